This design comes from an exercise in tuning for small area, a short achievable clock period and few clock cycles on the open sky130 flow, not from production work. At most, simulation tests tie the RTL to the original design; equivalence was not proved. Runs are listed by start time; runs that overlapped did not see each other's results, and the first one shown may already differ from the original design. Not every run is shown, and edits may drop behaviour that the tests do not exercise. No functional check of the RTL was part of runs 4 and 5.

==> design/flow/design.v <==
module chz_hash_core (
  input  wire          clk,
  input  wire          rst,           
  input  wire          in_valid,
  output wire          in_ready,
  input  wire          in_first,      
  input  wire          in_mode,       
  input  wire [1023:0] in_block,      
  output reg           out_valid,
  output wire [383:0]  out_digest
);
  localparam [1:0] S_IDLE = 2'd0, S_RUN = 2'd1, S_FINAL = 2'd2;
  function automatic [31:0] rotr32(input [31:0] x, input integer n);
    rotr32 = (x >> n) | (x << (32 - n));
  endfunction
  function automatic [63:0] rotr64(input [63:0] x, input integer n);
    rotr64 = (x >> n) | (x << (64 - n));
  endfunction
  function automatic [63:0] big_sigma0(input m, input [63:0] x);
    big_sigma0 = m ? (rotr64(x, 28) ^ rotr64(x, 34) ^ rotr64(x, 39))
                   : {32'h0, rotr32(x[31:0], 2) ^ rotr32(x[31:0], 13) ^ rotr32(x[31:0], 22)};
  endfunction
  function automatic [63:0] big_sigma1(input m, input [63:0] x);
    big_sigma1 = m ? (rotr64(x, 14) ^ rotr64(x, 18) ^ rotr64(x, 41))
                   : {32'h0, rotr32(x[31:0], 6) ^ rotr32(x[31:0], 11) ^ rotr32(x[31:0], 25)};
  endfunction
  function automatic [63:0] small_sigma0(input m, input [63:0] x);
    small_sigma0 = m ? (rotr64(x, 1) ^ rotr64(x, 8) ^ (x >> 7))
                     : {32'h0, rotr32(x[31:0], 7) ^ rotr32(x[31:0], 18) ^ (x[31:0] >> 3)};
  endfunction
  function automatic [63:0] small_sigma1(input m, input [63:0] x);
    small_sigma1 = m ? (rotr64(x, 19) ^ rotr64(x, 61) ^ (x >> 6))
                     : {32'h0, rotr32(x[31:0], 17) ^ rotr32(x[31:0], 19) ^ (x[31:0] >> 10)};
  endfunction
  function automatic [63:0] wadd(input m, input [63:0] s);
    wadd = m ? s : {32'h0, s[31:0]};
  endfunction
  function automatic [63:0] iv(input m, input [2:0] i);
    if (m) begin
      case (i)
        3'd0: iv = 64'hcbbb9d5dc1059ed8;
        3'd1: iv = 64'h629a292a367cd507;
        3'd2: iv = 64'h9159015a3070dd17;
        3'd3: iv = 64'h152fecd8f70e5939;
        3'd4: iv = 64'h67332667ffc00b31;
        3'd5: iv = 64'h8eb44a8768581511;
        3'd6: iv = 64'hdb0c2e0d64f98fa7;
        default: iv = 64'h47b5481dbefa4fa4;
      endcase
    end else begin
      case (i)
        3'd0: iv = 64'h6a09e667;
        3'd1: iv = 64'hbb67ae85;
        3'd2: iv = 64'h3c6ef372;
        3'd3: iv = 64'ha54ff53a;
        3'd4: iv = 64'h510e527f;
        3'd5: iv = 64'h9b05688c;
        3'd6: iv = 64'h1f83d9ab;
        default: iv = 64'h5be0cd19;
      endcase
    end
  endfunction
  reg  [1:0]  state;
  reg  [6:0]  round;
  reg         mode;                  
  reg  [7:0][63:0]  hv;            
  reg  [15:0][63:0] wv;            
  reg  [63:0] a, b, c, d, e, f, g, h;
  reg [31:0] k256_t;
  always @* begin
    case (round)
      7'd0: k256_t = 32'h428a2f98;
      7'd1: k256_t = 32'h71374491;
      7'd2: k256_t = 32'hb5c0fbcf;
      7'd3: k256_t = 32'he9b5dba5;
      7'd4: k256_t = 32'h3956c25b;
      7'd5: k256_t = 32'h59f111f1;
      7'd6: k256_t = 32'h923f82a4;
      7'd7: k256_t = 32'hab1c5ed5;
      7'd8: k256_t = 32'hd807aa98;
      7'd9: k256_t = 32'h12835b01;
      7'd10: k256_t = 32'h243185be;
      7'd11: k256_t = 32'h550c7dc3;
      7'd12: k256_t = 32'h72be5d74;
      7'd13: k256_t = 32'h80deb1fe;
      7'd14: k256_t = 32'h9bdc06a7;
      7'd15: k256_t = 32'hc19bf174;
      7'd16: k256_t = 32'he49b69c1;
      7'd17: k256_t = 32'hefbe4786;
      7'd18: k256_t = 32'h0fc19dc6;
      7'd19: k256_t = 32'h240ca1cc;
      7'd20: k256_t = 32'h2de92c6f;
      7'd21: k256_t = 32'h4a7484aa;
      7'd22: k256_t = 32'h5cb0a9dc;
      7'd23: k256_t = 32'h76f988da;
      7'd24: k256_t = 32'h983e5152;
      7'd25: k256_t = 32'ha831c66d;
      7'd26: k256_t = 32'hb00327c8;
      7'd27: k256_t = 32'hbf597fc7;
      7'd28: k256_t = 32'hc6e00bf3;
      7'd29: k256_t = 32'hd5a79147;
      7'd30: k256_t = 32'h06ca6351;
      7'd31: k256_t = 32'h14292967;
      7'd32: k256_t = 32'h27b70a85;
      7'd33: k256_t = 32'h2e1b2138;
      7'd34: k256_t = 32'h4d2c6dfc;
      7'd35: k256_t = 32'h53380d13;
      7'd36: k256_t = 32'h650a7354;
      7'd37: k256_t = 32'h766a0abb;
      7'd38: k256_t = 32'h81c2c92e;
      7'd39: k256_t = 32'h92722c85;
      7'd40: k256_t = 32'ha2bfe8a1;
      7'd41: k256_t = 32'ha81a664b;
      7'd42: k256_t = 32'hc24b8b70;
      7'd43: k256_t = 32'hc76c51a3;
      7'd44: k256_t = 32'hd192e819;
      7'd45: k256_t = 32'hd6990624;
      7'd46: k256_t = 32'hf40e3585;
      7'd47: k256_t = 32'h106aa070;
      7'd48: k256_t = 32'h19a4c116;
      7'd49: k256_t = 32'h1e376c08;
      7'd50: k256_t = 32'h2748774c;
      7'd51: k256_t = 32'h34b0bcb5;
      7'd52: k256_t = 32'h391c0cb3;
      7'd53: k256_t = 32'h4ed8aa4a;
      7'd54: k256_t = 32'h5b9cca4f;
      7'd55: k256_t = 32'h682e6ff3;
      7'd56: k256_t = 32'h748f82ee;
      7'd57: k256_t = 32'h78a5636f;
      7'd58: k256_t = 32'h84c87814;
      7'd59: k256_t = 32'h8cc70208;
      7'd60: k256_t = 32'h90befffa;
      7'd61: k256_t = 32'ha4506ceb;
      7'd62: k256_t = 32'hbef9a3f7;
      7'd63: k256_t = 32'hc67178f2;
      default: k256_t = 32'h0;
    endcase
  end
  reg [63:0] k512_t;
  always @* begin
    case (round)
      7'd0: k512_t = 64'h428a2f98d728ae22;
      7'd1: k512_t = 64'h7137449123ef65cd;
      7'd2: k512_t = 64'hb5c0fbcfec4d3b2f;
      7'd3: k512_t = 64'he9b5dba58189dbbc;
      7'd4: k512_t = 64'h3956c25bf348b538;
      7'd5: k512_t = 64'h59f111f1b605d019;
      7'd6: k512_t = 64'h923f82a4af194f9b;
      7'd7: k512_t = 64'hab1c5ed5da6d8118;
      7'd8: k512_t = 64'hd807aa98a3030242;
      7'd9: k512_t = 64'h12835b0145706fbe;
      7'd10: k512_t = 64'h243185be4ee4b28c;
      7'd11: k512_t = 64'h550c7dc3d5ffb4e2;
      7'd12: k512_t = 64'h72be5d74f27b896f;
      7'd13: k512_t = 64'h80deb1fe3b1696b1;
      7'd14: k512_t = 64'h9bdc06a725c71235;
      7'd15: k512_t = 64'hc19bf174cf692694;
      7'd16: k512_t = 64'he49b69c19ef14ad2;
      7'd17: k512_t = 64'hefbe4786384f25e3;
      7'd18: k512_t = 64'h0fc19dc68b8cd5b5;
      7'd19: k512_t = 64'h240ca1cc77ac9c65;
      7'd20: k512_t = 64'h2de92c6f592b0275;
      7'd21: k512_t = 64'h4a7484aa6ea6e483;
      7'd22: k512_t = 64'h5cb0a9dcbd41fbd4;
      7'd23: k512_t = 64'h76f988da831153b5;
      7'd24: k512_t = 64'h983e5152ee66dfab;
      7'd25: k512_t = 64'ha831c66d2db43210;
      7'd26: k512_t = 64'hb00327c898fb213f;
      7'd27: k512_t = 64'hbf597fc7beef0ee4;
      7'd28: k512_t = 64'hc6e00bf33da88fc2;
      7'd29: k512_t = 64'hd5a79147930aa725;
      7'd30: k512_t = 64'h06ca6351e003826f;
      7'd31: k512_t = 64'h142929670a0e6e70;
      7'd32: k512_t = 64'h27b70a8546d22ffc;
      7'd33: k512_t = 64'h2e1b21385c26c926;
      7'd34: k512_t = 64'h4d2c6dfc5ac42aed;
      7'd35: k512_t = 64'h53380d139d95b3df;
      7'd36: k512_t = 64'h650a73548baf63de;
      7'd37: k512_t = 64'h766a0abb3c77b2a8;
      7'd38: k512_t = 64'h81c2c92e47edaee6;
      7'd39: k512_t = 64'h92722c851482353b;
      7'd40: k512_t = 64'ha2bfe8a14cf10364;
      7'd41: k512_t = 64'ha81a664bbc423001;
      7'd42: k512_t = 64'hc24b8b70d0f89791;
      7'd43: k512_t = 64'hc76c51a30654be30;
      7'd44: k512_t = 64'hd192e819d6ef5218;
      7'd45: k512_t = 64'hd69906245565a910;
      7'd46: k512_t = 64'hf40e35855771202a;
      7'd47: k512_t = 64'h106aa07032bbd1b8;
      7'd48: k512_t = 64'h19a4c116b8d2d0c8;
      7'd49: k512_t = 64'h1e376c085141ab53;
      7'd50: k512_t = 64'h2748774cdf8eeb99;
      7'd51: k512_t = 64'h34b0bcb5e19b48a8;
      7'd52: k512_t = 64'h391c0cb3c5c95a63;
      7'd53: k512_t = 64'h4ed8aa4ae3418acb;
      7'd54: k512_t = 64'h5b9cca4f7763e373;
      7'd55: k512_t = 64'h682e6ff3d6b2b8a3;
      7'd56: k512_t = 64'h748f82ee5defb2fc;
      7'd57: k512_t = 64'h78a5636f43172f60;
      7'd58: k512_t = 64'h84c87814a1f0ab72;
      7'd59: k512_t = 64'h8cc702081a6439ec;
      7'd60: k512_t = 64'h90befffa23631e28;
      7'd61: k512_t = 64'ha4506cebde82bde9;
      7'd62: k512_t = 64'hbef9a3f7b2c67915;
      7'd63: k512_t = 64'hc67178f2e372532b;
      7'd64: k512_t = 64'hca273eceea26619c;
      7'd65: k512_t = 64'hd186b8c721c0c207;
      7'd66: k512_t = 64'heada7dd6cde0eb1e;
      7'd67: k512_t = 64'hf57d4f7fee6ed178;
      7'd68: k512_t = 64'h06f067aa72176fba;
      7'd69: k512_t = 64'h0a637dc5a2c898a6;
      7'd70: k512_t = 64'h113f9804bef90dae;
      7'd71: k512_t = 64'h1b710b35131c471b;
      7'd72: k512_t = 64'h28db77f523047d84;
      7'd73: k512_t = 64'h32caab7b40c72493;
      7'd74: k512_t = 64'h3c9ebe0a15c9bebc;
      7'd75: k512_t = 64'h431d67c49c100d4c;
      7'd76: k512_t = 64'h4cc5d4becb3e42b6;
      7'd77: k512_t = 64'h597f299cfc657e2a;
      7'd78: k512_t = 64'h5fcb6fab3ad6faec;
      7'd79: k512_t = 64'h6c44198c4a475817;
      default: k512_t = 64'h0;
    endcase
  end
  assign in_ready = (state == S_IDLE);
  wire        accept  = in_valid && in_ready;
  wire        mode_in = in_first ? in_mode : mode;
  wire [63:0] k_t = mode ? k512_t : {32'h0, k256_t};
  wire [63:0] ch   = (e & f) ^ (~e & g);
  wire [63:0] maj  = (a & b) ^ (a & c) ^ (b & c);
  wire [63:0] t1   = wadd(mode, h + big_sigma1(mode, e) + ch + k_t + wv[0]);
  wire [63:0] t2   = wadd(mode, big_sigma0(mode, a) + maj);
  wire [63:0] w_new = wadd(mode, small_sigma1(mode, wv[14]) + wv[9] +
                                 small_sigma0(mode, wv[1]) + wv[0]);
  wire [6:0]  last_round = mode ? 7'd79 : 7'd63;
  integer i;
  always @(posedge clk) begin
    if (rst) begin
      state     <= S_IDLE;
      out_valid <= 1'b0;
    end else begin
      out_valid <= 1'b0;
      case (state)
        S_IDLE: begin
          if (accept) begin
            mode  <= mode_in;
            round <= 7'd0;
            state <= S_RUN;
            for (i = 0; i < 16; i = i + 1)
              wv[i] <= mode_in ? in_block[1023 - 64*i -: 64]
                               : {32'h0, in_block[511 - 32*i -: 32]};
            if (in_first) begin
              for (i = 0; i < 8; i = i + 1)
                hv[i] <= iv(in_mode, i[2:0]);
              a <= iv(in_mode, 3'd0);
              b <= iv(in_mode, 3'd1);
              c <= iv(in_mode, 3'd2);
              d <= iv(in_mode, 3'd3);
              e <= iv(in_mode, 3'd4);
              f <= iv(in_mode, 3'd5);
              g <= iv(in_mode, 3'd6);
              h <= iv(in_mode, 3'd7);
            end else begin
              a <= hv[0];
              b <= hv[1];
              c <= hv[2];
              d <= hv[3];
              e <= hv[4];
              f <= hv[5];
              g <= hv[6];
              h <= hv[7];
            end
          end
        end
        S_RUN: begin
          h <= g;
          g <= f;
          f <= e;
          e <= wadd(mode, d + t1);
          d <= c;
          c <= b;
          b <= a;
          a <= wadd(mode, t1 + t2);
          for (i = 0; i < 15; i = i + 1)
            wv[i] <= wv[i+1];
          wv[15] <= w_new;
          round <= round + 7'd1;
          if (round == last_round)
            state <= S_FINAL;
        end
        S_FINAL: begin
          hv[0] <= wadd(mode, hv[0] + a);
          hv[1] <= wadd(mode, hv[1] + b);
          hv[2] <= wadd(mode, hv[2] + c);
          hv[3] <= wadd(mode, hv[3] + d);
          hv[4] <= wadd(mode, hv[4] + e);
          hv[5] <= wadd(mode, hv[5] + f);
          hv[6] <= wadd(mode, hv[6] + g);
          hv[7] <= wadd(mode, hv[7] + h);
          out_valid <= 1'b1;
          state     <= S_IDLE;
        end
        default: state <= S_IDLE;
      endcase
    end
  end
  assign out_digest = mode ? {hv[0], hv[1], hv[2], hv[3], hv[4], hv[5]}
                           : {128'h0, hv[0][31:0], hv[1][31:0], hv[2][31:0], hv[3][31:0],
                              hv[4][31:0], hv[5][31:0], hv[6][31:0], hv[7][31:0]};
endmodule
==> design/flow/run.sh <==
#!/bin/bash
# synth_recipe.tcl (not shown) runs the flow's synth.tcl, then flattens the netlist and writes it again
# the make line also repeats each setting of config.mk as NAME=value (left out here)
make -C /OpenROAD-flow-scripts/flow DESIGN_CONFIG=/design/flow/config.mk WORK_HOME=/design/flow/orfs CLKGATE_MAP_FILE= SYNTH_SCRIPT=/design/flow/synth_recipe.tcl finish
==> design/flow/config.mk <==
export PLATFORM = sky130hd
export DESIGN_NAME = chz_hash_core
export DESIGN_NICKNAME = chz_hash_core
export VERILOG_FILES = /design/flow/design.v
export SDC_FILE = /design/flow/constraint.sdc
export NUM_CORES = 8
export LEC_CHECK = 0
export CAP_MARGIN = 20
export CORE_MARGIN = 2
export CORE_UTILIZATION = 40
export SLEW_MARGIN = 20
export SYNTH_MEMORY_MAX_BITS = 16384
==> design/flow/constraint.sdc <==
create_clock -name core_clock -period 12.0 [get_ports {clk}]
set_input_delay 2.4000 -clock core_clock [delete_from_list [all_inputs] [get_ports {clk}]]
set_output_delay 2.4000 -clock core_clock [all_outputs]
set_load 0.01 [all_outputs]
==> impl_metrics.py, run 1 <==
metrics = {
    "cells_and_area": {
        "final_util": 0.473,
        "syn_to_final_growth_pct": 17.6,
        "final_nets": 21300,
        "final_layout_size_suffix_gt1_frac": 0.0599,
        "stdcell_count": 24900,
        "layout_common_cells": "3,167 x nand2_1, 2,056 x edfxtp_1, 1,601 x nor2_1, 1,521 x a21oi_1, 1,413 x clkdlybuf4s50_1",
        "final_common_cell": "nand2_1",
    },
    "global_route": {
        "grt.busiest_layer": "met2",
        "grt_util_met1": 0.509,
        "grt_first_pass_wirelength_mm": 1250,
        "grt_overflow": 0,
        "grt_max_degree": 188,
        "grt_util_all_layers": 0.445,
        "grt_pass1_vias": 145000,
        "use_met3": 0.111,
        "met2_usage": 0.682,
        "antenna_found_initial": 253,
    },
    "synth": {
        "synth_nets": 20500,
        "yosys_warnings": 1,
        "yosysUniqueCellTypes": 107,
        "syn_area_um2": 162000,
        "postSynthCellCount": 18400,
        "synth-seq-cells": 2155,
        "dominantRegCellSynth": "edfxtp_1",
        "seq_area_frac_synth": 0.393,
        "synthArstFlopShare": 0,
        "postSynthAreaPerCell_um2": 8.83,
        "synth_edf_count": 2056,
    },
    "critical_path": {
        "crit_start": "mode",
        "worstSetupPathType": "flip-flop to flip-flop",
        "critPathMaxStageDelay_ns": 0.53,
        "r2r_setup_slack_ns": 1.44,
        "critPathMostFrequentCell": "fa_1",
        "end_kind": "flip-flop",
        "r2r-end": "e[58]",
        "critPathMaxFanout": 116,
        "crit_arrival_ns": 11.21,
        "cp_data_required_time_ns": 12.65,
        "cp-start-kind": "flip-flop",
        "r2r-start": "mode",
        "rr_worst_depth": 34,
        "crit_slowest_cell": "a311oi_1",
    },
    "timing": {
        "maxSlewViolCount": 0,
        "tightest_slew_ns": 1.31,
        "finalHoldViolCount": 0,
        "setup_slack_ns": 1.44,
        "rsz0062_at_grt": "false",
        "maxSlewHeadroom": 0.120,
        "min_period_ns": 10.56,
        "timing.final.crit_share": 0.880,
        "setup_viol": 0,
        "finalClockSkew_ns": 0.0678,
        "max_freq_mhz": 94.7,
    },
    "route": {
        "wire_per_inst_um": 38.1,
        "dr.pass1.iters": 9,
        "routed-via-count": 157000,
        "vias_per_cell": 6.30,
        "drt_iter0_markers": 23000,
        "totalWireLength_mm": 949,
        "ant_nets": 0,
        "route.detailed.drc": 0,
    },
    "die": {
        "num_io_pins": 1415,
        "die_y_um": 641,
        "core_um2": 403000,
        "die_area_um2": 410000,
        "rows": 233,
        "fp.dieW_um": 641,
        "start_util": 0.402,
    },
    "clocking": {
        "cts_post_setup_buffers_inserted": 0,
        "cts_resized": 0,
        "ctsHoldBuffers": 0,
        "cts_num_sinks": 2155,
        "cts_tree": "done",
        "cts-root-buf": "clkbuf_16",
        "clk_latency_ns": 1.00,
        "cts_made_buffers": 277,
        "cts.clk_slew.worst_paths_ns": 0.07,
        "htree_levels": 5,
        "clock_path_buffers": 4,
    },
    "placement": {
        "dpl_worst_slack_ns": 1.66,
        "dp.cells": 24200,
        "port_buffers": 1414,
        "place_hpwl_mm": 751,
        "gp_congestion": 1.08,
    },
    "outcome": {
        "status": "complete, no violations",
    },
    "min_path": {
        "min_from": "wv[701]",
        "hp-class": "flip-flop to flip-flop",
        "min_to": "wv[637]",
        "holdPathStages": 2,
    },
    "job": {
        "drv_cap": 0,
    },
}
==> synth_stat cells, types with 99 or more instances <==
master | count | area (um2)
xor2_1 | 494 | 4330
o22ai_1 | 205 | 1280
nand2_1 | 3171 | 11900
mux2_2 | 274 | 3090
ha_1 | 823 | 10300
a21oi_1 | 1525 | 7630
xnor2_1 | 939 | 8220
nor2_1 | 1613 | 6050
nand2b_1 | 125 | 782
edfxtp_1 | 2056 | 61700
a31oi_1 | 705 | 4410
nor3_1 | 168 | 841
o21bai_1 | 124 | 931
inv_1 | 577 | 2170
dfxtp_1 | 99 | 1980
fa_1 | 329 | 6590
nor2b_1 | 119 | 744
a21o_1 | 581 | 4360
nand3_1 | 312 | 1560
o21ai_0 | 1402 | 7020
clkbuf_1 | 1159 | 4350
and2_1 | 212 | 1330
==> cell families after synthesis <==
group	share of synthesized area
AO/OA/AOI/OAI	0.199
XOR/XNOR	0.0780
adder cells (fa/ha/maj)	0.109
buffers and inverters	0.0440
flip-flops	0.393
multiplexers	0.0206
AND/OR/NAND/NOR	0.157
==> worst max path at each step <==
stage               endpoint  slack [ns]  cells past startpoint
global placement       e[58]        1.79                     34
global route           e[62]        0.91                     34
finish                 e[58]        1.44                     34
detailed placement     e[62]        1.66                     34
floorplan              hv[0]       -3.02                      2
CTS                    e[62]        1.56                     34
==> critical path, delay by kind of cell (launching register included) <==
kind                     cells  cell delay, ns
buffers and inverters        3            0.60
AND/OR/NAND/NOR              5            1.10
XOR/XNOR                     2            0.58
adder cells (fa/ha/maj)      7            2.79
AO/OA/AOI/OAI               17            4.61
flip-flops                   1            0.44
==> state kept, by name (all words and copies together) (netlist names), 7 cells and up, named ones only <==
name	count
a	64
round	7
e	64
b	64
k512_t	64
c	64
hv	512
f	64
wv	1024
g	64
h	64
d	64
==> layout make-up <==
type | instances | area (um2)
Fill cell | 39300 | 213000
Multi-Input combinational cell | 14300 | 91700
Sequential cell | 2155 | 63700
Timing Repair Buffer | 1762 | 17100
Clock buffer | 326 | 7190
Tap cell | 5405 | 6760
Inverter | 581 | 2230
Clock inverter | 164 | 1430
Antenna cell | 187 | 468
==> stage by stage <==
step	TNS, ns	hold WS (ns)	area [um2]
final	0	0.521	191000
after global routing	0	0.529	190000
after CTS	0	0.513	190000
after detailed placement	0	0.507	181000
after global placement	0	0.501	181000
after floorplan	-1543.77	0.496	162000
==> metal layers <==
layer  routed length [um]  up-vias
met5                  508        -
met4               106000       74
met3                97700     2710
met2               417000    10400
met1               328000    76700
li1                     -    67100
Testbench counts, summed over its fixed seeds: cycles 58,116.
Power of run 1 is not shown: the default activity estimate is doubtful for this run.
==> run 2, diff against run 1 <==
==> design/flow/design.v (replaced) <==
module chz_hash_core (
  input  wire          clk,
  input  wire          rst,           
  input  wire          in_valid,
  output wire          in_ready,
  input  wire          in_first,      
  input  wire          in_mode,       
  input  wire [1023:0] in_block,      
  output reg           out_valid,
  output wire [383:0]  out_digest
);
  function automatic [31:0] rotr32(input [31:0] x, input integer n);
    rotr32 = (x >> n) | (x << (32 - n));
  endfunction
  function automatic [63:0] rotr64(input [63:0] x, input integer n);
    rotr64 = (x >> n) | (x << (64 - n));
  endfunction
  function automatic [63:0] big_sigma0(input m, input [63:0] x);
    reg [63:0] r5;
    reg [31:0] r2;
    r5 = rotr64(x, 28) ^ rotr64(x, 34) ^ rotr64(x, 39);
    r2 = rotr32(x[31:0], 2) ^ rotr32(x[31:0], 13) ^ rotr32(x[31:0], 22);
    big_sigma0 = {r5[63:32], m ? r5[31:0] : r2};
  endfunction
  function automatic [63:0] big_sigma1(input m, input [63:0] x);
    reg [63:0] r5;
    reg [31:0] r2;
    r5 = rotr64(x, 14) ^ rotr64(x, 18) ^ rotr64(x, 41);
    r2 = rotr32(x[31:0], 6) ^ rotr32(x[31:0], 11) ^ rotr32(x[31:0], 25);
    big_sigma1 = {r5[63:32], m ? r5[31:0] : r2};
  endfunction
  function automatic [63:0] small_sigma0(input m, input [63:0] x);
    reg [63:0] r5;
    reg [31:0] r2;
    r5 = rotr64(x, 1) ^ rotr64(x, 8) ^ (x >> 7);
    r2 = rotr32(x[31:0], 7) ^ rotr32(x[31:0], 18) ^ (x[31:0] >> 3);
    small_sigma0 = {r5[63:32], m ? r5[31:0] : r2};
  endfunction
  function automatic [63:0] small_sigma1(input m, input [63:0] x);
    reg [63:0] r5;
    reg [31:0] r2;
    r5 = rotr64(x, 19) ^ rotr64(x, 61) ^ (x >> 6);
    r2 = rotr32(x[31:0], 17) ^ rotr32(x[31:0], 19) ^ (x[31:0] >> 10);
    small_sigma1 = {r5[63:32], m ? r5[31:0] : r2};
  endfunction
  function automatic [63:0] iv(input m, input [2:0] i);
    if (m) begin
      case (i)
        3'd0: iv = 64'hcbbb9d5dc1059ed8;
        3'd1: iv = 64'h629a292a367cd507;
        3'd2: iv = 64'h9159015a3070dd17;
        3'd3: iv = 64'h152fecd8f70e5939;
        3'd4: iv = 64'h67332667ffc00b31;
        3'd5: iv = 64'h8eb44a8768581511;
        3'd6: iv = 64'hdb0c2e0d64f98fa7;
        default: iv = 64'h47b5481dbefa4fa4;
      endcase
    end else begin
      case (i)
        3'd0: iv = 64'h6a09e667;
        3'd1: iv = 64'hbb67ae85;
        3'd2: iv = 64'h3c6ef372;
        3'd3: iv = 64'ha54ff53a;
        3'd4: iv = 64'h510e527f;
        3'd5: iv = 64'h9b05688c;
        3'd6: iv = 64'h1f83d9ab;
        default: iv = 64'h5be0cd19;
      endcase
    end
  endfunction
  reg               mode;         
  reg               mode_s1;      
  reg               mode_s0n;     
  reg               mode_w;
  reg               omode;        
  reg               ldmode;       
  reg               ldfirst;      
  reg               ld;           
  reg  [3:0]        lcnt;         
  reg               rdy;          
  reg               pre;          
  reg               run;          
  reg               tail;         
  reg  [6:0]        rcnt;         
  reg  [6:0]        kcnt;         
  reg               fin3, fin2, fin1;   
  reg  [15:0][63:0] w;            
  reg  [63:0]       a, b, c, d, e, f, g, p;
  reg  [7:0][63:0]  hv;           
  reg [63:0] krom;
  always @* begin
    case (kcnt)
      7'd0: krom = 64'h428a2f98d728ae22;
      7'd1: krom = 64'h7137449123ef65cd;
      7'd2: krom = 64'hb5c0fbcfec4d3b2f;
      7'd3: krom = 64'he9b5dba58189dbbc;
      7'd4: krom = 64'h3956c25bf348b538;
      7'd5: krom = 64'h59f111f1b605d019;
      7'd6: krom = 64'h923f82a4af194f9b;
      7'd7: krom = 64'hab1c5ed5da6d8118;
      7'd8: krom = 64'hd807aa98a3030242;
      7'd9: krom = 64'h12835b0145706fbe;
      7'd10: krom = 64'h243185be4ee4b28c;
      7'd11: krom = 64'h550c7dc3d5ffb4e2;
      7'd12: krom = 64'h72be5d74f27b896f;
      7'd13: krom = 64'h80deb1fe3b1696b1;
      7'd14: krom = 64'h9bdc06a725c71235;
      7'd15: krom = 64'hc19bf174cf692694;
      7'd16: krom = 64'he49b69c19ef14ad2;
      7'd17: krom = 64'hefbe4786384f25e3;
      7'd18: krom = 64'h0fc19dc68b8cd5b5;
      7'd19: krom = 64'h240ca1cc77ac9c65;
      7'd20: krom = 64'h2de92c6f592b0275;
      7'd21: krom = 64'h4a7484aa6ea6e483;
      7'd22: krom = 64'h5cb0a9dcbd41fbd4;
      7'd23: krom = 64'h76f988da831153b5;
      7'd24: krom = 64'h983e5152ee66dfab;
      7'd25: krom = 64'ha831c66d2db43210;
      7'd26: krom = 64'hb00327c898fb213f;
      7'd27: krom = 64'hbf597fc7beef0ee4;
      7'd28: krom = 64'hc6e00bf33da88fc2;
      7'd29: krom = 64'hd5a79147930aa725;
      7'd30: krom = 64'h06ca6351e003826f;
      7'd31: krom = 64'h142929670a0e6e70;
      7'd32: krom = 64'h27b70a8546d22ffc;
      7'd33: krom = 64'h2e1b21385c26c926;
      7'd34: krom = 64'h4d2c6dfc5ac42aed;
      7'd35: krom = 64'h53380d139d95b3df;
      7'd36: krom = 64'h650a73548baf63de;
      7'd37: krom = 64'h766a0abb3c77b2a8;
      7'd38: krom = 64'h81c2c92e47edaee6;
      7'd39: krom = 64'h92722c851482353b;
      7'd40: krom = 64'ha2bfe8a14cf10364;
      7'd41: krom = 64'ha81a664bbc423001;
      7'd42: krom = 64'hc24b8b70d0f89791;
      7'd43: krom = 64'hc76c51a30654be30;
      7'd44: krom = 64'hd192e819d6ef5218;
      7'd45: krom = 64'hd69906245565a910;
      7'd46: krom = 64'hf40e35855771202a;
      7'd47: krom = 64'h106aa07032bbd1b8;
      7'd48: krom = 64'h19a4c116b8d2d0c8;
      7'd49: krom = 64'h1e376c085141ab53;
      7'd50: krom = 64'h2748774cdf8eeb99;
      7'd51: krom = 64'h34b0bcb5e19b48a8;
      7'd52: krom = 64'h391c0cb3c5c95a63;
      7'd53: krom = 64'h4ed8aa4ae3418acb;
      7'd54: krom = 64'h5b9cca4f7763e373;
      7'd55: krom = 64'h682e6ff3d6b2b8a3;
      7'd56: krom = 64'h748f82ee5defb2fc;
      7'd57: krom = 64'h78a5636f43172f60;
      7'd58: krom = 64'h84c87814a1f0ab72;
      7'd59: krom = 64'h8cc702081a6439ec;
      7'd60: krom = 64'h90befffa23631e28;
      7'd61: krom = 64'ha4506cebde82bde9;
      7'd62: krom = 64'hbef9a3f7b2c67915;
      7'd63: krom = 64'hc67178f2e372532b;
      7'd64: krom = 64'hca273eceea26619c;
      7'd65: krom = 64'hd186b8c721c0c207;
      7'd66: krom = 64'heada7dd6cde0eb1e;
      7'd67: krom = 64'hf57d4f7fee6ed178;
      7'd68: krom = 64'h06f067aa72176fba;
      7'd69: krom = 64'h0a637dc5a2c898a6;
      7'd70: krom = 64'h113f9804bef90dae;
      7'd71: krom = 64'h1b710b35131c471b;
      7'd72: krom = 64'h28db77f523047d84;
      7'd73: krom = 64'h32caab7b40c72493;
      7'd74: krom = 64'h3c9ebe0a15c9bebc;
      7'd75: krom = 64'h431d67c49c100d4c;
      7'd76: krom = 64'h4cc5d4becb3e42b6;
      7'd77: krom = 64'h597f299cfc657e2a;
      7'd78: krom = 64'h5fcb6fab3ad6faec;
      7'd79: krom = 64'h6c44198c4a475817;
      default: krom = 64'h0;
    endcase
  end
  wire [63:0] k_t = {krom[63:32], mode ? krom[31:0] : krom[63:32]};
  wire [6:0] n_m18 = mode ? 7'd62 : 7'd46;    
  wire [6:0] n_m4  = mode ? 7'd76 : 7'd60;    
  wire       can_ld   = !ld && !pre && (!run || tail);
  wire       start_ld = in_valid && can_ld;
  wire       ld_last  = ld && (lcnt == 4'd15);
  assign in_ready = rdy;
  always @(posedge clk) begin
    if (rst) begin
      ld        <= 1'b0;
      rdy       <= 1'b0;
      pre       <= 1'b0;
      run       <= 1'b0;
      tail      <= 1'b0;
      fin3      <= 1'b0;
      fin2      <= 1'b0;
      fin1      <= 1'b0;
      out_valid <= 1'b0;
    end else begin
      if (start_ld) begin
        ld      <= 1'b1;
        ldfirst <= in_first;
        ldmode  <= in_first ? in_mode : ldmode;
      end else if (ld_last) begin
        ld      <= 1'b0;
      end
      rdy <= ld && (lcnt == 4'd14);
      pre <= ld_last;
      if (pre) begin
        run  <= 1'b1;
        tail <= 1'b0;
      end else begin
        if (fin1) run <= 1'b0;
        if (run && rcnt == n_m18) tail <= 1'b1;
      end
      fin3      <= run && (rcnt == n_m4);
      fin2      <= fin3;
      fin1      <= fin2;
      out_valid <= fin1;
    end
  end
  always @(posedge clk) begin
    lcnt <= start_ld ? 4'd0 : lcnt + 4'd1;
    rcnt <= pre ? 7'd0 : rcnt + 7'd1;
    kcnt <= ld_last ? 7'd0 : kcnt + 7'd1;
    if (ld_last) begin
      mode     <= ldmode;
      mode_s0n <= !ldmode;
    end
    if (ld_last || pre) mode_s1 <= ldmode;
    if (ld_last || rdy) mode_w <= ldmode;
    if (fin1)    omode <= mode;
  end
  wire [7:0][63:0] y;
  genvar gi;
  generate
    for (gi = 0; gi < 8; gi = gi + 1) begin : g_y
      assign y[gi] = ldfirst ? iv(ldmode, gi) : hv[gi];
    end
  endgenerate
  wire [63:0] ld_word = {in_block[1023 - 64*lcnt -: 32],
                         ldmode ? in_block[991 - 64*lcnt -: 32] : in_block[511 - 32*lcnt -: 32]};
  function automatic [127:0] csa(input [63:0] x, input [63:0] y, input [63:0] z);
    csa = {((x & y) | (x & z) | (y & z)) << 1, x ^ y ^ z};
  endfunction
  wire [127:0] wc1   = csa(w[0], w[9], small_sigma0(mode_w, w[1]));
  wire [127:0] wc2   = csa(wc1[63:0], wc1[127:64], small_sigma1(mode_w, w[14]));
  wire [63:0]  w_new = wc2[63:0] + wc2[127:64];
  wire [63:0] s1 = big_sigma1(mode_s1, e);
  wire [63:0] ch = (e & f) ^ (~e & g);
  wire [63:0] s0 = big_sigma0(!mode_s0n, a);
  wire [63:0] mj = (a & b) ^ (a & c) ^ (b & c);
  wire [63:0] x0 = fin1 ? hv[0] : 64'h0;
  wire [63:0] x4 = fin1 ? hv[4] : 64'h0;
  wire [127:0] ac1 = csa(p, x0, mj);
  wire [127:0] ac2 = csa(s1, ch, s0);
  wire [127:0] ac3 = csa(ac1[63:0], ac1[127:64], ac2[63:0]);
  wire [127:0] ac4 = csa(ac3[63:0], ac3[127:64], ac2[127:64]);
  wire [63:0]  sum_a = ac4[63:0] + ac4[127:64];
  wire [127:0] ec1 = csa(p, d, x4);
  wire [127:0] ec2 = csa(ec1[63:0], ec1[127:64], ch);
  wire [127:0] ec3 = csa(ec2[63:0], ec2[127:64], s1);
  wire [63:0]  sum_e = ec3[63:0] + ec3[127:64];
  wire [127:0] pc1   = csa(pre ? y[7] : g, k_t, w[0]);
  wire [63:0]  p_new = pc1[63:0] + pc1[127:64];
  wire [63:0] ha   = fin3 ? hv[3] : (fin2 ? hv[2] : hv[1]);
  wire [63:0] he   = fin3 ? hv[7] : (fin2 ? hv[6] : hv[5]);
  wire [63:0] sa_h = a + ha;
  wire [63:0] se_h = e + he;
  integer i;
  always @(posedge clk) begin
    for (i = 0; i < 15; i = i + 1)
      w[i] <= w[i+1];
    w[15] <= ld ? ld_word : w_new;
    a <= pre ? y[0] : sum_a;
    b <= pre ? y[1] : a;
    c <= pre ? y[2] : b;
    d <= pre ? y[3] : c;
    e <= pre ? y[4] : sum_e;
    f <= pre ? y[5] : e;
    g <= pre ? y[6] : f;
    p <= p_new;
    if (pre && ldfirst) begin
      for (i = 0; i < 8; i = i + 1)
        hv[i] <= iv(ldmode, i[2:0]);
    end
    if (fin3) begin
      hv[3] <= sa_h;
      hv[7] <= se_h;
    end
    if (fin2) begin
      hv[2] <= sa_h;
      hv[6] <= se_h;
    end
    if (fin1) begin
      hv[1] <= sa_h;
      hv[5] <= se_h;
      hv[0] <= sum_a;
      hv[4] <= sum_e;
    end
  end
  assign out_digest = omode ? {hv[0], hv[1], hv[2], hv[3], hv[4], hv[5]}
                            : {128'h0, hv[0][31:0], hv[1][31:0], hv[2][31:0], hv[3][31:0],
                               hv[4][31:0], hv[5][31:0], hv[6][31:0], hv[7][31:0]};
endmodule
==> impl_metrics.py, run 2 <==
metrics = {
    "synth": {
        "synth-seq-cells": 2146,
        "synth_edf_count": 519,
        "postSynthCellCount": 14300,
        "seq_area_frac_synth": 0.362,
        "synth_area_leaders": "dfxtp_1 24%, edfxtp_1 12%, fa_1 9.5%",
        "synth_nets": 16400,
        "yosysUniqueCellTypes": 109,
        "syn_area_um2": 133000,
        "yosysTopAreaCellShare": 0.245,
        "postSynthAreaPerCell_um2": 9.28,
        "dominantRegCellSynth": "dfxtp_1",
        "synth_commonest_cells": "1,627 x dfxtp_1, 1,528 x nand2_1, 965 x inv_1, 943 x clkbuf_1, 813 x nor2_1",
        "synthArstFlopShare": 0,
        "synth_area_leader_cell": "dfxtp_1",
        "yosys_warnings": 1,
        "yosys.cell_count.top_type": "dfxtp_1",
    },
    "critical_path": {
        "critPathMaxFanout": 10,
        "crit_slowest_cell": "a21oi_1",
        "r2r_setup_slack_ns": 4.03,
        "worstSetupPathType": "flip-flop to flip-flop",
        "cp-start-kind": "flip-flop",
        "crit_arrival_ns": 8.66,
        "cp_data_required_time_ns": 12.69,
        "critPathMaxStageDelay_ns": 1.00,
        "crit_chain": "xor2_1 > xnor2_1 > nor2_1 > a21oi_1 > fa_1 > fa_1 > inv_1 > fa_1 > ha_1 > fa_1 > a211oi_1 > o41ai_2 > a31oi_1 > nor4b_2 > buf_4 > o211ai_1 > a31oi_1 > o21ai_1 > o21ai_1 > a31oi_1 > xnor2_1 > a21o_1",
        "end_kind": "flip-flop",
        "critPathMostFrequentCell": "fa_1",
    },
    "cells_and_area": {
        "syn_to_final_growth_pct": 20.0,
        "top_register": "w",
        "largest_reg_flops": 1024,
        "largest_registers": "w x1024, hv x512",
        "final_common_cell": "dfxtp_1",
        "final_layout_size_suffix_gt1_frac": 0.0832,
        "final_nets": 17200,
        "layout_common_cells": "1,620 x dfxtp_1, 1,514 x nand2_1, 1,414 x clkdlybuf4s50_1, 964 x inv_1, 802 x nor2_1",
    },
    "route": {
        "ant_nets": 0,
        "routed-via-count": 124000,
        "wire_per_inst_um": 41.6,
        "drt_iter0_markers": 15600,
        "dr.pass1.iters": 7,
        "totalWireLength_mm": 831,
        "route.detailed.drc": 0,
        "vias_per_cell": 6.21,
    },
    "die": {
        "core_um2": 331000,
        "die_area_um2": 338000,
        "rows": 211,
        "start_util": 0.403,
        "fp.dieW_um": 581,
        "num_io_pins": 1415,
        "die_y_um": 581,
    },
    "timing": {
        "min_period_ns": 7.97,
        "fin_tns_setup_ns": 0,
        "maxSlewHeadroom": 0.0909,
        "finalHoldViolCount": 0,
        "finalClockSkew_ns": 0.162,
        "setup_viol": 0,
        "max_freq_mhz": 126,
        "rsz0062_at_grt": "false",
        "holdWs_ns": 0.169,
        "maxSlewViolCount": 0,
        "tightest_slew_ns": 1.36,
        "timing.final.crit_share": 0.664,
    },
    "outcome": {
        "status": "complete, no violations",
    },
    "clocking": {
        "ctsHoldBuffers": 0,
        "cts_post_setup_buffers_inserted": 0,
        "clk_latency_ns": 1.03,
        "cts_num_sinks": 2146,
        "cts-root-buf": "clkbuf_16",
        "cts_made_buffers": 230,
        "cts_tree": "done",
        "cts_resized": 0,
        "cts.clk_slew.worst_paths_ns": 0.06,
        "htree_levels": 4,
        "clock_path_buffers": 4,
    },
    "job": {
        "drv_cap": 0,
    },
    "global_route": {
        "grt_max_degree": 193,
        "grt_util_all_layers": 0.477,
        "grt_overflow": 0,
        "grt_pass1_vias": 118000,
        "antenna_found_initial": 232,
        "grt_first_pass_wirelength_mm": 1090,
    },
    "placement": {
        "place_hpwl_mm": 671,
        "gp_congestion": 1.08,
        "port_buffers": 1414,
    },
    "min_path": {
        "hp-class": "flip-flop to flip-flop",
    },
}
==> run 2: changes by cell type in the layout (fill, tap and decap cells not counted), sizes merged, moves of 312 or more <==
| cell | previous run | this run |
|---|---|---|
| ha | 823 | 403 |
| a21oi | 1531 | 696 |
| edfxtp | 2056 | 519 |
| nand2 | 3171 | 1529 |
| inv | 598 | 995 |
| nor2 | 1613 | 814 |
| dfxtp | 99 | 1627 |
| a31oi | 707 | 395 |
| o21ai | 1440 | 832 |
==> run 2: final timing paths <==
| check | start | to | cells after the start |
|---|---|---|---|
| max | e[13] | hv[56] | 22 |
| min | w[301] | w[237] | 0 |
| max reg2reg | e[13] | hv[56] | 22 |
| min reg2reg | w[301] | w[237] | 0 |
==> run 2: final cells by class <==
class / instances / area, um2
well taps: 4366 / 5460
flip-flops and latches: 2146 / 48200
clock buffers: 300 / 6410
repair buffers: 1721 / 16700
diodes: 242 / 606
inverters: 972 / 3660
fillers: 31900 / 171000
clock inverters: 125 / 1380
multi-input cells: 10100 / 77400
==> run 2: through the flow <==
step	area (um2)	utilization	instances	setup WS, ns
final	160000	0.483	20000	4.03
after global routing	160000	0.482	19900	3.89
after CTS	159000	0.481	19700	4.41
after detailed placement	151000	0.458	19300	4.43
after global placement	151000	0.457	19300	4.49
after floorplan	133000	-	14300	4.62
==> run 2: logic make-up (layout without fill, tap and decap cells) <==
| logic type | after synthesis | after routing | share of synthesized area |
|---|---|---|---|
| mux | 696 | 696 | 0.0686 |
| other cells | 0 | 242 | 0 |
| simple gates | 3699 | 3699 | 0.127 |
| buf+inv | 2101 | 3118 | 0.0606 |
| compound gates | 3545 | 3545 | 0.175 |
| xor+xnor | 1071 | 1071 | 0.0706 |
| flops | 2146 | 2146 | 0.362 |
| fa+ha+maj | 1091 | 1091 | 0.137 |
==> run 2: critical path: cells and delay by family, from the launching register on <==
family                     cells  cell delay, ns
AOI/OAI and AO/OA             10            3.67
adders and majority gates      5            2.35
buffers and inverters          2            0.25
DFF                            1            0.74
xor gates and xnor gates       3            0.49
and+or+nand+nor                2            0.19
==> run 2: metal layers <==
layer / share of wire / GRT usage
met1: 0.34 / 0.524
met4: 0.12 / 0.498
met2: 0.44 / 0.725
met3: 0.094 / 0.127
met5: 0.00034 / 0
Testbench counts for the RTL of run 2, summed over its fixed seeds: cycles 57,478.
Power of run 2 is left out: the tool's default activity adds up to more than one toggle a clock period on the data nets, which glitch-free logic cannot reach.
==> run 3, diff against run 2 <==
--- a/design/flow/config.mk
+++ b/design/flow/config.mk
@@ -8,5 +8,6 @@
 export CAP_MARGIN = 20
 export CORE_MARGIN = 2
 export CORE_UTILIZATION = 40
+export SETUP_SLACK_MARGIN = 5
 export SLEW_MARGIN = 20
 export SYNTH_MEMORY_MAX_BITS = 16384
==> impl_metrics.py, run 3 <==
metrics = {
    "clocking": {
        "clk_latency_ns": 0.99,
        "cts-root-buf": "clkbuf_16",
        "htree_levels": 4,
        "clock_path_buffers": 4,
        "cts_tree": "done",
        "cts.clk_slew.worst_paths_ns": 0.07,
        "ctsHoldBuffers": 0,
        "cts_made_buffers": 229,
        "cts_num_sinks": 2146,
    },
    "timing": {
        "timing.final.crit_share": 0.584,
        "finalHoldViolCount": 0,
        "min_period_ns": 7.00,
        "max_freq_mhz": 143,
        "maxSlewViolCount": 0,
        "tightest_slew_ns": 1.34,
        "rsz0062_at_grt": "true",
        "fin_tns_setup_ns": 0,
        "maxSlewHeadroom": 0.110,
        "finalClockSkew_ns": 0.0980,
        "setup_viol": 0,
    },
    "cells_and_area": {
        "fillers": 31800,
        "final_area_um2": 160000,
        "largest_reg_flops": 1024,
        "largest_registers": "w x1024, hv x512",
        "final_layout_size_suffix_gt1_frac": 0.0831,
        "syn_to_final_growth_pct": 20.0,
        "final_util": 0.483,
        "final_common_cell": "dfxtp_1",
        "layout_common_cells": "1,609 x dfxtp_1, 1,514 x nand2_1, 1,413 x clkdlybuf4s50_1, 964 x inv_1, 800 x nor2_1",
        "final_nets": 17200,
        "top_register": "w",
    },
    "critical_path": {
        "worstSetupPathType": "flip-flop to flip-flop",
        "end_kind": "flip-flop",
        "cp_data_required_time_ns": 12.72,
        "crit_arrival_ns": 7.72,
        "rr_worst_depth": 17,
        "r2r_setup_slack_ns": 5.00,
        "cp-start-kind": "flip-flop",
        "critPathMaxFanout": 95,
    },
    "synth": {
        "dominantRegCellSynth": "dfxtp_1",
        "seq_area_frac_synth": 0.362,
        "yosys.cell_count.top_type": "dfxtp_1",
        "yosysTopAreaCellShare": 0.245,
        "synth_area_leaders": "dfxtp_1 24%, edfxtp_1 12%, fa_1 9.5%",
        "synth_nets": 16400,
        "syn_area_um2": 133000,
        "synth_area_leader_cell": "dfxtp_1",
        "postSynthAreaPerCell_um2": 9.28,
        "yosysUniqueCellTypes": 109,
        "synth-seq-cells": 2146,
        "synth_commonest_cells": "1,627 x dfxtp_1, 1,528 x nand2_1, 965 x inv_1, 943 x clkbuf_1, 813 x nor2_1",
        "postSynthCellCount": 14300,
        "yosys_warnings": 1,
        "synthArstFlopShare": 0,
        "synth_edf_count": 519,
    },
    "route": {
        "drt_iter0_markers": 15600,
        "route.detailed.drc": 0,
        "routed-via-count": 123000,
        "vias_per_cell": 6.16,
        "ant_nets": 0,
        "totalWireLength_mm": 809,
        "dr.pass1.iters": 8,
        "wire_per_inst_um": 40.6,
    },
    "global_route": {
        "grt_pass1_vias": 117000,
        "antenna_found_initial": 208,
        "grt_util_all_layers": 0.463,
        "grt_first_pass_wirelength_mm": 1060,
        "grt_max_degree": 202,
        "grt_overflow": 0,
    },
    "min_path": {
        "holdPathStages": 0,
        "hp-class": "flip-flop to flip-flop",
    },
    "die": {
        "num_io_pins": 1415,
        "core_um2": 331000,
        "fp.dieW_um": 581,
        "die_y_um": 581,
        "rows": 211,
        "die_area_um2": 338000,
        "start_util": 0.403,
    },
    "placement": {
        "placed_cell_area_um2": 151000,
        "port_buffers": 1414,
        "place_hpwl_mm": 653,
        "gp_congestion": 1.10,
    },
    "job": {
        "drv_cap": 0,
    },
    "outcome": {
        "status": "complete, no violations",
    },
}
==> run 3: changes by cell type in the layout (fill, tap and decap cells not counted), sizes merged <==
cell / before / now
clkbuf: 303 / 325
clkdlybuf4s50: 1414 / 1413
buf: 304 / 272
bufinv: 15 / 13
diode: 242 / 239
clkinvlp: 13 / 4
inv: 995 / 994
clkinv: 74 / 65
==> run 3: per-layer routing <==
| layer | global-route usage | vias up | share of wire |
|---|---|---|---|
| met4 | 0.458 | 54 | 0.12 |
| met3 | 0.125 | 2293 | 0.095 |
| met2 | 0.707 | 7840 | 0.44 |
| met1 | 0.517 | 61000 | 0.35 |
| li1 | - | 51500 | - |
| met5 | 0 | - | 0.00048 |
==> run 3: final timing paths <==
| path | start | end |
|---|---|---|
| worst min register to register | w[314] | w[250] |
| worst max-delay path | ldfirst | p[30] |
| worst max register to register | ldfirst | p[30] |
| worst min-delay path | w[314] | w[250] |
==> run 3: metrics by stage <==
step | setup slack (ns) | std cells | hold slack, ns
2_1_floorplan | 6.24 | 14300 | 0.310
3_3_place_gp | 4.61 | 19300 | 0.310
3_5_place_dp | 4.61 | 19300 | 0.312
4_1_cts | 4.97 | 19700 | 0.223
5_1_grt | 4.96 | 19900 | 0.251
6_report | 5.00 | 19900 | 0.235
==> run 3: area by class of cell <==
type	count	area (um2)	area share
repair buffers	1686	16500	0.103
flip-flops and latches	2146	48200	0.301
inverters	972	3660	0.0229
diodes	239	598	0.00374
multi-input cells	10100	77500	0.485
well taps	4366	5460	0.0342
clock buffers	324	6730	0.0421
clock inverters	104	1180	0.00737
==> run 3: critical path, stage by stage, from the launching register on <==
cell and delay [ns]:
edfxtp_1 0.32, buf_4 0.43, nand2_8 0.34, buf_12 0.37
buf_4 0.50, a31oi_1 0.87, fa_1 0.56, ha_1 0.43
nand2_1 0.08, a21oi_1 0.15, a221o_1 0.17, inv_1 0.05
a21boi_1 0.41, o21ai_1 0.21, o21ai_0 0.37, nand3_1 0.19
o21ai_0 0.23, xor2_1 0.79
==> run 3: kinds of logic (layout without fill, tap and decap cells) <==
| family | after synthesis | count (layout) | synth area share |
|---|---|---|---|
| flip-flops | 2146 | 2146 | 0.362 |
| buffers and inverters | 2101 | 3086 | 0.0606 |
| AO/OA/AOI/OAI | 3545 | 3545 | 0.175 |
| AND/OR/NAND/NOR | 3699 | 3699 | 0.127 |
| adder cells (fa/ha/maj) | 1091 | 1091 | 0.137 |
| XOR/XNOR | 1071 | 1071 | 0.0706 |
| multiplexers | 696 | 696 | 0.0686 |
| other | 0 | 239 | 0 |
==> run 3: repair_timing <==
action | in CTS | in global routing
setup buffers | 0 | 1
gates resized for setup | 14 | 32
setup endpoints to repair | 35 | 63
cloned | 0 | 1
Power of run 3 is left out for the same reason.
==> run 4, diff against run 3 <==
--- a/design/flow/design.v
+++ b/design/flow/design.v
@@ -71,22 +71,32 @@
   reg               mode;         
   reg               mode_s1;      
   reg               mode_s0n;     
-  reg               mode_w;
+  reg               mode_w;       
   reg               omode;        
+  reg               omode_n;      
+  reg               ldnf;         
   reg               ldmode;       
   reg               ldfirst;      
+  reg               bfirst;       
   reg               ld;           
   reg  [3:0]        lcnt;         
   reg               rdy;          
-  reg               pre;          
+  reg               epre;         
+  reg               apre;         
+  reg               apost;        
   reg               run;          
   reg               tail;         
   reg  [6:0]        rcnt;         
   reg  [6:0]        kcnt;         
-  reg               fin3, fin2, fin1;   
+  reg               f3, f2, f1, f0, fz;   
   reg  [15:0][63:0] w;            
-  reg  [63:0]       a, b, c, d, e, f, g, p;
+  reg  [63:0]       a, b, c, d;   
+  reg  [63:0]       e, f, g;      
+  reg  [63:0]       pe;           
+  reg  [63:0]       ws0, ws1;     
+  reg  [63:0]       kr;           
   reg  [7:0][63:0]  hv;           
+  wire       ld_last  = ld && (lcnt == 4'd15);
   reg [63:0] krom;
   always @* begin
     case (kcnt)
@@ -173,128 +183,165 @@
       default: krom = 64'h0;
     endcase
   end
-  wire [63:0] k_t = {krom[63:32], mode ? krom[31:0] : krom[63:32]};
+  wire        kmode = ld_last ? ldmode : mode;
+  wire [63:0] k_nx  = {krom[63:32], kmode ? krom[31:0] : krom[63:32]};
   wire [6:0] n_m18 = mode ? 7'd62 : 7'd46;    
   wire [6:0] n_m4  = mode ? 7'd76 : 7'd60;    
-  wire       can_ld   = !ld && !pre && (!run || tail);
+  wire       can_ld   = !ld && !epre && (!run || tail);
   wire       start_ld = in_valid && can_ld;
-  wire       ld_last  = ld && (lcnt == 4'd15);
   assign in_ready = rdy;
   always @(posedge clk) begin
     if (rst) begin
       ld        <= 1'b0;
       rdy       <= 1'b0;
-      pre       <= 1'b0;
+      epre      <= 1'b0;
+      apre      <= 1'b0;
+      apost     <= 1'b0;
       run       <= 1'b0;
       tail      <= 1'b0;
-      fin3      <= 1'b0;
-      fin2      <= 1'b0;
-      fin1      <= 1'b0;
+      f3        <= 1'b0;
+      f2        <= 1'b0;
+      f1        <= 1'b0;
+      f0        <= 1'b0;
+      fz        <= 1'b0;
       out_valid <= 1'b0;
     end else begin
       if (start_ld) begin
         ld      <= 1'b1;
         ldfirst <= in_first;
+        ldnf    <= !in_first;
         ldmode  <= in_first ? in_mode : ldmode;
       end else if (ld_last) begin
         ld      <= 1'b0;
       end
-      rdy <= ld && (lcnt == 4'd14);
-      pre <= ld_last;
-      if (pre) begin
+      rdy   <= ld && (lcnt == 4'd14);
+      epre  <= ld_last;
+      apre  <= epre;
+      apost <= apre;
+      if (epre) begin
         run  <= 1'b1;
         tail <= 1'b0;
       end else begin
-        if (fin1) run <= 1'b0;
+        if (f1) run <= 1'b0;
         if (run && rcnt == n_m18) tail <= 1'b1;
       end
-      fin3      <= run && (rcnt == n_m4);
-      fin2      <= fin3;
-      fin1      <= fin2;
-      out_valid <= fin1;
+      f3        <= run && (rcnt == n_m4);
+      f2        <= f3;
+      f1        <= f2;
+      f0        <= f1;
+      fz        <= f0;
+      out_valid <= fz;
     end
   end
   always @(posedge clk) begin
     lcnt <= start_ld ? 4'd0 : lcnt + 4'd1;
-    rcnt <= pre ? 7'd0 : rcnt + 7'd1;
-    kcnt <= ld_last ? 7'd0 : kcnt + 7'd1;
-    if (ld_last) begin
-      mode     <= ldmode;
-      mode_s0n <= !ldmode;
-    end
-    if (ld_last || pre) mode_s1 <= ldmode;
-    if (ld_last || rdy) mode_w <= ldmode;
-    if (fin1)    omode <= mode;
+    rcnt <= epre ? 7'd0 : rcnt + 7'd1;
+    kcnt <= (ld && lcnt == 4'd14) ? 7'd0 : kcnt + 7'd1;
+    if (ld_last) mode <= ldmode;
+    if (ld_last || epre) mode_s1 <= ldmode;
+    if (ld && lcnt == 4'd14) mode_w <= ldmode;
+    if (epre) begin
+      mode_s0n <= !mode;
+      bfirst   <= ldfirst;
+    end
+    if (f1) begin
+      omode   <= mode;
+      omode_n <= !mode;
+    end
   end
+  wire [63:0] he   = f3 ? hv[7] : (f2 ? hv[6] : (f1 ? hv[5] : hv[4]));
+  wire [63:0] ha   = f2 ? hv[3] : (f1 ? hv[2] : (f0 ? hv[1] : hv[0]));
+  wire [63:0] se_h = e + he;
+  wire [63:0] sa_h = a + ha;
   wire [7:0][63:0] y;
   genvar gi;
   generate
     for (gi = 0; gi < 8; gi = gi + 1) begin : g_y
-      assign y[gi] = ldfirst ? iv(ldmode, gi) : hv[gi];
+      if (gi == 0)
+        assign y[gi] = ldfirst ? iv(ldmode, gi) : (fz ? sa_h : hv[gi]);
+      else if (gi == 4)
+        assign y[gi] = ldfirst ? iv(ldmode, gi) : (f0 ? se_h : hv[gi]);
+      else
+        assign y[gi] = ldfirst ? iv(ldmode, gi) : hv[gi];
     end
   endgenerate
   wire [63:0] ld_word = {in_block[1023 - 64*lcnt -: 32],
                          ldmode ? in_block[991 - 64*lcnt -: 32] : in_block[511 - 32*lcnt -: 32]};
+  function automatic [63:0] add64(input [63:0] x, input [63:0] y);
+    reg [63:0] gg, pp, p0;
+    integer l, j;
+    gg = x & y;
+    pp = x ^ y;
+    p0 = pp;
+    for (l = 0; l < 6; l = l + 1)
+      for (j = 63; j >= 0; j = j - 1)
+        if ((j >> l) & 1) begin
+          gg[j] = gg[j] | (pp[j] & gg[((j >> l) << l) - 1]);
+          pp[j] = pp[j] & pp[((j >> l) << l) - 1];
+        end
+    add64 = p0 ^ {gg[62:0], 1'b0};
+  endfunction
   function automatic [127:0] csa(input [63:0] x, input [63:0] y, input [63:0] z);
     csa = {((x & y) | (x & z) | (y & z)) << 1, x ^ y ^ z};
   endfunction
-  wire [127:0] wc1   = csa(w[0], w[9], small_sigma0(mode_w, w[1]));
-  wire [127:0] wc2   = csa(wc1[63:0], wc1[127:64], small_sigma1(mode_w, w[14]));
-  wire [63:0]  w_new = wc2[63:0] + wc2[127:64];
-  wire [63:0] s1 = big_sigma1(mode_s1, e);
-  wire [63:0] ch = (e & f) ^ (~e & g);
-  wire [63:0] s0 = big_sigma0(!mode_s0n, a);
-  wire [63:0] mj = (a & b) ^ (a & c) ^ (b & c);
-  wire [63:0] x0 = fin1 ? hv[0] : 64'h0;
-  wire [63:0] x4 = fin1 ? hv[4] : 64'h0;
-  wire [127:0] ac1 = csa(p, x0, mj);
-  wire [127:0] ac2 = csa(s1, ch, s0);
-  wire [127:0] ac3 = csa(ac1[63:0], ac1[127:64], ac2[63:0]);
-  wire [127:0] ac4 = csa(ac3[63:0], ac3[127:64], ac2[127:64]);
-  wire [63:0]  sum_a = ac4[63:0] + ac4[127:64];
-  wire [127:0] ec1 = csa(p, d, x4);
-  wire [127:0] ec2 = csa(ec1[63:0], ec1[127:64], ch);
-  wire [127:0] ec3 = csa(ec2[63:0], ec2[127:64], s1);
-  wire [63:0]  sum_e = ec3[63:0] + ec3[127:64];
-  wire [127:0] pc1   = csa(pre ? y[7] : g, k_t, w[0]);
-  wire [63:0]  p_new = pc1[63:0] + pc1[127:64];
-  wire [63:0] ha   = fin3 ? hv[3] : (fin2 ? hv[2] : hv[1]);
-  wire [63:0] he   = fin3 ? hv[7] : (fin2 ? hv[6] : hv[5]);
-  wire [63:0] sa_h = a + ha;
-  wire [63:0] se_h = e + he;
+  wire [127:0] wc1   = csa(w[0], w[9], ws0);
+  wire [127:0] wc2   = csa(wc1[63:0], wc1[127:64], ws1);
+  wire [63:0]  w_new = add64(wc2[63:0], wc2[127:64]);
+  wire [63:0]  s1    = big_sigma1(mode_s1, e);
+  wire [63:0]  ch    = (e & f) ^ (~e & g);
+  wire [127:0] ec    = csa(s1, ch, pe);
+  wire [63:0]  sum_e = add64(ec[63:0], ec[127:64]);
+  wire [63:0]  s0    = big_sigma0(!mode_s0n, a);
+  wire [63:0]  mj    = (a & b) ^ (a & c) ^ (b & c);
+  wire [127:0] ac1   = csa(e, ~d, mj);
+  wire [127:0] ac2   = csa(ac1[63:0], {ac1[127:65], 1'b1}, s0);
+  wire [63:0]  sum_a = add64(ac2[63:0], ac2[127:64]);
+  wire [63:0]  y7p   = ldnf ? hv[7] : iv(ldmode, 3'd7);
+  wire [63:0]  y3p   = ldnf ? hv[3] : iv(ldmode, 3'd3);
+  wire [63:0]  y2p   = ldnf ? hv[2] : iv(ldmode, 3'd2);
+  wire [63:0]  ph    = epre ? y7p : g;
+  wire [63:0]  pd    = epre ? y3p : (apre ? y2p : b);
+  wire [127:0] pc1   = csa(ph, kr, w[0]);
+  wire [127:0] pc2   = csa(pc1[63:0], pc1[127:64], pd);
+  wire [63:0]  pe_new = add64(pc2[63:0], pc2[127:64]);
   integer i;
   always @(posedge clk) begin
     for (i = 0; i < 15; i = i + 1)
       w[i] <= w[i+1];
     w[15] <= ld ? ld_word : w_new;
-    a <= pre ? y[0] : sum_a;
-    b <= pre ? y[1] : a;
-    c <= pre ? y[2] : b;
-    d <= pre ? y[3] : c;
-    e <= pre ? y[4] : sum_e;
-    f <= pre ? y[5] : e;
-    g <= pre ? y[6] : f;
-    p <= p_new;
-    if (pre && ldfirst) begin
+    a  <= apre ? y[0] : sum_a;
+    b  <= apre ? y[1] : a;
+    c  <= apre ? y[2] : b;
+    d  <= apre ? y[3] : c;
+    e  <= epre ? y[4] : sum_e;
+    f  <= epre ? y[5] : e;
+    g  <= epre ? y[6] : f;
+    pe <= pe_new;
+    kr <= k_nx;
+    ws0 <= small_sigma0(mode_w, w[2]);
+    ws1 <= small_sigma1(mode_w, w[15]);
+    if (apost && bfirst) begin
       for (i = 0; i < 8; i = i + 1)
-        hv[i] <= iv(ldmode, i[2:0]);
+        hv[i] <= iv(mode, i[2:0]);
     end
-    if (fin3) begin
+    if (f3) hv[7] <= se_h;
+    if (f2) begin
+      hv[6] <= se_h;
       hv[3] <= sa_h;
-      hv[7] <= se_h;
     end
-    if (fin2) begin
+    if (f1) begin
+      hv[5] <= se_h;
       hv[2] <= sa_h;
-      hv[6] <= se_h;
     end
-    if (fin1) begin
+    if (f0) begin
+      hv[4] <= se_h;
       hv[1] <= sa_h;
-      hv[5] <= se_h;
-      hv[0] <= sum_a;
-      hv[4] <= sum_e;
     end
+    if (fz) hv[0] <= sa_h;
   end
-  assign out_digest = omode ? {hv[0], hv[1], hv[2], hv[3], hv[4], hv[5]}
-                            : {128'h0, hv[0][31:0], hv[1][31:0], hv[2][31:0], hv[3][31:0],
-                               hv[4][31:0], hv[5][31:0], hv[6][31:0], hv[7][31:0]};
+  assign out_digest[383:192] = omode ? {hv[0], hv[1], hv[2]}
+                                     : {128'h0, hv[0][31:0], hv[1][31:0]};
+  assign out_digest[191:0]   = !omode_n ? {hv[3], hv[4], hv[5]}
+                                        : {hv[2][31:0], hv[3][31:0], hv[4][31:0],
+                                           hv[5][31:0], hv[6][31:0], hv[7][31:0]};
 endmodule
==> impl_metrics.py, run 4 <==
metrics = {
    "route": {
        "totalWireLength_mm": 818,
        "dr.pass1.iters": 30,
        "wire_per_inst_um": 42.1,
        "route.detailed.drc": 0,
        "routed-via-count": 123000,
        "vias_per_cell": 6.31,
        "ant_nets": 0,
        "drt_iter0_markers": 19800,
    },
    "critical_path": {
        "r2r_setup_slack_ns": 5.01,
        "critPathMaxFanout": 50,
        "crit_chain": "buf_4 > buf_6 > mux2i_1 > nor2_1 > a21oi_1 > o21ai_0 > ha_1 > nand4_1 > or3_1 > nor4b_2 > nand4_1 > a211o_1 > a211oi_2 > o21ai_1 > xnor2_1 > mux2i_1 > o21ai_1 > o21a_1",
        "worstSetupPathType": "flip-flop to flip-flop",
        "end_kind": "flip-flop",
        "crit_arrival_ns": 7.84,
        "cp.buffers_inverters": 2,
        "cp_data_required_time_ns": 12.84,
        "critPathMaxStageDelay_ns": 0.83,
        "cp-start-kind": "flip-flop",
        "crit_slowest_cell": "dfxtp_4",
        "cpLargestDelayFamily": "compound AO/OA/AOI/OAI gates",
    },
    "synth": {
        "yosysTopAreaCellShare": 0.281,
        "postSynthAreaPerCell_um2": 9.51,
        "synth-seq-cells": 2345,
        "yosys_warnings": 1,
        "synth_edf_count": 521,
        "synth_nets": 15600,
        "synthArstFlopShare": 0,
        "seq_area_frac_synth": 0.401,
        "dominantRegCellSynth": "dfxtp_1",
        "synth_area_leaders": "dfxtp_1 28%, edfxtp_1 12%, fa_1 7.1%",
        "yosysUniqueCellTypes": 96,
        "postSynthCellCount": 13700,
        "synth_area_leader_cell": "dfxtp_1",
        "syn_area_um2": 130000,
        "yosys.cell_count.top_type": "dfxtp_1",
        "synth_commonest_cells": "1,824 x dfxtp_1, 1,178 x nand2_1, 1,158 x a21oi_1, 951 x nor2_1, 864 x inv_1",
    },
    "cells_and_area": {
        "final_area_um2": 158000,
        "stdcell_count": 19400,
        "syn_to_final_growth_pct": 21.7,
        "final_util": 0.489,
        "multi_input_area_um2": 70900,
        "fillers": 30800,
        "largest_reg_flops": 1024,
        "final_nets": 16500,
        "largest_registers": "w x1024, hv x512",
        "seq_area_um2": 52200,
        "final_layout_size_suffix_gt1_frac": 0.0880,
        "layout_common_cells": "1,814 x dfxtp_1, 1,414 x clkdlybuf4s50_1, 1,162 x nand2_1, 1,153 x a21oi_1, 937 x nor2_1",
        "final_common_cell": "dfxtp_1",
        "top_register": "w",
    },
    "die": {
        "core_um2": 324000,
        "start_util": 0.402,
        "fp.dieW_um": 574,
        "die_y_um": 574,
        "num_io_pins": 1415,
        "rows": 209,
        "die_area_um2": 330000,
    },
    "global_route": {
        "grt_max_degree": 200,
        "grt_util_all_layers": 0.481,
        "grt_pass1_vias": 112000,
        "antenna_found_initial": 269,
        "grt_first_pass_wirelength_mm": 1070,
        "grt_overflow": 0,
    },
    "timing": {
        "maxSlewHeadroom": 0.0944,
        "timing.final.crit_share": 0.583,
        "rsz0062_at_grt": "false",
        "fin_tns_setup_ns": 0,
        "tightest_slew_ns": 1.34,
        "setup_viol": 0,
        "min_period_ns": 6.99,
        "finalHoldViolCount": 0,
        "finalClockSkew_ns": 0.104,
        "max_freq_mhz": 143,
        "maxSlewViolCount": 0,
    },
    "clocking": {
        "ctsHoldBuffers": 0,
        "clk_latency_ns": 0.97,
        "clock_path_buffers": 4,
        "cts-root-buf": "clkbuf_16",
        "cts.clk_slew.worst_paths_ns": 0.07,
        "cts_made_buffers": 262,
        "cts_num_sinks": 2345,
        "cts_tree": "done",
        "htree_levels": 5,
    },
    "placement": {
        "port_buffers": 1414,
        "placed_cell_area_um2": 148000,
        "dp.cells": 18600,
        "place_hpwl_mm": 647,
        "gp_congestion": 1.08,
    },
    "outcome": {
        "status": "complete, no violations",
    },
    "min_path": {
        "hp-class": "flip-flop to flip-flop",
    },
    "job": {
        "drv_cap": 0,
    },
}
==> run 4: cell type report <==
type	instances	area share
Inverter	871	0.0207
Sequential cell	2345	0.330
Timing Repair Buffer	1698	0.104
Clock buffer	349	0.0474
Antenna cell	309	0.00488
Multi-Input combinational cell	9412	0.448
Clock inverter	125	0.0109
Tap cell	4325	0.0342
==> run 4: worst paths after layout <==
kind / start / to / cells past startpoint
max: f1 / e[59] / 18
min: w[69] / w[5] / 0
max reg2reg: f1 / e[59] / 18
min reg2reg: w[69] / w[5] / 0
==> run 4: what timing repair did <==
item / in CTS / in global routing
setup endpoints to repair: 0 / 14
gates resized for setup: 0 / 1
setup buffers: 0 / 3
==> run 4: metal layers <==
layer  up-vias  share of wire  global-route usage
li1      49900              -                   -
met1     60400           0.36               0.578
met2      9678           0.41               0.670
met3      2470           0.13               0.190
met4       102          0.097               0.410
met5         -        0.00093             0.00301
==> run 4: stage by stage <==
step | hold slack [ns] | setup slack (ns)
after floorplan | 0.310 | 6.66
after global placement | 0.310 | 5.21
after detailed placement | 0.312 | 5.07
after CTS | 0.222 | 5.10
after global routing | 0.239 | 5.07
final | 0.234 | 5.01
==> run 4: worst reg2reg max path: cells and delay by family (launching register included) <==
kind,cells,cell delay (ns)
compound gates,7,1.85
xor+xnor,1,0.57
fa+ha+maj,1,0.51
buf+inv,2,1.10
flops,1,0.83
mux,2,0.43
simple gates,5,1.66
==> run 4: logic make-up (layout without fill, tap and decap cells) <==
group	after synthesis	in the layout	share of synthesized area
AOI/OAI and AO/OA	3599	3599	0.173
xor gates and xnor gates	1021	1021	0.0687
adders and majority gates	919	919	0.114
buffers and inverters	1924	3043	0.0568
DFF	2345	2345	0.401
muxes	773	773	0.0803
other	0	309	0
and+or+nand+nor	3100	3100	0.106
Power of run 4 is not shown: the default activity estimate is doubtful for this run.
==> run 5, diff against run 4 <==
==> design/flow/flow/run.sh (new file) <==
#!/bin/bash
set -euo pipefail
bash standard.sh SETUP_SLACK_MARGIN=7 finish > standard.log 2>&1
==> design/flow/standard.sh (new file) <==
#!/bin/bash
# synth_recipe.tcl (not shown) runs the flow's synth.tcl, then flattens the netlist and writes it again
# the make line also repeats each setting of config.mk as NAME=value (left out here)
make -C /OpenROAD-flow-scripts/flow DESIGN_CONFIG=/design/flow/config.mk WORK_HOME=/design/flow/orfs CLKGATE_MAP_FILE= SYNTH_SCRIPT=/design/flow/synth_recipe.tcl "${@:-finish}"
--- a/design/flow/config.mk
+++ b/design/flow/config.mk
@@ -8,6 +8,5 @@
 export CAP_MARGIN = 20
 export CORE_MARGIN = 2
 export CORE_UTILIZATION = 40
-export SETUP_SLACK_MARGIN = 5
 export SLEW_MARGIN = 20
 export SYNTH_MEMORY_MAX_BITS = 16384
removed: design/flow/run.sh
==> impl_metrics.py, run 5 <==
metrics = {
    "critical_path": {
        "cp.buffers_inverters": 7,
        "crit_arrival_ns": 6.08,
        "worstSetupPathType": "flip-flop to flip-flop",
        "critPathMaxFanout": 62,
        "end_kind": "flip-flop",
        "cp_data_required_time_ns": 12.82,
        "cp-start-kind": "flip-flop",
        "critPathMaxStageDelay_ns": 0.66,
        "crit_chain": "inv_4 > ha_1 > nand4_1 > buf_4 > inv_1 > or2_2 > buf_4 > inv_2 > clkbuf_8 > buf_12 > nand2_1 > nand2_1 > nor2_1 > nor3_1 > a221oi_1 > o21ai_0",
        "cpLargestDelayFamily": "buffers and inverters",
        "crit_slowest_cell": "a221oi_1",
    },
    "timing": {
        "setup_viol": 0,
        "maxSlewHeadroom": 0.0347,
        "fin_tns_setup_ns": 0,
        "rsz0062_at_grt": "true",
        "tightest_slew_ns": 1.44,
        "finalClockSkew_ns": 0.0908,
        "maxSlewViolCount": 0,
        "min_period_ns": 5.26,
        "max_freq_mhz": 190,
        "timing.final.crit_share": 0.438,
        "setup_slack_ns": 6.74,
        "finalHoldViolCount": 0,
    },
    "cells_and_area": {
        "final_nets": 16700,
        "top_register": "w",
        "layout_common_cells": "1,731 x dfxtp_1, 1,209 x clkdlybuf4s50_1, 1,155 x nand2_1, 1,088 x a21oi_1, 926 x nor2_1",
        "syn_to_final_growth_pct": 25.7,
        "final_common_cell": "dfxtp_1",
        "largest_reg_flops": 1024,
        "largest_registers": "w x1024, hv x512",
        "final_layout_size_suffix_gt1_frac": 0.126,
    },
    "die": {
        "start_util": 0.402,
        "fp.dieW_um": 574,
        "rows": 209,
        "num_io_pins": 1415,
        "die_area_um2": 330000,
        "core_um2": 324000,
        "die_y_um": 574,
    },
    "clocking": {
        "cts_tree": "done",
        "ctsHoldBuffers": 0,
        "cts.clk_slew.worst_paths_ns": 0.07,
        "htree_levels": 4,
        "cts-root-buf": "clkbuf_16",
        "cts_num_sinks": 2345,
        "clk_latency_ns": 1.00,
        "cts_made_buffers": 245,
        "clock_path_buffers": 4,
    },
    "synth": {
        "seq_area_frac_synth": 0.401,
        "synth_area_leaders": "dfxtp_1 28%, edfxtp_1 12%, fa_1 7.1%",
        "synth_comb_area_leader": "compound AO/OA/AOI/OAI gates",
        "yosysUniqueCellTypes": 96,
        "yosysTopAreaCellShare": 0.281,
        "synth_nets": 15600,
        "synth-seq-cells": 2345,
        "dominantRegCellSynth": "dfxtp_1",
        "synth_xor_area_frac": 0.0687,
        "synth_simple_gate_area_frac": 0.106,
        "postSynthCellCount": 13700,
        "synthArstFlopShare": 0,
        "yosys_warnings": 1,
        "muxShareOfSynthArea": 0.0803,
        "yosys.cell_count.top_type": "dfxtp_1",
        "synth_commonest_cells": "1,824 x dfxtp_1, 1,178 x nand2_1, 1,158 x a21oi_1, 951 x nor2_1, 864 x inv_1",
        "synth_area_leader_cell": "dfxtp_1",
        "syn_area_um2": 130000,
        "synth_fa_ha_area_frac": 0.114,
        "synth_edf_count": 521,
        "synth_compound_gate_area_share": 0.173,
        "postSynthAreaPerCell_um2": 9.51,
    },
    "route": {
        "vias_per_cell": 6.41,
        "wl_met1_mm": 298,
        "dr.pass1.iters": 28,
        "drt_iter0_markers": 20000,
        "met2_length_mm": 339,
        "totalWireLength_mm": 849,
        "wl_met3_mm": 120,
        "routed-via-count": 126000,
        "route.detailed.drc": 0,
        "wire_per_inst_um": 43.3,
        "ant_nets": 0,
        "maxUsedRoutingLayer": "met5",
    },
    "outcome": {
        "status": "complete, no violations",
    },
    "global_route": {
        "grt_util_all_layers": 0.496,
        "grt_first_pass_wirelength_mm": 1090,
        "antenna_found_initial": 284,
        "grt_pass1_vias": 113000,
        "grt_overflow": 0,
        "grt_max_degree": 128,
    },
    "placement": {
        "gp_congestion": 1.12,
        "dpl_worst_slack_ns": 5.44,
        "place_hpwl_mm": 652,
        "port_buffers": 1414,
    },
    "job": {
        "drv_cap": 0,
    },
    "min_path": {
        "hp-class": "flip-flop to flip-flop",
    },
}
## run 5: cell counts after synthesis
Identical to the previous run, type by type.
## run 5: what timing repair did
item                       CTS  global route
setup buffers               95           101
gates resized for setup    494           400
pin swaps                   39            73
gates cloned                24            15
setup endpoints to repair  932           474
## run 5: through the flow
stage | area, um2 | instances | hold slack, ns | utilization
3_3_place_gp | 148000 | 18700 | 0.310 | 0.458
6_report | 164000 | 19600 | 0.292 | 0.505
4_1_cts | 160000 | 19200 | 0.250 | 0.494
5_1_grt | 163000 | 19500 | 0.275 | 0.504
3_5_place_dp | 148000 | 18700 | 0.312 | 0.458
2_1_floorplan | 130000 | 13700 | 0.310 | -
## run 5: area by class of cell
cell class,instances,area (um2)
antenna,255,638
clock buffer,344,7190
clock inverter,116,1500
fill,30200,160000
inverter,871,3310
multi-input combinational,9413,72700
sequential,2345,52400
tap,4325,5410
timing repair buffer,1942,20400
## run 5: metal layers
metal / GRT usage / vias to the layer above
met5: 0.0128 / -
met3: 0.221 / 3027
met4: 0.439 / 104
met2: 0.682 / 10700
met1: 0.579 / 61500
li1: - / 50300
## run 5: worst paths after layout
path | from | to | slack (ns) | depth (start not counted)
setup reg to reg | lcnt[0] | krom[35] | 6.74 | 16
hold reg to reg | w[94] | w[30] | 0.29 | 0
setup / recovery | lcnt[0] | krom[35] | 6.74 | 16
hold / removal | w[94] | w[30] | 0.29 | 0
## run 5: logic make-up after synthesis
group / Yosys count
buffers and inverters: 1924
flip-flops: 2345
AO/OA/AOI/OAI: 3599
multiplexers: 773
adder cells (fa/ha/maj): 919
XOR/XNOR: 1021
AND/OR/NAND/NOR: 3100
Power of run 5 is not shown: default switching activity piles up to over one toggle a cycle in this logic, so the estimate is an artifact.
==> run 6, diff against run 5 <==
--- a/design/flow/design.v
+++ b/design/flow/design.v
@@ -68,6 +68,20 @@
       endcase
     end
   endfunction
+  function automatic [63:0] add64(input [63:0] x, input [63:0] y);
+    reg [63:0] gg, pp, p0;
+    integer l, j;
+    gg = x & y;
+    pp = x ^ y;
+    p0 = pp;
+    for (l = 0; l < 6; l = l + 1)
+      for (j = 63; j >= 0; j = j - 1)
+        if ((j >> l) & 1) begin
+          gg[j] = gg[j] | (pp[j] & gg[((j >> l) << l) - 1]);
+          pp[j] = pp[j] & pp[((j >> l) << l) - 1];
+        end
+    add64 = p0 ^ {gg[62:0], 1'b0};
+  endfunction
   reg               mode;         
   reg               mode_s1;      
   reg               mode_s0n;     
@@ -75,6 +89,7 @@
   reg               omode;        
   reg               omode_n;      
   reg               ldnf;         
+  reg               ldnf2;
   reg               ldmode;       
   reg               ldfirst;      
   reg               bfirst;       
@@ -93,7 +108,6 @@
   reg  [63:0]       a, b, c, d;   
   reg  [63:0]       e, f, g;      
   reg  [63:0]       pe;           
-  reg  [63:0]       ws0, ws1;     
   reg  [63:0]       kr;           
   reg  [7:0][63:0]  hv;           
   wire       ld_last  = ld && (lcnt == 4'd15);
@@ -183,8 +197,8 @@
       default: krom = 64'h0;
     endcase
   end
-  wire        kmode = ld_last ? ldmode : mode;
   wire [63:0] k_nx  = {krom[63:32], kmode ? krom[31:0] : krom[63:32]};
+  reg         kmode;         
   wire [6:0] n_m18 = mode ? 7'd62 : 7'd46;    
   wire [6:0] n_m4  = mode ? 7'd76 : 7'd60;    
   wire       can_ld   = !ld && !epre && (!run || tail);
@@ -210,6 +224,7 @@
         ld      <= 1'b1;
         ldfirst <= in_first;
         ldnf    <= !in_first;
+        ldnf2   <= !(in_first && in_valid);
         ldmode  <= in_first ? in_mode : ldmode;
       end else if (ld_last) begin
         ld      <= 1'b0;
@@ -238,8 +253,9 @@
     rcnt <= epre ? 7'd0 : rcnt + 7'd1;
     kcnt <= (ld && lcnt == 4'd14) ? 7'd0 : kcnt + 7'd1;
     if (ld_last) mode <= ldmode;
+    kmode <= ((ld && lcnt == 4'd14) || ld_last) ? ldmode : mode;
     if (ld_last || epre) mode_s1 <= ldmode;
-    if (ld && lcnt == 4'd14) mode_w <= ldmode;
+    if (ld_last || rdy) mode_w <= ldmode;
     if (epre) begin
       mode_s0n <= !mode;
       bfirst   <= ldfirst;
@@ -251,8 +267,8 @@
   end
   wire [63:0] he   = f3 ? hv[7] : (f2 ? hv[6] : (f1 ? hv[5] : hv[4]));
   wire [63:0] ha   = f2 ? hv[3] : (f1 ? hv[2] : (f0 ? hv[1] : hv[0]));
-  wire [63:0] se_h = e + he;
-  wire [63:0] sa_h = a + ha;
+  wire [63:0] se_h = add64(e, he);
+  wire [63:0] sa_h = add64(a, ha);
   wire [7:0][63:0] y;
   genvar gi;
   generate
@@ -265,44 +281,85 @@
         assign y[gi] = ldfirst ? iv(ldmode, gi) : hv[gi];
     end
   endgenerate
-  wire [63:0] ld_word = {in_block[1023 - 64*lcnt -: 32],
-                         ldmode ? in_block[991 - 64*lcnt -: 32] : in_block[511 - 32*lcnt -: 32]};
-  function automatic [63:0] add64(input [63:0] x, input [63:0] y);
-    reg [63:0] gg, pp, p0;
-    integer l, j;
-    gg = x & y;
-    pp = x ^ y;
-    p0 = pp;
-    for (l = 0; l < 6; l = l + 1)
-      for (j = 63; j >= 0; j = j - 1)
-        if ((j >> l) & 1) begin
-          gg[j] = gg[j] | (pp[j] & gg[((j >> l) << l) - 1]);
-          pp[j] = pp[j] & pp[((j >> l) << l) - 1];
-        end
-    add64 = p0 ^ {gg[62:0], 1'b0};
+  reg [63:0] ld_word;
+  integer q;
+  always @* begin
+    ld_word = 64'h0;
+    for (q = 0; q < 16; q = q + 1) begin
+      if (lcnt == q) ld_word[63:32] = ld_word[63:32] | in_block[1023 - 64*q -: 32];
+      if ((ldmode && lcnt == q) || (!ldmode && q >= 8 && lcnt == 2*(q-8)+1))
+        ld_word[31:0] = ld_word[31:0] | in_block[991 - 64*q -: 32];
+      if (!ldmode && q >= 8 && lcnt == 2*(q-8))
+        ld_word[31:0] = ld_word[31:0] | in_block[1023 - 64*q -: 32];
+    end
+  end
+  function automatic [127:0] csa_s1(input m, input [63:0] x, input [63:0] y, input [63:0] z);
+    reg [63:0] r5a, r5b, r5c, sg;
+    reg [31:0] r2a, r2b, r2c;
+    r5a = rotr64(x, 14); r5b = rotr64(x, 18); r5c = rotr64(x, 41);
+    r2a = rotr32(x[31:0], 6); r2b = rotr32(x[31:0], 11); r2c = rotr32(x[31:0], 25);
+    sg  = big_sigma1(m, x);
+    csa_s1 = {((sg & y) | (sg & z) | (y & z)) << 1,
+              (r5a[63:32] ^ y[63:32]) ^ (r5b[63:32] ^ z[63:32]) ^ r5c[63:32],
+              m ? ((r5a[31:0] ^ y[31:0]) ^ (r5b[31:0] ^ z[31:0]) ^ r5c[31:0])
+                : ((r2a ^ y[31:0]) ^ (r2b ^ z[31:0]) ^ r2c)};
+  endfunction
+  function automatic [127:0] csa_s0(input m, input [63:0] x, input [63:0] y, input [63:0] z);
+    reg [63:0] r5a, r5b, r5c, sg;
+    reg [31:0] r2a, r2b, r2c;
+    r5a = rotr64(x, 28); r5b = rotr64(x, 34); r5c = rotr64(x, 39);
+    r2a = rotr32(x[31:0], 2); r2b = rotr32(x[31:0], 13); r2c = rotr32(x[31:0], 22);
+    sg  = big_sigma0(m, x);
+    csa_s0 = {((sg & y) | (sg & z) | (y & z)) << 1,
+              (r5a[63:32] ^ y[63:32]) ^ (r5b[63:32] ^ z[63:32]) ^ r5c[63:32],
+              m ? ((r5a[31:0] ^ y[31:0]) ^ (r5b[31:0] ^ z[31:0]) ^ r5c[31:0])
+                : ((r2a ^ y[31:0]) ^ (r2b ^ z[31:0]) ^ r2c)};
+  endfunction
+  function automatic [127:0] csa_ss0(input m, input [63:0] x, input [63:0] y, input [63:0] z);
+    reg [63:0] r5a, r5b, r5c, sg;
+    reg [31:0] r2a, r2b, r2c;
+    r5a = rotr64(x, 1); r5b = rotr64(x, 8); r5c = x >> 7;
+    r2a = rotr32(x[31:0], 7); r2b = rotr32(x[31:0], 18); r2c = x[31:0] >> 3;
+    sg  = small_sigma0(m, x);
+    csa_ss0 = {((sg & y) | (sg & z) | (y & z)) << 1,
+               (r5a[63:32] ^ y[63:32]) ^ (r5b[63:32] ^ z[63:32]) ^ r5c[63:32],
+               m ? ((r5a[31:0] ^ y[31:0]) ^ (r5b[31:0] ^ z[31:0]) ^ r5c[31:0])
+                 : ((r2a ^ y[31:0]) ^ (r2b ^ z[31:0]) ^ r2c)};
+  endfunction
+  function automatic [127:0] csa_ss1(input m, input [63:0] x, input [63:0] y, input [63:0] z);
+    reg [63:0] r5a, r5b, r5c, sg;
+    reg [31:0] r2a, r2b, r2c;
+    r5a = rotr64(x, 19); r5b = rotr64(x, 61); r5c = x >> 6;
+    r2a = rotr32(x[31:0], 17); r2b = rotr32(x[31:0], 19); r2c = x[31:0] >> 10;
+    sg  = small_sigma1(m, x);
+    csa_ss1 = {((sg & y) | (sg & z) | (y & z)) << 1,
+               (r5a[63:32] ^ y[63:32]) ^ (r5b[63:32] ^ z[63:32]) ^ r5c[63:32],
+               m ? ((r5a[31:0] ^ y[31:0]) ^ (r5b[31:0] ^ z[31:0]) ^ r5c[31:0])
+                 : ((r2a ^ y[31:0]) ^ (r2b ^ z[31:0]) ^ r2c)};
   endfunction
   function automatic [127:0] csa(input [63:0] x, input [63:0] y, input [63:0] z);
     csa = {((x & y) | (x & z) | (y & z)) << 1, x ^ y ^ z};
   endfunction
-  wire [127:0] wc1   = csa(w[0], w[9], ws0);
-  wire [127:0] wc2   = csa(wc1[63:0], wc1[127:64], ws1);
+  wire [127:0] wc1   = csa_ss0(mode_w, w[1], w[0], w[9]);
+  wire [127:0] wc2   = csa_ss1(mode_w, w[14], wc1[63:0], wc1[127:64]);
   wire [63:0]  w_new = add64(wc2[63:0], wc2[127:64]);
-  wire [63:0]  s1    = big_sigma1(mode_s1, e);
   wire [63:0]  ch    = (e & f) ^ (~e & g);
-  wire [127:0] ec    = csa(s1, ch, pe);
+  wire [127:0] ec    = csa_s1(mode_s1, e, ch, pe);
   wire [63:0]  sum_e = add64(ec[63:0], ec[127:64]);
-  wire [63:0]  s0    = big_sigma0(!mode_s0n, a);
   wire [63:0]  mj    = (a & b) ^ (a & c) ^ (b & c);
   wire [127:0] ac1   = csa(e, ~d, mj);
-  wire [127:0] ac2   = csa(ac1[63:0], {ac1[127:65], 1'b1}, s0);
+  wire [127:0] ac2   = csa_s0(!mode_s0n, a, ac1[63:0], {ac1[127:65], 1'b1});
   wire [63:0]  sum_a = add64(ac2[63:0], ac2[127:64]);
   wire [63:0]  y7p   = ldnf ? hv[7] : iv(ldmode, 3'd7);
-  wire [63:0]  y3p   = ldnf ? hv[3] : iv(ldmode, 3'd3);
-  wire [63:0]  y2p   = ldnf ? hv[2] : iv(ldmode, 3'd2);
+  wire [63:0]  y3p   = ldnf2 ? hv[3] : iv(ldmode, 3'd3);
+  wire [63:0]  y2p   = ldnf2 ? hv[2] : iv(ldmode, 3'd2);
   wire [63:0]  ph    = epre ? y7p : g;
   wire [63:0]  pd    = epre ? y3p : (apre ? y2p : b);
   wire [127:0] pc1   = csa(ph, kr, w[0]);
-  wire [127:0] pc2   = csa(pc1[63:0], pc1[127:64], pd);
+  wire [63:0]  pd3   = epre ? y3p : y2p;
+  wire [127:0] pc2   = {((pc1[63:0] & pc1[127:64]) | ((pc1[63:0] | pc1[127:64]) & pd)) << 1,
+                        (apre | epre) ? (pc1[63:0] ^ pc1[127:64] ^ pd3)
+                                      : (pc1[63:0] ^ pc1[127:64] ^ b)};
   wire [63:0]  pe_new = add64(pc2[63:0], pc2[127:64]);
   integer i;
   always @(posedge clk) begin
@@ -318,8 +375,6 @@
     g  <= epre ? y[6] : f;
     pe <= pe_new;
     kr <= k_nx;
-    ws0 <= small_sigma0(mode_w, w[2]);
-    ws1 <= small_sigma1(mode_w, w[15]);
     if (apost && bfirst) begin
       for (i = 0; i < 8; i = i + 1)
         hv[i] <= iv(mode, i[2:0]);
==> design/flow/flow/run.sh (replaced) <==
#!/bin/bash
# The standard layout (standard.sh) with two changes to how it is made:
#  - port buffers are buf_1 cells instead of the delay cells buffer_ports picks;
#  - repair_timing is asked to leave 8 ns (on the worst 5% of endpoints) of setup slack on the design's clock.
# The SDC and the clock period are unchanged.
set -euo pipefail
bash standard.sh "BUFFER_PORTS_ARGS=-buffer_cell sky130_fd_sc_hd__buf_1" SETUP_SLACK_MARGIN=8 TNS_END_PERCENT=5 finish > standard.log 2>&1
--- a/design/flow/config.mk
+++ b/design/flow/config.mk
@@ -5,8 +5,8 @@
 export SDC_FILE = /design/flow/constraint.sdc
 export NUM_CORES = 8
 export LEC_CHECK = 0
-export CAP_MARGIN = 20
+export CAP_MARGIN = 30
 export CORE_MARGIN = 2
 export CORE_UTILIZATION = 40
-export SLEW_MARGIN = 20
+export SLEW_MARGIN = 30
 export SYNTH_MEMORY_MAX_BITS = 16384
==> impl_metrics.py, run 6 <==
metrics = {
    "timing": {
        "finalHoldViolCount": 0,
        "tightest_slew_ns": 2.03,
        "rsz0062_at_grt": "true",
        "min_period_ns": 5.22,
        "max_freq_mhz": 192,
        "finalClockSkew_ns": 0.0773,
        "fin_tns_setup_ns": 0,
        "maxSlewHeadroom": -0.352,
        "maxSlewViolCount": 10,
        "timing.final.crit_share": 0.435,
        "setup_viol": 0,
    },
    "global_route": {
        "grt_max_degree": 110,
        "grt_util_all_layers": 0.573,
        "use_met3": 0.355,
        "antenna_found_initial": 359,
        "grt_util_met1": 0.618,
        "met2_usage": 0.744,
        "grt_first_pass_wirelength_mm": 1180,
        "grt_pass1_vias": 110000,
        "grt_overflow": 0,
        "grt.busiest_layer": "met2",
    },
    "clocking": {
        "cts_made_buffers": 238,
        "cts-root-buf": "clkbuf_16",
        "cts.clk_slew.worst_paths_ns": 0.06,
        "cts_tree": "done",
        "clock_path_buffers": 4,
        "clk_latency_ns": 0.97,
        "cts_num_sinks": 2219,
        "ctsHoldBuffers": 0,
        "htree_levels": 4,
    },
    "critical_path": {
        "r2r_setup_slack_ns": 6.78,
        "rr_worst_depth": 20,
        "cp-start-kind": "flip-flop",
        "end_kind": "flip-flop",
        "worstSetupPathType": "flip-flop to flip-flop",
        "r2r-end": "pe[63]",
        "cp_data_required_time_ns": 12.79,
        "crit_end": "pe[63]",
        "crit_start": "ldnf",
        "r2r-start": "ldnf",
        "critPathMaxFanout": 15,
        "crit_arrival_ns": 6.00,
    },
    "job": {
        "drv_cap": 3,
    },
    "synth": {
        "postSynthAreaPerCell_um2": 9.46,
        "postSynthCellCount": 13100,
        "synth_compound_gate_area_share": 0.185,
        "syn_area_um2": 124000,
        "synth_fa_ha_area_frac": 0.102,
        "synth_nets": 14800,
        "synth_area_leader_cell": "dfxtp_1",
        "yosys_warnings": 1,
        "yosys.cell_count.top_type": "dfxtp_1",
        "synth_xor_area_frac": 0.113,
        "yosysTopAreaCellShare": 0.274,
        "synth_commonest_cells": "1,696 x dfxtp_1, 1,180 x xnor2_1, 1,048 x a21oi_1, 989 x nand2_1, 797 x nor2_1",
        "muxShareOfSynthArea": 0.0451,
        "synth-seq-cells": 2219,
        "yosysUniqueCellTypes": 117,
        "dominantRegCellSynth": "dfxtp_1",
        "synth_simple_gate_area_frac": 0.109,
        "seq_area_frac_synth": 0.400,
        "synth_comb_area_leader": "compound AO/OA/AOI/OAI gates",
        "synth_area_leaders": "dfxtp_1 27%, edfxtp_1 13%, xnor2_1 8.3%",
        "synthArstFlopShare": 0,
        "synth_edf_count": 523,
    },
    "cells_and_area": {
        "multi_input_area_um2": 72400,
        "final_common_cell": "dfxtp_1",
        "largest_reg_flops": 1024,
        "final_util": 0.493,
        "seq_area_um2": 49900,
        "largest_registers": "w x1024, hv x512",
        "syn_to_final_growth_pct": 22.6,
        "top_register": "w",
        "fillers": 29500,
        "final_nets": 16200,
        "layout_common_cells": "1,560 x dfxtp_1, 1,394 x buf_1, 1,127 x xnor2_1, 962 x a21oi_1, 946 x nand2_1",
        "final_layout_size_suffix_gt1_frac": 0.157,
    },
    "route": {
        "wire_per_inst_um": 47.6,
        "drt_iter0_markers": 23800,
        "route.detailed.drc": 0,
        "vias_per_cell": 6.71,
        "ant_nets": 0,
        "totalWireLength_mm": 917,
        "dr.pass1.iters": 17,
        "routed-via-count": 129000,
    },
    "outcome": {
        "status": "finished with violations",
        "failed_checks": "capacitance limit, slew limit",
    },
    "die": {
        "start_util": 0.402,
        "num_io_pins": 1415,
        "rows": 204,
        "die_y_um": 561,
        "core_um2": 309000,
        "die_area_um2": 315000,
        "fp.dieW_um": 561,
    },
    "placement": {
        "gp_congestion": 1.15,
        "place_hpwl_mm": 680,
        "port_buffers": 1414,
    },
    "min_path": {
        "hp-class": "flip-flop to flip-flop",
    },
}
run 6: cell types whose count changed after synthesis, moves of 189 or more:
| cell | previous run | this run |
|---|---|---|
| fa_1 | 464 | 162 |
| nand2_1 | 1178 | 989 |
| xnor2_1 | 704 | 1180 |
| inv_1 | 864 | 481 |
| maj3_1 | 52 | 291 |
| a22oi_1 | 41 | 358 |
run 6: what timing repair did:
item                        CTS  global route
pin swaps                   156           149
setup buffers               170           136
cloned                       33            16
gates resized for setup     626           437
setup endpoints to repair  1187          1099
run 6: per-layer routing:
layer | share of wire | vias to the layer above
met2 | 0.39 | 12400
met1 | 0.33 | 63000
li1 | - | 49700
met5 | 0.0032 | -
met4 | 0.12 | 122
met3 | 0.16 | 3983
run 6: critical path: stages (launching register included):
cell and delay [ns]:
edfxtp_1 0.39, buf_12 0.13, buf_12 0.19, nand3b_1 0.11, o21ai_1 0.42, fa_1 0.56, inv_1 0.07, ha_1 0.23
xnor2_1 0.17, ha_1 0.34, nand2_1 0.06, or2_4 0.25, o31ai_4 0.38, o211ai_4 0.15, o31ai_4 0.37, o221ai_4 0.20
a21oi_4 0.23, a41oi_4 0.22, o21ai_4 0.24, a41oi_2 0.15, xnor2_1 0.14
run 6: cell families (layout without fill, tap and decap cells):
group	Yosys count	count (layout)
AND/OR/NAND/NOR	2923	2924
multiplexers	516	516
buffers and inverters	1453	3057
XOR/XNOR	1531	1531
adder cells (fa/ha/maj)	976	976
flip-flops	2219	2219
other	0	417
AO/OA/AOI/OAI	3494	3494
run 6: worst min path at each step:
| stage | start | endpoint | slack, ns | cells after the start |
|---|---|---|---|---|
| global route | w[234] | w[170] | 0.31 | 0 |
| global placement | w[831] | w[767] | 0.31 | 0 |
| detailed placement | w[412] | w[348] | 0.31 | 0 |
| floorplan | w[164] | w[100] | 0.31 | 0 |
| finish | w[174] | w[110] | 0.31 | 0 |
| CTS | w[234] | w[170] | 0.30 | 0 |
run 6: area by class of cell:
type                            instances  area share
Clock inverter                        126     0.00998
Antenna cell                          417     0.00687
Clock buffer                          311      0.0437
Sequential cell                      2219       0.329
Inverter                              488      0.0125
Timing Repair Buffer                 2131      0.0883
Tap cell                             4120      0.0339
Timing Repair inverter                  1   0.0000576
Multi-Input combinational cell       9441       0.476
run 6: per-stage QoR:
step	worst slack, ns	cell area [um2]	hold slack, ns	std cells
final	6.78	152000	0.312	19300
after global routing	6.70	152000	0.309	19100
after CTS	6.89	147000	0.303	18600
after detailed placement	5.72	134000	0.312	18000
after global placement	5.77	134000	0.310	18000
after floorplan	7.09	124000	0.310	13100
Testbench counts for the RTL of run 6, summed over its fixed seeds: cycles 57,494.
Power of run 6 is left out for the same reason.
==> run 7, diff against run 6 <==
--- a/design/flow/design.v
+++ b/design/flow/design.v
@@ -88,8 +88,12 @@
   reg               mode_w;       
   reg               omode;        
   reg               omode_n;      
-  reg               ldnf;         
-  reg               ldnf2;
+  reg  [15:0]       lsh;          
+  reg  [15:0]       lsl;          
+  reg  [7:0]        lsu;          
+  reg               ps_eh, ps_e4, ps_e2;    
+  reg               ps_ah, ps_a4, ps_a2;    
+  reg               ps_n, ps_g;             
   reg               ldmode;       
   reg               ldfirst;      
   reg               bfirst;       
@@ -223,8 +227,6 @@
       if (start_ld) begin
         ld      <= 1'b1;
         ldfirst <= in_first;
-        ldnf    <= !in_first;
-        ldnf2   <= !(in_first && in_valid);
         ldmode  <= in_first ? in_mode : ldmode;
       end else if (ld_last) begin
         ld      <= 1'b0;
@@ -249,10 +251,18 @@
     end
   end
   always @(posedge clk) begin
-    lcnt <= start_ld ? 4'd0 : lcnt + 4'd1;
+    lcnt <= lcnt_nx;
     rcnt <= epre ? 7'd0 : rcnt + 7'd1;
     kcnt <= (ld && lcnt == 4'd14) ? 7'd0 : kcnt + 7'd1;
     if (ld_last) mode <= ldmode;
+    ps_eh <= ld_last && !ldfirst;
+    ps_e4 <= ld_last && ldfirst && ldmode;
+    ps_e2 <= ld_last && ldfirst && !ldmode;
+    ps_ah <= epre && !ldfirst;
+    ps_a4 <= epre && ldfirst && ldmode;
+    ps_a2 <= epre && ldfirst && !ldmode;
+    ps_n  <= !(ld_last || epre);
+    ps_g  <= !ld_last;
     kmode <= ((ld && lcnt == 4'd14) || ld_last) ? ldmode : mode;
     if (ld_last || epre) mode_s1 <= ldmode;
     if (ld_last || rdy) mode_w <= ldmode;
@@ -286,12 +296,22 @@
   always @* begin
     ld_word = 64'h0;
     for (q = 0; q < 16; q = q + 1) begin
-      if (lcnt == q) ld_word[63:32] = ld_word[63:32] | in_block[1023 - 64*q -: 32];
-      if ((ldmode && lcnt == q) || (!ldmode && q >= 8 && lcnt == 2*(q-8)+1))
-        ld_word[31:0] = ld_word[31:0] | in_block[991 - 64*q -: 32];
-      if (!ldmode && q >= 8 && lcnt == 2*(q-8))
-        ld_word[31:0] = ld_word[31:0] | in_block[1023 - 64*q -: 32];
+      if (lsh[q]) ld_word[63:32] = ld_word[63:32] | in_block[1023 - 64*q -: 32];
+      if (lsl[q]) ld_word[31:0]  = ld_word[31:0]  | in_block[991 - 64*q -: 32];
     end
+    for (q = 0; q < 8; q = q + 1)
+      if (lsu[q]) ld_word[31:0] = ld_word[31:0] | in_block[511 - 64*q -: 32];
+  end
+  wire [3:0] lcnt_nx   = start_ld ? 4'd0 : lcnt + 4'd1;
+  wire       ldmode_nx = start_ld ? (in_first ? in_mode : ldmode) : ldmode;
+  integer r;
+  always @(posedge clk) begin
+    for (r = 0; r < 16; r = r + 1) begin
+      lsh[r] <= (lcnt_nx == r);
+      lsl[r] <= ldmode_nx ? (lcnt_nx == r) : (r >= 8 && lcnt_nx == 2*(r-8)+1);
+    end
+    for (r = 0; r < 8; r = r + 1)
+      lsu[r] <= !ldmode_nx && (lcnt_nx == 2*r);
   end
   function automatic [127:0] csa_s1(input m, input [63:0] x, input [63:0] y, input [63:0] z);
     reg [63:0] r5a, r5b, r5c, sg;
@@ -350,16 +370,14 @@
   wire [127:0] ac1   = csa(e, ~d, mj);
   wire [127:0] ac2   = csa_s0(!mode_s0n, a, ac1[63:0], {ac1[127:65], 1'b1});
   wire [63:0]  sum_a = add64(ac2[63:0], ac2[127:64]);
-  wire [63:0]  y7p   = ldnf ? hv[7] : iv(ldmode, 3'd7);
-  wire [63:0]  y3p   = ldnf2 ? hv[3] : iv(ldmode, 3'd3);
-  wire [63:0]  y2p   = ldnf2 ? hv[2] : iv(ldmode, 3'd2);
-  wire [63:0]  ph    = epre ? y7p : g;
-  wire [63:0]  pd    = epre ? y3p : (apre ? y2p : b);
+  wire [63:0]  pdx   = ({64{ps_eh}} & hv[3]) | ({64{ps_e4}} & iv(1'b1, 3'd3)) | ({64{ps_e2}} & iv(1'b0, 3'd3))
+                     | ({64{ps_ah}} & hv[2]) | ({64{ps_a4}} & iv(1'b1, 3'd2)) | ({64{ps_a2}} & iv(1'b0, 3'd2));
+  wire [63:0]  pd    = pdx | ({64{ps_n}} & b);
+  wire [63:0]  ph    = ({64{ps_eh}} & hv[7]) | ({64{ps_e4}} & iv(1'b1, 3'd7)) | ({64{ps_e2}} & iv(1'b0, 3'd7))
+                     | ({64{ps_g}} & g);
   wire [127:0] pc1   = csa(ph, kr, w[0]);
-  wire [63:0]  pd3   = epre ? y3p : y2p;
   wire [127:0] pc2   = {((pc1[63:0] & pc1[127:64]) | ((pc1[63:0] | pc1[127:64]) & pd)) << 1,
-                        (apre | epre) ? (pc1[63:0] ^ pc1[127:64] ^ pd3)
-                                      : (pc1[63:0] ^ pc1[127:64] ^ b)};
+                        ps_n ? (pc1[63:0] ^ pc1[127:64] ^ b) : (pc1[63:0] ^ pc1[127:64] ^ pdx)};
   wire [63:0]  pe_new = add64(pc2[63:0], pc2[127:64]);
   integer i;
   always @(posedge clk) begin
==> design/flow/flow/run.sh (replaced) <==
#!/bin/bash
# The standard layout (standard.sh) with two changes to how it is made:
#  - port buffers are buf_1 cells instead of the delay cells buffer_ports picks;
#  - repair_timing is asked to leave 7 ns of setup slack on the design's clock.
# The SDC and the clock period are unchanged.
set -euo pipefail
bash standard.sh "BUFFER_PORTS_ARGS=-buffer_cell sky130_fd_sc_hd__buf_1" SETUP_SLACK_MARGIN=7 finish > standard.log 2>&1
==> impl_metrics.py, run 7 <==
metrics = {
    "clocking": {
        "cts_num_sinks": 2264,
        "htree_levels": 4,
        "cts_made_buffers": 239,
        "clk_latency_ns": 0.98,
        "ctsHoldBuffers": 0,
        "clock_path_buffers": 4,
        "cts.clk_slew.worst_paths_ns": 0.07,
        "cts-root-buf": "clkbuf_16",
        "cts_tree": "done",
    },
    "synth": {
        "postSynthCellCount": 12900,
        "yosys_warnings": 1,
        "synth-seq-cells": 2264,
        "synth_commonest_cells": "1,743 x dfxtp_1, 1,125 x xnor2_1, 976 x a21oi_1, 774 x nand2_1, 763 x clkbuf_1",
        "dominantRegCellSynth": "dfxtp_1",
        "postSynthAreaPerCell_um2": 9.59,
        "seq_area_frac_synth": 0.407,
        "synth_area_leaders": "dfxtp_1 28%, edfxtp_1 13%, xnor2_1 7.9%",
        "synthArstFlopShare": 0,
        "synth_area_leader_cell": "dfxtp_1",
        "yosysTopAreaCellShare": 0.281,
        "yosys.cell_count.top_type": "dfxtp_1",
        "yosysUniqueCellTypes": 99,
        "synth_edf_count": 521,
        "syn_area_um2": 124000,
        "synth_nets": 14600,
    },
    "timing": {
        "maxSlewHeadroom": -0.0947,
        "min_period_ns": 5.34,
        "setup_viol": 0,
        "tightest_slew_ns": 1.64,
        "max_freq_mhz": 187,
        "rsz0062_at_grt": "true",
        "timing.final.crit_share": 0.445,
        "fin_tns_setup_ns": 0,
        "holdWs_ns": 0.251,
        "maxSlewViolCount": 3,
        "finalClockSkew_ns": 0.0984,
        "finalHoldViolCount": 0,
    },
    "cells_and_area": {
        "final_util": 0.479,
        "top_register": "w",
        "final_layout_size_suffix_gt1_frac": 0.127,
        "stdcell_count": 18900,
        "largest_reg_flops": 1024,
        "final_common_cell": "dfxtp_1",
        "syn_to_final_growth_pct": 19.2,
        "final_nets": 15900,
        "layout_common_cells": "1,621 x dfxtp_1, 1,384 x buf_1, 1,103 x xnor2_1, 948 x a21oi_1, 758 x nand2_1",
        "largest_registers": "w x1024, hv x512",
        "fillers": 29700,
    },
    "route": {
        "route.detailed.drc": 0,
        "totalWireLength_mm": 918,
        "ant_nets": 0,
        "routed-via-count": 128000,
        "dr.pass1.iters": 10,
        "vias_per_cell": 6.76,
        "wire_per_inst_um": 48.5,
        "drt_iter0_markers": 23300,
    },
    "die": {
        "num_io_pins": 1415,
        "start_util": 0.402,
        "fp.dieW_um": 561,
        "die_area_um2": 315000,
        "core_um2": 309000,
        "rows": 204,
        "die_y_um": 561,
    },
    "critical_path": {
        "worstSetupPathType": "flip-flop to flip-flop",
        "critPathMaxFanout": 105,
        "cp_data_required_time_ns": 12.79,
        "cp-start-kind": "flip-flop",
        "crit_arrival_ns": 6.13,
        "end_kind": "flip-flop",
    },
    "placement": {
        "dp.cells": 17900,
        "gp_congestion": 1.16,
        "place_hpwl_mm": 698,
        "port_buffers": 1414,
    },
    "global_route": {
        "antenna_found_initial": 402,
        "grt_pass1_vias": 112000,
        "grt_overflow": 0,
        "grt_max_degree": 146,
        "grt_util_all_layers": 0.578,
        "grt_first_pass_wirelength_mm": 1190,
    },
    "outcome": {
        "failed_checks": "capacitance limit, slew limit",
        "status": "finished with violations",
    },
    "job": {
        "drv_cap": 1,
    },
    "min_path": {
        "hp-class": "flip-flop to flip-flop",
    },
}
## run 7: changes by cell type after synthesis, sizes merged, moves of 37 or more
cell    delta
inv      +123
o21ai     -37
nand4     +45
xnor2     -56
nand2    -215
a221oi    +57
nor2      -93
a21o      +78
a21oi     -81
xor2      +43
buf       -44
dfxtp     +47
## run 7: area by class of cell
class,count,area [um2],share of cell area
multi-input cells,9114,69500,0.470
clock inverters,142,1670,0.0113
inverters,616,2330,0.0158
well taps,4120,5150,0.0349
diodes,390,976,0.00660
repair buffers,1980,11000,0.0743
clock buffers,296,6520,0.0441
flip-flops and latches,2264,50800,0.343
## run 7: repair_timing
action,CTS,global route
setup buffers,56,73
pin swaps,28,93
setup endpoints to repair,814,385
resized for setup,252,228
cloned,17,6
## run 7: worst max-delay path, cell delays in order (launching register included)
cell and delay [ns]:
dfxtp_1 0.72, ha_1 0.39, xor2_2 0.35, nand2_8 0.29, inv_4 0.42, buf_12 0.44, nand2_1 0.53, o21a_1 0.27
o21ai_0 0.70, a221oi_1 0.20, o21ai_1 0.47, o21ai_0 0.30
## run 7: per-stage QoR
stage	cell area (um2)	setup slack, ns
6_report	148000	6.66
5_1_grt	147000	6.88
4_1_cts	145000	6.99
3_5_place_dp	134000	5.49
3_3_place_gp	134000	5.36
2_1_floorplan	124000	7.04
## run 7: final timing paths
check / depth (start not counted) / slack [ns] / start / to
max reg2reg: 11 / 6.66 / kcnt[0] / krom[38]
max: 11 / 6.66 / kcnt[0] / krom[38]
min reg2reg: 0 / 0.25 / w[265] / w[201]
min: 0 / 0.25 / w[265] / w[201]
## run 7: cell families after synthesis
kind of cell,synth area share
and+or+nand+nor,0.0962
adders and majority gates,0.103
xor gates and xnor gates,0.111
buffers and inverters,0.0482
muxes,0.0431
AOI/OAI and AO/OA,0.191
DFF,0.407
## run 7: layer usage
layer / track usage / wire length [um]
met1: 0.593 / 294000
met2: 0.799 / 378000
met3: 0.320 / 126000
met4: 0.603 / 117000
met5: 0.0598 / 1830
Testbench counts for the RTL of run 7, summed over its fixed seeds: cycles 57,494.
Power of run 7 is left out for the same reason.
==> run 8, diff against run 7 <==
==> design/flow/flow/run.sh (replaced) <==
#!/bin/bash
# The standard layout (standard.sh) with two changes to how it is made:
#  - port buffers are buf_1 cells instead of the delay cells buffer_ports picks;
#  - repair_timing is asked to leave 7.5 ns of setup slack on the design's clock.
# The SDC and the clock period are unchanged.
set -euo pipefail
bash standard.sh "BUFFER_PORTS_ARGS=-buffer_cell sky130_fd_sc_hd__buf_1" SETUP_SLACK_MARGIN=7.5 finish > standard.log 2>&1
==> impl_metrics.py, run 8 <==
metrics = {
    "outcome": {
        "status": "complete, no violations",
    },
    "synth": {
        "seq_area_frac_synth": 0.407,
        "synth-seq-cells": 2264,
        "syn_area_um2": 124000,
        "synth_commonest_cells": "1,743 x dfxtp_1, 1,125 x xnor2_1, 976 x a21oi_1, 774 x nand2_1, 763 x clkbuf_1",
        "synthArstFlopShare": 0,
        "postSynthCellCount": 12900,
        "dominantRegCellSynth": "dfxtp_1",
        "synth_edf_count": 521,
        "postSynthAreaPerCell_um2": 9.59,
        "yosys_warnings": 1,
        "yosysUniqueCellTypes": 99,
        "yosysTopAreaCellShare": 0.281,
        "yosys.cell_count.top_type": "dfxtp_1",
        "synth_area_leaders": "dfxtp_1 28%, edfxtp_1 13%, xnor2_1 7.9%",
        "synth_area_leader_cell": "dfxtp_1",
        "synth_nets": 14600,
    },
    "critical_path": {
        "end_kind": "output pin",
        "cpLargestDelayFamily": "flip-flops",
        "critPathMaxFanout": 5,
        "r2r_setup_slack_ns": 7.01,
        "cp-start-kind": "flip-flop",
        "cp.buffers_inverters": 1,
        "r2r-end": "e[60]",
        "crit_slowest_cell": "edfxtp_1",
        "crit_chain": "mux2_2 > buf_1",
        "rr_worst_depth": 22,
        "cp_data_required_time_ns": 9.60,
        "critPathMaxStageDelay_ns": 1.17,
        "crit_arrival_ns": 2.63,
        "r2r-start": "f1",
        "worstSetupPathType": "flip-flop to output pin",
    },
    "die": {
        "core_um2": 309000,
        "die_y_um": 561,
        "start_util": 0.402,
        "num_io_pins": 1415,
        "fp.dieW_um": 561,
        "rows": 204,
        "die_area_um2": 315000,
    },
    "route": {
        "dr.pass1.iters": 13,
        "drt_iter0_markers": 24500,
        "vias_per_cell": 6.83,
        "wire_per_inst_um": 48.7,
        "route.detailed.drc": 0,
        "routed-via-count": 132000,
        "totalWireLength_mm": 942,
        "ant_nets": 0,
    },
    "cells_and_area": {
        "final_layout_size_suffix_gt1_frac": 0.204,
        "final_common_cell": "dfxtp_1",
        "top_register": "w",
        "largest_reg_flops": 1024,
        "fillers": 28600,
        "seq_area_um2": 50900,
        "largest_registers": "w x1024, hv x512",
        "final_nets": 16300,
        "syn_to_final_growth_pct": 28.0,
        "multi_input_area_um2": 74000,
        "layout_common_cells": "1,552 x dfxtp_1, 1,231 x buf_1, 1,013 x xnor2_1, 860 x a21oi_1, 729 x nand2_1",
    },
    "clocking": {
        "cts-root-buf": "clkbuf_16",
        "clock_path_buffers": 4,
        "cts_tree": "done",
        "cts.clk_slew.worst_paths_ns": 0.07,
        "htree_levels": 4,
        "clk_latency_ns": 0.98,
        "cts_made_buffers": 237,
        "cts_num_sinks": 2264,
    },
    "global_route": {
        "grt_max_degree": 115,
        "grt_pass1_vias": 113000,
        "grt_util_all_layers": 0.586,
        "antenna_found_initial": 403,
        "grt_overflow": 0,
        "grt_first_pass_wirelength_mm": 1200,
    },
    "timing": {
        "timing.final.crit_share": 0.419,
        "setup_viol": 0,
        "maxSlewViolCount": 0,
        "holdWs_ns": 0.293,
        "setup_slack_ns": 6.97,
        "maxSlewHeadroom": 0.135,
        "max_freq_mhz": 199,
        "finalHoldViolCount": 0,
        "rsz0062_at_grt": "true",
        "fin_tns_setup_ns": 0,
        "min_period_ns": 5.03,
        "tightest_slew_ns": 1.30,
        "finalClockSkew_ns": 0.0886,
    },
    "min_path": {
        "holdPathStages": 0,
        "hp-class": "flip-flop to flip-flop",
        "min_from": "w[1001]",
        "min_to": "w[937]",
    },
    "placement": {
        "port_buffers": 1414,
        "place_hpwl_mm": 688,
        "dpl_worst_slack_ns": 5.74,
        "gp_congestion": 1.21,
    },
    "job": {
        "drv_cap": 0,
    },
}
## run 8: how the worst max path moves through the flow
stage | cells after the start | from | slack, ns | endpoint
after floorplan | 20 | ps_eh | 7.46 | pe[63]
after global placement | 18 | ps_e4 | 5.75 | pe[63]
after detailed placement | 19 | ps_e4 | 5.74 | pe[63]
after CTS | 5 | omode_n | 7.19 | out_digest[98]
after global routing | 21 | f1 | 7.00 | e[63]
final | 2 | hv[149] | 6.97 | out_digest[213]
## run 8: kinds of logic after synthesis
group | after synthesis | share of synthesized area
DFF | 2264 | 0.407
xor gates and xnor gates | 1512 | 0.111
AOI/OAI and AO/OA | 3572 | 0.191
and+or+nand+nor | 2555 | 0.0962
buffers and inverters | 1559 | 0.0482
muxes | 493 | 0.0431
adders and majority gates | 981 | 0.103
## run 8: layout make-up
class / count / share of cell area
clock buffers: 324 / 0.0424
well taps: 4120 / 0.0325
clock inverters: 118 / 0.00919
multi-input cells: 9114 / 0.466
inverters: 616 / 0.0148
flip-flops and latches: 2264 / 0.321
diodes: 413 / 0.00651
repair buffers: 2355 / 0.107
## run 8: what timing repair did
action	CTS	global route
pin swaps	285	417
gates cloned	54	28
hold buffers	0	0
gates resized for setup	1105	998
setup buffers	238	222
endpoints found under the setup margin	1057	791
hold endpoints to repair	0	0
## run 8: metal layers
layer	up-vias	routed length [um]	share of wire	global-route usage
met1	64100	299000	0.32	0.608
met5	-	1490	0.0016	0.0611
met4	112	125000	0.13	0.618
met3	4852	136000	0.14	0.328
met2	13000	381000	0.40	0.795
li1	49900	-	-	-
## run 8: stage by stage
step	cells	utilization	instance area [um2]
floorplan	12900	-	124000
global placement	17900	0.434	134000
detailed placement	17900	0.435	134000
CTS	18600	0.487	150000
global route	19100	0.512	158000
finish	19300	0.514	159000
Power of run 8 is left out for the same reason.
==> run 9, diff against run 8 <==
==> design/flow/flow/run.sh (replaced) <==
#!/bin/bash
# The standard layout (standard.sh) with two changes to how it is made:
#  - port buffers are buf_1 cells instead of the delay cells buffer_ports picks;
#  - repair_timing is asked to leave 7 ns of setup slack on the design's clock.
# The SDC and the clock period are unchanged.
set -euo pipefail
bash standard.sh "BUFFER_PORTS_ARGS=-buffer_cell sky130_fd_sc_hd__buf_1" SETUP_SLACK_MARGIN=7 finish > standard.log 2>&1
--- a/design/flow/config.mk
+++ b/design/flow/config.mk
@@ -5,8 +5,8 @@
 export SDC_FILE = /design/flow/constraint.sdc
 export NUM_CORES = 8
 export LEC_CHECK = 0
-export CAP_MARGIN = 30
+export CAP_MARGIN = 50
 export CORE_MARGIN = 2
 export CORE_UTILIZATION = 40
-export SLEW_MARGIN = 30
+export SLEW_MARGIN = 50
 export SYNTH_MEMORY_MAX_BITS = 16384
==> impl_metrics.py, run 9 <==
metrics = {
    "outcome": {
        "status": "complete, no violations",
    },
    "die": {
        "start_util": 0.402,
        "fp.dieW_um": 561,
        "die_y_um": 561,
        "core_um2": 309000,
        "rows": 204,
        "num_io_pins": 1415,
        "die_area_um2": 315000,
    },
    "cells_and_area": {
        "final_util": 0.483,
        "fillers": 29500,
        "top_register": "w",
        "final_layout_size_suffix_gt1_frac": 0.137,
        "syn_to_final_growth_pct": 20.2,
        "multi_input_area_um2": 70000,
        "largest_registers": "w x1024, hv x512",
        "layout_common_cells": "1,613 x dfxtp_1, 1,336 x buf_1, 1,092 x xnor2_1, 945 x a21oi_1, 755 x nand2_1",
        "largest_reg_flops": 1024,
        "final_common_cell": "dfxtp_1",
        "seq_area_um2": 50800,
        "final_nets": 16000,
        "final_area_um2": 149000,
    },
    "critical_path": {
        "worstSetupPathType": "flip-flop to flip-flop",
        "cp_data_required_time_ns": 12.85,
        "critPathMaxFanout": 105,
        "end_kind": "flip-flop",
        "crit_arrival_ns": 5.97,
        "cp-start-kind": "flip-flop",
    },
    "clocking": {
        "htree_levels": 4,
        "cts-root-buf": "clkbuf_16",
        "ctsHoldBuffers": 0,
        "cts.clk_slew.worst_paths_ns": 0.07,
        "cts_num_sinks": 2264,
        "cts_tree": "done",
        "clk_latency_ns": 1.03,
        "cts_made_buffers": 235,
        "clock_path_buffers": 4,
    },
    "route": {
        "vias_per_cell": 6.78,
        "ant_nets": 0,
        "wire_per_inst_um": 48.3,
        "drt_iter0_markers": 22600,
        "routed-via-count": 128000,
        "route.detailed.drc": 0,
        "totalWireLength_mm": 917,
        "dr.pass1.iters": 9,
    },
    "global_route": {
        "antenna_found_initial": 420,
        "grt_util_all_layers": 0.576,
        "grt_first_pass_wirelength_mm": 1190,
        "grt_max_degree": 146,
        "grt_overflow": 0,
        "grt_pass1_vias": 112000,
    },
    "placement": {
        "placed_cell_area_um2": 136000,
        "gp_congestion": 1.16,
        "place_hpwl_mm": 702,
        "port_buffers": 1414,
        "dpl_worst_slack_ns": 5.62,
    },
    "job": {
        "drv_cap": 0,
    },
    "synth": {
        "synth_area_leaders": "dfxtp_1 28%, edfxtp_1 13%, xnor2_1 7.9%",
        "yosysTopAreaCellShare": 0.281,
        "yosys_warnings": 1,
        "dominantRegCellSynth": "dfxtp_1",
        "synth-seq-cells": 2264,
        "synth_commonest_cells": "1,743 x dfxtp_1, 1,125 x xnor2_1, 976 x a21oi_1, 774 x nand2_1, 763 x clkbuf_1",
        "synth_area_leader_cell": "dfxtp_1",
        "syn_area_um2": 124000,
        "seq_area_frac_synth": 0.407,
        "yosys.cell_count.top_type": "dfxtp_1",
        "synthArstFlopShare": 0,
        "yosysUniqueCellTypes": 99,
        "postSynthCellCount": 12900,
        "synth_edf_count": 521,
        "synth_nets": 14600,
        "postSynthAreaPerCell_um2": 9.59,
    },
    "timing": {
        "maxSlewHeadroom": 0.280,
        "rsz0062_at_grt": "true",
        "min_period_ns": 5.12,
        "finalHoldViolCount": 0,
        "setup_viol": 0,
        "max_freq_mhz": 195,
        "maxSlewViolCount": 0,
        "timing.final.crit_share": 0.426,
        "finalClockSkew_ns": 0.130,
        "tightest_slew_ns": 1.08,
        "fin_tns_setup_ns": 0,
        "setup_slack_ns": 6.88,
    },
    "min_path": {
        "hp-class": "flip-flop to flip-flop",
    },
}
-- run 9: cell counts after synthesis --
No cell type changed its count.
-- run 9: critical path, stage by stage (launching register included) --
cell and delay [ns]:
dfxtp_1 0.71, ha_1 0.39, xor2_2 0.35, nand2_8 0.28, inv_4 0.41, buf_12 0.42
nand2_1 0.54, o21a_1 0.28, o21ai_0 0.49, a221oi_1 0.19, o21ai_1 0.48, o21ai_0 0.24
-- run 9: worst paths after layout --
check | endpoint | depth (start not counted) | slack [ns] | from
worst max register to register | krom[38] | 11 | 6.88 | kcnt[0]
worst min register to register | w[604] | 0 | 0.26 | w[668]
worst min-delay path | w[604] | 0 | 0.26 | w[668]
worst max-delay path | krom[38] | 11 | 6.88 | kcnt[0]
-- run 9: through the flow --
step | cells | hold slack, ns
6_report | 19000 | 0.258
5_1_grt | 18700 | 0.271
4_1_cts | 18500 | 0.270
3_5_place_dp | 18000 | 0.312
3_3_place_gp | 17900 | 0.309
2_1_floorplan | 12900 | 0.310
-- run 9: final cells by class --
cell class,count,area share
antenna,397,0.00666
clock buffer,313,0.0445
clock inverter,121,0.0110
inverter,616,0.0157
multi-input combinational,9114,0.470
sequential,2264,0.341
tap,4120,0.0346
timing repair buffer,2019,0.0771
-- run 9: layer usage --
layer  part of all wire  global-route usage
met5             0.0021              0.0401
met2               0.41               0.798
met4               0.13               0.604
met1               0.32               0.592
met3               0.14               0.312
-- run 9: repair_timing --
action	CTS	global route
gates cloned	15	10
setup buffers	54	58
pin swaps	25	74
resized for setup	186	221
setup endpoints to repair	576	344
-- run 9: logic make-up (layout without fill, tap and decap cells) --
| logic type | count (synthesis) | after routing | share of synthesized area |
|---|---|---|---|
| xor+xnor | 1512 | 1512 | 0.111 |
| flops | 2264 | 2264 | 0.407 |
| buf+inv | 1559 | 3069 | 0.0482 |
| other cells | 0 | 397 | 0 |
| fa+ha+maj | 981 | 981 | 0.103 |
| simple gates | 2555 | 2556 | 0.0962 |
| mux | 493 | 493 | 0.0431 |
| compound gates | 3572 | 3572 | 0.191 |
Power of run 9 is left out for the same reason.
==> run 10, diff against run 9 <==
--- a/design/flow/design.v
+++ b/design/flow/design.v
@@ -111,6 +111,7 @@
   reg  [15:0][63:0] w;            
   reg  [63:0]       a, b, c, d;   
   reg  [63:0]       e, f, g;      
+  reg  [63:0]       an, en;       
   reg  [63:0]       pe;           
   reg  [63:0]       kr;           
   reg  [7:0][63:0]  hv;           
@@ -277,8 +278,8 @@
   end
   wire [63:0] he   = f3 ? hv[7] : (f2 ? hv[6] : (f1 ? hv[5] : hv[4]));
   wire [63:0] ha   = f2 ? hv[3] : (f1 ? hv[2] : (f0 ? hv[1] : hv[0]));
-  wire [63:0] se_h = add64(e, he);
-  wire [63:0] sa_h = add64(a, ha);
+  wire [63:0] se_h = add64(~en, he);
+  wire [63:0] sa_h = add64(~an, ha);
   wire [7:0][63:0] y;
   genvar gi;
   generate
@@ -367,7 +368,7 @@
   wire [127:0] ec    = csa_s1(mode_s1, e, ch, pe);
   wire [63:0]  sum_e = add64(ec[63:0], ec[127:64]);
   wire [63:0]  mj    = (a & b) ^ (a & c) ^ (b & c);
-  wire [127:0] ac1   = csa(e, ~d, mj);
+  wire [127:0] ac1   = csa(~en, ~d, mj);
   wire [127:0] ac2   = csa_s0(!mode_s0n, a, ac1[63:0], {ac1[127:65], 1'b1});
   wire [63:0]  sum_a = add64(ac2[63:0], ac2[127:64]);
   wire [63:0]  pdx   = ({64{ps_eh}} & hv[3]) | ({64{ps_e4}} & iv(1'b1, 3'd3)) | ({64{ps_e2}} & iv(1'b0, 3'd3))
@@ -385,11 +386,13 @@
       w[i] <= w[i+1];
     w[15] <= ld ? ld_word : w_new;
     a  <= apre ? y[0] : sum_a;
-    b  <= apre ? y[1] : a;
+    an <= ~(apre ? y[0] : sum_a);
+    b  <= apre ? y[1] : ~an;
     c  <= apre ? y[2] : b;
     d  <= apre ? y[3] : c;
     e  <= epre ? y[4] : sum_e;
-    f  <= epre ? y[5] : e;
+    en <= ~(epre ? y[4] : sum_e);
+    f  <= epre ? y[5] : ~en;
     g  <= epre ? y[6] : f;
     pe <= pe_new;
     kr <= k_nx;
==> impl_metrics.py, run 10 <==
metrics = {
    "outcome": {
        "failed_checks": "antenna rules",
        "status": "finished with violations",
    },
    "synth": {
        "muxShareOfSynthArea": 0.0408,
        "postSynthCellCount": 13300,
        "yosys.cell_count.top_type": "dfxtp_1",
        "yosys_warnings": 1,
        "synth_comb_area_leader": "compound AO/OA/AOI/OAI gates",
        "synthArstFlopShare": 0,
        "synth_simple_gate_area_frac": 0.108,
        "synth-seq-cells": 2392,
        "synth_compound_gate_area_share": 0.184,
        "synth_area_leader_cell": "dfxtp_1",
        "synth_xor_area_frac": 0.109,
        "syn_area_um2": 127000,
        "synth_edf_count": 521,
        "yosysTopAreaCellShare": 0.294,
        "postSynthAreaPerCell_um2": 9.55,
        "dominantRegCellSynth": "dfxtp_1",
        "yosysUniqueCellTypes": 99,
        "synth_commonest_cells": "1,871 x dfxtp_1, 1,077 x xnor2_1, 912 x nand2_1, 821 x a21oi_1, 767 x nor2_1",
        "synth_area_leaders": "dfxtp_1 29%, edfxtp_1 12%, xnor2_1 7.4%",
        "synth_nets": 15100,
        "seq_area_frac_synth": 0.417,
        "synth_fa_ha_area_frac": 0.0931,
    },
    "route": {
        "ant_nets": 1,
        "drt_iter0_markers": 21300,
        "routed-via-count": 126000,
        "dr.pass1.iters": 12,
        "route.detailed.drc": 0,
        "vias_per_cell": 6.51,
        "wire_per_inst_um": 45.7,
        "totalWireLength_mm": 884,
    },
    "cells_and_area": {
        "layout_common_cells": "1,679 x dfxtp_1, 1,349 x buf_1, 1,023 x xnor2_1, 893 x nand2_1, 772 x a21oi_1",
        "final_nets": 16400,
        "final_layout_size_suffix_gt1_frac": 0.132,
        "syn_to_final_growth_pct": 19.8,
        "final_common_cell": "dfxtp_1",
        "fillers": 30800,
        "stdcell_count": 19400,
        "largest_registers": "w x1024, hv x512",
        "largest_reg_flops": 1024,
        "top_register": "w",
    },
    "global_route": {
        "grt_first_pass_wirelength_mm": 1130,
        "grt_util_all_layers": 0.531,
        "grt_overflow": 0,
        "grt_max_degree": 129,
        "grt_pass1_vias": 112000,
        "antenna_found_initial": 364,
    },
    "placement": {
        "port_buffers": 1414,
        "dp.cells": 18400,
        "gp_congestion": 1.22,
        "place_hpwl_mm": 679,
        "dpl_worst_slack_ns": 5.20,
    },
    "timing": {
        "setup_viol": 0,
        "maxSlewHeadroom": 0.350,
        "max_freq_mhz": 195,
        "maxSlewViolCount": 0,
        "fin_tns_setup_ns": 0,
        "holdWs_ns": 0.303,
        "min_period_ns": 5.13,
        "finalClockSkew_ns": 0.0468,
        "setup_slack_ns": 6.87,
        "finalHoldViolCount": 0,
        "tightest_slew_ns": 0.976,
        "timing.final.crit_share": 0.428,
        "rsz0062_at_grt": "true",
    },
    "min_path": {
        "hp-class": "flip-flop to flip-flop",
    },
    "critical_path": {
        "end_kind": "flip-flop",
        "critPathMaxFanout": 21,
        "worstSetupPathType": "flip-flop to flip-flop",
        "cp-start-kind": "flip-flop",
        "crit_arrival_ns": 5.95,
        "cp_data_required_time_ns": 12.82,
    },
    "die": {
        "num_io_pins": 1415,
        "die_y_um": 568,
        "rows": 207,
        "die_area_um2": 323000,
        "fp.dieW_um": 568,
        "core_um2": 318000,
        "start_util": 0.401,
    },
    "job": {
        "drv_cap": 0,
    },
    "clocking": {
        "cts_tree": "done",
        "htree_levels": 5,
        "cts.clk_slew.worst_paths_ns": 0.06,
        "cts_made_buffers": 267,
        "clock_path_buffers": 4,
        "cts-root-buf": "clkbuf_16",
        "cts_num_sinks": 2392,
        "clk_latency_ns": 0.95,
        "ctsHoldBuffers": 0,
    },
}
run 10: cells by family after synthesis:
family	after synthesis
AOI/OAI and AO/OA	3529
and+or+nand+nor	2903
DFF	2392
buffers and inverters	1615
xor gates and xnor gates	1535
adders and majority gates	893
muxes	477
run 10: worst paths after layout:
kind	start	end	slack [ns]	cells after the start
setup / recovery	lcnt[0]	krom[7]	6.87	16
hold / removal	w[513]	w[449]	0.30	0
setup reg to reg	lcnt[0]	krom[7]	6.87	16
hold reg to reg	w[513]	w[449]	0.30	0
run 10: per-stage QoR:
stage,cell area (um2),util
after CTS,149000,0.470
after global routing,152000,0.480
after floorplan,127000,-
after detailed placement,138000,0.435
after global placement,137000,0.431
final,153000,0.481
run 10: critical path: stages (launching register included):
cell and delay [ns]:
dfxtp_1 0.48, inv_1 0.08, ha_1 0.21, nand4_1 0.10, buf_4 0.31, nand2_1 0.09, buf_4 0.28, clkinv_2 0.36
ha_1 0.22, buf_4 0.32, and3_1 0.73, nor2_1 0.37, o211ai_1 0.43, o21ai_0 0.34, o22ai_1 0.40, nand2_1 0.10
o21ai_0 0.15
run 10: area by class of cell:
type	count	area, um2	area share
multi-input combinational	9337	70600	0.463
clock buffer	379	7750	0.0508
clock inverter	99	1240	0.00811
timing repair buffer	1925	10800	0.0708
antenna	323	808	0.00530
sequential	2392	53400	0.350
tap	4180	5230	0.0343
inverter	722	2730	0.0179
run 10: what timing repair did:
item / 4_1_cts / 5_1_grt
setup buffers: 51 / 77
pin swaps: 31 / 114
gates cloned: 24 / 8
endpoints found under the setup margin: 794 / 278
gates resized for setup: 254 / 321
run 10: metal layers:
metal | vias to the layer above | GRT usage | routed length [um]
met2 | 11100 | 0.748 | 361000
li1 | 50100 | - | -
met1 | 61000 | 0.572 | 292000
met3 | 3688 | 0.231 | 115000
met4 | 98 | 0.560 | 115000
met5 | - | 0.0159 | 719
Testbench counts for the RTL of run 10, summed over its fixed seeds: cycles 57,494.
Power of run 10 is left out for the same reason.
==> run 11, diff against run 10 <==
--- a/design/flow/design.v
+++ b/design/flow/design.v
@@ -111,7 +111,6 @@
   reg  [15:0][63:0] w;            
   reg  [63:0]       a, b, c, d;   
   reg  [63:0]       e, f, g;      
-  reg  [63:0]       an, en;       
   reg  [63:0]       pe;           
   reg  [63:0]       kr;           
   reg  [7:0][63:0]  hv;           
@@ -278,8 +277,8 @@
   end
   wire [63:0] he   = f3 ? hv[7] : (f2 ? hv[6] : (f1 ? hv[5] : hv[4]));
   wire [63:0] ha   = f2 ? hv[3] : (f1 ? hv[2] : (f0 ? hv[1] : hv[0]));
-  wire [63:0] se_h = add64(~en, he);
-  wire [63:0] sa_h = add64(~an, ha);
+  wire [63:0] se_h = add64(e, he);
+  wire [63:0] sa_h = add64(a, ha);
   wire [7:0][63:0] y;
   genvar gi;
   generate
@@ -368,7 +367,7 @@
   wire [127:0] ec    = csa_s1(mode_s1, e, ch, pe);
   wire [63:0]  sum_e = add64(ec[63:0], ec[127:64]);
   wire [63:0]  mj    = (a & b) ^ (a & c) ^ (b & c);
-  wire [127:0] ac1   = csa(~en, ~d, mj);
+  wire [127:0] ac1   = csa(e, ~d, mj);
   wire [127:0] ac2   = csa_s0(!mode_s0n, a, ac1[63:0], {ac1[127:65], 1'b1});
   wire [63:0]  sum_a = add64(ac2[63:0], ac2[127:64]);
   wire [63:0]  pdx   = ({64{ps_eh}} & hv[3]) | ({64{ps_e4}} & iv(1'b1, 3'd3)) | ({64{ps_e2}} & iv(1'b0, 3'd3))
@@ -386,13 +385,11 @@
       w[i] <= w[i+1];
     w[15] <= ld ? ld_word : w_new;
     a  <= apre ? y[0] : sum_a;
-    an <= ~(apre ? y[0] : sum_a);
-    b  <= apre ? y[1] : ~an;
+    b  <= apre ? y[1] : a;
     c  <= apre ? y[2] : b;
     d  <= apre ? y[3] : c;
     e  <= epre ? y[4] : sum_e;
-    en <= ~(epre ? y[4] : sum_e);
-    f  <= epre ? y[5] : ~en;
+    f  <= epre ? y[5] : e;
     g  <= epre ? y[6] : f;
     pe <= pe_new;
     kr <= k_nx;
==> design/flow/flow/run.sh (replaced) <==
#!/bin/bash
# The standard layout (standard.sh) with two changes to how it is made:
#  - port buffers are buf_1 cells instead of the delay cells buffer_ports picks;
#  - repair_timing is asked to leave 6.5 ns of setup slack on the design's clock.
# The SDC and the clock period are unchanged.
set -euo pipefail
bash standard.sh "BUFFER_PORTS_ARGS=-buffer_cell sky130_fd_sc_hd__buf_1" SETUP_SLACK_MARGIN=6.5 finish > standard.log 2>&1
==> impl_metrics.py, run 11 <==
metrics = {
    "outcome": {
        "status": "complete, no violations",
    },
    "timing": {
        "maxSlewViolCount": 0,
        "finalHoldViolCount": 0,
        "maxSlewHeadroom": 0.321,
        "max_freq_mhz": 179,
        "fin_tns_setup_ns": 0,
        "min_period_ns": 5.59,
        "timing.final.crit_share": 0.465,
        "tightest_slew_ns": 1.01,
        "rsz0062_at_grt": "true",
        "finalClockSkew_ns": 0.0684,
        "setup_viol": 0,
    },
    "route": {
        "route.detailed.drc": 0,
        "routed-via-count": 128000,
        "dr.pass1.iters": 13,
        "wire_per_inst_um": 48.3,
        "ant_nets": 0,
        "totalWireLength_mm": 910,
        "drt_iter0_markers": 22700,
        "vias_per_cell": 6.76,
    },
    "critical_path": {
        "r2r_setup_slack_ns": 6.41,
        "critPathMaxStageDelay_ns": 0.80,
        "r2r-start": "kcnt[0]",
        "end_kind": "flip-flop",
        "r2r-end": "krom[17]",
        "critPathMostFrequentCell": "buf_4",
        "cpLargestDelayFamily": "compound AO/OA/AOI/OAI gates",
        "rr_worst_depth": 12,
        "crit_slowest_cell": "o311ai_0",
        "critPathMaxFanout": 29,
        "crit_arrival_ns": 6.32,
        "crit_chain": "ha_1 > inv_1 > nor2_1 > buf_4 > inv_1 > buf_4 > ha_1 > buf_4 > or3_1 > a21oi_1 > o311ai_0 > a31oi_1",
        "worstSetupPathType": "flip-flop to flip-flop",
        "cp.buffers_inverters": 5,
        "cp-start-kind": "flip-flop",
        "cp_data_required_time_ns": 12.73,
    },
    "synth": {
        "seq_area_frac_synth": 0.407,
        "syn_area_um2": 124000,
        "yosys.cell_count.top_type": "dfxtp_1",
        "synthArstFlopShare": 0,
        "dominantRegCellSynth": "dfxtp_1",
        "yosysTopAreaCellShare": 0.281,
        "postSynthCellCount": 12900,
        "synth_area_leader_cell": "dfxtp_1",
        "postSynthAreaPerCell_um2": 9.59,
        "yosysUniqueCellTypes": 99,
        "synth_commonest_cells": "1,743 x dfxtp_1, 1,125 x xnor2_1, 976 x a21oi_1, 774 x nand2_1, 763 x clkbuf_1",
        "yosys_warnings": 1,
        "synth_edf_count": 521,
        "synth_nets": 14600,
        "synth_area_leaders": "dfxtp_1 28%, edfxtp_1 13%, xnor2_1 7.9%",
        "synth-seq-cells": 2264,
    },
    "placement": {
        "placed_cell_area_um2": 135000,
        "gp_congestion": 1.16,
        "port_buffers": 1414,
        "place_hpwl_mm": 696,
    },
    "global_route": {
        "grt_overflow": 0,
        "grt_util_all_layers": 0.578,
        "grt_max_degree": 124,
        "grt_pass1_vias": 110000,
        "grt_first_pass_wirelength_mm": 1190,
        "antenna_found_initial": 390,
    },
    "cells_and_area": {
        "fillers": 29800,
        "final_nets": 15900,
        "final_area_um2": 146000,
        "largest_reg_flops": 1024,
        "layout_common_cells": "1,644 x dfxtp_1, 1,335 x buf_1, 1,105 x xnor2_1, 967 x a21oi_1, 750 x nand2_1",
        "largest_registers": "w x1024, hv x512",
        "top_register": "w",
        "syn_to_final_growth_pct": 17.9,
        "final_common_cell": "dfxtp_1",
        "final_layout_size_suffix_gt1_frac": 0.118,
    },
    "die": {
        "start_util": 0.402,
        "num_io_pins": 1415,
        "rows": 204,
        "core_um2": 309000,
        "die_y_um": 561,
        "die_area_um2": 315000,
        "fp.dieW_um": 561,
    },
    "clocking": {
        "clk_latency_ns": 0.97,
        "cts_tree": "done",
        "cts_made_buffers": 235,
        "cts.clk_slew.worst_paths_ns": 0.07,
        "cts_num_sinks": 2264,
        "ctsHoldBuffers": 0,
        "clock_path_buffers": 4,
        "cts-root-buf": "clkbuf_16",
        "htree_levels": 4,
    },
    "min_path": {
        "min_to": "w[941]",
        "holdPathStages": 0,
        "min_from": "w[1005]",
        "hp-class": "flip-flop to flip-flop",
    },
    "job": {
        "drv_cap": 0,
    },
}
-- run 11: worst max-delay path by stage --
| stage | startpoint | endpoint | slack, ns | depth (start not counted) |
|---|---|---|---|---|
| 2_1_floorplan | ps_eh | pe[63] | 6.76 | 20 |
| 3_3_place_gp | ps_e4 | pe[55] | 5.15 | 19 |
| 3_5_place_dp | ps_e4 | pe[55] | 5.61 | 20 |
| 4_1_cts | ps_g | pe[63] | 6.47 | 20 |
| 5_1_grt | ps_g | pe[63] | 6.42 | 20 |
| 6_report | kcnt[0] | krom[17] | 6.41 | 12 |
-- run 11: logic make-up (layout without fill, tap and decap cells) --
group | after synthesis | after routing | synth area share
adder cells (fa/ha/maj) | 981 | 981 | 0.103
flip-flops | 2264 | 2264 | 0.407
AO/OA/AOI/OAI | 3572 | 3572 | 0.191
XOR/XNOR | 1512 | 1512 | 0.111
other | 0 | 408 | 0
buffers and inverters | 1559 | 2954 | 0.0482
multiplexers | 493 | 493 | 0.0431
AND/OR/NAND/NOR | 2555 | 2555 | 0.0962
-- run 11: routing by layer --
layer  part of all wire  vias up  global-route usage  wire (um)
met3               0.14     4202               0.332     127000
met1               0.33    62100               0.609     299000
met4               0.12      144               0.584     111000
met2               0.41    12100               0.781     372000
met5             0.0020        -              0.0544       1820
li1                   -    49000                   -          -
-- run 11: area by class of cell --
| cell class | count | area, um2 | share of cell area |
|---|---|---|---|
| antenna | 408 | 1020 | 0.00698 |
| clock buffer | 318 | 6690 | 0.0457 |
| clock inverter | 105 | 1320 | 0.00900 |
| inverter | 616 | 2320 | 0.0159 |
| multi-input combinational | 9113 | 69000 | 0.471 |
| sequential | 2264 | 50700 | 0.347 |
| tap | 4120 | 5150 | 0.0352 |
| timing repair buffer | 1915 | 10100 | 0.0692 |
-- run 11: worst reg2reg max path: cells and delay by family, from the launching register on --
| family | cells | cell delay [ns] |
|---|---|---|
| fa+ha+maj | 2 | 0.94 |
| flops | 1 | 0.68 |
| simple gates | 2 | 0.82 |
| compound gates | 3 | 1.59 |
| buf+inv | 5 | 1.38 |
-- run 11: what timing repair did --
| item | in CTS | in global routing |
|---|---|---|
| setup buffers | 24 | 2 |
| resized for setup | 52 | 56 |
| gates cloned | 3 | 1 |
| pin swaps | 3 | 3 |
| setup endpoints to repair | 320 | 176 |
-- run 11: per-stage QoR --
step                setup WS [ns]  utilization  instances  hold WS (ns)
floorplan                    6.76            -      12900         0.310
global placement             5.15        0.434      17900         0.310
detailed placement           5.61        0.438      17900         0.312
CTS                          6.47        0.466      18400         0.293
global route                 6.42        0.472      18600         0.288
finish                       6.41        0.474      18900         0.285
Testbench counts for the RTL of run 11, summed over its fixed seeds: cycles 57,494.
Power of run 11 is left out for the same reason.
==> run 12, diff against run 11 <==
==> design/flow/flow/run.sh (replaced) <==
#!/bin/bash
# The standard layout (standard.sh) with two changes to how it is made:
#  - port buffers are buf_1 cells instead of the delay cells buffer_ports picks;
#  - repair_timing is asked to leave 7.5 ns (worst 20% of endpoints) of setup slack on the design's clock.
# The SDC and the clock period are unchanged.
set -euo pipefail
bash standard.sh "BUFFER_PORTS_ARGS=-buffer_cell sky130_fd_sc_hd__buf_1" SETUP_SLACK_MARGIN=7.5 TNS_END_PERCENT=20 finish > standard.log 2>&1
==> impl_metrics.py, run 12 <==
metrics = {
    "outcome": {
        "status": "complete, no violations",
    },
    "die": {
        "rows": 204,
        "die_area_um2": 315000,
        "num_io_pins": 1415,
        "core_um2": 309000,
        "start_util": 0.402,
        "fp.dieW_um": 561,
        "die_y_um": 561,
    },
    "synth": {
        "synth_area_leader_cell": "dfxtp_1",
        "postSynthCellCount": 12900,
        "synth_comb_area_leader": "compound AO/OA/AOI/OAI gates",
        "synth_fa_ha_area_frac": 0.103,
        "yosys.cell_count.top_type": "dfxtp_1",
        "yosys_warnings": 1,
        "yosysUniqueCellTypes": 99,
        "syn_area_um2": 124000,
        "synth_simple_gate_area_frac": 0.0962,
        "synth_edf_count": 521,
        "yosysTopAreaCellShare": 0.281,
        "synth_compound_gate_area_share": 0.191,
        "synth_commonest_cells": "1,743 x dfxtp_1, 1,125 x xnor2_1, 976 x a21oi_1, 774 x nand2_1, 763 x clkbuf_1",
        "seq_area_frac_synth": 0.407,
        "synthArstFlopShare": 0,
        "dominantRegCellSynth": "dfxtp_1",
        "synth_xor_area_frac": 0.111,
        "synth_area_leaders": "dfxtp_1 28%, edfxtp_1 13%, xnor2_1 7.9%",
        "muxShareOfSynthArea": 0.0431,
        "synth_nets": 14600,
        "postSynthAreaPerCell_um2": 9.59,
        "synth-seq-cells": 2264,
    },
    "global_route": {
        "grt_util_all_layers": 0.588,
        "grt_first_pass_wirelength_mm": 1210,
        "antenna_found_initial": 410,
        "grt_pass1_vias": 114000,
        "grt_overflow": 0,
        "grt_max_degree": 172,
    },
    "route": {
        "routed-via-count": 132000,
        "ant_nets": 0,
        "dr.pass1.iters": 13,
        "totalWireLength_mm": 939,
        "wire_per_inst_um": 48.5,
        "drt_iter0_markers": 23900,
        "route.detailed.drc": 0,
        "vias_per_cell": 6.83,
    },
    "timing": {
        "fin_tns_setup_ns": 0,
        "setup_viol": 0,
        "tightest_slew_ns": 0.994,
        "rsz0062_at_grt": "true",
        "timing.final.crit_share": 0.413,
        "min_period_ns": 4.96,
        "maxSlewViolCount": 0,
        "max_freq_mhz": 202,
        "maxSlewHeadroom": 0.337,
        "finalClockSkew_ns": 0.0936,
        "finalHoldViolCount": 0,
    },
    "critical_path": {
        "cp_data_required_time_ns": 12.86,
        "r2r-start": "ps_eh",
        "critPathMaxFanout": 5,
        "rr_worst_depth": 21,
        "end_kind": "flip-flop",
        "r2r-end": "pe[50]",
        "r2r_setup_slack_ns": 7.04,
        "crit_arrival_ns": 5.83,
        "cp-start-kind": "flip-flop",
        "worstSetupPathType": "flip-flop to flip-flop",
    },
    "cells_and_area": {
        "final_layout_size_suffix_gt1_frac": 0.192,
        "syn_to_final_growth_pct": 26.1,
        "largest_registers": "w x1024, hv x512",
        "top_register": "w",
        "layout_common_cells": "1,573 x dfxtp_1, 1,321 x buf_1, 1,024 x xnor2_1, 871 x a21oi_1, 732 x nand2_1",
        "largest_reg_flops": 1024,
        "final_common_cell": "dfxtp_1",
        "final_nets": 16300,
    },
    "placement": {
        "gp_congestion": 1.19,
        "place_hpwl_mm": 693,
        "port_buffers": 1414,
    },
    "clocking": {
        "cts_num_sinks": 2264,
        "cts_tree": "done",
        "cts-root-buf": "clkbuf_16",
        "ctsHoldBuffers": 0,
        "clock_path_buffers": 4,
        "htree_levels": 4,
        "cts_made_buffers": 241,
        "cts.clk_slew.worst_paths_ns": 0.07,
        "clk_latency_ns": 0.99,
    },
    "min_path": {
        "min_from": "w[148]",
        "holdPathStages": 0,
        "min_to": "w[84]",
        "hp-class": "flip-flop to flip-flop",
    },
    "job": {
        "drv_cap": 0,
    },
}
run 12: what timing repair did:
item,CTS,global route
setup endpoints to repair,993,840
pin swaps,346,298
resized for setup,791,509
setup buffers,242,183
endpoints found under the hold margin,0,0
gates cloned,44,5
run 12: final cells by class:
cell class | instances | area (um2)
multi-input cells | 9116 | 73200
repair buffers | 2355 | 15600
fillers | 28900 | 152000
clock inverters | 115 | 1240
well taps | 4120 | 5150
flip-flops and latches | 2264 | 50900
clock buffers | 325 | 6900
inverters | 616 | 2370
diodes | 432 | 1080
run 12: per-layer routing:
metal	vias to the layer above	global-route usage	routed length [um]
met1	64300	0.602	301000
li1	49900	-	-
met2	13100	0.798	381000
met5	-	0.0557	1230
met4	116	0.617	119000
met3	4726	0.346	136000
run 12: how the worst max path moves through the flow:
stage | start | endpoint | slack (ns) | cells past startpoint
2_1_floorplan | a[4] | a[63] | 7.43 | 16
3_3_place_gp | ps_e4 | pe[55] | 5.42 | 17
3_5_place_dp | f3 | hv[511] | 5.96 | 15
4_1_cts | omode | out_digest[209] | 7.15 | 6
5_1_grt | ps_eh | pe[50] | 6.97 | 21
6_report | ps_eh | pe[50] | 7.04 | 21
run 12: metrics by stage:
stage / hold slack [ns] / utilization / std cells / setup WS [ns] / area, um2
2_1_floorplan: 0.310 / - / 12900 / 7.43 / 124000
3_3_place_gp: 0.310 / 0.434 / 17900 / 5.42 / 134000
3_5_place_dp: 0.312 / 0.439 / 17900 / 5.96 / 136000
4_1_cts: 0.234 / 0.488 / 18700 / 7.15 / 150000
5_1_grt: 0.244 / 0.504 / 19100 / 6.97 / 156000
6_report: 0.245 / 0.507 / 19300 / 7.04 / 156000
run 12: worst max-delay path, stage by stage, from the launching register on:
cell,delay (ns)
dfxtp_4,0.37
buf_12,0.13
buf_16,0.15
buf_16,0.13
a22oi_2,0.57
fa_1,0.56
inv_2,0.09
ha_4,0.20
xor2_1,0.15
ha_1,0.32
a21o_1,0.17
a21o_1,0.17
a21o_1,0.16
a21o_1,0.17
a221o_1,0.37
a221oi_4,0.32
buf_4,0.18
a31oi_4,0.13
buf_6,0.15
o21a_1,0.18
nor2_1,0.11
xnor2_1,0.13
run 12: logic make-up (layout without fill, tap and decap cells):
| logic type | after synthesis | count (layout) |
|---|---|---|
| compound gates | 3572 | 3572 |
| simple gates | 2555 | 2558 |
| mux | 493 | 493 |
| fa+ha+maj | 981 | 981 |
| other cells | 0 | 432 |
| buf+inv | 1559 | 3411 |
| flops | 2264 | 2264 |
| xor+xnor | 1512 | 1512 |
Power of run 12 is left out for the same reason.
==> run 13, diff against run 12 <==
==> design/flow/flow/run.sh (replaced) <==
#!/bin/bash
# The standard layout (standard.sh) with two changes to how it is made:
#  - port buffers are buf_1 cells instead of the delay cells buffer_ports picks;
#  - repair_timing is asked to leave 7 ns of setup slack on the design's clock.
# The SDC and the clock period are unchanged.
set -euo pipefail
bash standard.sh "BUFFER_PORTS_ARGS=-buffer_cell sky130_fd_sc_hd__buf_1" SETUP_SLACK_MARGIN=7 finish > standard.log 2>&1
--- a/design/flow/config.mk
+++ b/design/flow/config.mk
@@ -8,5 +8,6 @@
 export CAP_MARGIN = 50
 export CORE_MARGIN = 2
 export CORE_UTILIZATION = 40
+export PLACE_DENSITY = 0.5
 export SLEW_MARGIN = 50
 export SYNTH_MEMORY_MAX_BITS = 16384
==> impl_metrics.py, run 13 <==
metrics = {
    "route": {
        "totalWireLength_mm": 918,
        "route.detailed.drc": 0,
        "ant_nets": 0,
        "routed-via-count": 131000,
        "dr.pass1.iters": 14,
        "drt_iter0_markers": 24300,
        "wire_per_inst_um": 48.8,
        "vias_per_cell": 6.96,
    },
    "critical_path": {
        "crit_slowest_cell": "fa_1",
        "rr_worst_depth": 20,
        "cp_data_required_time_ns": 12.80,
        "crit_arrival_ns": 5.95,
        "cp-start-kind": "flip-flop",
        "r2r_setup_slack_ns": 6.85,
        "end_kind": "flip-flop",
        "worstSetupPathType": "flip-flop to flip-flop",
        "critPathMostFrequentCell": "o21ai_0",
        "cpLargestDelayFamily": "compound AO/OA/AOI/OAI gates",
        "critPathMaxFanout": 6,
        "r2r-start": "f1",
        "crit_chain": "buf_4 > buf_16 > mux2i_1 > nor2_1 > a21oi_1 > o21ai_0 > ha_1 > inv_1 > fa_1 > nor2b_1 > o21ai_0 > a21oi_2 > nor3_4 > o21ai_4 > a21oi_1 > o21ai_0 > a21boi_1 > o21bai_1 > xor2_2 > a21o_1",
        "r2r-end": "hv[287]",
        "cp.buffers_inverters": 3,
        "critPathMaxStageDelay_ns": 0.45,
    },
    "global_route": {
        "grt_util_all_layers": 0.562,
        "grt_max_degree": 121,
        "grt_pass1_vias": 118000,
        "grt_first_pass_wirelength_mm": 1170,
        "antenna_found_initial": 452,
        "grt_overflow": 0,
    },
    "synth": {
        "yosys.cell_count.top_type": "dfxtp_1",
        "postSynthCellCount": 12900,
        "seq_area_frac_synth": 0.407,
        "synth_nets": 14600,
        "synth-seq-cells": 2264,
        "synth_area_leader_cell": "dfxtp_1",
        "yosysUniqueCellTypes": 99,
        "syn_area_um2": 124000,
        "synthArstFlopShare": 0,
        "yosys_warnings": 1,
        "dominantRegCellSynth": "dfxtp_1",
        "synth_edf_count": 521,
        "synth_commonest_cells": "1,743 x dfxtp_1, 1,125 x xnor2_1, 976 x a21oi_1, 774 x nand2_1, 763 x clkbuf_1",
        "synth_area_leaders": "dfxtp_1 28%, edfxtp_1 13%, xnor2_1 7.9%",
        "yosysTopAreaCellShare": 0.281,
        "postSynthAreaPerCell_um2": 9.59,
    },
    "die": {
        "rows": 204,
        "die_area_um2": 315000,
        "fp.dieW_um": 561,
        "num_io_pins": 1415,
        "start_util": 0.402,
        "die_y_um": 561,
        "core_um2": 309000,
    },
    "job": {
        "drv_cap": 0,
    },
    "placement": {
        "place_hpwl_mm": 701,
        "placed_cell_area_um2": 135000,
        "port_buffers": 1414,
        "gp_congestion": 1.30,
    },
    "clocking": {
        "htree_levels": 4,
        "cts_made_buffers": 226,
        "clock_path_buffers": 4,
        "cts.clk_slew.worst_paths_ns": 0.07,
        "cts-root-buf": "clkbuf_16",
        "cts_tree": "done",
        "ctsHoldBuffers": 0,
        "cts_num_sinks": 2264,
        "clk_latency_ns": 0.98,
    },
    "cells_and_area": {
        "top_register": "w",
        "largest_registers": "w x1024, hv x512",
        "final_nets": 15900,
        "final_common_cell": "dfxtp_1",
        "final_layout_size_suffix_gt1_frac": 0.138,
        "fillers": 28100,
        "layout_common_cells": "1,584 x dfxtp_1, 1,305 x buf_1, 1,083 x xnor2_1, 941 x a21oi_1, 754 x nand2_1",
        "syn_to_final_growth_pct": 19.3,
        "final_area_um2": 148000,
        "largest_reg_flops": 1024,
    },
    "min_path": {
        "hp-class": "flip-flop to flip-flop",
        "holdPathStages": 0,
        "min_from": "w[195]",
        "min_to": "w[131]",
    },
    "timing": {
        "maxSlewHeadroom": 0.339,
        "setup_viol": 0,
        "maxSlewViolCount": 0,
        "rsz0062_at_grt": "true",
        "max_freq_mhz": 194,
        "finalHoldViolCount": 0,
        "finalClockSkew_ns": 0.111,
        "fin_tns_setup_ns": 0,
        "min_period_ns": 5.15,
        "tightest_slew_ns": 0.992,
        "timing.final.crit_share": 0.429,
    },
    "outcome": {
        "status": "complete, no violations",
    },
}
==> run 13: cell counts after synthesis <==
Identical to the previous run, type by type.
==> run 13: cells by family (layout without fill, tap and decap cells) <==
| group | Yosys count | count (layout) | share of synthesized area |
|---|---|---|---|
| simple gates | 2555 | 2556 | 0.0962 |
| mux | 493 | 493 | 0.0431 |
| fa+ha+maj | 981 | 981 | 0.103 |
| xor+xnor | 1512 | 1512 | 0.111 |
| buf+inv | 1559 | 3001 | 0.0482 |
| other cells | 0 | 321 | 0 |
| compound gates | 3572 | 3572 | 0.191 |
| flops | 2264 | 2264 | 0.407 |
==> run 13: stage by stage <==
stage	setup WS, ns	hold WS [ns]	util	std cells
after floorplan	7.04	0.310	-	12900
after global placement	5.18	0.310	0.433	17800
after detailed placement	5.77	0.312	0.438	17900
after CTS	6.98	0.264	0.468	18400
after global routing	6.79	0.269	0.478	18600
final	6.85	0.249	0.480	18800
==> run 13: repair_timing <==
action,in CTS,in global routing
setup endpoints to repair,770,315
pin swaps,24,67
setup buffers,52,80
gates resized for setup,210,284
cloned,14,11
==> run 13: metal layers <==
metal	track usage	wire length (um)	vias up
met5	0.0123	1770	-
met4	0.581	117000	170
met3	0.281	132000	4844
met2	0.778	369000	13900
met1	0.600	298000	63300
li1	-	-	48900
==> run 13: cell type report <==
cell class                      instances  area, um2  area share
Timing Repair Buffer                 1972      11300      0.0764
Inverter                              616       2330      0.0158
Sequential cell                      2264      50900       0.344
Tap cell                             4120       5150      0.0348
Clock inverter                        107       1140     0.00768
Multi-Input combinational cell       9114      69900       0.473
Antenna cell                          321        803     0.00543
Clock buffer                          306       6480      0.0438
==> run 13: worst max-delay path by stage <==
stage	from	endpoint	cells after the start
after detailed placement	f1	hv[319]	18
final	f1	hv[287]	20
after global placement	ps_g	pe[55]	18
after global routing	f1	hv[125]	20
after CTS	f3	e[63]	15
after floorplan	ps_eh	pe[63]	20
Power of run 13 is left out for the same reason.
==> run 14, diff against run 13 <==
--- a/design/flow/config.mk
+++ b/design/flow/config.mk
@@ -8,6 +8,6 @@
 export CAP_MARGIN = 50
 export CORE_MARGIN = 2
 export CORE_UTILIZATION = 40
-export PLACE_DENSITY = 0.5
+export PLACE_DENSITY = 0.75
 export SLEW_MARGIN = 50
 export SYNTH_MEMORY_MAX_BITS = 16384
==> impl_metrics.py, run 14 <==
metrics = {
    "cells_and_area": {
        "final_layout_size_suffix_gt1_frac": 0.136,
        "largest_registers": "w x1024, hv x512",
        "final_area_um2": 149000,
        "largest_reg_flops": 1024,
        "layout_common_cells": "1,579 x dfxtp_1, 1,337 x buf_1, 1,093 x xnor2_1, 954 x a21oi_1, 753 x nand2_1",
        "fillers": 29000,
        "syn_to_final_growth_pct": 20.0,
        "final_nets": 15900,
        "seq_area_um2": 50800,
        "top_register": "w",
        "final_common_cell": "dfxtp_1",
        "multi_input_area_um2": 69900,
    },
    "timing": {
        "max_freq_mhz": 194,
        "fin_tns_setup_ns": 0,
        "finalHoldViolCount": 0,
        "maxSlewViolCount": 0,
        "setup_viol": 0,
        "setup_slack_ns": 6.83,
        "tightest_slew_ns": 0.957,
        "maxSlewHeadroom": 0.362,
        "min_period_ns": 5.17,
        "rsz0062_at_grt": "true",
        "finalClockSkew_ns": 0.0915,
        "timing.final.crit_share": 0.431,
        "holdWs_ns": 0.318,
    },
    "outcome": {
        "status": "complete, no violations",
    },
    "route": {
        "dr.pass1.iters": 13,
        "route.detailed.drc": 0,
        "vias_per_cell": 6.78,
        "wire_per_inst_um": 48.0,
        "ant_nets": 0,
        "routed-via-count": 129000,
        "drt_iter0_markers": 24500,
        "totalWireLength_mm": 912,
    },
    "critical_path": {
        "rr_worst_depth": 15,
        "crit_start": "kcnt[0]",
        "end_kind": "flip-flop",
        "r2r-end": "krom[3]",
        "r2r_setup_slack_ns": 6.83,
        "crit_chain": "ha_2 > inv_1 > nor2_1 > inv_1 > buf_4 > ha_2 > buf_4 > nand2b_1 > nand2_1 > o211ai_1 > clkbuf_4 > buf_2 > clkbuf_4 > a31oi_1 > o32ai_1",
        "worstSetupPathType": "flip-flop to flip-flop",
        "cp_data_required_time_ns": 12.77,
        "crit_slowest_cell": "dfxtp_2",
        "critPathMaxStageDelay_ns": 0.65,
        "cp-start-kind": "flip-flop",
        "crit_end": "krom[3]",
        "r2r-start": "kcnt[0]",
        "critPathMaxFanout": 18,
        "crit_arrival_ns": 5.93,
    },
    "die": {
        "rows": 204,
        "core_um2": 309000,
        "die_y_um": 561,
        "die_area_um2": 315000,
        "fp.dieW_um": 561,
        "start_util": 0.402,
        "num_io_pins": 1415,
    },
    "synth": {
        "yosysTopAreaCellShare": 0.281,
        "synthArstFlopShare": 0,
        "synth_nets": 14600,
        "synth_area_leader_cell": "dfxtp_1",
        "syn_area_um2": 124000,
        "synth-seq-cells": 2264,
        "synth_edf_count": 521,
        "yosysUniqueCellTypes": 99,
        "postSynthAreaPerCell_um2": 9.59,
        "synth_area_leaders": "dfxtp_1 28%, edfxtp_1 13%, xnor2_1 7.9%",
        "seq_area_frac_synth": 0.407,
        "synth_commonest_cells": "1,743 x dfxtp_1, 1,125 x xnor2_1, 976 x a21oi_1, 774 x nand2_1, 763 x clkbuf_1",
        "postSynthCellCount": 12900,
        "yosys_warnings": 1,
        "dominantRegCellSynth": "dfxtp_1",
        "yosys.cell_count.top_type": "dfxtp_1",
    },
    "global_route": {
        "grt_util_met1": 0.585,
        "antenna_found_initial": 384,
        "grt.busiest_layer": "met2",
        "grt_max_degree": 113,
        "grt_pass1_vias": 112000,
        "grt_overflow": 0,
        "grt_first_pass_wirelength_mm": 1170,
        "use_met3": 0.338,
        "grt_util_all_layers": 0.568,
        "met2_usage": 0.760,
    },
    "placement": {
        "gp_congestion": 1.35,
        "port_buffers": 1414,
        "place_hpwl_mm": 684,
        "placed_cell_area_um2": 135000,
        "dpl_worst_slack_ns": 5.82,
    },
    "clocking": {
        "cts-root-buf": "clkbuf_16",
        "cts_num_sinks": 2264,
        "cts.clk_slew.worst_paths_ns": 0.07,
        "clock_path_buffers": 4,
        "clk_latency_ns": 0.98,
        "cts_made_buffers": 236,
        "cts_tree": "done",
        "htree_levels": 4,
    },
    "min_path": {
        "hp-class": "flip-flop to flip-flop",
    },
    "job": {
        "drv_cap": 0,
    },
}
==> run 14: layout make-up <==
cell class,count,area share
Timing Repair Buffer,1994,0.0771
Inverter,616,0.0157
Clock buffer,295,0.0436
Antenna cell,436,0.00733
Clock inverter,139,0.0111
Tap cell,4120,0.0346
Sequential cell,2264,0.341
Multi-Input combinational cell,9113,0.469
==> run 14: repair_timing <==
action	in CTS	in global routing
resized for setup	173	278
hold buffers	0	0
gates cloned	13	12
setup buffers	40	62
setup endpoints to repair	716	320
pin swaps	23	87
==> run 14: metal layers <==
| metal | wire (um) | part of all wire |
|---|---|---|
| met3 | 139000 | 0.15 |
| met5 | 1090 | 0.0012 |
| met1 | 290000 | 0.32 |
| met2 | 361000 | 0.40 |
| met4 | 120000 | 0.13 |
==> run 14: worst max-delay path: cells and delay by family (launching register included) <==
| family | cells | cell delay (ns) |
|---|---|---|
| simple gates | 3 | 0.72 |
| buf+inv | 7 | 1.81 |
| fa+ha+maj | 2 | 0.95 |
| compound gates | 3 | 0.83 |
| flops | 1 | 0.65 |
==> run 14: kinds of logic after synthesis <==
| group | Yosys count | synth area share |
|---|---|---|
| AOI/OAI and AO/OA | 3572 | 0.191 |
| xor gates and xnor gates | 1512 | 0.111 |
| adders and majority gates | 981 | 0.103 |
| buffers and inverters | 1559 | 0.0482 |
| DFF | 2264 | 0.407 |
| muxes | 493 | 0.0431 |
| and+or+nand+nor | 2555 | 0.0962 |
==> run 14: how the worst min path moves through the flow <==
stage                       from     end  slack, ns  cells after the start
after floorplan           w[164]  w[100]       0.31                      0
after global placement    w[984]  w[920]       0.31                      0
after detailed placement  w[977]  w[913]       0.31                      0
after CTS                 w[339]  w[275]       0.31                      0
after global routing      w[680]  w[616]       0.31                      0
final                     w[339]  w[275]       0.32                      0
==> run 14: per-stage QoR <==
stage               utilization  instances
global route              0.481      18700
CTS                       0.469      18400
detailed placement        0.438      17900
floorplan                     -      12900
finish                    0.482      19000
global placement          0.434      17900
Power of run 14 is left out for the same reason.
==> run 15, diff against run 14 <==
==> design/flow/run.sh (new file) <==
#!/bin/bash
# synth_recipe.tcl (not shown) runs the flow's synth.tcl, then flattens the netlist and writes it again
# the make line also repeats each setting of config.mk as NAME=value (left out here)
make -C /OpenROAD-flow-scripts/flow DESIGN_CONFIG=/design/flow/config.mk WORK_HOME=/design/flow/orfs CLKGATE_MAP_FILE= SYNTH_SCRIPT=/design/flow/synth_recipe.tcl finish
--- a/design/flow/config.mk
+++ b/design/flow/config.mk
@@ -8,6 +8,6 @@
 export CAP_MARGIN = 50
 export CORE_MARGIN = 2
 export CORE_UTILIZATION = 40
-export PLACE_DENSITY = 0.75
+export SETUP_SLACK_MARGIN = 5
 export SLEW_MARGIN = 50
 export SYNTH_MEMORY_MAX_BITS = 16384
removed: design/flow/flow/run.sh
removed: design/flow/standard.sh
==> impl_metrics.py, run 15 <==
metrics = {
    "outcome": {
        "status": "complete, no violations",
    },
    "job": {
        "drv_cap": 0,
    },
    "timing": {
        "rsz0062_at_grt": "false",
        "finalHoldViolCount": 0,
        "min_period_ns": 6.72,
        "timing.final.crit_share": 0.560,
        "maxSlewHeadroom": 0.0330,
        "fin_tns_setup_ns": 0,
        "setup_viol": 0,
        "max_freq_mhz": 149,
        "tightest_slew_ns": 1.45,
        "finalClockSkew_ns": 0.0713,
        "maxSlewViolCount": 0,
    },
    "clocking": {
        "cts_made_buffers": 237,
        "cts-root-buf": "clkbuf_16",
        "cts_post_setup_buffers_inserted": 0,
        "cts.clk_slew.worst_paths_ns": 0.07,
        "clock_path_buffers": 4,
        "htree_levels": 4,
        "clk_latency_ns": 1.04,
        "cts_resized": 0,
        "cts_num_sinks": 2264,
        "cts_tree": "done",
        "ctsHoldBuffers": 0,
    },
    "synth": {
        "yosys_warnings": 1,
        "syn_area_um2": 124000,
        "seq_area_frac_synth": 0.407,
        "synth_xor_area_frac": 0.111,
        "synth_comb_area_leader": "compound AO/OA/AOI/OAI gates",
        "yosys.cell_count.top_type": "dfxtp_1",
        "synth_compound_gate_area_share": 0.191,
        "dominantRegCellSynth": "dfxtp_1",
        "postSynthAreaPerCell_um2": 9.59,
        "postSynthCellCount": 12900,
        "synth-seq-cells": 2264,
        "synth_fa_ha_area_frac": 0.103,
        "synth_simple_gate_area_frac": 0.0962,
        "muxShareOfSynthArea": 0.0431,
        "yosysTopAreaCellShare": 0.281,
        "synth_area_leaders": "dfxtp_1 28%, edfxtp_1 13%, xnor2_1 7.9%",
        "yosysUniqueCellTypes": 99,
        "synth_nets": 14600,
        "synth_area_leader_cell": "dfxtp_1",
        "synthArstFlopShare": 0,
        "synth_commonest_cells": "1,743 x dfxtp_1, 1,125 x xnor2_1, 976 x a21oi_1, 774 x nand2_1, 763 x clkbuf_1",
        "synth_edf_count": 521,
    },
    "route": {
        "dr.pass1.iters": 14,
        "drt_iter0_markers": 24100,
        "routed-via-count": 128000,
        "totalWireLength_mm": 939,
        "ant_nets": 0,
        "route.detailed.drc": 0,
        "wire_per_inst_um": 49.8,
        "vias_per_cell": 6.77,
    },
    "die": {
        "fp.dieW_um": 561,
        "core_um2": 309000,
        "rows": 204,
        "die_area_um2": 315000,
        "die_y_um": 561,
        "start_util": 0.402,
        "num_io_pins": 1415,
    },
    "critical_path": {
        "critPathMostFrequentCell": "a21oi_1",
        "cp-start-kind": "flip-flop",
        "end_kind": "flip-flop",
        "cp_data_required_time_ns": 12.97,
        "crit_chain": "buf_4 > buf_4 > or2_2 > nor3_1 > and2_1 > a21oi_1 > xor2_1 > ha_1 > a21o_1 > a21oi_1 > a21oi_1 > o2111ai_1 > a2111oi_1 > buf_4 > o21ai_0 > a21oi_1 > nor3_1 > o21ai_0 > nor4_1 > a311o_1",
        "crit_arrival_ns": 7.69,
        "worstSetupPathType": "flip-flop to flip-flop",
        "critPathMaxFanout": 18,
        "crit_slowest_cell": "dfxtp_2",
        "critPathMaxStageDelay_ns": 0.62,
    },
    "cells_and_area": {
        "syn_to_final_growth_pct": 24.7,
        "largest_reg_flops": 1024,
        "largest_registers": "w x1024, hv x512",
        "layout_common_cells": "1,629 x dfxtp_1, 1,374 x clkdlybuf4s50_1, 1,102 x xnor2_1, 970 x a21oi_1, 749 x nand2_1",
        "final_layout_size_suffix_gt1_frac": 0.116,
        "final_nets": 15800,
        "final_common_cell": "dfxtp_1",
        "top_register": "w",
    },
    "global_route": {
        "antenna_found_initial": 408,
        "met2_usage": 0.784,
        "grt_pass1_vias": 112000,
        "grt_first_pass_wirelength_mm": 1240,
        "grt_util_met1": 0.597,
        "grt_util_all_layers": 0.606,
        "grt_overflow": 0,
        "grt_max_degree": 153,
        "use_met3": 0.435,
        "grt.busiest_layer": "met2",
    },
    "placement": {
        "port_buffers": 1414,
        "gp_congestion": 1.18,
        "place_hpwl_mm": 703,
    },
    "min_path": {
        "hp-class": "flip-flop to flip-flop",
    },
}
run 15: path summary, 6_finish.rpt:
check	slack, ns	startpoint	depth (start not counted)	endpoint
worst min-delay path	0.31	w[381]	0	w[317]
worst max-delay path	5.28	ps_e4	20	pe[63]
worst max register to register	5.28	ps_e4	20	pe[63]
worst min register to register	0.31	w[381]	0	w[317]
run 15: final cells by class:
cell class,count,area [um2]
Antenna cell,418,1050
Timing Repair Buffer,1893,18200
Clock inverter,147,1820
Clock buffer,298,6620
Fill cell,28900,154000
Sequential cell,2264,50700
Inverter,616,2320
Tap cell,4120,5150
Multi-Input combinational cell,9113,68900
run 15: per-stage QoR:
stage | utilization | area [um2] | hold WS (ns) | std cells | setup slack (ns)
global placement | 0.463 | 143000 | 0.310 | 17900 | 5.46
detailed placement | 0.466 | 144000 | 0.312 | 17900 | 5.59
floorplan | - | 124000 | 0.310 | 12900 | 6.76
global route | 0.500 | 154000 | 0.293 | 18600 | 5.14
CTS | 0.494 | 152000 | 0.290 | 18400 | 5.63
finish | 0.501 | 155000 | 0.307 | 18900 | 5.28
run 15: cell families after synthesis:
kind of cell	after synthesis
compound gates	3572
simple gates	2555
flops	2264
buf+inv	1559
xor+xnor	1512
fa+ha+maj	981
mux	493
run 15: routing by layer:
layer  vias up  routed length [um]
li1      48900                   -
met1     62100              298000
met2     12200              374000
met3      4368              145000
met4       166              119000
met5         -                2930
run 15: worst max-delay path: cells and delay by family (launching register included):
kind	cells	cell delay (ns)
DFF	1	0.62
adders and majority gates	1	0.31
xor gates and xnor gates	1	0.30
and+or+nand+nor	5	1.68
buffers and inverters	3	1.14
AOI/OAI and AO/OA	10	2.61
Power of run 15 is left out for the same reason.
==> run 16, diff against run 15 <==
==> design/flow/flow/run.sh (new file) <==
#!/bin/bash
# The standard layout (standard.sh) with two changes to how it is made:
#  - port buffers are buf_1 cells instead of the delay cells buffer_ports picks;
#  - repair_timing is asked to leave 7 ns of setup slack on the design's clock.
# The SDC and the clock period are unchanged.
set -euo pipefail
bash standard.sh "BUFFER_PORTS_ARGS=-buffer_cell sky130_fd_sc_hd__buf_1" SETUP_SLACK_MARGIN=7 finish > standard.log 2>&1
==> design/flow/standard.sh (new file) <==
#!/bin/bash
# synth_recipe.tcl (not shown) runs the flow's synth.tcl, then flattens the netlist and writes it again
# the make line also repeats each setting of config.mk as NAME=value (left out here)
make -C /OpenROAD-flow-scripts/flow DESIGN_CONFIG=/design/flow/config.mk WORK_HOME=/design/flow/orfs CLKGATE_MAP_FILE= SYNTH_SCRIPT=/design/flow/synth_recipe.tcl "${@:-finish}"
--- a/design/flow/config.mk
+++ b/design/flow/config.mk
@@ -8,6 +8,7 @@
 export CAP_MARGIN = 50
 export CORE_MARGIN = 2
 export CORE_UTILIZATION = 40
-export SETUP_SLACK_MARGIN = 5
+export CTS_CLUSTER_DIAMETER = 100
+export CTS_CLUSTER_SIZE = 24
 export SLEW_MARGIN = 50
 export SYNTH_MEMORY_MAX_BITS = 16384
removed: design/flow/run.sh
==> impl_metrics.py, run 16 <==
metrics = {
    "route": {
        "wl_met3_mm": 128,
        "route.detailed.drc": 0,
        "maxUsedRoutingLayer": "met5",
        "met2_length_mm": 376,
        "wl_met1_mm": 295,
        "ant_nets": 0,
        "wire_per_inst_um": 48.8,
        "vias_per_cell": 6.70,
        "dr.pass1.iters": 10,
        "drt_iter0_markers": 22600,
        "totalWireLength_mm": 918,
        "routed-via-count": 126000,
    },
    "global_route": {
        "grt_overflow": 0,
        "grt_pass1_vias": 110000,
        "grt_util_all_layers": 0.577,
        "grt_max_degree": 146,
        "grt_first_pass_wirelength_mm": 1190,
        "antenna_found_initial": 434,
    },
    "synth": {
        "yosys.cell_count.top_type": "dfxtp_1",
        "synth_area_leaders": "dfxtp_1 28%, edfxtp_1 13%, xnor2_1 7.9%",
        "postSynthCellCount": 12900,
        "postSynthAreaPerCell_um2": 9.59,
        "synth_edf_count": 521,
        "synth-seq-cells": 2264,
        "yosysUniqueCellTypes": 99,
        "synthArstFlopShare": 0,
        "yosysTopAreaCellShare": 0.281,
        "synth_commonest_cells": "1,743 x dfxtp_1, 1,125 x xnor2_1, 976 x a21oi_1, 774 x nand2_1, 763 x clkbuf_1",
        "yosys_warnings": 1,
        "seq_area_frac_synth": 0.407,
        "dominantRegCellSynth": "dfxtp_1",
        "synth_area_leader_cell": "dfxtp_1",
        "synth_nets": 14600,
        "syn_area_um2": 124000,
    },
    "clocking": {
        "cts_made_buffers": 119,
        "clock_path_buffers": 3,
        "clk_latency_ns": 0.91,
        "cts-root-buf": "clkbuf_16",
        "cts_num_sinks": 2264,
        "cts.clk_slew.worst_paths_ns": 0.10,
        "ctsHoldBuffers": 0,
        "htree_levels": 3,
        "cts_tree": "done",
    },
    "timing": {
        "finalHoldViolCount": 0,
        "finalClockSkew_ns": 0.0533,
        "tightest_slew_ns": 1.16,
        "fin_tns_setup_ns": 0,
        "rsz0062_at_grt": "true",
        "maxSlewHeadroom": 0.227,
        "setup_viol": 0,
        "min_period_ns": 5.36,
        "max_freq_mhz": 187,
        "maxSlewViolCount": 0,
        "timing.final.crit_share": 0.447,
    },
    "cells_and_area": {
        "stdcell_count": 18800,
        "top_register": "w",
        "final_common_cell": "dfxtp_1",
        "final_nets": 15900,
        "largest_registers": "w x1024, hv x512",
        "final_area_um2": 145000,
        "final_layout_size_suffix_gt1_frac": 0.125,
        "syn_to_final_growth_pct": 16.8,
        "layout_common_cells": "1,616 x dfxtp_1, 1,337 x buf_1, 1,093 x xnor2_1, 941 x a21oi_1, 753 x nand2_1",
        "largest_reg_flops": 1024,
    },
    "critical_path": {
        "worstSetupPathType": "flip-flop to flip-flop",
        "cp-start-kind": "flip-flop",
        "cp_data_required_time_ns": 12.72,
        "end_kind": "flip-flop",
        "critPathMaxFanout": 105,
        "crit_arrival_ns": 6.08,
    },
    "placement": {
        "port_buffers": 1414,
        "placed_cell_area_um2": 136000,
        "gp_congestion": 1.16,
        "dp.cells": 18000,
        "place_hpwl_mm": 702,
    },
    "die": {
        "core_um2": 309000,
        "start_util": 0.402,
        "die_area_um2": 315000,
        "die_y_um": 561,
        "num_io_pins": 1415,
        "fp.dieW_um": 561,
        "rows": 204,
    },
    "min_path": {
        "hp-class": "flip-flop to flip-flop",
    },
    "outcome": {
        "status": "complete, no violations",
    },
    "job": {
        "drv_cap": 0,
    },
}
## run 16: cell counts after synthesis
No cell type changed its count.
## run 16: repair_timing
action	4_1_cts	5_1_grt
setup buffers	55	60
setup endpoints to repair	584	335
gates resized for setup	192	218
pin swaps	27	105
hold endpoints to repair	0	0
cloned	14	6
## run 16: cell families after synthesis
group	synth area share
AND/OR/NAND/NOR	0.0962
XOR/XNOR	0.111
buffers and inverters	0.0482
multiplexers	0.0431
flip-flops	0.407
adder cells (fa/ha/maj)	0.103
AO/OA/AOI/OAI	0.191
## run 16: path summary, 6_finish.rpt
check / from / to / slack [ns] / depth (start not counted)
max: kcnt[0] / krom[38] / 6.64 / 11
min: w[173] / w[109] / 0.30 / 0
max reg2reg: kcnt[0] / krom[38] / 6.64 / 11
min reg2reg: w[173] / w[109] / 0.30 / 0
## run 16: layout make-up
type | count | area (um2)
Timing Repair Buffer | 2029 | 11500
Clock buffer | 146 | 3100
Clock inverter | 48 | 717
Sequential cell | 2264 | 50800
Antenna cell | 462 | 1160
Fill cell | 30000 | 164000
Multi-Input combinational cell | 9113 | 70100
Inverter | 616 | 2340
Tap cell | 4120 | 5150
## run 16: worst max-delay path: stages (launching register included)
cell,delay (ns)
dfxtp_2,0.54
ha_1,0.31
xor2_1,0.51
nand2_8,0.32
clkinv_4,0.35
buf_12,0.42
nand2_1,0.55
o21a_1,0.28
o21ai_0,0.52
a221oi_1,0.19
o21ai_0,0.70
o21ai_0,0.32
## run 16: routing by layer
metal / vias to the layer above / global-route usage
met5: - / 0.0779
met3: 4080 / 0.320
met4: 158 / 0.598
met1: 61200 / 0.592
met2: 11700 / 0.796
li1: 48900 / -
## run 16: metrics by stage
step	hold WS (ns)	utilization	setup slack, ns
after CTS	0.294	0.458	6.94
after floorplan	0.310	-	7.04
after global routing	0.315	0.467	6.91
final	0.304	0.469	6.64
after detailed placement	0.312	0.439	5.62
after global placement	0.309	0.434	5.36
Power of run 16 is left out for the same reason.

## port drivers added, routing unchanged
In the flow no input, the clock included, has a driving cell. The finished layouts below were timed again as built, in two steps. Step 1 assumes that a clkbuf_16 drives the clock port and a buf_2 every other input. Step 2 moves the port delays by t, midway between the first and last clock arrival at a register: inputs arrive t later, outputs are due t later. That takes back most of the time a late clock gives input paths. Slacks: no drivers / after step 1 / after step 2; pairs: no drivers / after step 1.
run | t, ns | setup slack, ns | worst register clock-pin slew, ns
run 1 | 1.095 | 1.441 / 1.441 / 1.441 | 0.07 / 0.07
run 2 | 1.062 | 4.034 / 4.034 / 4.034 | 0.08 / 0.08
run 3 | 1.044 | 4.997 / 4.997 / 4.997 | 0.07 / 0.07
run 4 | 1.046 | 5.006 / 5.006 / 5.006 | 0.08 / 0.08
run 5 | 1.097 | 6.738 / 6.628 / 5.978 | 0.08 / 0.08
run 6 | 1.062 | 6.784 / 6.706 / 6.116 | 0.07 / 0.07
run 7 | 1.046 | 6.659 / 6.659 / 6.593 | 0.08 / 0.08
run 8 | 1.067 | 6.973 / 6.843 / 6.364 | 0.08 / 0.08
run 9 | 1.104 | 6.884 / 6.883 / 6.691 | 0.08 / 0.08
run 10 | 1.037 | 6.866 / 6.809 / 6.866 | 0.07 / 0.07
run 11 | 1.053 | 6.415 / 6.328 / 6.415 | 0.08 / 0.08
run 12 | 1.062 | 7.040 / 6.992 / 6.914 | 0.08 / 0.08
run 13 | 1.040 | 6.849 / 6.817 / 6.792 | 0.08 / 0.08
run 14 | 1.071 | 6.834 / 6.793 / 6.834 | 0.08 / 0.08
run 15 | 1.145 | 5.280 / 5.280 / 5.280 | 0.08 / 0.08
run 16 | 1.020 | 6.639 / 6.639 / 6.639 | 0.11 / 0.11
The setup slack of run 5, which loses most, moves by -0.110 ns with the drivers and by -0.760 ns with both steps.
